From an optimization exercise on the open Yosys and OpenROAD flow, aimed at small area, a short achievable clock period and few clock cycles; shortcuts taken in it are not production practice.
RTL that was checked went through simulation tests only; none was proved equivalent to the original.
Order is by start time. A run may have started before the one above it ended, and the first run may already hold edits.
Not every run is shown, and edits may drop behaviour that the tests do not exercise.
Function not checked in runs 2, 3, 5, 6 and 8 to 11: the RTL went through the layout flow alone.
Power and IR drop assume default switching activity.

==> flow/config.mk <==
export PLATFORM = sky130hd
export DESIGN_NAME = crc_units
export DESIGN_NICKNAME = crc_units
export VERILOG_FILES = /design/flow/design.v
export SDC_FILE = /design/flow/constraint.sdc
export NUM_CORES = 4
export LEC_CHECK = 0
export CAP_MARGIN = 20
export CORE_MARGIN = 2
export CORE_UTILIZATION = 40
export SLEW_MARGIN = 20
==> flow/constraint.sdc <==
create_clock -name core_clock -period 7.0 [get_ports {clk}]
set_input_delay 1.4000 -clock core_clock [delete_from_list [all_inputs] [get_ports {clk}]]
set_output_delay 1.4000 -clock core_clock [all_outputs]
set_load 0.01 [all_outputs]
==> flow/design.v <==
module crc_unit #(
    parameter integer W             = 32,    
    parameter [63:0]  POLY          = 64'h04C11DB7,
    parameter [63:0]  INIT          = 64'hFFFFFFFF,
    parameter         REFL          = 1'b1,  
    parameter [63:0]  XOROUT        = 64'hFFFFFFFF,
    parameter integer BYTES_PER_CLK = 2      
) (
    input  wire          clk,
    input  wire          rst,
    input  wire          seed_lo_we,
    input  wire          seed_hi_we,
    input  wire [31:0]   wdata,
    input  wire          init,
    input  wire          feed,
    input  wire [1:0]    width,          
    output reg  [W-1:0]  seed,
    output wire [W-1:0]  result,
    output reg           busy
);
    function [W-1:0] reflect;
        input [W-1:0] v;
        integer i;
        begin
            for (i = 0; i < W; i = i + 1)
                reflect[i] = v[W-1-i];
        end
    endfunction
    localparam [W-1:0] POLY_W = POLY[W-1:0];
    localparam [W-1:0] RPOLY  = reflect(POLY[W-1:0]);
    function [W-1:0] crc_byte;
        input [W-1:0] s;
        input [7:0]   d;
        integer i;
        reg [W-1:0] r;
        reg         fb;
        begin
            r = s;
            if (REFL) begin
                for (i = 0; i < 8; i = i + 1) begin
                    fb = r[0] ^ d[i];
                    r  = r >> 1;
                    if (fb) r = r ^ RPOLY;
                end
            end else begin
                for (i = 7; i >= 0; i = i - 1) begin
                    fb = r[W-1] ^ d[i];
                    r  = r << 1;
                    if (fb) r = r ^ POLY_W;
                end
            end
            crc_byte = r;
        end
    endfunction
    reg [W-1:0] crc;         
    reg [15:0]  pending;     
    wire [W-1:0] seed_lo_next;
    wire [W-1:0] seed_hi_next;
    generate
        if (W > 32) begin : g_wide
            assign seed_lo_next = {seed[W-1:32], wdata};
            assign seed_hi_next = {wdata[W-33:0], seed[31:0]};
        end else begin : g_narrow
            assign seed_lo_next = wdata[W-1:0];
            assign seed_hi_next = seed;
        end
    endgenerate
    wire [W-1:0] crc_b0 = crc_byte(crc,    wdata[7:0]);
    wire [W-1:0] crc_b1 = crc_byte(crc_b0, wdata[15:8]);
    wire [W-1:0] crc_b2 = crc_byte(crc_b1, wdata[23:16]);
    wire [W-1:0] crc_b3 = crc_byte(crc_b2, wdata[31:24]);
    wire [W-1:0] crc_p0 = crc_byte(crc,    pending[7:0]);
    wire [W-1:0] crc_p1 = crc_byte(crc_p0, pending[15:8]);
    always @(posedge clk) begin
        if (rst) begin
            seed <= INIT[W-1:0];
            crc  <= REFL ? reflect(INIT[W-1:0]) : INIT[W-1:0];
            busy <= 1'b0;
        end else begin
            if (seed_lo_we)
                seed <= seed_lo_next;
            else if (seed_hi_we)
                seed <= seed_hi_next;
            if (busy) begin
                crc  <= crc_p1;
                busy <= 1'b0;
            end else if (init) begin
                crc <= REFL ? reflect(seed) : seed;
            end else if (feed) begin
                case (width)
                    2'd0: crc <= crc_b0;
                    2'd1: crc <= crc_b1;
                    default: begin
                        if (BYTES_PER_CLK >= 4) begin
                            crc <= crc_b3;
                        end else begin
                            crc  <= crc_b1;
                            busy <= 1'b1;
                        end
                    end
                endcase
            end
        end
    end
    always @(posedge clk)
        if (feed && !busy)
            pending <= wdata[31:16];
    assign result = crc ^ XOROUT[W-1:0];
endmodule
module crc_units (
    input  wire        clk,
    input  wire        rst,
    input  wire        req,
    input  wire        we,
    input  wire [7:0]  addr,      
    input  wire [31:0] wdata,
    output wire        ready,
    output reg  [31:0] rdata,     
    input  wire [4:0]  bound
);
    localparam integer NUNITS = 5;
    localparam [3:0] R_CTRL    = 4'h0;
    localparam [3:0] R_SEED_LO = 4'h1;
    localparam [3:0] R_SEED_HI = 4'h2;
    localparam [3:0] R_DIN     = 4'h3;
    localparam [3:0] R_RES_LO  = 4'h4;
    localparam [3:0] R_RES_HI  = 4'h5;
    wire [3:0] unit_idx = addr[7:4];
    wire [3:0] reg_idx  = addr[3:0];
    wire       unit_hit = (unit_idx < 4'd5) && (reg_idx <= R_RES_HI);
    wire       err_hit  = (addr == 8'h80);
    wire [NUNITS-1:0] busy;
    wire [NUNITS-1:0] unit_sel;
    genvar k;
    generate
        for (k = 0; k < NUNITS; k = k + 1) begin : g_sel
            assign unit_sel[k] = unit_hit && (unit_idx == k);
        end
    endgenerate
    wire ctrl_read = !we && (reg_idx == R_CTRL);
    assign ready = !(req && |(unit_sel & busy) && !ctrl_read);
    wire acc = req && ready;
    wire wr  = acc && we;
    wire rd  = acc && !we;
    wire wr_cfg = wr && (reg_idx <= R_DIN);
    wire [NUNITS-1:0] wr_ok      = {NUNITS{wr_cfg}} & unit_sel & ~bound;
    wire [NUNITS-1:0] wr_blocked = {NUNITS{wr_cfg}} & unit_sel &  bound;
    reg [2*NUNITS-1:0] width;     
    reg [4:0] err;
    integer i;
    always @(posedge clk) begin
        if (rst) begin
            width <= {2*NUNITS{1'b0}};
            err <= 5'b0;
        end else begin
            for (i = 0; i < NUNITS; i = i + 1)
                if (wr_ok[i] && reg_idx == R_CTRL)
                    width[2*i +: 2] <= wdata[2:1];
            if (wr && err_hit)
                err <= (err & ~wdata[4:0]) | wr_blocked;
            else
                err <= err | wr_blocked;
        end
    end
    wire [7:0]  seed0, res0;
    wire [15:0] seed1, res1;
    wire [31:0] seed2, res2, seed3, res3;
    wire [63:0] seed4, res4;
    wire [NUNITS-1:0] do_seed_lo = wr_ok & {NUNITS{reg_idx == R_SEED_LO}};
    wire [NUNITS-1:0] do_seed_hi = wr_ok & {NUNITS{reg_idx == R_SEED_HI}};
    wire [NUNITS-1:0] do_init    = wr_ok & {NUNITS{reg_idx == R_CTRL}} & {NUNITS{wdata[0]}};
    wire [NUNITS-1:0] do_feed    = wr_ok & {NUNITS{reg_idx == R_DIN}};
    crc_unit #(.W(8), .POLY(64'h1D), .INIT(64'hFF), .REFL(1'b0),
               .XOROUT(64'hFF), .BYTES_PER_CLK(2)) u0 (
        .clk(clk), .rst(rst),
        .seed_lo_we(do_seed_lo[0]), .seed_hi_we(do_seed_hi[0]), .wdata(wdata),
        .init(do_init[0]), .feed(do_feed[0]), .width(width[1:0]),
        .seed(seed0), .result(res0), .busy(busy[0]));
    crc_unit #(.W(16), .POLY(64'h1021), .INIT(64'hFFFF), .REFL(1'b0),
               .XOROUT(64'h0), .BYTES_PER_CLK(2)) u1 (
        .clk(clk), .rst(rst),
        .seed_lo_we(do_seed_lo[1]), .seed_hi_we(do_seed_hi[1]), .wdata(wdata),
        .init(do_init[1]), .feed(do_feed[1]), .width(width[3:2]),
        .seed(seed1), .result(res1), .busy(busy[1]));
    crc_unit #(.W(32), .POLY(64'h04C11DB7), .INIT(64'hFFFFFFFF), .REFL(1'b1),
               .XOROUT(64'hFFFFFFFF), .BYTES_PER_CLK(2)) u2 (
        .clk(clk), .rst(rst),
        .seed_lo_we(do_seed_lo[2]), .seed_hi_we(do_seed_hi[2]), .wdata(wdata),
        .init(do_init[2]), .feed(do_feed[2]), .width(width[5:4]),
        .seed(seed2), .result(res2), .busy(busy[2]));
    crc_unit #(.W(32), .POLY(64'h1EDC6F41), .INIT(64'hFFFFFFFF), .REFL(1'b1),
               .XOROUT(64'hFFFFFFFF), .BYTES_PER_CLK(2)) u3 (
        .clk(clk), .rst(rst),
        .seed_lo_we(do_seed_lo[3]), .seed_hi_we(do_seed_hi[3]), .wdata(wdata),
        .init(do_init[3]), .feed(do_feed[3]), .width(width[7:6]),
        .seed(seed3), .result(res3), .busy(busy[3]));
    crc_unit #(.W(64), .POLY(64'h42F0E1EBA9EA3693), .INIT(64'h0), .REFL(1'b0),
               .XOROUT(64'h0), .BYTES_PER_CLK(4)) u4 (
        .clk(clk), .rst(rst),
        .seed_lo_we(do_seed_lo[4]), .seed_hi_we(do_seed_hi[4]), .wdata(wdata),
        .init(do_init[4]), .feed(do_feed[4]), .width(width[9:8]),
        .seed(seed4), .result(res4), .busy(busy[4]));
    reg [31:0] res_hi_shadow;
    always @(posedge clk) begin
        if (rst)
            res_hi_shadow <= 32'b0;
        else if (rd && unit_sel[4] && reg_idx == R_RES_LO)
            res_hi_shadow <= res4[63:32];
    end
    reg [31:0] seed_lo_mux, seed_hi_mux, res_lo_mux, res_hi_mux;
    reg [1:0]  width_mux;
    always @(*) begin
        case (unit_idx)
            4'd0:    width_mux = width[1:0];
            4'd1:    width_mux = width[3:2];
            4'd2:    width_mux = width[5:4];
            4'd3:    width_mux = width[7:6];
            default: width_mux = width[9:8];
        endcase
    end
    always @(*) begin
        case (unit_idx)
            4'd0: begin
                seed_lo_mux = {24'b0, seed0};  seed_hi_mux = 32'b0;
                res_lo_mux  = {24'b0, res0};   res_hi_mux  = 32'b0;
            end
            4'd1: begin
                seed_lo_mux = {16'b0, seed1};  seed_hi_mux = 32'b0;
                res_lo_mux  = {16'b0, res1};   res_hi_mux  = 32'b0;
            end
            4'd2: begin
                seed_lo_mux = seed2;           seed_hi_mux = 32'b0;
                res_lo_mux  = res2;            res_hi_mux  = 32'b0;
            end
            4'd3: begin
                seed_lo_mux = seed3;           seed_hi_mux = 32'b0;
                res_lo_mux  = res3;            res_hi_mux  = 32'b0;
            end
            default: begin
                seed_lo_mux = seed4[31:0];     seed_hi_mux = seed4[63:32];
                res_lo_mux  = res4[31:0];      res_hi_mux  = res_hi_shadow;
            end
        endcase
    end
    always @(*) begin
        rdata = 32'b0;
        if (err_hit) begin
            rdata = {27'b0, err};
        end else if (unit_hit) begin
            case (reg_idx)
                R_CTRL:    rdata = {|(unit_sel & bound), |(unit_sel & busy), 27'b0,
                                    width_mux, 1'b0};
                R_SEED_LO: rdata = seed_lo_mux;
                R_SEED_HI: rdata = seed_hi_mux;
                R_RES_LO:  rdata = res_lo_mux;
                R_RES_HI:  rdata = res_hi_mux;
                default:   rdata = 32'b0;       
            endcase
        end
    end
endmodule
==> flow/run.sh <==
#!/bin/bash
# synth_recipe.tcl (not shown) runs the flow's synth.tcl, then flattens the netlist and writes it again
# the make line also repeats each setting of config.mk as NAME=value (left out here)
make -C /OpenROAD-flow-scripts/flow DESIGN_CONFIG=/design/flow/config.mk WORK_HOME=/design/flow/orfs CLKGATE_MAP_FILE= SYNTH_SCRIPT=/design/flow/synth_recipe.tcl finish
==> results of run 1 <==
## cell usage after synthesis (6+ instances only)
library cell  instances  area (sq um)
xnor3_2              13           309
dfxtp_1             355          7110
clkbuf_1            240           901
xor2_1              317          2780
o211ai_1             34           255
or2_2                 6          37.5
buf_2                12          60.1
a221oi_1             23           201
a211o_1               6          52.6
nand2_1             559          2100
xnor2_4              19           523
xnor3_1              68          1530
and2_0                6          37.5
xnor2_2              19           309
inv_1                 8          30.0
mux4_2               12           270
and3_1                9          56.3
xor3_1               15           357
a221o_1               8          80.1
a211oi_1            127           953
nor2_1              285          1070
edfxtp_1             64          1920
nand3_1             111           556
and2_1               10          62.6
a2111oi_0            24           210
a21oi_1             271          1360
xor2_2                8           130
o21ai_0             149           746
xnor2_1            1005          8800
mux2_2               29           327
nor4_1               11          68.8
a22oi_1              79           593
buf_4                 9          67.6
nor3_1               41           205
o22ai_1              67           419
mux2i_1              34           340
buf_1                17          63.8
## through the flow
step | worst slack (ps) | area [sq um] | hold slack [ps] | utilization
floorplan | 941 | 35700 | 436 | -
global placement | 103 | 38800 | 442 | 0.439
detailed placement | 86.5 | 38800 | 446 | 0.440
CTS | 723 | 40700 | 454 | 0.460
global route | 485 | 40700 | 474 | 0.460
finish | 595 | 40700 | 456 | 0.460
## final timing paths
kind / startpoint / to / slack [ps] / cells after the start
worst min-delay path: res_hi_shadow[22] / res_hi_shadow[22] / 460 / 2
worst max register to register: u4.crc[57] / u4.crc[53] / 1430 / 11
worst max-delay path: addr[2] / rdata[19] / 600 / 10
worst min register to register: res_hi_shadow[22] / res_hi_shadow[22] / 460 / 2
## state kept, by name, indices dropped and copies added, names as in the netlist
signal,count
err,5
res_hi_shadow,32
u0.busy,1
u0.crc,8
u0.pending,16
u0.seed,8
u1.busy,1
u1.crc,16
u1.pending,16
u1.seed,16
u2.busy,1
u2.crc,32
u2.pending,16
u2.seed,32
u3.busy,1
u3.crc,32
u3.pending,16
u3.seed,32
u4.crc,64
u4.seed,64
width,10
## final cells by class
type / instances / share of cell area
antenna: 1 / 0.0000615
timing repair buffer: 331 / 0.0670
multi-input combinational: 3435 / 0.629
tap: 1165 / 0.0358
sequential: 419 / 0.222
clock buffer: 76 / 0.0380
inverter: 11 / 0.00108
clock inverter: 21 / 0.00637
## cells by family (layout without fill, tap and decap cells)
group	after synthesis	in the layout	share of synthesized area
AOI/OAI and AO/OA	828	828	0.147
xor gates and xnor gates	1473	1473	0.420
buffers and inverters	292	439	0.0326
DFF	419	419	0.253
muxes	75	75	0.0263
other	0	1	0
and+or+nand+nor	1059	1059	0.122
## per-layer routing
| metal | up-vias | part of all wire | global-route usage |
|---|---|---|---|
| li1 | 14304 | - | - |
| met1 | 15795 | 0.37 | 0.473 |
| met2 | 1923 | 0.44 | 0.603 |
| met3 | 587 | 0.086 | 0.0740 |
| met4 | 6 | 0.10 | 0.326 |
| met5 | - | 0.00023 | 0 |
## critical path: stages
cell and delay, ps:
clkdlybuf4s50_1 670, nor2_1 360, nand2_1 150, nor2_4 540
buf_4 310, a22oi_1 80, a21oi_1 680, a21oi_1 120
nor2_1 130, clkdlybuf4s50_1 540
==> flow_results.xml, run 1 <==
<?xml version="1.0" encoding="UTF-8"?>
<metrics>
  <group name="die">
    <metric name="design.portCount" unit="">82</metric>
    <metric name="die_w" unit="um">303</metric>
    <metric name="floorplan.rows" unit="">109</metric>
    <metric name="floorplan.initialDensity" unit="">0.404</metric>
    <metric name="die_h" unit="um">303</metric>
    <metric name="core" unit="sq um">88400</metric>
    <metric name="die_area" unit="sq um">91600</metric>
  </group>
  <group name="cts">
    <metric name="clock_sink_count" unit="">419</metric>
    <metric name="cts-resized-gates" unit="">0</metric>
    <metric name="ctsHtreeMaxLevel" unit="">2</metric>
    <metric name="clkSlewWorstSetupHoldPaths" unit="ps">60</metric>
    <metric name="clock_path_buffers" unit="">3</metric>
    <metric name="ctsRootBufferMaster" unit="">clkbuf_16</metric>
    <metric name="cts_setup_buffers" unit="">0</metric>
    <metric name="hold_buffers" unit="">0</metric>
    <metric name="cts_made_buffers" unit="">52</metric>
    <metric name="clkLatencyLatePin" unit="ps">670</metric>
    <metric name="cts_tree" unit="">built</metric>
  </group>
  <group name="cells_and_area">
    <metric name="fin_cells" unit="">5459</metric>
    <metric name="area_overhead_of_the_layout_relative_to_synthesis" unit="%">14.0</metric>
    <metric name="fillCellCount" unit="">8735</metric>
    <metric name="area.sequential" unit="sq um">9030</metric>
    <metric name="multi_input_area" unit="sq um">25600</metric>
    <metric name="nets" unit="">4299</metric>
    <metric name="post_route_cells_drive_above_1_share" unit="">0.114</metric>
    <metric name="final_cell_mix" unit="">xnor2_1 (1002), nand2_1 (556), dfxtp_1 (352)</metric>
    <metric name="layout_commonest_cell" unit="">xnor2_1</metric>
  </group>
  <group name="sta">
    <metric name="minimum_clock_period_after_layout" unit="ps">6400</metric>
    <metric name="post_route_setup_tns" unit="ps">0</metric>
    <metric name="finalSetupViolations" unit="">0</metric>
    <metric name="final.setup_skew" unit="ps">38.9</metric>
    <metric name="finalHoldViolCount" unit="">0</metric>
    <metric name="timing.fmax" unit="MHz">156</metric>
    <metric name="worstMarginPinSlew" unit="ps">1090</metric>
    <metric name="share_of_the_cycle_needed_by_the_critical_path_after_routing" unit="">0.915</metric>
    <metric name="count_of_final_max_slew_check_failures" unit="">0</metric>
    <metric name="rsz0062_at_grt" unit="">false</metric>
    <metric name="max-slew-margin-rel" unit="">0.268</metric>
  </group>
  <group name="placed_design">
    <metric name="portBuffers" unit="">81</metric>
    <metric name="place.detailed.instances" unit="">5361</metric>
    <metric name="dp_hpwl" unit="mm">142</metric>
    <metric name="routabilityCongestion" unit="">1.10</metric>
  </group>
  <group name="synthesis">
    <metric name="synthesis.area" unit="sq um">35700</metric>
    <metric name="yosysWarningCount" unit="">6</metric>
    <metric name="avgSynthCellArea" unit="sq um">8.60</metric>
    <metric name="register_bit_count_reported_by_yosys" unit="">419</metric>
    <metric name="mappedNetlistNets" unit="">4195</metric>
    <metric name="async_flop_share" unit="">0</metric>
    <metric name="synth.yosys.seq_area_share" unit="">0.253</metric>
    <metric name="netlist_instances" unit="">4146</metric>
    <metric name="synth_ff_type" unit="">dfxtp_1</metric>
    <metric name="synthDistinctLibCells" unit="">69</metric>
    <metric name="synth-edff-count" unit="">64</metric>
  </group>
  <group name="setup_path">
    <metric name="cp-start-kind" unit="">input pin</metric>
    <metric name="setup_crit_path_kind" unit="">in2out</metric>
    <metric name="cp_data_arrival_time" unit="ps">5000</metric>
    <metric name="critical_path.endpoint_type" unit="">output port</metric>
    <metric name="critical_path_peak_fanout" unit="">20</metric>
    <metric name="crit_required" unit="ps">5600</metric>
  </group>
  <group name="run_status">
    <metric name="outcome" unit="">timing/DRC/antenna clean</metric>
  </group>
  <group name="hold_path">
    <metric name="timing.hold.worst.class" unit="">reg2reg</metric>
  </group>
  <group name="grt">
    <metric name="antenna_found_initial" unit="">9</metric>
    <metric name="global_route.overflow_total" unit="">0</metric>
    <metric name="grt_pass1_wl" unit="mm">250</metric>
    <metric name="first_global_vias" unit="">31398</metric>
    <metric name="grt_start_max_net_pins" unit="">173</metric>
    <metric name="gr-usage-all-layers" unit="">0.391</metric>
  </group>
  <group name="route">
    <metric name="routed_wl" unit="mm">181</metric>
    <metric name="dr.pass1.iters" unit="">8</metric>
    <metric name="ant_nets" unit="">0</metric>
    <metric name="wl_per_cell" unit="um">33.2</metric>
    <metric name="dr_total_vias" unit="">32615</metric>
    <metric name="drt_drc_violations_left" unit="">0</metric>
    <metric name="drt-vias-per-instance" unit="">5.97</metric>
    <metric name="drt_iter0_markers" unit="">4250</metric>
  </group>
  <group name="run">
    <metric name="max_cap_viol_count" unit="">0</metric>
  </group>
</metrics>
Testbench counts, summed over its fixed seeds: cycles 25,332.
Power of run 1 is left out: the tool's default activity adds up to more than one toggle a clock period on the data nets, which glitch-free logic cannot reach.
==> inputs of run 2 (changes only) <==
--- a/flow/design.v
+++ b/flow/design.v
@@ -1,16 +1,16 @@
 module crc_unit #(
-    parameter integer W             = 32,    
-    parameter [63:0]  POLY          = 64'h04C11DB7,
-    parameter [63:0]  INIT          = 64'hFFFFFFFF,
-    parameter         REFL          = 1'b1,  
-    parameter [63:0]  XOROUT        = 64'hFFFFFFFF,
-    parameter integer BYTES_PER_CLK = 2      
+    parameter integer W      = 32,     
+    parameter [63:0]  POLY   = 64'h04C11DB7,
+    parameter [63:0]  INIT   = 64'hFFFFFFFF,
+    parameter         REFL   = 1'b1,   
+    parameter [63:0]  XOROUT = 64'hFFFFFFFF
 ) (
     input  wire          clk,
     input  wire          rst,
     input  wire          seed_lo_we,
     input  wire          seed_hi_we,
     input  wire [31:0]   wdata,
+    input  wire [15:0]   pending,        
     input  wire          init,
     input  wire          feed,
     input  wire [1:0]    width,          
@@ -28,32 +28,20 @@
     endfunction
     localparam [W-1:0] POLY_W = POLY[W-1:0];
     localparam [W-1:0] RPOLY  = reflect(POLY[W-1:0]);
-    function [W-1:0] crc_byte;
+    function [W-1:0] zadv;
         input [W-1:0] s;
-        input [7:0]   d;
+        input integer n;
         integer i;
         reg [W-1:0] r;
-        reg         fb;
         begin
             r = s;
-            if (REFL) begin
-                for (i = 0; i < 8; i = i + 1) begin
-                    fb = r[0] ^ d[i];
-                    r  = r >> 1;
-                    if (fb) r = r ^ RPOLY;
-                end
-            end else begin
-                for (i = 7; i >= 0; i = i - 1) begin
-                    fb = r[W-1] ^ d[i];
-                    r  = r << 1;
-                    if (fb) r = r ^ POLY_W;
-                end
-            end
-            crc_byte = r;
+            for (i = 0; i < n; i = i + 1)
+                if (REFL) r = (r >> 1) ^ (r[0] ? RPOLY : {W{1'b0}});
+                else      r = (r << 1) ^ (r[W-1] ? POLY_W : {W{1'b0}});
+            zadv = r;
         end
     endfunction
-    reg [W-1:0] crc;         
-    reg [15:0]  pending;     
+    reg [W-1:0] crc;      
     wire [W-1:0] seed_lo_next;
     wire [W-1:0] seed_hi_next;
     generate
@@ -65,12 +53,32 @@
             assign seed_hi_next = seed;
         end
     endgenerate
-    wire [W-1:0] crc_b0 = crc_byte(crc,    wdata[7:0]);
-    wire [W-1:0] crc_b1 = crc_byte(crc_b0, wdata[15:8]);
-    wire [W-1:0] crc_b2 = crc_byte(crc_b1, wdata[23:16]);
-    wire [W-1:0] crc_b3 = crc_byte(crc_b2, wdata[31:24]);
-    wire [W-1:0] crc_p0 = crc_byte(crc,    pending[7:0]);
-    wire [W-1:0] crc_p1 = crc_byte(crc_p0, pending[15:8]);
+    wire byte_feed = (width == 2'd0) && !busy;
+    wire [7:0] b0 = busy ? pending[7:0]  : wdata[7:0];
+    wire [7:0] b1 = busy ? pending[15:8] : wdata[15:8];
+    wire [W-1:0] crc_next;
+    generate
+        if (W >= 32) begin : g_fold
+            wire [31:0] m = busy ? 32'd0 :
+                            {{16{width[1]}}, {8{width != 2'd0}}, 8'hFF} & wdata;
+            wire [W-1:0] x;
+            if (REFL) begin : g_r
+                assign x = crc ^ {{(W-32){1'b0}}, m};
+            end else begin : g_n
+                wire [31:0] ma = {m[7:0], m[15:8], m[23:16], m[31:24]};
+                if (W > 32) begin : g_w
+                    assign x = crc ^ {ma, {(W-32){1'b0}}};
+                end else begin : g_e
+                    assign x = crc ^ ma;
+                end
+            end
+            assign crc_next = byte_feed ? zadv(x, 8) : zadv(x, 16);
+        end else begin : g_small
+            wire [W-1:0] y1 = zadv(crc ^ ({{(W-8){1'b0}}, b0} << (W-8)), 8);
+            wire [W-1:0] y2 = zadv(y1  ^ ({{(W-8){1'b0}}, b1} << (W-8)), 8);
+            assign crc_next = byte_feed ? y1 : y2;
+        end
+    endgenerate
     always @(posedge clk) begin
         if (rst) begin
             seed <= INIT[W-1:0];
@@ -81,30 +89,15 @@
                 seed <= seed_lo_next;
             else if (seed_hi_we)
                 seed <= seed_hi_next;
-            if (busy) begin
-                crc  <= crc_p1;
+            if (init) begin
+                crc  <= REFL ? reflect(seed) : seed;
                 busy <= 1'b0;
-            end else if (init) begin
-                crc <= REFL ? reflect(seed) : seed;
-            end else if (feed) begin
-                case (width)
-                    2'd0: crc <= crc_b0;
-                    2'd1: crc <= crc_b1;
-                    default: begin
-                        if (BYTES_PER_CLK >= 4) begin
-                            crc <= crc_b3;
-                        end else begin
-                            crc  <= crc_b1;
-                            busy <= 1'b1;
-                        end
-                    end
-                endcase
-            end
-        end
-    end
-    always @(posedge clk)
-        if (feed && !busy)
-            pending <= wdata[31:16];
+            end else if (busy || feed) begin
+                crc  <= crc_next;
+                busy <= feed && width[1];
+            end
+        end
+    end
     assign result = crc ^ XOROUT[W-1:0];
 endmodule
 module crc_units (
@@ -137,14 +130,19 @@
             assign unit_sel[k] = unit_hit && (unit_idx == k);
         end
     endgenerate
-    wire ctrl_read = !we && (reg_idx == R_CTRL);
-    assign ready = !(req && |(unit_sel & busy) && !ctrl_read);
+    wire busy_hit = (unit_idx == 4'd0 && busy[0]) || (unit_idx == 4'd1 && busy[1]) ||
+                    (unit_idx == 4'd2 && busy[2]) || (unit_idx == 4'd3 && busy[3]) ||
+                    (unit_idx == 4'd4 && busy[4]);
+    assign ready = !(busy_hit && (reg_idx == R_DIN || reg_idx == R_RES_LO));
     wire acc = req && ready;
     wire wr  = acc && we;
     wire rd  = acc && !we;
     wire wr_cfg = wr && (reg_idx <= R_DIN);
     wire [NUNITS-1:0] wr_ok      = {NUNITS{wr_cfg}} & unit_sel & ~bound;
     wire [NUNITS-1:0] wr_blocked = {NUNITS{wr_cfg}} & unit_sel &  bound;
+    reg [15:0] pending;
+    always @(posedge clk)
+        pending <= wdata[31:16];
     reg [2*NUNITS-1:0] width;     
     reg [4:0] err;
     integer i;
@@ -171,33 +169,33 @@
     wire [NUNITS-1:0] do_init    = wr_ok & {NUNITS{reg_idx == R_CTRL}} & {NUNITS{wdata[0]}};
     wire [NUNITS-1:0] do_feed    = wr_ok & {NUNITS{reg_idx == R_DIN}};
     crc_unit #(.W(8), .POLY(64'h1D), .INIT(64'hFF), .REFL(1'b0),
-               .XOROUT(64'hFF), .BYTES_PER_CLK(2)) u0 (
-        .clk(clk), .rst(rst),
-        .seed_lo_we(do_seed_lo[0]), .seed_hi_we(do_seed_hi[0]), .wdata(wdata),
+               .XOROUT(64'hFF)) u0 (
+        .clk(clk), .rst(rst),
+        .seed_lo_we(do_seed_lo[0]), .seed_hi_we(do_seed_hi[0]), .wdata(wdata), .pending(pending),
         .init(do_init[0]), .feed(do_feed[0]), .width(width[1:0]),
         .seed(seed0), .result(res0), .busy(busy[0]));
     crc_unit #(.W(16), .POLY(64'h1021), .INIT(64'hFFFF), .REFL(1'b0),
-               .XOROUT(64'h0), .BYTES_PER_CLK(2)) u1 (
-        .clk(clk), .rst(rst),
-        .seed_lo_we(do_seed_lo[1]), .seed_hi_we(do_seed_hi[1]), .wdata(wdata),
+               .XOROUT(64'h0)) u1 (
+        .clk(clk), .rst(rst),
+        .seed_lo_we(do_seed_lo[1]), .seed_hi_we(do_seed_hi[1]), .wdata(wdata), .pending(pending),
         .init(do_init[1]), .feed(do_feed[1]), .width(width[3:2]),
         .seed(seed1), .result(res1), .busy(busy[1]));
     crc_unit #(.W(32), .POLY(64'h04C11DB7), .INIT(64'hFFFFFFFF), .REFL(1'b1),
-               .XOROUT(64'hFFFFFFFF), .BYTES_PER_CLK(2)) u2 (
-        .clk(clk), .rst(rst),
-        .seed_lo_we(do_seed_lo[2]), .seed_hi_we(do_seed_hi[2]), .wdata(wdata),
+               .XOROUT(64'hFFFFFFFF)) u2 (
+        .clk(clk), .rst(rst),
+        .seed_lo_we(do_seed_lo[2]), .seed_hi_we(do_seed_hi[2]), .wdata(wdata), .pending(pending),
         .init(do_init[2]), .feed(do_feed[2]), .width(width[5:4]),
         .seed(seed2), .result(res2), .busy(busy[2]));
     crc_unit #(.W(32), .POLY(64'h1EDC6F41), .INIT(64'hFFFFFFFF), .REFL(1'b1),
-               .XOROUT(64'hFFFFFFFF), .BYTES_PER_CLK(2)) u3 (
-        .clk(clk), .rst(rst),
-        .seed_lo_we(do_seed_lo[3]), .seed_hi_we(do_seed_hi[3]), .wdata(wdata),
+               .XOROUT(64'hFFFFFFFF)) u3 (
+        .clk(clk), .rst(rst),
+        .seed_lo_we(do_seed_lo[3]), .seed_hi_we(do_seed_hi[3]), .wdata(wdata), .pending(pending),
         .init(do_init[3]), .feed(do_feed[3]), .width(width[7:6]),
         .seed(seed3), .result(res3), .busy(busy[3]));
     crc_unit #(.W(64), .POLY(64'h42F0E1EBA9EA3693), .INIT(64'h0), .REFL(1'b0),
-               .XOROUT(64'h0), .BYTES_PER_CLK(4)) u4 (
-        .clk(clk), .rst(rst),
-        .seed_lo_we(do_seed_lo[4]), .seed_hi_we(do_seed_hi[4]), .wdata(wdata),
+               .XOROUT(64'h0)) u4 (
+        .clk(clk), .rst(rst),
+        .seed_lo_we(do_seed_lo[4]), .seed_hi_we(do_seed_hi[4]), .wdata(wdata), .pending(pending),
         .init(do_init[4]), .feed(do_feed[4]), .width(width[9:8]),
         .seed(seed4), .result(res4), .busy(busy[4]));
     reg [31:0] res_hi_shadow;
==> run 2 against run 1 <==
Net effect:
- still clean on timing, DRC and antenna
- sequential share of layout area rose by 1.7 points
- critical path depth decreased by 2
- wire length is 31% lower
- sequential cell count shrank 47
- cell area is 24% lower
- first-iteration DRC count decreased by 9.3%
- setup slack improved by 150 ps
- non-clock buffer count down 127
- core utilization fell by 0.68 points
- critical path type unchanged
==> flow_results.xml, run 2 <==
<?xml version="1.0" encoding="UTF-8"?>
<metrics>
  <group name="power">
    <metric name="internal-power" unit="mW">5.19</metric>
    <metric name="clock_power_share" unit="">0.306</metric>
    <metric name="power.ir.vdd_worst" unit="mV">0.157</metric>
    <metric name="power-per-cell-area" unit="nW/um^2">261</metric>
    <metric name="combPwrFrac" unit="">0.432</metric>
    <metric name="switching_pwr" unit="mW">2.91</metric>
    <metric name="total_leakage_power" unit="nW">11.3</metric>
    <metric name="seqPwrFrac" unit="">0.262</metric>
    <metric name="power.share.switching" unit="">0.359</metric>
  </group>
  <group name="route">
    <metric name="dr_total_vias" unit="">26491</metric>
    <metric name="drt_drc_violations_left" unit="">0</metric>
    <metric name="routed_wl" unit="mm">124</metric>
    <metric name="ant_nets" unit="">0</metric>
    <metric name="drt_iter0_markers" unit="">3855</metric>
    <metric name="dr.pass1.iters" unit="">9</metric>
    <metric name="drt-vias-per-instance" unit="">6.11</metric>
    <metric name="wl_per_cell" unit="um">28.6</metric>
  </group>
  <group name="cells_and_area">
    <metric name="nets" unit="">3420</metric>
    <metric name="area_overhead_of_the_layout_relative_to_synthesis" unit="%">12.3</metric>
    <metric name="post_route_cells_drive_above_1_share" unit="">0.0911</metric>
    <metric name="layout_commonest_cell" unit="">nand2_1</metric>
    <metric name="final_cell_mix" unit="">nand2_1 (634), xnor2_1 (483), dfxtp_1 (371)</metric>
    <metric name="largest_registers" unit="">u4.crc x64, u4.seed x64</metric>
  </group>
  <group name="synthesis">
    <metric name="synth-edff-count" unit="">0</metric>
    <metric name="register_bit_count_reported_by_yosys" unit="">372</metric>
    <metric name="async_flop_share" unit="">0</metric>
    <metric name="avgSynthCellArea" unit="sq um">8.12</metric>
    <metric name="mappedNetlistNets" unit="">3458</metric>
    <metric name="ys_top_cells_by_area" unit="">dfxtp_1 (27%), xnor2_1 (15%), nand2_1 (8.6%)</metric>
    <metric name="synthesis.area" unit="sq um">27700</metric>
    <metric name="synth.largest_area_cell" unit="">dfxtp_1</metric>
    <metric name="netlist_instances" unit="">3409</metric>
    <metric name="synthDistinctLibCells" unit="">73</metric>
    <metric name="yosysWarningCount" unit="">6</metric>
    <metric name="synth_ff_type" unit="">dfxtp_1</metric>
    <metric name="synth.yosys.seq_area_share" unit="">0.269</metric>
    <metric name="synth_top_cells_by_count" unit="">nand2_1 (634), xnor2_1 (483), dfxtp_1 (372), clkbuf_1 (245), a21oi_1 (230)</metric>
    <metric name="synth_top_cell_area_share" unit="">0.269</metric>
    <metric name="yosys.cell_count.top_type" unit="">nand2_1</metric>
  </group>
  <group name="sta">
    <metric name="share_of_the_cycle_needed_by_the_critical_path_after_routing" unit="">0.894</metric>
    <metric name="post_route_setup_tns" unit="ps">0</metric>
    <metric name="max-slew-margin-rel" unit="">0.282</metric>
    <metric name="finalSetupViolations" unit="">0</metric>
    <metric name="worstMarginPinSlew" unit="ps">1070</metric>
    <metric name="finalHoldViolCount" unit="">0</metric>
    <metric name="worst_hold_slack" unit="ps">451</metric>
    <metric name="count_of_final_max_slew_check_failures" unit="">0</metric>
    <metric name="final.setup_skew" unit="ps">25.5</metric>
    <metric name="minimum_clock_period_after_layout" unit="ps">6260</metric>
    <metric name="rsz0062_at_grt" unit="">false</metric>
    <metric name="timing.fmax" unit="MHz">160</metric>
  </group>
  <group name="hold_path">
    <metric name="timing.hold.worst.class" unit="">reg2reg</metric>
  </group>
  <group name="grt">
    <metric name="grt_start_max_net_pins" unit="">143</metric>
    <metric name="gr-usage-all-layers" unit="">0.341</metric>
    <metric name="grt_pass1_wl" unit="mm">177</metric>
    <metric name="antenna_found_initial" unit="">2</metric>
    <metric name="first_global_vias" unit="">24282</metric>
    <metric name="global_route.overflow_total" unit="">0</metric>
  </group>
  <group name="cts">
    <metric name="cts_tree" unit="">built</metric>
    <metric name="cts_setup_buffers" unit="">0</metric>
    <metric name="clkSlewWorstSetupHoldPaths" unit="ps">60</metric>
    <metric name="cts_made_buffers" unit="">45</metric>
    <metric name="cts-resized-gates" unit="">0</metric>
    <metric name="clkLatencyLatePin" unit="ps">610</metric>
    <metric name="clock_sink_count" unit="">372</metric>
    <metric name="hold_buffers" unit="">0</metric>
    <metric name="clock_path_buffers" unit="">3</metric>
    <metric name="ctsHtreeMaxLevel" unit="">2</metric>
    <metric name="ctsRootBufferMaster" unit="">clkbuf_16</metric>
  </group>
  <group name="setup_path">
    <metric name="cp_data_arrival_time" unit="ps">4860</metric>
    <metric name="crit_required" unit="ps">5600</metric>
    <metric name="setup_crit_path_kind" unit="">in2out</metric>
    <metric name="critical_path_peak_fanout" unit="">13</metric>
    <metric name="critical_path.endpoint_type" unit="">output port</metric>
    <metric name="cp-start-kind" unit="">input pin</metric>
  </group>
  <group name="die">
    <metric name="floorplan.rows" unit="">96</metric>
    <metric name="die_w" unit="um">267</metric>
    <metric name="die_area" unit="sq um">71400</metric>
    <metric name="floorplan.initialDensity" unit="">0.404</metric>
    <metric name="core" unit="sq um">68600</metric>
    <metric name="die_h" unit="um">267</metric>
    <metric name="design.portCount" unit="">82</metric>
  </group>
  <group name="run">
    <metric name="max_cap_viol_count" unit="">0</metric>
  </group>
  <group name="placed_design">
    <metric name="dp_hpwl" unit="mm">90.2</metric>
    <metric name="routabilityCongestion" unit="">1.04</metric>
    <metric name="portBuffers" unit="">81</metric>
  </group>
  <group name="run_status">
    <metric name="outcome" unit="">timing/DRC/antenna clean</metric>
  </group>
</metrics>
run 2: cell types whose count changed after synthesis, moves of 38 or more:
cell	delta
xnor2_1	-522
xor2_1	-142
nor2_1	-84
nand2_1	+75
edfxtp_1	-64
o211ai_1	+53
a21oi_1	-41
a211oi_1	-38
run 2: logic make-up after synthesis:
kind of cell              synth area share
AOI/OAI and AO/OA                    0.173
DFF                                  0.269
xor gates and xnor gates             0.305
buffers and inverters               0.0430
and+or+nand+nor                      0.171
muxes                               0.0386
run 2: area by class of cell:
cell class | count | area [sq um]
fill | 6785 | 37500
multi-input combinational | 2742 | 19200
sequential | 372 | 7450
timing repair buffer | 204 | 1750
clock buffer | 62 | 1290
tap | 931 | 1160
clock inverter | 18 | 218
inverter | 6 | 25.0
antenna | 3 | 7.51
run 2: layer usage:
metal | vias to the layer above | track usage | share of wire
met5 | - | 0 | 0.00020
met4 | 4 | 0.187 | 0.064
met3 | 338 | 0.0801 | 0.12
met2 | 1799 | 0.494 | 0.41
met1 | 12703 | 0.465 | 0.40
li1 | 11647 | - | -
run 2: power by group through the flow:
stage	Sequential, mW	Clock [mW]	Combinational, mW
2_1_floorplan	2.17	0	2.68
3_3_place_gp	2.17	0	3.42
3_5_place_dp	2.17	0	3.41
4_1_cts	2.13	2.47	3.44
5_1_grt	2.13	2.56	3.68
6_report	2.13	2.48	3.50
run 2: stage by stage:
stage / util / instances / setup WS [ps] / total power, mW / instance area (sq um)
floorplan: - / 3409 / 2110 / 4.85 / 27700
global placement: 0.431 / 4255 / 852 / 5.59 / 29600
detailed placement: 0.431 / 4255 / 822 / 5.59 / 29600
CTS: 0.453 / 4335 / 796 / 8.04 / 31100
global route: 0.453 / 4335 / 637 / 8.36 / 31100
finish: 0.453 / 4338 / 744 / 8.10 / 31100
run 2: final timing paths:
kind	start	end	slack (ps)	cells past startpoint
max	addr[3]	rdata[18]	740	8
min	res_hi_shadow[31]	res_hi_shadow[31]	450	2
max reg2reg	u3.busy	u3.crc[17]	2220	10
min reg2reg	res_hi_shadow[31]	res_hi_shadow[31]	450	2
run 2: critical path, stage by stage:
cell and delay (ps):
clkdlybuf4s50_1 630, nor3_1 310, nand2_1 450, buf_4 380, o22ai_1 190, nor2_1 70, a211oi_1 700, clkdlybuf4s50_1 700
==> inputs of run 3 (changes only) <==
--- a/flow/config.mk
+++ b/flow/config.mk
@@ -8,4 +8,5 @@
 export CAP_MARGIN = 20
 export CORE_MARGIN = 2
 export CORE_UTILIZATION = 40
+export SETUP_SLACK_MARGIN = 2
 export SLEW_MARGIN = 20
==> run 3 against run 2 <==
Net effect:
- maximum frequency grew 24%
- sequential cell count is the same
- worst hold slack improved by 0.63 ps
- via count increased by 1.6%
- combinational power is 3% higher
- critical endpoint is now rdata[19]
- highest routed layer unchanged
==> flow_results.xml, run 3 <==
<?xml version="1.0" encoding="UTF-8"?>
<metrics>
  <group name="run_status">
    <metric name="outcome" unit="">timing/DRC/antenna clean</metric>
  </group>
  <group name="cts">
    <metric name="clkSlewWorstSetupHoldPaths" unit="ps">60</metric>
    <metric name="clkLatencyLatePin" unit="ps">610</metric>
    <metric name="hold_buffers" unit="">0</metric>
    <metric name="clock_path_buffers" unit="">3</metric>
    <metric name="ctsHtreeMaxLevel" unit="">2</metric>
    <metric name="clock_sink_count" unit="">372</metric>
    <metric name="cts_tree" unit="">built</metric>
    <metric name="cts_made_buffers" unit="">45</metric>
    <metric name="ctsRootBufferMaster" unit="">clkbuf_16</metric>
  </group>
  <group name="cells_and_area">
    <metric name="layout_commonest_cell" unit="">nand2_1</metric>
    <metric name="nets" unit="">3460</metric>
    <metric name="post_route_cells_drive_above_1_share" unit="">0.123</metric>
    <metric name="fillCellCount" unit="">6677</metric>
    <metric name="largest_registers" unit="">u4.crc x64, u4.seed x64</metric>
    <metric name="area_overhead_of_the_layout_relative_to_synthesis" unit="%">16.0</metric>
    <metric name="final_cell_mix" unit="">nand2_1 (632), xnor2_1 (478), dfxtp_1 (371)</metric>
    <metric name="fin_util" unit="">0.468</metric>
  </group>
  <group name="setup_path">
    <metric name="r2r_start" unit="">u3.busy</metric>
    <metric name="critPathCapture" unit="">rdata[19]</metric>
    <metric name="ff2ff_path_depth" unit="">9</metric>
    <metric name="cp_data_arrival_time" unit="ps">3660</metric>
    <metric name="cp-start-kind" unit="">input pin</metric>
    <metric name="launching_element_of_the_worst_setup_path" unit="">addr[7]</metric>
    <metric name="crit_required" unit="ps">5600</metric>
    <metric name="ff_to_ff_end" unit="">u3.crc[9]</metric>
    <metric name="setup_crit_path_kind" unit="">in2out</metric>
    <metric name="critical_path_peak_fanout" unit="">11</metric>
    <metric name="critical_path.endpoint_type" unit="">output port</metric>
    <metric name="r2r_slack" unit="ps">2580</metric>
  </group>
  <group name="grt">
    <metric name="gr-usage-all-layers" unit="">0.346</metric>
    <metric name="grt_pass1_wl" unit="mm">180</metric>
    <metric name="grt_start_max_net_pins" unit="">143</metric>
    <metric name="antenna_found_initial" unit="">4</metric>
    <metric name="first_global_vias" unit="">24587</metric>
    <metric name="global_route.overflow_total" unit="">0</metric>
  </group>
  <group name="synthesis">
    <metric name="synth.yosys.seq_area_share" unit="">0.269</metric>
    <metric name="avgSynthCellArea" unit="sq um">8.12</metric>
    <metric name="synth_xor_area_frac" unit="">0.305</metric>
    <metric name="synth.mux.area_fraction" unit="">0.0386</metric>
    <metric name="synth_ff_type" unit="">dfxtp_1</metric>
    <metric name="netlist_instances" unit="">3409</metric>
    <metric name="synthesis.area" unit="sq um">27700</metric>
    <metric name="register_bit_count_reported_by_yosys" unit="">372</metric>
    <metric name="mappedNetlistNets" unit="">3458</metric>
    <metric name="synth_top_cell_area_share" unit="">0.269</metric>
    <metric name="yosys.cell_count.top_type" unit="">nand2_1</metric>
    <metric name="synth_simple_gate_area_share" unit="">0.171</metric>
    <metric name="post_synthesis_share_of_cell_area_spent_on_full_adders_half_adders_and_majority_gates" unit="">0</metric>
    <metric name="synth-edff-count" unit="">0</metric>
    <metric name="yosysWarningCount" unit="">6</metric>
    <metric name="synth_top_cells_by_count" unit="">nand2_1 (634), xnor2_1 (483), dfxtp_1 (372), clkbuf_1 (245), a21oi_1 (230)</metric>
    <metric name="synth_comb_area_leader" unit="">XOR/XNOR gates</metric>
    <metric name="ys_top_cells_by_area" unit="">dfxtp_1 (27%), xnor2_1 (15%), nand2_1 (8.6%)</metric>
    <metric name="async_flop_share" unit="">0</metric>
    <metric name="synth.largest_area_cell" unit="">dfxtp_1</metric>
    <metric name="synthDistinctLibCells" unit="">73</metric>
    <metric name="area_fraction_in_compound_gates_after_synthesis" unit="">0.173</metric>
  </group>
  <group name="sta">
    <metric name="max-slew-margin-rel" unit="">0.261</metric>
    <metric name="final.setup_skew" unit="ps">25.4</metric>
    <metric name="timing.final.ws_setup" unit="ps">1940</metric>
    <metric name="worst_hold_slack" unit="ps">452</metric>
    <metric name="finalHoldViolCount" unit="">0</metric>
    <metric name="count_of_final_max_slew_check_failures" unit="">0</metric>
    <metric name="minimum_clock_period_after_layout" unit="ps">5060</metric>
    <metric name="worstMarginPinSlew" unit="ps">1100</metric>
    <metric name="finalSetupViolations" unit="">0</metric>
    <metric name="rsz0062_at_grt" unit="">true</metric>
    <metric name="post_route_setup_tns" unit="ps">0</metric>
    <metric name="share_of_the_cycle_needed_by_the_critical_path_after_routing" unit="">0.723</metric>
    <metric name="timing.fmax" unit="MHz">198</metric>
  </group>
  <group name="power">
    <metric name="total_leakage_power" unit="nW">11.9</metric>
    <metric name="power.ir.vdd_worst" unit="mV">0.158</metric>
    <metric name="post-layout-total-power" unit="mW">8.20</metric>
    <metric name="power-per-cell-area" unit="nW/um^2">255</metric>
  </group>
  <group name="route">
    <metric name="met2_wirelength" unit="mm">52.7</metric>
    <metric name="drt_iter0_markers" unit="">3822</metric>
    <metric name="dr_total_vias" unit="">26902</metric>
    <metric name="dr.pass1.iters" unit="">9</metric>
    <metric name="routed_wl" unit="mm">127</metric>
    <metric name="drt_drc_violations_left" unit="">0</metric>
    <metric name="drt-vias-per-instance" unit="">6.14</metric>
    <metric name="met3_wirelength" unit="mm">16.2</metric>
    <metric name="route.top_layer_used" unit="">met5</metric>
    <metric name="wl_per_cell" unit="um">29.0</metric>
    <metric name="wirelength_met1" unit="mm">49.5</metric>
    <metric name="ant_nets" unit="">0</metric>
  </group>
  <group name="hold_path">
    <metric name="timing.hold.worst.class" unit="">reg2reg</metric>
  </group>
  <group name="placed_design">
    <metric name="dp_hpwl" unit="mm">90.2</metric>
    <metric name="pre_cts_slack" unit="ps">822</metric>
    <metric name="portBuffers" unit="">81</metric>
    <metric name="routabilityCongestion" unit="">1.04</metric>
  </group>
  <group name="run">
    <metric name="max_cap_viol_count" unit="">0</metric>
  </group>
  <group name="die">
    <metric name="floorplan.rows" unit="">96</metric>
    <metric name="die_h" unit="um">267</metric>
    <metric name="core" unit="sq um">68600</metric>
    <metric name="floorplan.initialDensity" unit="">0.404</metric>
    <metric name="die_area" unit="sq um">71400</metric>
    <metric name="die_w" unit="um">267</metric>
    <metric name="design.portCount" unit="">82</metric>
  </group>
</metrics>
==> run 3: cell count changes in the layout (fill, tap and decap cells not counted), moves of 7 or more <==
| cell | previous run | this run |
|---|---|---|
| clkdlybuf4s50_1 | 78 | 36 |
| buf_4 | 121 | 135 |
| buf_12 | 2 | 13 |
| mux2i_1 | 57 | 50 |
| buf_6 | 1 | 8 |
| dlygate4sd2_1 | 0 | 24 |
| dlymetal6s2s_1 | 0 | 10 |
| a211oi_2 | 0 | 13 |
| a211oi_1 | 89 | 76 |
| xnor3_2 | 4 | 12 |
| xnor3_1 | 75 | 67 |
==> run 3: how the worst min path moves through the flow <==
stage	start	end	slack [ps]	cells past startpoint
6_report	res_hi_shadow[9]	res_hi_shadow[9]	450	2
5_1_grt	res_hi_shadow[9]	res_hi_shadow[9]	470	2
4_1_cts	res_hi_shadow[3]	res_hi_shadow[3]	450	2
3_5_place_dp	res_hi_shadow[3]	res_hi_shadow[3]	440	2
3_3_place_gp	res_hi_shadow[12]	res_hi_shadow[12]	440	2
2_1_floorplan	res_hi_shadow[0]	res_hi_shadow[0]	430	2
==> run 3: cell families (layout without fill, tap and decap cells) <==
group | after synthesis | in the layout
muxes | 92 | 92
xor gates and xnor gates | 782 | 782
AOI/OAI and AO/OA | 747 | 747
buffers and inverters | 295 | 329
other | 0 | 4
and+or+nand+nor | 1121 | 1122
DFF | 372 | 372
==> run 3: worst max-delay path: stages <==
cell and delay [ps]:
clkdlybuf4s15_2 270, nor2_4 170, and3_4 320, buf_4 230, a22oi_1 120, o22ai_4 260, nor2_1 100, a211oi_2 200
clkdlybuf4s50_1 580
==> run 3: final cells by class <==
class	instances	area, sq um	share of cell area
Timing Repair Buffer	243	2300	0.0715
Multi-Input combinational cell	2743	19700	0.612
Clock buffer	62	1290	0.0402
Inverter	6	25.0	0.000779
Tap cell	931	1160	0.0363
Sequential cell	372	7450	0.232
Clock inverter	18	218	0.00678
Antenna cell	4	10.0	0.000312
==> run 3: per-stage QoR <==
stage | instance area [sq um] | std cells
after floorplan | 27700 | 3409
after global placement | 29600 | 4255
after detailed placement | 29600 | 4255
after CTS | 31700 | 4353
after global routing | 32100 | 4375
final | 32100 | 4379
==> run 3: layer usage <==
metal  global-route usage  vias to the layer above
met1                0.468                    12894
met3               0.0833                      364
li1                     -                    11730
met4                0.203                        2
met5                    0                        -
met2                0.499                     1912
==> run 3: report_power, final <==
group	switching [mW]	internal [mW]	leakage [nW]
sequential	0.00386	2.12	3.01
combinational	1.90	1.69	8.16
clock	1.04	1.44	0.740
==> run 3: repair_timing <==
| action | CTS | global route |
|---|---|---|
| setup buffers | 12 | 19 |
| setup endpoints to repair | 61 | 59 |
| pin swaps | 17 | 13 |
| resized for setup | 155 | 52 |
| gates cloned | 6 | 3 |
==> inputs of run 4 (changes only) <==
--- a/flow/design.v
+++ b/flow/design.v
@@ -72,7 +72,9 @@
                     assign x = crc ^ ma;
                 end
             end
-            assign crc_next = byte_feed ? zadv(x, 8) : zadv(x, 16);
+            wire [W-1:0] y8  = zadv(x, 8);
+            wire [W-1:0] y16 = zadv(y8, 8);
+            assign crc_next = byte_feed ? y8 : y16;
         end else begin : g_small
             wire [W-1:0] y1 = zadv(crc ^ ({{(W-8){1'b0}}, b0} << (W-8)), 8);
             wire [W-1:0] y2 = zadv(y1  ^ ({{(W-8){1'b0}}, b1} << (W-8)), 8);
--- a/flow/config.mk
+++ b/flow/config.mk
@@ -8,5 +8,4 @@
 export CAP_MARGIN = 20
 export CORE_MARGIN = 2
 export CORE_UTILIZATION = 40
-export SETUP_SLACK_MARGIN = 2
 export SLEW_MARGIN = 20
==> run 4 against run 3 <==
Net effect:
- wire length decreased by 1.9%
- first-iteration DRC count increased by 17%
- global-route usage increased by 0.17 points
- core utilization decreased by 1.3 points
- critical path depth decreased by 1
- power increased by 0.31%
==> flow_results.xml, run 4 <==
<?xml version="1.0" encoding="UTF-8"?>
<metrics>
  <group name="run_status">
    <metric name="outcome" unit="">timing/DRC/antenna clean</metric>
  </group>
  <group name="cells_and_area">
    <metric name="nets" unit="">3372</metric>
    <metric name="fillCellCount" unit="">6728</metric>
    <metric name="layout_commonest_cell" unit="">nand2_1</metric>
    <metric name="area_overhead_of_the_layout_relative_to_synthesis" unit="%">12.7</metric>
    <metric name="largest_registers" unit="">u4.crc x64, u4.seed x64</metric>
    <metric name="post_route_cells_drive_above_1_share" unit="">0.0858</metric>
    <metric name="final_cell_mix" unit="">nand2_1 (570), xnor2_1 (452), dfxtp_1 (372)</metric>
  </group>
  <group name="setup_path">
    <metric name="cp-start-kind" unit="">input pin</metric>
    <metric name="r2r_start" unit="">u4.busy</metric>
    <metric name="crit_top_cell" unit="">clkdlybuf4s50_1</metric>
    <metric name="r2r_slack" unit="ps">2210</metric>
    <metric name="cp_data_arrival_time" unit="ps">4830</metric>
    <metric name="max_stage_delay" unit="ps">680</metric>
    <metric name="setup_crit_path_kind" unit="">in2out</metric>
    <metric name="critical_path.endpoint_type" unit="">output port</metric>
    <metric name="crit_required" unit="ps">5600</metric>
    <metric name="worstPathCellList" unit="">clkdlybuf4s50_1 -&gt; nor2_1 -&gt; nand2_1 -&gt; or2_2 -&gt; o21ai_0 -&gt; a31oi_1 -&gt; a211oi_1 -&gt; clkdlybuf4s50_1</metric>
    <metric name="launching_element_of_the_worst_setup_path" unit="">addr[3]</metric>
    <metric name="critical_path.slowest_cell" unit="">clkdlybuf4s50_1</metric>
    <metric name="critical_path_peak_fanout" unit="">27</metric>
  </group>
  <group name="cts">
    <metric name="clkSlewWorstSetupHoldPaths" unit="ps">60</metric>
    <metric name="clock_path_buffers" unit="">3</metric>
    <metric name="clock_sink_count" unit="">372</metric>
    <metric name="ctsHtreeMaxLevel" unit="">2</metric>
    <metric name="cts_made_buffers" unit="">44</metric>
    <metric name="ctsRootBufferMaster" unit="">clkbuf_16</metric>
    <metric name="cts_tree" unit="">built</metric>
    <metric name="cts_setup_buffers" unit="">0</metric>
    <metric name="clkLatencyLatePin" unit="ps">600</metric>
    <metric name="hold_buffers" unit="">0</metric>
    <metric name="cts-resized-gates" unit="">0</metric>
  </group>
  <group name="die">
    <metric name="design.portCount" unit="">82</metric>
    <metric name="die_w" unit="um">265</metric>
    <metric name="floorplan.rows" unit="">95</metric>
    <metric name="floorplan.initialDensity" unit="">0.404</metric>
    <metric name="die_area" unit="sq um">70100</metric>
    <metric name="die_h" unit="um">265</metric>
    <metric name="core" unit="sq um">67300</metric>
  </group>
  <group name="grt">
    <metric name="grt_start_max_net_pins" unit="">99</metric>
    <metric name="use_met2" unit="">0.497</metric>
    <metric name="global_route_met3_utilization" unit="">0.0772</metric>
    <metric name="gr-usage-all-layers" unit="">0.348</metric>
    <metric name="grt_pass1_wl" unit="mm">179</metric>
    <metric name="first_global_vias" unit="">24222</metric>
    <metric name="antenna_found_initial" unit="">5</metric>
    <metric name="grt_busiest_layer" unit="">met2</metric>
    <metric name="global_route.overflow_total" unit="">0</metric>
    <metric name="gr_layer_usage_met1" unit="">0.486</metric>
  </group>
  <group name="route">
    <metric name="ant_nets" unit="">0</metric>
    <metric name="wl_per_cell" unit="um">29.4</metric>
    <metric name="drt_iter0_markers" unit="">4464</metric>
    <metric name="routed_wl" unit="mm">125</metric>
    <metric name="dr.pass1.iters" unit="">9</metric>
    <metric name="drt-vias-per-instance" unit="">6.18</metric>
    <metric name="dr_total_vias" unit="">26170</metric>
    <metric name="drt_drc_violations_left" unit="">0</metric>
  </group>
  <group name="synthesis">
    <metric name="synth.largest_area_cell" unit="">dfxtp_1</metric>
    <metric name="avgSynthCellArea" unit="sq um">8.12</metric>
    <metric name="yosysWarningCount" unit="">6</metric>
    <metric name="synth_top_cell_area_share" unit="">0.274</metric>
    <metric name="synth_ff_type" unit="">dfxtp_1</metric>
    <metric name="synth.yosys.seq_area_share" unit="">0.274</metric>
    <metric name="ys_top_cells_by_area" unit="">dfxtp_1 (27%), xnor2_1 (15%), nand2_1 (7.9%)</metric>
    <metric name="synth-edff-count" unit="">0</metric>
    <metric name="async_flop_share" unit="">0</metric>
    <metric name="register_bit_count_reported_by_yosys" unit="">372</metric>
    <metric name="yosys.cell_count.top_type" unit="">nand2_1</metric>
    <metric name="synthDistinctLibCells" unit="">74</metric>
    <metric name="netlist_instances" unit="">3351</metric>
    <metric name="mappedNetlistNets" unit="">3400</metric>
    <metric name="synth_top_cells_by_count" unit="">nand2_1 (572), xnor2_1 (453), dfxtp_1 (372), nor2_1 (246), clkbuf_1 (236)</metric>
    <metric name="synthesis.area" unit="sq um">27200</metric>
  </group>
  <group name="sta">
    <metric name="rsz0062_at_grt" unit="">false</metric>
    <metric name="max-slew-margin-rel" unit="">0.135</metric>
    <metric name="share_of_the_cycle_needed_by_the_critical_path_after_routing" unit="">0.890</metric>
    <metric name="minimum_clock_period_after_layout" unit="ps">6230</metric>
    <metric name="worst_hold_slack" unit="ps">456</metric>
    <metric name="finalSetupViolations" unit="">0</metric>
    <metric name="final.setup_skew" unit="ps">23.5</metric>
    <metric name="finalHoldViolCount" unit="">0</metric>
    <metric name="post_route_setup_tns" unit="ps">0</metric>
    <metric name="count_of_final_max_slew_check_failures" unit="">0</metric>
    <metric name="timing.fmax" unit="MHz">160</metric>
    <metric name="worstMarginPinSlew" unit="ps">1300</metric>
  </group>
  <group name="run">
    <metric name="max_cap_viol_count" unit="">0</metric>
  </group>
  <group name="power">
    <metric name="total_leakage_power" unit="nW">11.0</metric>
    <metric name="power.ir.vdd_worst" unit="mV">0.157</metric>
    <metric name="power-per-cell-area" unit="nW/um^2">268</metric>
  </group>
  <group name="hold_path">
    <metric name="timing.hold.worst.class" unit="">reg2reg</metric>
    <metric name="origin_of_the_worst_min_delay_path" unit="">res_hi_shadow[15]</metric>
  </group>
  <group name="placed_design">
    <metric name="portBuffers" unit="">81</metric>
    <metric name="dp_hpwl" unit="mm">90.5</metric>
    <metric name="routabilityCongestion" unit="">1.04</metric>
  </group>
</metrics>
## run 4: final timing paths
| path | endpoint | cells after the start |
|---|---|---|
| worst max-delay path | rdata[16] | 8 |
| worst min-delay path | res_hi_shadow[15] | 2 |
| worst max register to register | u4.crc[13] | 9 |
| worst min register to register | res_hi_shadow[15] | 2 |
## run 4: kinds of logic (layout without fill, tap and decap cells)
kind of cell,Yosys count,in the layout,share of synthesized area
xor gates and xnor gates,765,765,0.294
muxes,130,130,0.0538
DFF,372,372,0.274
other,0,3,0
buffers and inverters,280,285,0.0401
AOI/OAI and AO/OA,746,746,0.175
and+or+nand+nor,1058,1058,0.163
## run 4: through the flow
| step | total power [mW] | util | instances | cell area (sq um) | worst slack (ps) |
|---|---|---|---|---|---|
| after global placement | 5.71 | 0.433 | 4150 | 29100 | 940 |
| after floorplan | 4.86 | - | 3351 | 27200 | 1570 |
| after global routing | 8.48 | 0.456 | 4229 | 30600 | 683 |
| final | 8.22 | 0.456 | 4232 | 30700 | 768 |
| after CTS | 8.14 | 0.455 | 4229 | 30600 | 928 |
| after detailed placement | 5.69 | 0.433 | 4150 | 29100 | 927 |
## run 4: where the power goes
group	internal, mW	switching, mW
Clock	1.45	1.01
Sequential	2.12	0.00499
Combinational	1.62	2.01
Total	5.19	3.03
## run 4: final cells by class
type / instances / area (sq um) / share of cell area
well taps: 873 / 1090 / 0.0356
repair buffers: 202 / 1760 / 0.0573
flip-flops and latches: 372 / 7450 / 0.243
multi-input cells: 2699 / 18800 / 0.614
clock buffers: 66 / 1330 / 0.0432
inverters: 4 / 17.5 / 0.000571
diodes: 3 / 7.51 / 0.000245
clock inverters: 13 / 181 / 0.00592
## run 4: worst max-delay path, delay by kind of cell
| family | cells | cell delay (ps) |
|---|---|---|
| buf+inv | 2 | 1280 |
| simple gates | 3 | 1130 |
| compound gates | 3 | 980 |
## run 4: per-layer routing
layer | routed length (um) | part of all wire
met1 | 50900 | 0.41
met2 | 50900 | 0.41
met3 | 15000 | 0.12
met4 | 7730 | 0.062
met5 | 17 | 0.00014
Testbench counts for the RTL of run 4, summed over its fixed seeds: cycles 25,557.
==> inputs of run 5 (changes only) <==
--- a/flow/design.v
+++ b/flow/design.v
@@ -72,9 +72,7 @@
                     assign x = crc ^ ma;
                 end
             end
-            wire [W-1:0] y8  = zadv(x, 8);
-            wire [W-1:0] y16 = zadv(y8, 8);
-            assign crc_next = byte_feed ? y8 : y16;
+            assign crc_next = byte_feed ? zadv(x, 8) : zadv(x, 16);
         end else begin : g_small
             wire [W-1:0] y1 = zadv(crc ^ ({{(W-8){1'b0}}, b0} << (W-8)), 8);
             wire [W-1:0] y2 = zadv(y1  ^ ({{(W-8){1'b0}}, b1} << (W-8)), 8);
--- a/flow/config.mk
+++ b/flow/config.mk
@@ -8,4 +8,5 @@
 export CAP_MARGIN = 20
 export CORE_MARGIN = 2
 export CORE_UTILIZATION = 40
+export SETUP_SLACK_MARGIN = 3
 export SLEW_MARGIN = 20
==> run 5 against run 4 <==
Net effect:
- still clean
- clock skew rose by 4.0 ps
- worst hold slack worse by 5.4 ps
- maximum frequency rose by 30%
- cell area up 18%
==> flow_results.xml, run 5 <==
<?xml version="1.0" encoding="UTF-8"?>
<metrics>
  <group name="run_status">
    <metric name="outcome" unit="">timing/DRC/antenna clean</metric>
  </group>
  <group name="synthesis">
    <metric name="register_bit_count_reported_by_yosys" unit="">372</metric>
    <metric name="synth-edff-count" unit="">0</metric>
    <metric name="synthDistinctLibCells" unit="">73</metric>
    <metric name="synth.largest_area_cell" unit="">dfxtp_1</metric>
    <metric name="synth_ff_type" unit="">dfxtp_1</metric>
    <metric name="yosys.cell_count.top_type" unit="">nand2_1</metric>
    <metric name="netlist_instances" unit="">3409</metric>
    <metric name="mappedNetlistNets" unit="">3458</metric>
    <metric name="synthesis.area" unit="sq um">27700</metric>
    <metric name="ys_top_cells_by_area" unit="">dfxtp_1 (27%), xnor2_1 (15%), nand2_1 (8.6%)</metric>
    <metric name="synth.yosys.seq_area_share" unit="">0.269</metric>
    <metric name="avgSynthCellArea" unit="sq um">8.12</metric>
    <metric name="synth_top_cells_by_count" unit="">nand2_1 (634), xnor2_1 (483), dfxtp_1 (372), clkbuf_1 (245), a21oi_1 (230)</metric>
    <metric name="async_flop_share" unit="">0</metric>
    <metric name="synth_top_cell_area_share" unit="">0.269</metric>
    <metric name="yosysWarningCount" unit="">6</metric>
  </group>
  <group name="placed_design">
    <metric name="dp_hpwl" unit="mm">92.4</metric>
    <metric name="routabilityCongestion" unit="">1.06</metric>
    <metric name="pre_cts_slack" unit="ps">953</metric>
    <metric name="place.detailed.instances" unit="">4247</metric>
    <metric name="portBuffers" unit="">81</metric>
  </group>
  <group name="power">
    <metric name="post-layout-total-power" unit="mW">9.07</metric>
    <metric name="switching_pwr" unit="mW">3.26</metric>
    <metric name="internal-power" unit="mW">5.82</metric>
    <metric name="power.ir.vdd_worst" unit="mV">0.279</metric>
    <metric name="seqPwrFrac" unit="">0.234</metric>
    <metric name="power.share.switching" unit="">0.359</metric>
    <metric name="combPwrFrac" unit="">0.504</metric>
    <metric name="clock_power_share" unit="">0.262</metric>
    <metric name="total_leakage_power" unit="nW">13.6</metric>
    <metric name="power-per-cell-area" unit="nW/um^2">251</metric>
  </group>
  <group name="setup_path">
    <metric name="setup_crit_path_kind" unit="">in2out</metric>
    <metric name="crit_required" unit="ps">5600</metric>
    <metric name="critical_path_peak_fanout" unit="">6</metric>
    <metric name="r2r_slack" unit="ps">3010</metric>
    <metric name="critical_path.endpoint_type" unit="">output port</metric>
    <metric name="launching_element_of_the_worst_setup_path" unit="">addr[4]</metric>
    <metric name="cp-start-kind" unit="">input pin</metric>
    <metric name="critical_path.slowest_cell" unit="">a222oi_1</metric>
    <metric name="cp_data_arrival_time" unit="ps">3390</metric>
    <metric name="ff_to_ff_end" unit="">u4.crc[3]</metric>
    <metric name="worstPathCellList" unit="">buf_16 -&gt; nor2b_4 -&gt; buf_6 -&gt; and3_4 -&gt; a221oi_2 -&gt; o211ai_1 -&gt; a222oi_1 -&gt; a21oi_1 -&gt; buf_2</metric>
    <metric name="max_stage_delay" unit="ps">770</metric>
    <metric name="ff2ff_path_depth" unit="">10</metric>
    <metric name="r2r_start" unit="">u4.busy</metric>
  </group>
  <group name="cells_and_area">
    <metric name="largest_registers" unit="">u4.crc x64, u4.seed x64</metric>
    <metric name="nets" unit="">3657</metric>
    <metric name="final_cell_mix" unit="">nand2_1 (629), xnor2_1 (417), dfxtp_1 (372)</metric>
    <metric name="fin_cells" unit="">4570</metric>
    <metric name="area_overhead_of_the_layout_relative_to_synthesis" unit="%">30.6</metric>
    <metric name="fillCellCount" unit="">6261</metric>
    <metric name="layout_commonest_cell" unit="">nand2_1</metric>
    <metric name="post_route_cells_drive_above_1_share" unit="">0.242</metric>
  </group>
  <group name="die">
    <metric name="die_h" unit="um">267</metric>
    <metric name="floorplan.initialDensity" unit="">0.404</metric>
    <metric name="floorplan.rows" unit="">96</metric>
    <metric name="design.portCount" unit="">82</metric>
    <metric name="core" unit="sq um">68600</metric>
    <metric name="die_area" unit="sq um">71400</metric>
    <metric name="die_w" unit="um">267</metric>
  </group>
  <group name="route">
    <metric name="dr_total_vias" unit="">28335</metric>
    <metric name="dr.pass1.iters" unit="">7</metric>
    <metric name="wl_per_cell" unit="um">29.5</metric>
    <metric name="drt_iter0_markers" unit="">4681</metric>
    <metric name="drt_drc_violations_left" unit="">0</metric>
    <metric name="routed_wl" unit="mm">135</metric>
    <metric name="drt-vias-per-instance" unit="">6.20</metric>
    <metric name="ant_nets" unit="">0</metric>
  </group>
  <group name="cts">
    <metric name="clkSlewWorstSetupHoldPaths" unit="ps">60</metric>
    <metric name="cts_made_buffers" unit="">42</metric>
    <metric name="clock_path_buffers" unit="">3</metric>
    <metric name="cts_tree" unit="">built</metric>
    <metric name="ctsHtreeMaxLevel" unit="">2</metric>
    <metric name="clock_sink_count" unit="">372</metric>
    <metric name="ctsRootBufferMaster" unit="">clkbuf_16</metric>
    <metric name="clkLatencyLatePin" unit="ps">600</metric>
  </group>
  <group name="sta">
    <metric name="worstMarginPinSlew" unit="ps">1110</metric>
    <metric name="post_route_setup_tns" unit="ps">0</metric>
    <metric name="share_of_the_cycle_needed_by_the_critical_path_after_routing" unit="">0.684</metric>
    <metric name="final.setup_skew" unit="ps">27.5</metric>
    <metric name="max-slew-margin-rel" unit="">0.259</metric>
    <metric name="finalHoldViolCount" unit="">0</metric>
    <metric name="timing.fmax" unit="MHz">209</metric>
    <metric name="finalSetupViolations" unit="">0</metric>
    <metric name="minimum_clock_period_after_layout" unit="ps">4790</metric>
    <metric name="count_of_final_max_slew_check_failures" unit="">0</metric>
    <metric name="rsz0062_at_grt" unit="">true</metric>
    <metric name="timing.final.ws_setup" unit="ps">2210</metric>
  </group>
  <group name="hold_path">
    <metric name="origin_of_the_worst_min_delay_path" unit="">res_hi_shadow[7]</metric>
    <metric name="whs_endpoint" unit="">res_hi_shadow[7]</metric>
    <metric name="timing.hold.worst.class" unit="">reg2reg</metric>
    <metric name="worst_hold_path_cells" unit="">2</metric>
  </group>
  <group name="grt">
    <metric name="global_route.overflow_total" unit="">0</metric>
    <metric name="grt_pass1_wl" unit="mm">188</metric>
    <metric name="gr-usage-all-layers" unit="">0.365</metric>
    <metric name="first_global_vias" unit="">25605</metric>
    <metric name="antenna_found_initial" unit="">10</metric>
    <metric name="grt_start_max_net_pins" unit="">121</metric>
  </group>
  <group name="run">
    <metric name="max_cap_viol_count" unit="">0</metric>
  </group>
</metrics>
run 5: stage by stage:
step	util	hold slack (ps)	area, sq um
floorplan	-	432	29100
global placement	0.444	437	30500
detailed placement	0.444	446	30500
CTS	0.511	454	35000
global route	0.527	461	36200
finish	0.527	450	36200
run 5: layer usage:
| metal | track usage | share of wire | vias to the layer above |
|---|---|---|---|
| li1 | - | - | 12124 |
| met1 | 0.477 | 0.38 | 13636 |
| met2 | 0.543 | 0.42 | 2110 |
| met3 | 0.0983 | 0.13 | 461 |
| met4 | 0.202 | 0.072 | 4 |
| met5 | 0 | 0.00019 | - |
run 5: worst max-delay path by stage:
stage	cells past startpoint	endpoint	slack, ps
2_1_floorplan	10	rdata[29]	2730
3_3_place_gp	8	rdata[16]	960
3_5_place_dp	8	rdata[16]	950
4_1_cts	9	rdata[31]	2340
5_1_grt	9	rdata[31]	2250
6_report	9	rdata[31]	2210
run 5: critical path, delay by kind of cell:
family          cells  cell delay (ps)
compound gates      4             1280
buf+inv             3              420
simple gates        2              290
run 5: power groups by stage:
stage	sequential, mW	combinational, mW	clock, mW
detailed placement	2.17	3.59	0
CTS	2.13	4.18	2.37
finish	2.13	4.57	2.38
global placement	2.17	3.60	0
global route	2.13	4.74	2.44
floorplan	2.17	2.85	0
run 5: timing repair:
| item | CTS | global route |
|---|---|---|
| setup buffers | 169 | 66 |
| endpoints found under the setup margin | 346 | 141 |
| resized for setup | 514 | 138 |
| hold buffers | 0 | 0 |
| pin swaps | 119 | 64 |
| cloned | 12 | 1 |
run 5: cell type report:
cell class | count | area (sq um) | area share
Timing Repair Buffer | 442 | 4320 | 0.120
Antenna cell | 2 | 5.00 | 0.000138
Clock buffer | 61 | 1220 | 0.0338
Clock inverter | 12 | 214 | 0.00592
Multi-Input combinational cell | 2744 | 21800 | 0.602
Sequential cell | 372 | 7450 | 0.206
Tap cell | 931 | 1160 | 0.0322
Inverter | 6 | 27.5 | 0.000761
run 5: cells by family after synthesis:
logic type	count (synthesis)	share of synthesized area
and+or+nand+nor	1121	0.171
DFF	372	0.269
muxes	92	0.0386
buffers and inverters	295	0.0430
AOI/OAI and AO/OA	747	0.173
xor gates and xnor gates	782	0.305
==> inputs of run 6 (changes only) <==
==> flow/flow/run.sh (new file) <==
#!/bin/bash
# The standard layout, with the port buffers made from plain buffers
# (buffer_ports -buffer_cell) so that timing repair can size them.
set -euo pipefail
export BUFFER_PORTS_ARGS="-buffer_cell sky130_fd_sc_hd__buf_2"
bash standard.sh > standard_flow.log 2>&1
==> flow/standard.sh (new file) <==
#!/bin/bash
# synth_recipe.tcl (not shown) runs the flow's synth.tcl, then flattens the netlist and writes it again
# the make line also repeats each setting of config.mk as NAME=value (left out here)
make -C /OpenROAD-flow-scripts/flow DESIGN_CONFIG=/design/flow/config.mk WORK_HOME=/design/flow/orfs CLKGATE_MAP_FILE= SYNTH_SCRIPT=/design/flow/synth_recipe.tcl "${@:-finish}"
removed: flow/run.sh
==> run 6 against run 5 <==
Net effect:
- still clean on timing, DRC and antenna
- cell count shrank 1.9%
- clock-buffer cell count fell by 4
- setup slack worse by 71 ps
- via count down 1.9%
- maximum frequency is 1.5% lower
- register-to-register slack improved by 120 ps
- worst hold slack gained 2.4 ps
- wire length rose by 0.21%
- highest routed layer unchanged
==> flow_results.xml, run 6 <==
<?xml version="1.0" encoding="UTF-8"?>
<metrics>
  <group name="synthesis">
    <metric name="synth_top_cell_area_share" unit="">0.269</metric>
    <metric name="register_bit_count_reported_by_yosys" unit="">372</metric>
    <metric name="avgSynthCellArea" unit="sq um">8.12</metric>
    <metric name="yosysWarningCount" unit="">6</metric>
    <metric name="mappedNetlistNets" unit="">3458</metric>
    <metric name="ys_top_cells_by_area" unit="">dfxtp_1 (27%), xnor2_1 (15%), nand2_1 (8.6%)</metric>
    <metric name="synth_ff_type" unit="">dfxtp_1</metric>
    <metric name="synthesis.area" unit="sq um">27700</metric>
    <metric name="synth.yosys.seq_area_share" unit="">0.269</metric>
    <metric name="async_flop_share" unit="">0</metric>
    <metric name="yosys.cell_count.top_type" unit="">nand2_1</metric>
    <metric name="synth-edff-count" unit="">0</metric>
    <metric name="synth_top_cells_by_count" unit="">nand2_1 (634), xnor2_1 (483), dfxtp_1 (372), clkbuf_1 (245), a21oi_1 (230)</metric>
    <metric name="synthDistinctLibCells" unit="">73</metric>
    <metric name="synth.largest_area_cell" unit="">dfxtp_1</metric>
    <metric name="netlist_instances" unit="">3409</metric>
  </group>
  <group name="setup_path">
    <metric name="ff_to_ff_end" unit="">u4.crc[21]</metric>
    <metric name="cp_data_arrival_time" unit="ps">3460</metric>
    <metric name="critPathCapture" unit="">rdata[31]</metric>
    <metric name="r2r_slack" unit="ps">3130</metric>
    <metric name="launching_element_of_the_worst_setup_path" unit="">addr[4]</metric>
    <metric name="r2r_start" unit="">u4.busy</metric>
    <metric name="critical_path_peak_fanout" unit="">4</metric>
    <metric name="crit_required" unit="ps">5600</metric>
    <metric name="cp-start-kind" unit="">input pin</metric>
    <metric name="setup_crit_path_kind" unit="">in2out</metric>
    <metric name="critical_path.endpoint_type" unit="">output port</metric>
    <metric name="ff2ff_path_depth" unit="">13</metric>
  </group>
  <group name="run_status">
    <metric name="outcome" unit="">timing/DRC/antenna clean</metric>
  </group>
  <group name="cells_and_area">
    <metric name="largest_registers" unit="">u4.crc x64, u4.seed x64</metric>
    <metric name="multi_input_area" unit="sq um">21500</metric>
    <metric name="fillCellCount" unit="">6278</metric>
    <metric name="area.sequential" unit="sq um">7450</metric>
    <metric name="area_overhead_of_the_layout_relative_to_synthesis" unit="%">26.6</metric>
    <metric name="nets" unit="">3567</metric>
    <metric name="layout_commonest_cell" unit="">nand2_1</metric>
    <metric name="final_area" unit="sq um">35100</metric>
    <metric name="post_route_cells_drive_above_1_share" unit="">0.224</metric>
    <metric name="final_cell_mix" unit="">nand2_1 (627), xnor2_1 (421), dfxtp_1 (369)</metric>
  </group>
  <group name="route">
    <metric name="drt-vias-per-instance" unit="">6.20</metric>
    <metric name="drt_drc_violations_left" unit="">0</metric>
    <metric name="ant_nets" unit="">0</metric>
    <metric name="drt_iter0_markers" unit="">4118</metric>
    <metric name="routed_wl" unit="mm">135</metric>
    <metric name="dr.pass1.iters" unit="">12</metric>
    <metric name="dr_total_vias" unit="">27795</metric>
    <metric name="wl_per_cell" unit="um">30.1</metric>
  </group>
  <group name="die">
    <metric name="die_w" unit="um">267</metric>
    <metric name="die_h" unit="um">267</metric>
    <metric name="design.portCount" unit="">82</metric>
    <metric name="floorplan.rows" unit="">96</metric>
    <metric name="die_area" unit="sq um">71400</metric>
    <metric name="core" unit="sq um">68600</metric>
    <metric name="floorplan.initialDensity" unit="">0.404</metric>
  </group>
  <group name="power">
    <metric name="post-layout-total-power" unit="mW">8.88</metric>
    <metric name="total_leakage_power" unit="nW">13.1</metric>
    <metric name="power-per-cell-area" unit="nW/um^2">253</metric>
    <metric name="power.ir.vdd_worst" unit="mV">0.268</metric>
  </group>
  <group name="cts">
    <metric name="clkLatencyLatePin" unit="ps">620</metric>
    <metric name="ctsHtreeMaxLevel" unit="">2</metric>
    <metric name="clkSlewWorstSetupHoldPaths" unit="ps">60</metric>
    <metric name="cts_tree" unit="">built</metric>
    <metric name="clock_path_buffers" unit="">3</metric>
    <metric name="ctsRootBufferMaster" unit="">clkbuf_16</metric>
    <metric name="cts_made_buffers" unit="">46</metric>
    <metric name="clock_sink_count" unit="">372</metric>
  </group>
  <group name="sta">
    <metric name="post_route_setup_tns" unit="ps">0</metric>
    <metric name="finalHoldViolCount" unit="">0</metric>
    <metric name="timing.fmax" unit="MHz">206</metric>
    <metric name="max-slew-margin-rel" unit="">0.229</metric>
    <metric name="final.setup_skew" unit="ps">21.0</metric>
    <metric name="worst_hold_slack" unit="ps">453</metric>
    <metric name="minimum_clock_period_after_layout" unit="ps">4860</metric>
    <metric name="share_of_the_cycle_needed_by_the_critical_path_after_routing" unit="">0.694</metric>
    <metric name="count_of_final_max_slew_check_failures" unit="">0</metric>
    <metric name="worstMarginPinSlew" unit="ps">1160</metric>
    <metric name="rsz0062_at_grt" unit="">true</metric>
    <metric name="finalSetupViolations" unit="">0</metric>
  </group>
  <group name="run">
    <metric name="max_cap_viol_count" unit="">0</metric>
  </group>
  <group name="grt">
    <metric name="gr-usage-all-layers" unit="">0.367</metric>
    <metric name="grt_start_max_net_pins" unit="">149</metric>
    <metric name="antenna_found_initial" unit="">5</metric>
    <metric name="first_global_vias" unit="">25331</metric>
    <metric name="global_route.overflow_total" unit="">0</metric>
    <metric name="grt_pass1_wl" unit="mm">189</metric>
  </group>
  <group name="placed_design">
    <metric name="routabilityCongestion" unit="">1.06</metric>
    <metric name="placedInstanceArea" unit="sq um">29700</metric>
    <metric name="portBuffers" unit="">81</metric>
    <metric name="dp_hpwl" unit="mm">90.2</metric>
  </group>
  <group name="hold_path">
    <metric name="timing.hold.worst.class" unit="">reg2reg</metric>
  </group>
</metrics>
-- run 6: cell counts after synthesis --
No cell type changed its count.
-- run 6: cell families (layout without fill, tap and decap cells) --
kind of cell    after synthesis  count (layout)  share of synthesized area
compound gates              747             748                      0.173
simple gates               1121            1129                      0.171
other cells                   0               3                          0
xor+xnor                    782             782                      0.305
mux                          92              92                     0.0386
buf+inv                     295             425                     0.0430
flops                       372             372                      0.269
-- run 6: per-stage QoR --
step / setup WS [ps] / instances / utilization
finish: 2140 / 4482 / 0.511
global route: 2180 / 4479 / 0.511
detailed placement: 1480 / 4198 / 0.433
CTS: 2290 / 4414 / 0.495
floorplan: 2730 / 3409 / -
global placement: 1470 / 4197 / 0.433
-- run 6: repair_timing --
item,CTS,global route
endpoints found under the setup margin,301,112
hold buffers,0,0
gates cloned,21,1
gates resized for setup,244,97
pin swaps,78,48
setup buffers,117,64
-- run 6: worst min path at each step --
stage / from / end / slack, ps / cells after the start
2_1_floorplan: res_hi_shadow[0] / res_hi_shadow[0] / 430 / 2
3_3_place_gp: res_hi_shadow[13] / res_hi_shadow[13] / 440 / 2
3_5_place_dp: res_hi_shadow[4] / res_hi_shadow[4] / 440 / 2
4_1_cts: res_hi_shadow[4] / res_hi_shadow[4] / 450 / 2
5_1_grt: res_hi_shadow[0] / res_hi_shadow[0] / 470 / 2
6_report: res_hi_shadow[4] / res_hi_shadow[4] / 450 / 2
-- run 6: layout make-up --
cell class              count  area share
diodes                      3    0.000214
clock buffers              57      0.0358
clock inverters            21     0.00771
inverters                   6    0.000785
multi-input cells        2751       0.614
flip-flops and latches    372       0.213
well taps                 931      0.0332
repair buffers            341      0.0962
-- run 6: layer usage --
layer / share of wire / global-route usage
met1: 0.38 / 0.481
met2: 0.41 / 0.529
met4: 0.077 / 0.229
met5: 0.00018 / 0
met3: 0.13 / 0.104
-- run 6: where the power goes --
part           internal (mW)  switching [mW]
combinational           2.07            2.19
sequential              2.12         0.00385
clock                   1.46            1.05
total                   5.65            3.23
-- run 6: critical path: stages --
cell,delay [ps]
buf_12,110
buf_12,120
nor2b_4,120
and3_4,200
a221oi_4,210
o211ai_1,130
a222oi_1,700
a21oi_1,250
buf_2,210
==> inputs of run 7 (changes only) <==
--- a/flow/design.v
+++ b/flow/design.v
@@ -72,7 +72,9 @@
                     assign x = crc ^ ma;
                 end
             end
-            assign crc_next = byte_feed ? zadv(x, 8) : zadv(x, 16);
+            wire [W-1:0] y8  = zadv(x, 8);
+            wire [W-1:0] y16 = zadv(y8, 8);
+            assign crc_next = byte_feed ? y8 : y16;
         end else begin : g_small
             wire [W-1:0] y1 = zadv(crc ^ ({{(W-8){1'b0}}, b0} << (W-8)), 8);
             wire [W-1:0] y2 = zadv(y1  ^ ({{(W-8){1'b0}}, b1} << (W-8)), 8);
==> flow/flow/run.sh (replaced) <==
#!/bin/bash
# The standard layout, with the port buffers made from plain buffers
# (buffer_ports -buffer_cell) and timing repair free to change a cell's
# footprint when it sizes it.
set -euo pipefail
export BUFFER_PORTS_ARGS="-buffer_cell sky130_fd_sc_hd__buf_2"
bash standard.sh MATCH_CELL_FOOTPRINT=0 finish > standard_flow.log 2>&1
--- a/flow/config.mk
+++ b/flow/config.mk
@@ -10,3 +10,4 @@
 export CORE_UTILIZATION = 40
 export SETUP_SLACK_MARGIN = 3
 export SLEW_MARGIN = 20
+export TNS_END_PERCENT = 10
==> run 7 against run 6 <==
Net effect:
- still clean on timing, DRC and antenna
- setup slack gained 280 ps
- power barely moved
- clock-buffer cell count stayed put
- critical endpoint is now rdata[3]
- wire length decreased by 3.4%
- cell area shrank 3.8%
- synthesized cell count down 1.7%
- sequential cell count did not move
- critical path depth did not move
- via count decreased by 1.6%
==> flow_results.xml, run 7 <==
<?xml version="1.0" encoding="UTF-8"?>
<metrics>
  <group name="run_status">
    <metric name="outcome" unit="">timing/DRC/antenna clean</metric>
  </group>
  <group name="setup_path">
    <metric name="ff2ff_path_depth" unit="">12</metric>
    <metric name="critical_path.slowest_cell" unit="">o21ai_1</metric>
    <metric name="worst_path_dominant_cell_family" unit="">compound AO/OA/AOI/OAI gates</metric>
    <metric name="crit_required" unit="ps">5600</metric>
    <metric name="setup_crit_path_kind" unit="">in2out</metric>
    <metric name="critical_path_peak_fanout" unit="">16</metric>
    <metric name="cp_data_arrival_time" unit="ps">3180</metric>
    <metric name="critical_path.n_buffers_inverters" unit="">3</metric>
    <metric name="critical_path.endpoint_type" unit="">output port</metric>
    <metric name="worstPathCellList" unit="">buf_16 -&gt; clkbuf_16 -&gt; nor3b_1 -&gt; o21ai_1 -&gt; o21ai_0 -&gt; a22oi_2 -&gt; a221oi_1 -&gt; a21o_1 -&gt; buf_2</metric>
    <metric name="cp-start-kind" unit="">input pin</metric>
    <metric name="max_stage_delay" unit="ps">370</metric>
    <metric name="worstSetupPathDepth" unit="">9</metric>
  </group>
  <group name="cells_and_area">
    <metric name="post_route_cells_drive_above_1_share" unit="">0.201</metric>
    <metric name="nets" unit="">3506</metric>
    <metric name="largest_registers" unit="">u4.crc x64, u4.seed x64</metric>
    <metric name="layout_commonest_cell" unit="">nand2_1</metric>
    <metric name="fillCellCount" unit="">6336</metric>
    <metric name="area_overhead_of_the_layout_relative_to_synthesis" unit="%">24.0</metric>
    <metric name="final_cell_mix" unit="">nand2_1 (567), xnor2_1 (410), dfxtp_1 (370)</metric>
  </group>
  <group name="synthesis">
    <metric name="synth-edff-count" unit="">0</metric>
    <metric name="yosysWarningCount" unit="">6</metric>
    <metric name="avgSynthCellArea" unit="sq um">8.12</metric>
    <metric name="netlist_instances" unit="">3351</metric>
    <metric name="register_bit_count_reported_by_yosys" unit="">372</metric>
    <metric name="synth.largest_area_cell" unit="">dfxtp_1</metric>
    <metric name="synth_top_cell_area_share" unit="">0.274</metric>
    <metric name="synth_ff_type" unit="">dfxtp_1</metric>
    <metric name="yosys.cell_count.top_type" unit="">nand2_1</metric>
    <metric name="ys_top_cells_by_area" unit="">dfxtp_1 (27%), xnor2_1 (15%), nand2_1 (7.9%)</metric>
    <metric name="async_flop_share" unit="">0</metric>
    <metric name="mappedNetlistNets" unit="">3400</metric>
    <metric name="synthDistinctLibCells" unit="">74</metric>
    <metric name="synth_top_cells_by_count" unit="">nand2_1 (572), xnor2_1 (453), dfxtp_1 (372), nor2_1 (246), clkbuf_1 (236)</metric>
    <metric name="synth.yosys.seq_area_share" unit="">0.274</metric>
    <metric name="synthesis.area" unit="sq um">27200</metric>
  </group>
  <group name="sta">
    <metric name="count_of_final_max_slew_check_failures" unit="">0</metric>
    <metric name="max-slew-margin-rel" unit="">0.253</metric>
    <metric name="post_route_setup_tns" unit="ps">0</metric>
    <metric name="timing.fmax" unit="MHz">218</metric>
    <metric name="finalSetupViolations" unit="">0</metric>
    <metric name="finalHoldViolCount" unit="">0</metric>
    <metric name="rsz0062_at_grt" unit="">true</metric>
    <metric name="share_of_the_cycle_needed_by_the_critical_path_after_routing" unit="">0.654</metric>
    <metric name="minimum_clock_period_after_layout" unit="ps">4580</metric>
    <metric name="worstMarginPinSlew" unit="ps">1120</metric>
    <metric name="final.setup_skew" unit="ps">28.5</metric>
  </group>
  <group name="cts">
    <metric name="clkSlewWorstSetupHoldPaths" unit="ps">60</metric>
    <metric name="clock_sink_count" unit="">372</metric>
    <metric name="ctsRootBufferMaster" unit="">clkbuf_16</metric>
    <metric name="ctsHtreeMaxLevel" unit="">2</metric>
    <metric name="hold_buffers" unit="">0</metric>
    <metric name="cts_made_buffers" unit="">44</metric>
    <metric name="clock_path_buffers" unit="">3</metric>
    <metric name="cts_tree" unit="">built</metric>
    <metric name="clkLatencyLatePin" unit="ps">600</metric>
  </group>
  <group name="power">
    <metric name="seqPwrFrac" unit="">0.239</metric>
    <metric name="power.share.switching" unit="">0.365</metric>
    <metric name="combPwrFrac" unit="">0.473</metric>
    <metric name="internal-power" unit="mW">5.64</metric>
    <metric name="power.ir.vdd_worst" unit="mV">0.170</metric>
    <metric name="power-per-cell-area" unit="nW/um^2">263</metric>
    <metric name="switching_pwr" unit="mW">3.24</metric>
    <metric name="clock_power_share" unit="">0.287</metric>
    <metric name="total_leakage_power" unit="nW">12.5</metric>
    <metric name="post-layout-total-power" unit="mW">8.88</metric>
  </group>
  <group name="die">
    <metric name="die_area" unit="sq um">70100</metric>
    <metric name="die_h" unit="um">265</metric>
    <metric name="floorplan.rows" unit="">95</metric>
    <metric name="design.portCount" unit="">82</metric>
    <metric name="core" unit="sq um">67300</metric>
    <metric name="die_w" unit="um">265</metric>
    <metric name="floorplan.initialDensity" unit="">0.404</metric>
  </group>
  <group name="route">
    <metric name="drt_drc_violations_left" unit="">0</metric>
    <metric name="ant_nets" unit="">0</metric>
    <metric name="drt_iter0_markers" unit="">4210</metric>
    <metric name="drt-vias-per-instance" unit="">6.27</metric>
    <metric name="dr.pass1.iters" unit="">7</metric>
    <metric name="wl_per_cell" unit="um">29.9</metric>
    <metric name="routed_wl" unit="mm">130</metric>
    <metric name="dr_total_vias" unit="">27349</metric>
  </group>
  <group name="placed_design">
    <metric name="dp_hpwl" unit="mm">88.6</metric>
    <metric name="portBuffers" unit="">81</metric>
    <metric name="routabilityCongestion" unit="">1.02</metric>
  </group>
  <group name="grt">
    <metric name="first_global_vias" unit="">24834</metric>
    <metric name="gr-usage-all-layers" unit="">0.356</metric>
    <metric name="grt_start_max_net_pins" unit="">88</metric>
    <metric name="global_route.overflow_total" unit="">0</metric>
    <metric name="antenna_found_initial" unit="">12</metric>
    <metric name="grt_pass1_wl" unit="mm">182</metric>
  </group>
  <group name="hold_path">
    <metric name="worst_hold_path_cells" unit="">2</metric>
    <metric name="timing.hold.worst.class" unit="">reg2reg</metric>
  </group>
  <group name="run">
    <metric name="max_cap_viol_count" unit="">0</metric>
  </group>
</metrics>
-- run 7: cell types whose count changed in the layout (fill, tap and decap cells not counted), moves of 20 or more --
cell     delta
mux2i_1    +54
xor2_1     +42
nand2_1    -60
o21ai_0    +29
nand3_1    -54
xnor2_2    -24
o22ai_1    -20
nor2_1     +47
-- run 7: final timing paths --
kind                startpoint                 to  slack [ps]
max                    addr[4]           rdata[3]        2420
min          res_hi_shadow[31]  res_hi_shadow[31]         450
max reg2reg            u3.busy          u3.crc[3]        3020
min reg2reg  res_hi_shadow[31]  res_hi_shadow[31]         450
-- run 7: tightest hold or removal path: cells and delay by family, from the launching register on --
kind / cells / cell delay (ps)
and+or+nand+nor: 1 / 50
AOI/OAI and AO/OA: 1 / 50
DFF: 1 / 310
-- run 7: cell type report --
class                      instances  area (sq um)  share of cell area
inverter                           4          17.5            0.000519
multi-input combinational       2706         20600               0.610
tap                              873          1090              0.0324
antenna                            2          5.00            0.000148
sequential                       372          7450               0.221
clock buffer                      57          1200              0.0356
timing repair buffer             329          3050              0.0904
clock inverter                    22           347              0.0103
-- run 7: power groups by stage --
stage          registers, mW  clock network (mW)  logic (mW)
6_report                2.13                2.55        4.20
5_1_grt                 2.13                2.63        4.37
4_1_cts                 2.13                2.54        3.64
3_5_place_dp            2.17                   0        3.51
3_3_place_gp            2.17                   0        3.53
2_1_floorplan           2.17                   0        2.79
-- run 7: routing by layer --
metal  track usage  share of wire  routed length [um]
met1         0.481           0.39               51200
met5             0        0.00043                  56
met4         0.170          0.060                7830
met2         0.515           0.41               53600
met3         0.111           0.14               17600
-- run 7: what timing repair did --
item,in CTS,in global routing
endpoints found under the hold margin,0,0
setup buffers,46,104
resized for setup,185,169
setup endpoints to repair,241,257
cloned,16,4
pin swaps,49,59
-- run 7: cell families after synthesis --
group / synth area share
and+or+nand+nor: 0.163
buffers and inverters: 0.0401
muxes: 0.0538
DFF: 0.274
xor gates and xnor gates: 0.294
AOI/OAI and AO/OA: 0.175
-- run 7: through the flow --
stage	instances	setup slack (ps)	hold slack, ps	utilization	area [sq um]
2_1_floorplan	3351	2720	431	-	28000
3_3_place_gp	4112	1580	438	0.429	28900
3_5_place_dp	4114	1600	445	0.430	28900
4_1_cts	4255	2520	451	0.474	31900
5_1_grt	4363	2440	475	0.501	33700
6_report	4365	2420	452	0.501	33700
Testbench counts for the RTL of run 7, summed over its fixed seeds: cycles 25,557.
==> inputs of run 8 (changes only) <==
--- a/flow/design.v
+++ b/flow/design.v
@@ -136,12 +136,13 @@
                     (unit_idx == 4'd2 && busy[2]) || (unit_idx == 4'd3 && busy[3]) ||
                     (unit_idx == 4'd4 && busy[4]);
     assign ready = !(busy_hit && (reg_idx == R_DIN || reg_idx == R_RES_LO));
-    wire acc = req && ready;
-    wire wr  = acc && we;
-    wire rd  = acc && !we;
+    wire wr  = req && we;
+    wire rd  = req && !we && !(busy[4] && reg_idx == R_RES_LO);
     wire wr_cfg = wr && (reg_idx <= R_DIN);
-    wire [NUNITS-1:0] wr_ok      = {NUNITS{wr_cfg}} & unit_sel & ~bound;
-    wire [NUNITS-1:0] wr_blocked = {NUNITS{wr_cfg}} & unit_sel &  bound;
+    wire [NUNITS-1:0] wr_ok      = {NUNITS{wr_cfg}} & unit_sel & ~bound &
+                                   ~(busy & {NUNITS{reg_idx == R_DIN}});
+    wire [NUNITS-1:0] wr_blocked = {NUNITS{wr_cfg}} & unit_sel &  bound &
+                                   ~(busy & {NUNITS{reg_idx == R_DIN}});
     reg [15:0] pending;
     always @(posedge clk)
         pending <= wdata[31:16];
@@ -207,55 +208,34 @@
         else if (rd && unit_sel[4] && reg_idx == R_RES_LO)
             res_hi_shadow <= res4[63:32];
     end
-    reg [31:0] seed_lo_mux, seed_hi_mux, res_lo_mux, res_hi_mux;
-    reg [1:0]  width_mux;
+    wire [4:0] u_is;                      
+    generate
+        for (k = 0; k < NUNITS; k = k + 1) begin : g_uis
+            assign u_is[k] = (unit_idx == k);
+        end
+    endgenerate
+    wire r_ctrl = (reg_idx == R_CTRL);
+    wire r_slo  = (reg_idx == R_SEED_LO);
+    wire r_shi  = (reg_idx == R_SEED_HI);
+    wire r_rlo  = (reg_idx == R_RES_LO);
+    wire r_rhi  = (reg_idx == R_RES_HI);
     always @(*) begin
-        case (unit_idx)
-            4'd0:    width_mux = width[1:0];
-            4'd1:    width_mux = width[3:2];
-            4'd2:    width_mux = width[5:4];
-            4'd3:    width_mux = width[7:6];
-            default: width_mux = width[9:8];
-        endcase
-    end
-    always @(*) begin
-        case (unit_idx)
-            4'd0: begin
-                seed_lo_mux = {24'b0, seed0};  seed_hi_mux = 32'b0;
-                res_lo_mux  = {24'b0, res0};   res_hi_mux  = 32'b0;
-            end
-            4'd1: begin
-                seed_lo_mux = {16'b0, seed1};  seed_hi_mux = 32'b0;
-                res_lo_mux  = {16'b0, res1};   res_hi_mux  = 32'b0;
-            end
-            4'd2: begin
-                seed_lo_mux = seed2;           seed_hi_mux = 32'b0;
-                res_lo_mux  = res2;            res_hi_mux  = 32'b0;
-            end
-            4'd3: begin
-                seed_lo_mux = seed3;           seed_hi_mux = 32'b0;
-                res_lo_mux  = res3;            res_hi_mux  = 32'b0;
-            end
-            default: begin
-                seed_lo_mux = seed4[31:0];     seed_hi_mux = seed4[63:32];
-                res_lo_mux  = res4[31:0];      res_hi_mux  = res_hi_shadow;
-            end
-        endcase
-    end
-    always @(*) begin
-        rdata = 32'b0;
-        if (err_hit) begin
-            rdata = {27'b0, err};
-        end else if (unit_hit) begin
-            case (reg_idx)
-                R_CTRL:    rdata = {|(unit_sel & bound), |(unit_sel & busy), 27'b0,
-                                    width_mux, 1'b0};
-                R_SEED_LO: rdata = seed_lo_mux;
-                R_SEED_HI: rdata = seed_hi_mux;
-                R_RES_LO:  rdata = res_lo_mux;
-                R_RES_HI:  rdata = res_hi_mux;
-                default:   rdata = 32'b0;       
-            endcase
-        end
+        rdata = ({32{err_hit}} & {27'b0, err})
+              | ({32{r_ctrl}} & {|(u_is & bound), 28'b0,
+                                 (u_is[0] ? width[1:0] : 2'b0) | (u_is[1] ? width[3:2] : 2'b0) |
+                                 (u_is[2] ? width[5:4] : 2'b0) | (u_is[3] ? width[7:6] : 2'b0) |
+                                 (u_is[4] ? width[9:8] : 2'b0), 1'b0})
+              | ({32{u_is[0] & r_slo}} & {24'b0, seed0})
+              | ({32{u_is[0] & r_rlo}} & {24'b0, res0})
+              | ({32{u_is[1] & r_slo}} & {16'b0, seed1})
+              | ({32{u_is[1] & r_rlo}} & {16'b0, res1})
+              | ({32{u_is[2] & r_slo}} & seed2)
+              | ({32{u_is[2] & r_rlo}} & res2)
+              | ({32{u_is[3] & r_slo}} & seed3)
+              | ({32{u_is[3] & r_rlo}} & res3)
+              | ({32{u_is[4] & r_slo}} & seed4[31:0])
+              | ({32{u_is[4] & r_shi}} & seed4[63:32])
+              | ({32{u_is[4] & r_rlo}} & res4[31:0])
+              | ({32{u_is[4] & r_rhi}} & res_hi_shadow);
     end
 endmodule
==> run 8 against run 7 <==
Net effect:
- still clean on timing, DRC and antenna
- non-clock buffer count is 36 lower
- clock-buffer cell count is 1 lower
- wire length is 4.7% lower
- die area is 3.2% lower
- cell area is 6.9% lower
- core utilization is 2.1 points lower
- register-to-register slack worse by 150 ps
- via count is 3.6% lower
- power is 0.40% lower
- largest cell class unchanged
- largest power group unchanged
==> flow_results.xml, run 8 <==
<?xml version="1.0" encoding="UTF-8"?>
<metrics>
  <group name="cells_and_area">
    <metric name="post_route_cells_drive_above_1_share" unit="">0.169</metric>
    <metric name="fillCellCount" unit="">6403</metric>
    <metric name="nets" unit="">3357</metric>
    <metric name="layout_commonest_cell" unit="">nand2_1</metric>
    <metric name="fin_util" unit="">0.480</metric>
    <metric name="largest_registers" unit="">u4.crc x64, u4.seed x64</metric>
    <metric name="area_overhead_of_the_layout_relative_to_synthesis" unit="%">19.4</metric>
    <metric name="final_cell_mix" unit="">nand2_1 (589), xnor2_1 (449), dfxtp_1 (371)</metric>
  </group>
  <group name="route">
    <metric name="drt-vias-per-instance" unit="">6.27</metric>
    <metric name="drt_iter0_markers" unit="">4437</metric>
    <metric name="ant_nets" unit="">0</metric>
    <metric name="dr_total_vias" unit="">26366</metric>
    <metric name="drt_drc_violations_left" unit="">0</metric>
    <metric name="routed_wl" unit="mm">124</metric>
    <metric name="dr.pass1.iters" unit="">7</metric>
    <metric name="wl_per_cell" unit="um">29.5</metric>
  </group>
  <group name="synthesis">
    <metric name="ys_top_cells_by_area" unit="">dfxtp_1 (28%), xnor2_1 (16%), nand2_1 (8.5%)</metric>
    <metric name="synth-edff-count" unit="">0</metric>
    <metric name="synth_top_cells_by_count" unit="">nand2_1 (595), xnor2_1 (477), dfxtp_1 (372), a21oi_1 (227), clkbuf_1 (218)</metric>
    <metric name="synthDistinctLibCells" unit="">71</metric>
    <metric name="mappedNetlistNets" unit="">3272</metric>
    <metric name="synth_top_cell_area_share" unit="">0.283</metric>
    <metric name="async_flop_share" unit="">0</metric>
    <metric name="synth_ff_type" unit="">dfxtp_1</metric>
    <metric name="avgSynthCellArea" unit="sq um">8.16</metric>
    <metric name="yosys.cell_count.top_type" unit="">nand2_1</metric>
    <metric name="synthesis.area" unit="sq um">26300</metric>
    <metric name="register_bit_count_reported_by_yosys" unit="">372</metric>
    <metric name="synth.yosys.seq_area_share" unit="">0.283</metric>
    <metric name="yosysWarningCount" unit="">6</metric>
    <metric name="synth.largest_area_cell" unit="">dfxtp_1</metric>
    <metric name="netlist_instances" unit="">3223</metric>
  </group>
  <group name="hold_path">
    <metric name="timing.hold.worst.class" unit="">reg2reg</metric>
  </group>
  <group name="setup_path">
    <metric name="crit_required" unit="ps">5600</metric>
    <metric name="cp_data_arrival_time" unit="ps">3450</metric>
    <metric name="critical_path.slowest_cell" unit="">a222oi_1</metric>
    <metric name="critical_path_peak_fanout" unit="">5</metric>
    <metric name="crit_top_cell" unit="">nor2_4</metric>
    <metric name="critical_path.n_buffers_inverters" unit="">5</metric>
    <metric name="max_stage_delay" unit="ps">790</metric>
    <metric name="worstSetupPathDepth" unit="">10</metric>
    <metric name="launching_element_of_the_worst_setup_path" unit="">addr[5]</metric>
    <metric name="critPathCapture" unit="">rdata[25]</metric>
    <metric name="r2r_start" unit="">u4.busy</metric>
    <metric name="r2r_slack" unit="ps">2870</metric>
    <metric name="setup_crit_path_kind" unit="">in2out</metric>
    <metric name="worstPathCellList" unit="">buf_12 -&gt; nor2_4 -&gt; nand3b_1 -&gt; buf_4 -&gt; buf_6 -&gt; nor2_4 -&gt; buf_8 -&gt; a222oi_1 -&gt; nand3_1 -&gt; buf_2</metric>
    <metric name="ff_to_ff_end" unit="">u4.crc[22]</metric>
    <metric name="critical_path.endpoint_type" unit="">output port</metric>
    <metric name="ff2ff_path_depth" unit="">10</metric>
    <metric name="cp-start-kind" unit="">input pin</metric>
    <metric name="worst_path_dominant_cell_family" unit="">compound AO/OA/AOI/OAI gates</metric>
  </group>
  <group name="placed_design">
    <metric name="routabilityCongestion" unit="">1.02</metric>
    <metric name="dp_hpwl" unit="mm">87.1</metric>
    <metric name="portBuffers" unit="">81</metric>
  </group>
  <group name="sta">
    <metric name="count_of_final_max_slew_check_failures" unit="">0</metric>
    <metric name="rsz0062_at_grt" unit="">true</metric>
    <metric name="timing.fmax" unit="MHz">206</metric>
    <metric name="post_route_setup_tns" unit="ps">0</metric>
    <metric name="final.setup_skew" unit="ps">27.8</metric>
    <metric name="finalSetupViolations" unit="">0</metric>
    <metric name="max-slew-margin-rel" unit="">0.250</metric>
    <metric name="finalHoldViolCount" unit="">0</metric>
    <metric name="worst_hold_slack" unit="ps">457</metric>
    <metric name="share_of_the_cycle_needed_by_the_critical_path_after_routing" unit="">0.693</metric>
    <metric name="worstMarginPinSlew" unit="ps">1120</metric>
    <metric name="minimum_clock_period_after_layout" unit="ps">4850</metric>
  </group>
  <group name="die">
    <metric name="die_w" unit="um">260</metric>
    <metric name="die_h" unit="um">260</metric>
    <metric name="die_area" unit="sq um">67800</metric>
    <metric name="core" unit="sq um">65400</metric>
    <metric name="design.portCount" unit="">82</metric>
    <metric name="floorplan.initialDensity" unit="">0.402</metric>
    <metric name="floorplan.rows" unit="">94</metric>
  </group>
  <group name="grt">
    <metric name="global_route.overflow_total" unit="">0</metric>
    <metric name="grt_start_max_net_pins" unit="">79</metric>
    <metric name="grt_pass1_wl" unit="mm">174</metric>
    <metric name="first_global_vias" unit="">23819</metric>
    <metric name="antenna_found_initial" unit="">12</metric>
    <metric name="gr-usage-all-layers" unit="">0.354</metric>
  </group>
  <group name="power">
    <metric name="post-layout-total-power" unit="mW">8.85</metric>
    <metric name="power-per-cell-area" unit="nW/um^2">282</metric>
    <metric name="power.ir.vdd_worst" unit="mV">0.186</metric>
    <metric name="total_leakage_power" unit="nW">11.9</metric>
  </group>
  <group name="cts">
    <metric name="hold_buffers" unit="">0</metric>
    <metric name="clock_sink_count" unit="">372</metric>
    <metric name="ctsRootBufferMaster" unit="">clkbuf_16</metric>
    <metric name="clkSlewWorstSetupHoldPaths" unit="ps">60</metric>
    <metric name="ctsHtreeMaxLevel" unit="">2</metric>
    <metric name="clock_path_buffers" unit="">3</metric>
    <metric name="clkLatencyLatePin" unit="ps">600</metric>
    <metric name="cts_made_buffers" unit="">43</metric>
    <metric name="cts_tree" unit="">built</metric>
  </group>
  <group name="run">
    <metric name="max_cap_viol_count" unit="">0</metric>
  </group>
  <group name="run_status">
    <metric name="outcome" unit="">timing/DRC/antenna clean</metric>
  </group>
</metrics>
==> run 8: cell count changes after synthesis, sizes merged, moves of 20 or more <==
cell and change:
nor2 -62, o22ai +50, nand3 +20, a221oi +32, nand2 +23, a31oi -21
a22oi -28, xnor2 +28, mux2i -72, nand3b +32
==> run 8: area by class of cell <==
cell class	instances	area [sq um]	area share
multi-input combinational	2591	18900	0.601
sequential	372	7450	0.237
timing repair buffer	293	2380	0.0757
clock buffer	56	1240	0.0394
tap	864	1080	0.0344
clock inverter	20	334	0.0106
inverter	7	27.5	0.000876
antenna	5	12.5	0.000398
==> run 8: cell families (layout without fill, tap and decap cells) <==
logic type / count (synthesis) / after routing / share of synthesized area
AND/OR/NAND/NOR: 1036 / 1038 / 0.168
other: 0 / 5 / 0
AO/OA/AOI/OAI: 732 / 732 / 0.178
XOR/XNOR: 783 / 783 / 0.316
buffers and inverters: 262 / 376 / 0.0405
multiplexers: 38 / 38 / 0.0146
flip-flops: 372 / 372 / 0.283
==> run 8: worst min-delay path by stage <==
stage / startpoint / cells past startpoint / to / slack [ps]
2_1_floorplan: res_hi_shadow[24] / 2 / res_hi_shadow[24] / 440
3_3_place_gp: res_hi_shadow[21] / 2 / res_hi_shadow[21] / 440
3_5_place_dp: res_hi_shadow[27] / 2 / res_hi_shadow[27] / 450
4_1_cts: res_hi_shadow[27] / 2 / res_hi_shadow[27] / 460
5_1_grt: res_hi_shadow[28] / 2 / res_hi_shadow[28] / 480
6_report: res_hi_shadow[24] / 2 / res_hi_shadow[24] / 460
==> run 8: what timing repair did <==
action / in CTS / in global routing
cloned: 5 / 0
setup buffers: 45 / 84
gates resized for setup: 96 / 121
endpoints found under the setup margin: 151 / 162
pin swaps: 13 / 52
==> run 8: through the flow <==
step	setup WS, ps	instance area (sq um)	cells
after detailed placement	1340	27700	3993
final	2150	31400	4208
after CTS	2300	30100	4119
after global placement	1150	27700	3993
after floorplan	2670	26700	3223
after global routing	2210	31400	4205
==> run 8: worst min-delay path, stage by stage (launching register included) <==
cell	delay [ps]
dfxtp_1	310
nand2_1	50
a21oi_1	50
==> run 8: routing by layer <==
metal	track usage	wire length (um)	up-vias
met4	0.177	7350	6
met5	0	49	-
li1	-	-	11291
met2	0.505	50700	1985
met3	0.108	18100	390
met1	0.480	48100	12694
==> run 8: report_power, final <==
part	switching [mW]	internal, mW
Combinational	2.15	1.98
Sequential	0.00498	2.12
Clock	1.02	1.57
==> inputs of run 9 (changes only) <==
--- a/flow/config.mk
+++ b/flow/config.mk
@@ -8,6 +8,8 @@
 export CAP_MARGIN = 20
 export CORE_MARGIN = 2
 export CORE_UTILIZATION = 40
+export CTS_BUF_LIST = sky130_fd_sc_hd__clkbuf_8
+export CTS_CLUSTER_SIZE = 30
 export SETUP_SLACK_MARGIN = 3
 export SLEW_MARGIN = 20
 export TNS_END_PERCENT = 10
==> run 9 against run 8 <==
Net effect:
- still clean
- non-clock buffer count is 22 lower
- sequential cell count is the same
- core utilization shrank 0.98 points
- combinational power decreased by 2%
- area after synthesis is the same
- clock power decreased by 15%
- synthesized cell count unchanged
- maximum frequency is 0.24% higher
- cell area down 2.0%
- global-route usage rose by 0.20 points
- largest cell class unchanged
==> flow_results.xml, run 9 <==
<?xml version="1.0" encoding="UTF-8"?>
<metrics>
  <group name="run_status">
    <metric name="outcome" unit="">timing/DRC/antenna clean</metric>
  </group>
  <group name="power">
    <metric name="combPwrFrac" unit="">0.483</metric>
    <metric name="power-per-cell-area" unit="nW/um^2">271</metric>
    <metric name="clock_power_share" unit="">0.262</metric>
    <metric name="power.share.switching" unit="">0.378</metric>
    <metric name="switching_pwr" unit="mW">3.16</metric>
    <metric name="internal-power" unit="mW">5.19</metric>
    <metric name="power.ir.vdd_worst" unit="mV">0.205</metric>
    <metric name="total_leakage_power" unit="nW">11.6</metric>
    <metric name="seqPwrFrac" unit="">0.255</metric>
  </group>
  <group name="setup_path">
    <metric name="worstPathCellList" unit="">buf_12 -&gt; nand3b_1 -&gt; buf_4 -&gt; nor2_4 -&gt; buf_8 -&gt; a222oi_1 -&gt; nand3_1 -&gt; buf_2</metric>
    <metric name="cp-start-kind" unit="">input pin</metric>
    <metric name="critical_path.endpoint_type" unit="">output port</metric>
    <metric name="critical_path.n_buffers_inverters" unit="">4</metric>
    <metric name="setup_crit_path_kind" unit="">in2out</metric>
    <metric name="critical_path.slowest_cell" unit="">a222oi_1</metric>
    <metric name="worst_path_dominant_cell_family" unit="">compound AO/OA/AOI/OAI gates</metric>
    <metric name="cp_data_arrival_time" unit="ps">3440</metric>
    <metric name="crit_required" unit="ps">5600</metric>
    <metric name="max_stage_delay" unit="ps">810</metric>
    <metric name="critical_path_peak_fanout" unit="">6</metric>
  </group>
  <group name="hold_path">
    <metric name="timing.hold.worst.class" unit="">reg2reg</metric>
  </group>
  <group name="cells_and_area">
    <metric name="multi_input_area" unit="sq um">18600</metric>
    <metric name="area.sequential" unit="sq um">7450</metric>
    <metric name="layout_commonest_cell" unit="">nand2_1</metric>
    <metric name="final_cell_mix" unit="">nand2_1 (589), xnor2_1 (467), dfxtp_1 (371)</metric>
    <metric name="nets" unit="">3361</metric>
    <metric name="area_overhead_of_the_layout_relative_to_synthesis" unit="%">17.0</metric>
    <metric name="final_area" unit="sq um">30800</metric>
    <metric name="largest_registers" unit="">u4.crc x64, u4.seed x64</metric>
    <metric name="post_route_cells_drive_above_1_share" unit="">0.159</metric>
    <metric name="fin_util" unit="">0.471</metric>
    <metric name="fillCellCount" unit="">6540</metric>
  </group>
  <group name="synthesis">
    <metric name="register_bit_count_reported_by_yosys" unit="">372</metric>
    <metric name="netlist_instances" unit="">3223</metric>
    <metric name="synth_top_cell_area_share" unit="">0.283</metric>
    <metric name="synth.largest_area_cell" unit="">dfxtp_1</metric>
    <metric name="async_flop_share" unit="">0</metric>
    <metric name="ys_top_cells_by_area" unit="">dfxtp_1 (28%), xnor2_1 (16%), nand2_1 (8.5%)</metric>
    <metric name="synthesis.area" unit="sq um">26300</metric>
    <metric name="synthDistinctLibCells" unit="">71</metric>
    <metric name="yosysWarningCount" unit="">6</metric>
    <metric name="synth_ff_type" unit="">dfxtp_1</metric>
    <metric name="synth_top_cells_by_count" unit="">nand2_1 (595), xnor2_1 (477), dfxtp_1 (372), a21oi_1 (227), clkbuf_1 (218)</metric>
    <metric name="mappedNetlistNets" unit="">3272</metric>
    <metric name="synth-edff-count" unit="">0</metric>
    <metric name="synth.yosys.seq_area_share" unit="">0.283</metric>
    <metric name="yosys.cell_count.top_type" unit="">nand2_1</metric>
    <metric name="avgSynthCellArea" unit="sq um">8.16</metric>
  </group>
  <group name="grt">
    <metric name="grt_pass1_wl" unit="mm">175</metric>
    <metric name="antenna_found_initial" unit="">10</metric>
    <metric name="global_route.overflow_total" unit="">0</metric>
    <metric name="first_global_vias" unit="">23886</metric>
    <metric name="gr-usage-all-layers" unit="">0.356</metric>
    <metric name="grt_start_max_net_pins" unit="">79</metric>
  </group>
  <group name="cts">
    <metric name="ctsHtreeMaxLevel" unit="">3</metric>
    <metric name="clock_sink_count" unit="">372</metric>
    <metric name="cts_made_buffers" unit="">69</metric>
    <metric name="clkLatencyLatePin" unit="ps">700</metric>
    <metric name="hold_buffers" unit="">0</metric>
    <metric name="ctsRootBufferMaster" unit="">clkbuf_8</metric>
    <metric name="cts_tree" unit="">built</metric>
    <metric name="clock_path_buffers" unit="">3</metric>
    <metric name="clkSlewWorstSetupHoldPaths" unit="ps">60</metric>
  </group>
  <group name="route">
    <metric name="routed_wl" unit="mm">125</metric>
    <metric name="dr_total_vias" unit="">26327</metric>
    <metric name="ant_nets" unit="">0</metric>
    <metric name="dr.pass1.iters" unit="">9</metric>
    <metric name="drt-vias-per-instance" unit="">6.24</metric>
    <metric name="drt_iter0_markers" unit="">4477</metric>
    <metric name="drt_drc_violations_left" unit="">0</metric>
    <metric name="wl_per_cell" unit="um">29.5</metric>
  </group>
  <group name="sta">
    <metric name="share_of_the_cycle_needed_by_the_critical_path_after_routing" unit="">0.692</metric>
    <metric name="worstMarginPinSlew" unit="ps">1110</metric>
    <metric name="finalHoldViolCount" unit="">0</metric>
    <metric name="count_of_final_max_slew_check_failures" unit="">0</metric>
    <metric name="finalSetupViolations" unit="">0</metric>
    <metric name="timing.fmax" unit="MHz">207</metric>
    <metric name="post_route_setup_tns" unit="ps">0</metric>
    <metric name="final.setup_skew" unit="ps">48.2</metric>
    <metric name="max-slew-margin-rel" unit="">0.259</metric>
    <metric name="worst_hold_slack" unit="ps">457</metric>
    <metric name="rsz0062_at_grt" unit="">true</metric>
    <metric name="minimum_clock_period_after_layout" unit="ps">4840</metric>
  </group>
  <group name="die">
    <metric name="die_w" unit="um">260</metric>
    <metric name="die_area" unit="sq um">67800</metric>
    <metric name="design.portCount" unit="">82</metric>
    <metric name="die_h" unit="um">260</metric>
    <metric name="core" unit="sq um">65400</metric>
    <metric name="floorplan.initialDensity" unit="">0.402</metric>
    <metric name="floorplan.rows" unit="">94</metric>
  </group>
  <group name="run">
    <metric name="max_cap_viol_count" unit="">0</metric>
  </group>
  <group name="placed_design">
    <metric name="portBuffers" unit="">81</metric>
    <metric name="placedInstanceArea" unit="sq um">27700</metric>
    <metric name="routabilityCongestion" unit="">1.02</metric>
    <metric name="dp_hpwl" unit="mm">87.1</metric>
  </group>
</metrics>
-- run 9: power groups by stage --
| stage | Sequential [mW] | Combinational, mW | Clock, mW |
|---|---|---|---|
| after CTS | 2.13 | 3.79 | 2.19 |
| after detailed placement | 2.17 | 3.74 | 0 |
| after floorplan | 2.17 | 3.04 | 0 |
| final | 2.13 | 4.03 | 2.19 |
| after global placement | 2.17 | 3.76 | 0 |
| after global routing | 2.13 | 4.20 | 2.28 |
-- run 9: routing by layer --
layer	track usage	part of all wire
met5	0	0.00039
met4	0.180	0.062
met3	0.116	0.15
met2	0.504	0.40
met1	0.481	0.39
-- run 9: worst min-delay path, stage by stage (launching register included) --
cell and delay (ps):
dfxtp_1 310, nand2_1 50, a21oi_1 50
-- run 9: final cells by class --
class / count / share of cell area
sequential: 372 / 0.242
clock inverter: 27 / 0.00586
clock buffer: 85 / 0.0380
tap: 864 / 0.0351
inverter: 7 / 0.000895
multi-input combinational: 2591 / 0.604
antenna: 1 / 0.0000813
timing repair buffer: 271 / 0.0737
-- run 9: repair_timing --
item / in CTS / in global routing
resized for setup: 92 / 72
pin swaps: 12 / 36
gates cloned: 5 / 1
endpoints found under the setup margin: 138 / 155
setup buffers: 43 / 63
-- run 9: final timing paths --
path                    startpoint                to  slack (ps)  depth (start not counted)
setup / recovery           addr[6]         rdata[25]        2160                          8
setup reg to reg           u4.busy        u4.crc[25]        2760                         12
hold / removal    res_hi_shadow[8]  res_hi_shadow[8]         460                          2
hold reg to reg   res_hi_shadow[8]  res_hi_shadow[8]         460                          2
-- run 9: logic make-up after synthesis --
logic type                count (synthesis)  synth area share
and+or+nand+nor                        1036             0.168
AOI/OAI and AO/OA                       732             0.178
buffers and inverters                   262            0.0405
xor gates and xnor gates                783             0.316
DFF                                     372             0.283
muxes                                    38            0.0146
-- run 9: metrics by stage --
stage	total power, mW	instances	setup slack, ps
after floorplan	5.21	3223	2670
after global placement	5.93	3993	1150
after detailed placement	5.91	3993	1340
after CTS	8.10	4153	2300
after global routing	8.61	4218	2270
final	8.34	4218	2160
==> inputs of run 10 (changes only) <==
--- a/flow/design.v
+++ b/flow/design.v
@@ -73,7 +73,7 @@
                 end
             end
             wire [W-1:0] y8  = zadv(x, 8);
-            wire [W-1:0] y16 = zadv(y8, 8);
+            wire [W-1:0] y16 = (W > 32) ? zadv(x, 16) : zadv(y8, 8);
             assign crc_next = byte_feed ? y8 : y16;
         end else begin : g_small
             wire [W-1:0] y1 = zadv(crc ^ ({{(W-8){1'b0}}, b0} << (W-8)), 8);
--- a/flow/config.mk
+++ b/flow/config.mk
@@ -11,5 +11,5 @@
 export CTS_BUF_LIST = sky130_fd_sc_hd__clkbuf_8
 export CTS_CLUSTER_SIZE = 30
 export SETUP_SLACK_MARGIN = 3
-export SLEW_MARGIN = 20
+export SLEW_MARGIN = 60
 export TNS_END_PERCENT = 10
==> run 10 against run 9 <==
Net effect:
- register-to-register slack better by 100 ps
- largest power group unchanged
- critical path type unchanged
- wire length grew 1.7%
- cell area is 4.8% higher
- cell count rose by 2.9%
- worst hold slack hardly changed
==> flow_results.xml, run 10 <==
<?xml version="1.0" encoding="UTF-8"?>
<metrics>
  <group name="die">
    <metric name="die_h" unit="um">262</metric>
    <metric name="core" unit="sq um">65900</metric>
    <metric name="die_area" unit="sq um">68600</metric>
    <metric name="floorplan.initialDensity" unit="">0.404</metric>
    <metric name="die_w" unit="um">262</metric>
    <metric name="floorplan.rows" unit="">94</metric>
    <metric name="design.portCount" unit="">82</metric>
  </group>
  <group name="setup_path">
    <metric name="r2r_slack" unit="ps">2860</metric>
    <metric name="setup_crit_path_kind" unit="">in2out</metric>
    <metric name="crit_required" unit="ps">5600</metric>
    <metric name="ff2ff_path_depth" unit="">13</metric>
    <metric name="critical_path.n_buffers_inverters" unit="">4</metric>
    <metric name="max_stage_delay" unit="ps">320</metric>
    <metric name="critical_path.endpoint_type" unit="">output port</metric>
    <metric name="cp-start-kind" unit="">input pin</metric>
    <metric name="critical_path_peak_fanout" unit="">6</metric>
    <metric name="critical_path.slowest_cell" unit="">a211o_1</metric>
    <metric name="cp_data_arrival_time" unit="ps">3300</metric>
    <metric name="worstSetupPathDepth" unit="">10</metric>
    <metric name="worstPathCellList" unit="">buf_12 -&gt; nand2b_4 -&gt; nand2b_4 -&gt; nor2_4 -&gt; buf_12 -&gt; buf_4 -&gt; a22oi_1 -&gt; nand3_1 -&gt; a211o_1 -&gt; buf_2</metric>
    <metric name="worst_path_dominant_cell_family" unit="">simple AND/OR/NAND/NOR gates</metric>
  </group>
  <group name="run_status">
    <metric name="outcome" unit="">timing/DRC/antenna clean</metric>
  </group>
  <group name="sta">
    <metric name="count_of_final_max_slew_check_failures" unit="">0</metric>
    <metric name="rsz0062_at_grt" unit="">true</metric>
    <metric name="final.setup_skew" unit="ps">55.1</metric>
    <metric name="timing.fmax" unit="MHz">213</metric>
    <metric name="finalSetupViolations" unit="">0</metric>
    <metric name="timing.final.ws_setup" unit="ps">2300</metric>
    <metric name="max-slew-margin-rel" unit="">0.422</metric>
    <metric name="share_of_the_cycle_needed_by_the_critical_path_after_routing" unit="">0.671</metric>
    <metric name="worstMarginPinSlew" unit="ps">865</metric>
    <metric name="finalHoldViolCount" unit="">0</metric>
    <metric name="post_route_setup_tns" unit="ps">0</metric>
    <metric name="minimum_clock_period_after_layout" unit="ps">4700</metric>
    <metric name="worst_hold_slack" unit="ps">457</metric>
  </group>
  <group name="route">
    <metric name="dr_total_vias" unit="">26591</metric>
    <metric name="ant_nets" unit="">0</metric>
    <metric name="dr.pass1.iters" unit="">8</metric>
    <metric name="routed_wl" unit="mm">127</metric>
    <metric name="drt-vias-per-instance" unit="">6.13</metric>
    <metric name="wl_per_cell" unit="um">29.2</metric>
    <metric name="drt_drc_violations_left" unit="">0</metric>
    <metric name="drt_iter0_markers" unit="">3870</metric>
  </group>
  <group name="power">
    <metric name="seqPwrFrac" unit="">0.246</metric>
    <metric name="post-layout-total-power" unit="mW">8.66</metric>
    <metric name="combPwrFrac" unit="">0.486</metric>
    <metric name="power.share.switching" unit="">0.372</metric>
    <metric name="internal-power" unit="mW">5.44</metric>
    <metric name="power-per-cell-area" unit="nW/um^2">269</metric>
    <metric name="clock_power_share" unit="">0.268</metric>
    <metric name="power.ir.vdd_worst" unit="mV">0.178</metric>
    <metric name="total_leakage_power" unit="nW">12.7</metric>
    <metric name="switching_pwr" unit="mW">3.22</metric>
  </group>
  <group name="grt">
    <metric name="grt_start_max_net_pins" unit="">83</metric>
    <metric name="global_route.overflow_total" unit="">0</metric>
    <metric name="grt_pass1_wl" unit="mm">177</metric>
    <metric name="antenna_found_initial" unit="">4</metric>
    <metric name="gr-usage-all-layers" unit="">0.358</metric>
    <metric name="first_global_vias" unit="">24116</metric>
  </group>
  <group name="cts">
    <metric name="clkLatencyLatePin" unit="ps">710</metric>
    <metric name="ctsRootBufferMaster" unit="">clkbuf_8</metric>
    <metric name="clock_path_buffers" unit="">3</metric>
    <metric name="hold_buffers" unit="">0</metric>
    <metric name="cts_made_buffers" unit="">71</metric>
    <metric name="clkSlewWorstSetupHoldPaths" unit="ps">60</metric>
    <metric name="ctsHtreeMaxLevel" unit="">3</metric>
    <metric name="clock_sink_count" unit="">372</metric>
    <metric name="cts_tree" unit="">built</metric>
  </group>
  <group name="synthesis">
    <metric name="synth_simple_gate_area_share" unit="">0.175</metric>
    <metric name="synth.yosys.seq_area_share" unit="">0.280</metric>
    <metric name="synth_xor_area_frac" unit="">0.316</metric>
    <metric name="synth_comb_area_leader" unit="">XOR/XNOR gates</metric>
    <metric name="synthDistinctLibCells" unit="">70</metric>
    <metric name="synth.mux.area_fraction" unit="">0.0144</metric>
    <metric name="synth_top_cell_area_share" unit="">0.280</metric>
    <metric name="async_flop_share" unit="">0</metric>
    <metric name="post_synthesis_share_of_cell_area_spent_on_full_adders_half_adders_and_majority_gates" unit="">0</metric>
    <metric name="avgSynthCellArea" unit="sq um">8.14</metric>
    <metric name="synth-edff-count" unit="">0</metric>
    <metric name="synth.largest_area_cell" unit="">dfxtp_1</metric>
    <metric name="area_fraction_in_compound_gates_after_synthesis" unit="">0.176</metric>
    <metric name="netlist_instances" unit="">3269</metric>
    <metric name="synthesis.area" unit="sq um">26600</metric>
    <metric name="yosysWarningCount" unit="">6</metric>
    <metric name="yosys.cell_count.top_type" unit="">nand2_1</metric>
    <metric name="register_bit_count_reported_by_yosys" unit="">372</metric>
    <metric name="mappedNetlistNets" unit="">3318</metric>
    <metric name="synth_top_cells_by_count" unit="">nand2_1 (621), xnor2_1 (478), dfxtp_1 (372), nor2_1 (224), clkbuf_1 (218)</metric>
    <metric name="synth_ff_type" unit="">dfxtp_1</metric>
    <metric name="ys_top_cells_by_area" unit="">dfxtp_1 (28%), xnor2_1 (16%), nand2_1 (8.8%)</metric>
  </group>
  <group name="placed_design">
    <metric name="routabilityCongestion" unit="">1.05</metric>
    <metric name="pre_cts_slack" unit="ps">1530</metric>
    <metric name="dp_hpwl" unit="mm">88.7</metric>
    <metric name="portBuffers" unit="">81</metric>
  </group>
  <group name="cells_and_area">
    <metric name="fillCellCount" unit="">6323</metric>
    <metric name="nets" unit="">3468</metric>
    <metric name="fin_util" unit="">0.489</metric>
    <metric name="final_cell_mix" unit="">nand2_1 (609), xnor2_1 (436), dfxtp_1 (369)</metric>
    <metric name="area_overhead_of_the_layout_relative_to_synthesis" unit="%">21.1</metric>
    <metric name="post_route_cells_drive_above_1_share" unit="">0.193</metric>
    <metric name="layout_commonest_cell" unit="">nand2_1</metric>
    <metric name="largest_registers" unit="">u4.crc x64, u4.seed x64</metric>
  </group>
  <group name="hold_path">
    <metric name="worst_hold_path_cells" unit="">2</metric>
    <metric name="timing.hold.worst.class" unit="">reg2reg</metric>
  </group>
  <group name="run">
    <metric name="max_cap_viol_count" unit="">0</metric>
  </group>
</metrics>
[run 10: changes by cell type after synthesis, moves of 15 or more]
cell / previous run / this run
a211oi_1: 71 / 102
a21oi_1: 227 / 191
a222oi_1: 30 / 15
a22oi_1: 31 / 52
a311oi_1: 1 / 16
nand2_1: 595 / 621
nand3_1: 108 / 144
nand3b_1: 35 / 2
nor2_1: 183 / 224
o211ai_1: 57 / 87
o21ai_0: 145 / 96
o22ai_1: 62 / 26
[run 10: worst paths after layout]
path	endpoint	start
worst max-delay path	rdata[10]	addr[7]
worst min register to register	res_hi_shadow[19]	res_hi_shadow[19]
worst max register to register	u4.crc[22]	u4.busy
worst min-delay path	res_hi_shadow[19]	res_hi_shadow[19]
[run 10: layout make-up]
type / count / area, sq um / share of cell area
Timing Repair Buffer: 335 / 2790 / 0.0866
Clock buffer: 85 / 1170 / 0.0363
Inverter: 3 / 21.3 / 0.000660
Tap cell: 864 / 1080 / 0.0335
Sequential cell: 372 / 7450 / 0.231
Clock inverter: 40 / 300 / 0.00931
Antenna cell: 6 / 15.0 / 0.000466
Multi-Input combinational cell: 2636 / 19400 / 0.602
[run 10: metrics by stage]
stage                     instances  area (sq um)
after floorplan                3269         26900
after global placement         4045         28100
after detailed placement       4052         28500
after CTS                      4207         30600
after global routing           4336         32200
final                          4341         32200
[run 10: cell families after synthesis]
| kind of cell | count (synthesis) |
|---|---|
| AND/OR/NAND/NOR | 1115 |
| XOR/XNOR | 781 |
| AO/OA/AOI/OAI | 701 |
| flip-flops | 372 |
| buffers and inverters | 262 |
| multiplexers | 38 |
[run 10: metal layers]
metal,GRT usage,vias up,routed length (um)
met3,0.0891,480,14200
met1,0.465,12683,48700
met2,0.524,1830,53400
met4,0.239,4,10300
met5,0,-,24
li1,-,11594,-
[run 10: power groups by stage]
stage                     Sequential [mW]  Combinational (mW)  Clock [mW]
final                                2.13                4.21        2.32
after global placement               2.17                3.63           0
after detailed placement             2.17                3.64           0
after global routing                 2.13                4.38        2.42
after floorplan                      2.17                2.84           0
after CTS                            2.13                3.68        2.32
[run 10: worst reg2reg max path: cells and delay by family, from the launching register on]
family          cells  cell delay [ps]
flops               1              510
compound gates      2              390
xor+xnor            6             2120
buf+inv             4              780
simple gates        1              240
[run 10: timing repair]
| action | CTS | global route |
|---|---|---|
| setup buffers | 29 | 123 |
| cloned | 1 | 1 |
| gates resized for setup | 98 | 97 |
| pin swaps | 26 | 51 |
| setup endpoints to repair | 130 | 152 |
==> inputs of run 11 (changes only) <==
--- a/flow/design.v
+++ b/flow/design.v
@@ -81,24 +81,26 @@
             assign crc_next = byte_feed ? y1 : y2;
         end
     endgenerate
+    localparam [W-1:0] CRC_RST = REFL ? reflect(INIT[W-1:0]) : INIT[W-1:0];
+    wire          upd    = busy || feed;
+    wire          c_init = !rst && init;
+    wire          c_upd  = !rst && !init && upd;
+    wire          c_hold = !rst && !init && !upd;
+    wire [W-1:0]  crc_d  = ({W{rst}}    & CRC_RST)
+                         | ({W{c_init}} & (REFL ? reflect(seed) : seed))
+                         | ({W{c_upd}}  & crc_next)
+                         | ({W{c_hold}} & crc);
+    wire          s_lo   = !rst && seed_lo_we;
+    wire          s_hi   = !rst && !seed_lo_we && seed_hi_we;
+    wire          s_hold = !rst && !seed_lo_we && !seed_hi_we;
+    wire [W-1:0]  seed_d = ({W{rst}}    & INIT[W-1:0])
+                         | ({W{s_lo}}   & seed_lo_next)
+                         | ({W{s_hi}}   & seed_hi_next)
+                         | ({W{s_hold}} & seed);
     always @(posedge clk) begin
-        if (rst) begin
-            seed <= INIT[W-1:0];
-            crc  <= REFL ? reflect(INIT[W-1:0]) : INIT[W-1:0];
-            busy <= 1'b0;
-        end else begin
-            if (seed_lo_we)
-                seed <= seed_lo_next;
-            else if (seed_hi_we)
-                seed <= seed_hi_next;
-            if (init) begin
-                crc  <= REFL ? reflect(seed) : seed;
-                busy <= 1'b0;
-            end else if (busy || feed) begin
-                crc  <= crc_next;
-                busy <= feed && width[1];
-            end
-        end
+        crc  <= crc_d;
+        seed <= seed_d;
+        busy <= !rst && !init && (upd ? (feed && width[1]) : busy);
     end
     assign result = crc ^ XOROUT[W-1:0];
 endmodule
--- a/flow/config.mk
+++ b/flow/config.mk
@@ -11,5 +11,5 @@
 export CTS_BUF_LIST = sky130_fd_sc_hd__clkbuf_8
 export CTS_CLUSTER_SIZE = 30
 export SETUP_SLACK_MARGIN = 3
-export SLEW_MARGIN = 60
+export SLEW_MARGIN = 20
 export TNS_END_PERCENT = 10
==> run 11 against run 10 <==
Net effect:
- critical endpoint is now rdata[1]
- first-iteration DRC count is 7.6% lower
- worst hold slack better by 1.3 ps
- largest cell class unchanged
- highest routed layer unchanged
- synthesized cell count is 9.6% lower
- register-to-register slack hardly changed
- core utilization hardly changed
- still clean on timing, DRC and antenna
==> flow_results.xml, run 11 <==
<?xml version="1.0" encoding="UTF-8"?>
<metrics>
  <group name="sta">
    <metric name="share_of_the_cycle_needed_by_the_critical_path_after_routing" unit="">0.663</metric>
    <metric name="finalSetupViolations" unit="">0</metric>
    <metric name="minimum_clock_period_after_layout" unit="ps">4640</metric>
    <metric name="finalHoldViolCount" unit="">0</metric>
    <metric name="post_route_setup_tns" unit="ps">0</metric>
    <metric name="timing.final.ws_setup" unit="ps">2360</metric>
    <metric name="worst_hold_slack" unit="ps">459</metric>
    <metric name="count_of_final_max_slew_check_failures" unit="">0</metric>
    <metric name="rsz0062_at_grt" unit="">true</metric>
    <metric name="timing.fmax" unit="MHz">215</metric>
    <metric name="worstMarginPinSlew" unit="ps">1100</metric>
    <metric name="final.setup_skew" unit="ps">37.3</metric>
    <metric name="max-slew-margin-rel" unit="">0.262</metric>
  </group>
  <group name="die">
    <metric name="die_h" unit="um">255</metric>
    <metric name="floorplan.rows" unit="">92</metric>
    <metric name="core" unit="sq um">62700</metric>
    <metric name="die_w" unit="um">255</metric>
    <metric name="floorplan.initialDensity" unit="">0.402</metric>
    <metric name="design.portCount" unit="">82</metric>
    <metric name="die_area" unit="sq um">65100</metric>
  </group>
  <group name="cts">
    <metric name="cts_tree" unit="">built</metric>
    <metric name="clock_path_buffers" unit="">3</metric>
    <metric name="cts_made_buffers" unit="">71</metric>
    <metric name="clkLatencyLatePin" unit="ps">700</metric>
    <metric name="clock_sink_count" unit="">372</metric>
    <metric name="hold_buffers" unit="">0</metric>
    <metric name="ctsHtreeMaxLevel" unit="">3</metric>
    <metric name="clkSlewWorstSetupHoldPaths" unit="ps">60</metric>
    <metric name="ctsRootBufferMaster" unit="">clkbuf_8</metric>
  </group>
  <group name="synthesis">
    <metric name="yosys.cell_count.top_type" unit="">xnor2_1</metric>
    <metric name="synth.largest_area_cell" unit="">dfxtp_1</metric>
    <metric name="synth.yosys.seq_area_share" unit="">0.295</metric>
    <metric name="synthesis.area" unit="sq um">25200</metric>
    <metric name="avgSynthCellArea" unit="sq um">8.54</metric>
    <metric name="mappedNetlistNets" unit="">3004</metric>
    <metric name="register_bit_count_reported_by_yosys" unit="">372</metric>
    <metric name="netlist_instances" unit="">2955</metric>
    <metric name="yosysWarningCount" unit="">6</metric>
    <metric name="synth_ff_type" unit="">dfxtp_1</metric>
    <metric name="ys_top_cells_by_area" unit="">dfxtp_1 (30%), xnor2_1 (16%), xor2_1 (7.4%)</metric>
    <metric name="synth_top_cell_area_share" unit="">0.295</metric>
    <metric name="synthDistinctLibCells" unit="">65</metric>
    <metric name="async_flop_share" unit="">0</metric>
    <metric name="synth-edff-count" unit="">0</metric>
    <metric name="synth_top_cells_by_count" unit="">xnor2_1 (460), nand2_1 (420), dfxtp_1 (372), xor2_1 (212), o21ai_0 (191)</metric>
  </group>
  <group name="hold_path">
    <metric name="timing.hold.worst.class" unit="">reg2reg</metric>
  </group>
  <group name="power">
    <metric name="total_leakage_power" unit="nW">11.4</metric>
    <metric name="power-per-cell-area" unit="nW/um^2">276</metric>
    <metric name="power.ir.vdd_worst" unit="mV">0.147</metric>
  </group>
  <group name="setup_path">
    <metric name="cp-start-kind" unit="">input pin</metric>
    <metric name="critical_path_peak_fanout" unit="">5</metric>
    <metric name="worst_path_dominant_cell_family" unit="">compound AO/OA/AOI/OAI gates</metric>
    <metric name="crit_required" unit="ps">5600</metric>
    <metric name="critical_path.slowest_cell" unit="">a222oi_1</metric>
    <metric name="critical_path.n_buffers_inverters" unit="">4</metric>
    <metric name="worstPathCellList" unit="">buf_12 -&gt; nor3b_4 -&gt; nand2b_4 -&gt; buf_6 -&gt; nor3_4 -&gt; buf_12 -&gt; a222oi_1 -&gt; o2111ai_1 -&gt; a21oi_1 -&gt; nand3_1 -&gt; buf_2</metric>
    <metric name="setup_crit_path_kind" unit="">in2out</metric>
    <metric name="cp_data_arrival_time" unit="ps">3240</metric>
    <metric name="max_stage_delay" unit="ps">460</metric>
    <metric name="crit_top_cell" unit="">buf_12</metric>
    <metric name="critical_path.endpoint_type" unit="">output port</metric>
  </group>
  <group name="placed_design">
    <metric name="dp_hpwl" unit="mm">94.1</metric>
    <metric name="portBuffers" unit="">81</metric>
    <metric name="pre_cts_slack" unit="ps">1400</metric>
    <metric name="routabilityCongestion" unit="">1.06</metric>
    <metric name="place.detailed.instances" unit="">3729</metric>
  </group>
  <group name="route">
    <metric name="wl_per_cell" unit="um">32.3</metric>
    <metric name="ant_nets" unit="">0</metric>
    <metric name="drt-vias-per-instance" unit="">6.29</metric>
    <metric name="drt_iter0_markers" unit="">3577</metric>
    <metric name="dr.pass1.iters" unit="">8</metric>
    <metric name="dr_total_vias" unit="">25312</metric>
    <metric name="routed_wl" unit="mm">130</metric>
    <metric name="drt_drc_violations_left" unit="">0</metric>
  </group>
  <group name="run">
    <metric name="max_cap_viol_count" unit="">0</metric>
  </group>
  <group name="cells_and_area">
    <metric name="final_cell_mix" unit="">xnor2_1 (431), nand2_1 (406), dfxtp_1 (370)</metric>
    <metric name="area_overhead_of_the_layout_relative_to_synthesis" unit="%">21.9</metric>
    <metric name="layout_commonest_cell" unit="">xnor2_1</metric>
    <metric name="nets" unit="">3170</metric>
    <metric name="fillCellCount" unit="">6050</metric>
    <metric name="largest_registers" unit="">u4.crc x64, u4.seed x64</metric>
    <metric name="multi_input_area" unit="sq um">18100</metric>
    <metric name="fin_cells" unit="">4021</metric>
    <metric name="fin_util" unit="">0.490</metric>
    <metric name="post_route_cells_drive_above_1_share" unit="">0.198</metric>
    <metric name="area.sequential" unit="sq um">7450</metric>
  </group>
  <group name="grt">
    <metric name="gr-usage-all-layers" unit="">0.389</metric>
    <metric name="antenna_found_initial" unit="">10</metric>
    <metric name="grt_start_max_net_pins" unit="">81</metric>
    <metric name="first_global_vias" unit="">23214</metric>
    <metric name="global_route.overflow_total" unit="">0</metric>
    <metric name="grt_pass1_wl" unit="mm">179</metric>
  </group>
  <group name="run_status">
    <metric name="outcome" unit="">timing/DRC/antenna clean</metric>
  </group>
</metrics>
-- run 11: worst paths after layout --
kind,from,to,slack (ps),depth (start not counted)
hold / removal,res_hi_shadow[26],res_hi_shadow[26],460,2
setup reg to reg,u3.crc[1],u3.crc[22],2850,9
setup / recovery,addr[0],rdata[1],2360,11
hold reg to reg,res_hi_shadow[26],res_hi_shadow[26],460,2
-- run 11: logic make-up (layout without fill, tap and decap cells) --
kind of cell              after synthesis  count (layout)  synth area share
other                                   0               8                 0
DFF                                   372             372             0.295
AOI/OAI and AO/OA                     800             800             0.216
buffers and inverters                 234             443            0.0374
and+or+nand+nor                       747             750             0.124
xor gates and xnor gates              763             763             0.312
muxes                                  39              39            0.0156
-- run 11: tightest hold or removal path: stages, from the launching register on --
cell     delay [ps]
dfxtp_1         310
nand2_1          50
a21oi_1          50
-- run 11: what timing repair did --
action                     in CTS  in global routing
pin swaps                      29                 46
resized for setup             161                 96
setup endpoints to repair     141                170
gates cloned                    4                  1
setup buffers                  49                111
-- run 11: cell type report --
cell class | instances | share of cell area
clock inverters | 33 | 0.00721
flip-flops and latches | 372 | 0.242
clock buffers | 86 | 0.0385
diodes | 8 | 0.000651
well taps | 846 | 0.0344
multi-input cells | 2352 | 0.588
inverters | 4 | 0.000489
repair buffers | 320 | 0.0881
-- run 11: where the power goes --
| part | switching (mW) | internal, mW |
|---|---|---|
| registers | 0.00341 | 2.12 |
| logic | 2.22 | 1.90 |
| clock network | 1.05 | 1.19 |
| total | 3.28 | 5.21 |
-- run 11: layer usage --
layer,up-vias,share of wire,track usage
met1,12377,0.40,0.511
met4,2,0.070,0.239
met5,-,0.000085,0
met2,1751,0.42,0.566
met3,429,0.12,0.103
li1,10753,-,-
-- run 11: through the flow --
| stage | power (mW) | cell area (sq um) |
|---|---|---|
| final | 8.49 | 30700 |
| after global routing | 8.77 | 30700 |
| after CTS | 8.07 | 29400 |
| after detailed placement | 5.82 | 26800 |
| after global placement | 5.86 | 26800 |
| after floorplan | 4.96 | 25600 |
==> inputs of run 12 (changes only) <==
--- a/flow/design.v
+++ b/flow/design.v
@@ -56,7 +56,7 @@
     wire byte_feed = (width == 2'd0) && !busy;
     wire [7:0] b0 = busy ? pending[7:0]  : wdata[7:0];
     wire [7:0] b1 = busy ? pending[15:8] : wdata[15:8];
-    wire [W-1:0] crc_next;
+    wire [W-1:0] nx1, nx2;    
     generate
         if (W >= 32) begin : g_fold
             wire [31:0] m = busy ? 32'd0 :
@@ -73,22 +73,26 @@
                 end
             end
             wire [W-1:0] y8  = zadv(x, 8);
-            wire [W-1:0] y16 = (W > 32) ? zadv(x, 16) : zadv(y8, 8);
-            assign crc_next = byte_feed ? y8 : y16;
+            wire [W-1:0] y16 = zadv(y8, 8);
+            assign nx1 = y8;
+            assign nx2 = y16;
         end else begin : g_small
             wire [W-1:0] y1 = zadv(crc ^ ({{(W-8){1'b0}}, b0} << (W-8)), 8);
             wire [W-1:0] y2 = zadv(y1  ^ ({{(W-8){1'b0}}, b1} << (W-8)), 8);
-            assign crc_next = byte_feed ? y1 : y2;
+            assign nx1 = y1;
+            assign nx2 = y2;
         end
     endgenerate
     localparam [W-1:0] CRC_RST = REFL ? reflect(INIT[W-1:0]) : INIT[W-1:0];
     wire          upd    = busy || feed;
     wire          c_init = !rst && init;
-    wire          c_upd  = !rst && !init && upd;
+    wire          c_upd1 = !rst && !init && upd && byte_feed;
+    wire          c_upd2 = !rst && !init && upd && !byte_feed;
     wire          c_hold = !rst && !init && !upd;
     wire [W-1:0]  crc_d  = ({W{rst}}    & CRC_RST)
                          | ({W{c_init}} & (REFL ? reflect(seed) : seed))
-                         | ({W{c_upd}}  & crc_next)
+                         | ({W{c_upd1}} & nx1)
+                         | ({W{c_upd2}} & nx2)
                          | ({W{c_hold}} & crc);
     wire          s_lo   = !rst && seed_lo_we;
     wire          s_hi   = !rst && !seed_lo_we && seed_hi_we;
@@ -150,20 +154,15 @@
         pending <= wdata[31:16];
     reg [2*NUNITS-1:0] width;     
     reg [4:0] err;
+    wire [NUNITS-1:0] w_wr = wr_ok & {NUNITS{reg_idx == R_CTRL && !rst}};
+    wire [NUNITS-1:0] w_hd = ~wr_ok | {NUNITS{reg_idx != R_CTRL || rst}};
+    wire              e_wr = wr && err_hit;
     integer i;
     always @(posedge clk) begin
-        if (rst) begin
-            width <= {2*NUNITS{1'b0}};
-            err <= 5'b0;
-        end else begin
-            for (i = 0; i < NUNITS; i = i + 1)
-                if (wr_ok[i] && reg_idx == R_CTRL)
-                    width[2*i +: 2] <= wdata[2:1];
-            if (wr && err_hit)
-                err <= (err & ~wdata[4:0]) | wr_blocked;
-            else
-                err <= err | wr_blocked;
-        end
+        for (i = 0; i < NUNITS; i = i + 1)
+            width[2*i +: 2] <= ({2{w_wr[i]}} & wdata[2:1])
+                             | ({2{w_hd[i] && !rst}} & width[2*i +: 2]);
+        err <= {5{!rst}} & ((err & ~({5{e_wr}} & wdata[4:0])) | wr_blocked);
     end
     wire [7:0]  seed0, res0;
     wire [15:0] seed1, res1;
@@ -204,12 +203,10 @@
         .init(do_init[4]), .feed(do_feed[4]), .width(width[9:8]),
         .seed(seed4), .result(res4), .busy(busy[4]));
     reg [31:0] res_hi_shadow;
-    always @(posedge clk) begin
-        if (rst)
-            res_hi_shadow <= 32'b0;
-        else if (rd && unit_sel[4] && reg_idx == R_RES_LO)
-            res_hi_shadow <= res4[63:32];
-    end
+    wire sh_ld = !rst && rd && unit_sel[4] && reg_idx == R_RES_LO;
+    wire sh_hd = !rst && !(rd && unit_sel[4] && reg_idx == R_RES_LO);
+    always @(posedge clk)
+        res_hi_shadow <= ({32{sh_ld}} & res4[63:32]) | ({32{sh_hd}} & res_hi_shadow);
     wire [4:0] u_is;                      
     generate
         for (k = 0; k < NUNITS; k = k + 1) begin : g_uis
==> run 12 against run 11 <==
Net effect:
- still clean
- setup slack got worse by 9.8 ps
- die area shrank 1.8%
- clock-buffer cell count increased by 1
- wire length is 3.8% higher
- core utilization is 0.061 points lower
- first-iteration DRC count increased by 12%
- clock skew rose by 3.6 ps
- sequential cell count unchanged
- maximum frequency shrank 0.21%
- largest power group unchanged
==> flow_results.xml, run 12 <==
<?xml version="1.0" encoding="UTF-8"?>
<metrics>
  <group name="cells_and_area">
    <metric name="area.sequential" unit="sq um">7450</metric>
    <metric name="layout_commonest_cell" unit="">xnor2_1</metric>
    <metric name="fin_util" unit="">0.489</metric>
    <metric name="final_cell_mix" unit="">xnor2_1 (484), dfxtp_1 (370), xor2_1 (232)</metric>
    <metric name="nets" unit="">2937</metric>
    <metric name="multi_input_area" unit="sq um">17600</metric>
    <metric name="fillCellCount" unit="">5882</metric>
    <metric name="area_overhead_of_the_layout_relative_to_synthesis" unit="%">21.6</metric>
    <metric name="post_route_cells_drive_above_1_share" unit="">0.210</metric>
    <metric name="final_area" unit="sq um">30100</metric>
    <metric name="fin_cells" unit="">3728</metric>
    <metric name="largest_registers" unit="">u4.crc x64, u4.seed x64</metric>
  </group>
  <group name="power">
    <metric name="switching_pwr" unit="mW">4.04</metric>
    <metric name="power.ir.vdd_worst" unit="mV">0.246</metric>
    <metric name="combPwrFrac" unit="">0.546</metric>
    <metric name="power-per-cell-area" unit="nW/um^2">326</metric>
    <metric name="total_leakage_power" unit="nW">10.9</metric>
    <metric name="post-layout-total-power" unit="mW">9.80</metric>
    <metric name="seqPwrFrac" unit="">0.226</metric>
    <metric name="clock_power_share" unit="">0.228</metric>
    <metric name="power.share.switching" unit="">0.412</metric>
    <metric name="internal-power" unit="mW">5.77</metric>
  </group>
  <group name="die">
    <metric name="design.portCount" unit="">82</metric>
    <metric name="floorplan.initialDensity" unit="">0.403</metric>
    <metric name="core" unit="sq um">61500</metric>
    <metric name="die_w" unit="um">253</metric>
    <metric name="die_area" unit="sq um">63900</metric>
    <metric name="floorplan.rows" unit="">91</metric>
    <metric name="die_h" unit="um">253</metric>
  </group>
  <group name="sta">
    <metric name="rsz0062_at_grt" unit="">true</metric>
    <metric name="post_route_setup_tns" unit="ps">0</metric>
    <metric name="finalSetupViolations" unit="">0</metric>
    <metric name="share_of_the_cycle_needed_by_the_critical_path_after_routing" unit="">0.664</metric>
    <metric name="minimum_clock_period_after_layout" unit="ps">4650</metric>
    <metric name="timing.final.ws_setup" unit="ps">2350</metric>
    <metric name="count_of_final_max_slew_check_failures" unit="">0</metric>
    <metric name="max-slew-margin-rel" unit="">0.192</metric>
    <metric name="worst_hold_slack" unit="ps">458</metric>
    <metric name="final.setup_skew" unit="ps">40.9</metric>
    <metric name="finalHoldViolCount" unit="">0</metric>
    <metric name="timing.fmax" unit="MHz">215</metric>
    <metric name="worstMarginPinSlew" unit="ps">1200</metric>
  </group>
  <group name="synthesis">
    <metric name="yosys.cell_count.top_type" unit="">xnor2_1</metric>
    <metric name="synth_ff_type" unit="">dfxtp_1</metric>
    <metric name="synth.yosys.seq_area_share" unit="">0.301</metric>
    <metric name="netlist_instances" unit="">2733</metric>
    <metric name="synth.largest_area_cell" unit="">dfxtp_1</metric>
    <metric name="yosysWarningCount" unit="">6</metric>
    <metric name="synth.mux.area_fraction" unit="">0.0148</metric>
    <metric name="synth_comb_area_leader" unit="">XOR/XNOR gates</metric>
    <metric name="area_fraction_in_compound_gates_after_synthesis" unit="">0.226</metric>
    <metric name="async_flop_share" unit="">0</metric>
    <metric name="synthesis.area" unit="sq um">24700</metric>
    <metric name="avgSynthCellArea" unit="sq um">9.06</metric>
    <metric name="mappedNetlistNets" unit="">2782</metric>
    <metric name="synth-edff-count" unit="">0</metric>
    <metric name="synth_top_cell_area_share" unit="">0.301</metric>
    <metric name="synth_xor_area_frac" unit="">0.327</metric>
    <metric name="register_bit_count_reported_by_yosys" unit="">372</metric>
    <metric name="post_synthesis_share_of_cell_area_spent_on_full_adders_half_adders_and_majority_gates" unit="">0</metric>
    <metric name="ys_top_cells_by_area" unit="">dfxtp_1 (30%), xnor2_1 (18%), xor2_1 (8.5%)</metric>
    <metric name="synthDistinctLibCells" unit="">69</metric>
    <metric name="synth_top_cells_by_count" unit="">xnor2_1 (513), dfxtp_1 (372), xor2_1 (240), nand2_1 (213), clkbuf_1 (191)</metric>
    <metric name="synth_simple_gate_area_share" unit="">0.0931</metric>
  </group>
  <group name="setup_path">
    <metric name="ff2ff_path_depth" unit="">10</metric>
    <metric name="setup_crit_path_kind" unit="">in2out</metric>
    <metric name="ff_to_ff_end" unit="">u2.crc[18]</metric>
    <metric name="critical_path.endpoint_type" unit="">output port</metric>
    <metric name="cp_data_arrival_time" unit="ps">3250</metric>
    <metric name="critical_path_peak_fanout" unit="">7</metric>
    <metric name="r2r_slack" unit="ps">2990</metric>
    <metric name="cp-start-kind" unit="">input pin</metric>
    <metric name="crit_required" unit="ps">5600</metric>
    <metric name="r2r_start" unit="">u2.busy</metric>
  </group>
  <group name="cts">
    <metric name="clkLatencyLatePin" unit="ps">690</metric>
    <metric name="clkSlewWorstSetupHoldPaths" unit="ps">50</metric>
    <metric name="clock_sink_count" unit="">372</metric>
    <metric name="cts_tree" unit="">built</metric>
    <metric name="hold_buffers" unit="">0</metric>
    <metric name="ctsRootBufferMaster" unit="">clkbuf_8</metric>
    <metric name="cts_made_buffers" unit="">74</metric>
    <metric name="ctsHtreeMaxLevel" unit="">3</metric>
    <metric name="clock_path_buffers" unit="">3</metric>
  </group>
  <group name="route">
    <metric name="ant_nets" unit="">0</metric>
    <metric name="drt_iter0_markers" unit="">4011</metric>
    <metric name="routed_wl" unit="mm">135</metric>
    <metric name="dr.pass1.iters" unit="">8</metric>
    <metric name="dr_total_vias" unit="">24795</metric>
    <metric name="wl_per_cell" unit="um">36.2</metric>
    <metric name="drt_drc_violations_left" unit="">0</metric>
    <metric name="drt-vias-per-instance" unit="">6.65</metric>
  </group>
  <group name="hold_path">
    <metric name="worst_hold_path_cells" unit="">2</metric>
    <metric name="timing.hold.worst.class" unit="">reg2reg</metric>
    <metric name="whs_endpoint" unit="">res_hi_shadow[30]</metric>
    <metric name="origin_of_the_worst_min_delay_path" unit="">res_hi_shadow[30]</metric>
  </group>
  <group name="placed_design">
    <metric name="place.detailed.instances" unit="">3440</metric>
    <metric name="portBuffers" unit="">81</metric>
    <metric name="routabilityCongestion" unit="">1.01</metric>
    <metric name="dp_hpwl" unit="mm">96.2</metric>
    <metric name="placedInstanceArea" unit="sq um">26200</metric>
    <metric name="pre_cts_slack" unit="ps">961</metric>
  </group>
  <group name="grt">
    <metric name="grt_start_max_net_pins" unit="">65</metric>
    <metric name="global_route.overflow_total" unit="">0</metric>
    <metric name="grt_pass1_wl" unit="mm">185</metric>
    <metric name="antenna_found_initial" unit="">3</metric>
    <metric name="first_global_vias" unit="">23227</metric>
    <metric name="gr-usage-all-layers" unit="">0.412</metric>
  </group>
  <group name="run_status">
    <metric name="outcome" unit="">timing/DRC/antenna clean</metric>
  </group>
  <group name="run">
    <metric name="max_cap_viol_count" unit="">0</metric>
  </group>
</metrics>
## run 12: kinds of logic (layout without fill, tap and decap cells)
kind of cell,Yosys count,count (layout)
AOI/OAI and AO/OA,744,744
xor gates and xnor gates,824,824
buffers and inverters,237,433
DFF,372,372
muxes,36,36
other,0,2
and+or+nand+nor,520,527
## run 12: worst max path at each step
stage                            end     start
after detailed placement   u4.crc[7]  wdata[7]
after global routing        rdata[3]   addr[3]
after CTS                   rdata[2]   addr[2]
after floorplan           u4.crc[27]  wdata[3]
after global placement     u4.crc[7]  wdata[7]
final                          ready   addr[3]
## run 12: power groups by stage
stage | clock network (mW) | logic [mW] | registers (mW)
global route | 2.33 | 5.58 | 2.21
floorplan | 0 | 3.71 | 2.21
CTS | 2.22 | 4.88 | 2.21
detailed placement | 0 | 4.75 | 2.26
finish | 2.23 | 5.35 | 2.22
global placement | 0 | 4.76 | 2.26
## run 12: layer usage
| layer | vias up | global-route usage | share of wire |
|---|---|---|---|
| met1 | 12117 | 0.522 | 0.37 |
| met5 | - | 0 | 0.000096 |
| met3 | 504 | 0.120 | 0.13 |
| li1 | 10156 | - | - |
| met4 | 2 | 0.278 | 0.081 |
| met2 | 2016 | 0.605 | 0.41 |
## run 12: timing repair
action / CTS / global route
endpoints found under the setup margin: 151 / 184
pin swaps: 42 / 31
cloned: 8 / 0
resized for setup: 139 / 87
setup buffers: 84 / 70
## run 12: layout make-up
type                            instances  area share
Antenna cell                            2    0.000166
Clock buffer                           87      0.0398
Clock inverter                         37     0.00670
Multi-Input combinational cell       2131       0.586
Sequential cell                       372       0.248
Tap cell                              790      0.0329
Timing Repair Buffer                  309      0.0872
## run 12: worst max-delay path, cell delays in order
cell     delay (ps)
buf_8           100
or2_4           290
buf_4           150
nor2_1          670
o21ai_0         390
buf_2           240
Testbench counts for the RTL of run 12, summed over its fixed seeds: cycles 25,557.
==> inputs of run 13 (changes only) <==
--- a/flow/config.mk
+++ b/flow/config.mk
@@ -10,6 +10,6 @@
 export CORE_UTILIZATION = 40
 export CTS_BUF_LIST = sky130_fd_sc_hd__clkbuf_8
 export CTS_CLUSTER_SIZE = 30
-export SETUP_SLACK_MARGIN = 3
+export SETUP_SLACK_MARGIN = 2.2
 export SLEW_MARGIN = 20
 export TNS_END_PERCENT = 10
==> run 13 against run 12 <==
Net effect:
- still clean
- first-iteration DRC count rose by 9.1%
- critical path depth rose by 3
- sequential share of layout area rose by 1.8 points
- non-clock buffer count fell by 124
- critical path type unchanged
==> flow_results.xml, run 13 <==
<?xml version="1.0" encoding="UTF-8"?>
<metrics>
  <group name="setup_path">
    <metric name="cp-start-kind" unit="">input pin</metric>
    <metric name="crit_required" unit="ps">5600</metric>
    <metric name="critical_path_peak_fanout" unit="">16</metric>
    <metric name="r2r_start" unit="">u4.busy</metric>
    <metric name="critical_path.n_buffers_inverters" unit="">3</metric>
    <metric name="max_stage_delay" unit="ps">460</metric>
    <metric name="cp_data_arrival_time" unit="ps">3500</metric>
    <metric name="critical_path.endpoint_type" unit="">output port</metric>
    <metric name="worstPathCellList" unit="">buf_2 -&gt; or2_4 -&gt; nor2_1 -&gt; buf_4 -&gt; a222oi_1 -&gt; o22ai_1 -&gt; a21oi_2 -&gt; nand3_1 -&gt; buf_2</metric>
    <metric name="worst_path_dominant_cell_family" unit="">compound AO/OA/AOI/OAI gates</metric>
    <metric name="setup_crit_path_kind" unit="">in2out</metric>
    <metric name="critical_path.slowest_cell" unit="">a222oi_1</metric>
    <metric name="r2r_slack" unit="ps">2190</metric>
    <metric name="ff2ff_path_depth" unit="">9</metric>
    <metric name="ff_to_ff_end" unit="">u4.crc[27]</metric>
    <metric name="crit_top_cell" unit="">buf_2</metric>
  </group>
  <group name="synthesis">
    <metric name="yosys.cell_count.top_type" unit="">xnor2_1</metric>
    <metric name="avgSynthCellArea" unit="sq um">9.06</metric>
    <metric name="synth.mux.area_fraction" unit="">0.0148</metric>
    <metric name="synth_top_cell_area_share" unit="">0.301</metric>
    <metric name="ys_top_cells_by_area" unit="">dfxtp_1 (30%), xnor2_1 (18%), xor2_1 (8.5%)</metric>
    <metric name="synth_xor_area_frac" unit="">0.327</metric>
    <metric name="async_flop_share" unit="">0</metric>
    <metric name="synth_comb_area_leader" unit="">XOR/XNOR gates</metric>
    <metric name="post_synthesis_share_of_cell_area_spent_on_full_adders_half_adders_and_majority_gates" unit="">0</metric>
    <metric name="yosysWarningCount" unit="">6</metric>
    <metric name="mappedNetlistNets" unit="">2782</metric>
    <metric name="synth_top_cells_by_count" unit="">xnor2_1 (513), dfxtp_1 (372), xor2_1 (240), nand2_1 (213), clkbuf_1 (191)</metric>
    <metric name="register_bit_count_reported_by_yosys" unit="">372</metric>
    <metric name="area_fraction_in_compound_gates_after_synthesis" unit="">0.226</metric>
    <metric name="synth_ff_type" unit="">dfxtp_1</metric>
    <metric name="synthesis.area" unit="sq um">24700</metric>
    <metric name="synth.largest_area_cell" unit="">dfxtp_1</metric>
    <metric name="synth.yosys.seq_area_share" unit="">0.301</metric>
    <metric name="synth-edff-count" unit="">0</metric>
    <metric name="netlist_instances" unit="">2733</metric>
    <metric name="synthDistinctLibCells" unit="">69</metric>
    <metric name="synth_simple_gate_area_share" unit="">0.0931</metric>
  </group>
  <group name="cts">
    <metric name="clock_sink_count" unit="">372</metric>
    <metric name="ctsRootBufferMaster" unit="">clkbuf_8</metric>
    <metric name="cts_tree" unit="">built</metric>
    <metric name="ctsHtreeMaxLevel" unit="">3</metric>
    <metric name="clock_path_buffers" unit="">3</metric>
    <metric name="cts_made_buffers" unit="">72</metric>
    <metric name="clkLatencyLatePin" unit="ps">690</metric>
    <metric name="clkSlewWorstSetupHoldPaths" unit="ps">60</metric>
  </group>
  <group name="sta">
    <metric name="finalHoldViolCount" unit="">0</metric>
    <metric name="final.setup_skew" unit="ps">34.5</metric>
    <metric name="share_of_the_cycle_needed_by_the_critical_path_after_routing" unit="">0.699</metric>
    <metric name="rsz0062_at_grt" unit="">true</metric>
    <metric name="worstMarginPinSlew" unit="ps">1200</metric>
    <metric name="finalSetupViolations" unit="">0</metric>
    <metric name="timing.fmax" unit="MHz">204</metric>
    <metric name="count_of_final_max_slew_check_failures" unit="">0</metric>
    <metric name="post_route_setup_tns" unit="ps">0</metric>
    <metric name="max-slew-margin-rel" unit="">0.196</metric>
    <metric name="minimum_clock_period_after_layout" unit="ps">4900</metric>
  </group>
  <group name="hold_path">
    <metric name="timing.hold.worst.class" unit="">reg2reg</metric>
    <metric name="worst_hold_path_cells" unit="">2</metric>
    <metric name="origin_of_the_worst_min_delay_path" unit="">res_hi_shadow[8]</metric>
    <metric name="whs_endpoint" unit="">res_hi_shadow[8]</metric>
  </group>
  <group name="die">
    <metric name="floorplan.rows" unit="">91</metric>
    <metric name="floorplan.initialDensity" unit="">0.403</metric>
    <metric name="core" unit="sq um">61500</metric>
    <metric name="die_area" unit="sq um">63900</metric>
    <metric name="die_w" unit="um">253</metric>
    <metric name="design.portCount" unit="">82</metric>
    <metric name="die_h" unit="um">253</metric>
  </group>
  <group name="route">
    <metric name="dr.pass1.iters" unit="">7</metric>
    <metric name="drt-vias-per-instance" unit="">6.67</metric>
    <metric name="route.top_layer_used" unit="">met5</metric>
    <metric name="ant_nets" unit="">0</metric>
    <metric name="wl_per_cell" unit="um">35.1</metric>
    <metric name="met3_wirelength" unit="mm">17.4</metric>
    <metric name="dr_total_vias" unit="">24071</metric>
    <metric name="drt_iter0_markers" unit="">4378</metric>
    <metric name="routed_wl" unit="mm">126</metric>
    <metric name="drt_drc_violations_left" unit="">0</metric>
    <metric name="wirelength_met1" unit="mm">49.2</metric>
    <metric name="met2_wirelength" unit="mm">50.9</metric>
  </group>
  <group name="power">
    <metric name="total_leakage_power" unit="nW">9.91</metric>
    <metric name="power-per-cell-area" unit="nW/um^2">340</metric>
    <metric name="power.ir.vdd_worst" unit="mV">0.311</metric>
    <metric name="post-layout-total-power" unit="mW">9.53</metric>
  </group>
  <group name="cells_and_area">
    <metric name="fin_util" unit="">0.456</metric>
    <metric name="nets" unit="">2805</metric>
    <metric name="post_route_cells_drive_above_1_share" unit="">0.144</metric>
    <metric name="fin_cells" unit="">3607</metric>
    <metric name="fillCellCount" unit="">6031</metric>
    <metric name="final_area" unit="sq um">28000</metric>
    <metric name="final_cell_mix" unit="">xnor2_1 (510), dfxtp_1 (372), xor2_1 (240)</metric>
    <metric name="largest_registers" unit="">u4.crc x64, u4.seed x64</metric>
    <metric name="area.sequential" unit="sq um">7450</metric>
    <metric name="multi_input_area" unit="sq um">16700</metric>
    <metric name="area_overhead_of_the_layout_relative_to_synthesis" unit="%">13.3</metric>
    <metric name="layout_commonest_cell" unit="">xnor2_1</metric>
  </group>
  <group name="grt">
    <metric name="first_global_vias" unit="">22686</metric>
    <metric name="grt_pass1_wl" unit="mm">176</metric>
    <metric name="global_route.overflow_total" unit="">0</metric>
    <metric name="antenna_found_initial" unit="">9</metric>
    <metric name="grt_start_max_net_pins" unit="">65</metric>
    <metric name="gr-usage-all-layers" unit="">0.386</metric>
  </group>
  <group name="placed_design">
    <metric name="placedInstanceArea" unit="sq um">25900</metric>
    <metric name="place.detailed.instances" unit="">3449</metric>
    <metric name="portBuffers" unit="">81</metric>
    <metric name="dp_hpwl" unit="mm">91.8</metric>
    <metric name="routabilityCongestion" unit="">1.04</metric>
  </group>
  <group name="run">
    <metric name="max_cap_viol_count" unit="">0</metric>
  </group>
  <group name="run_status">
    <metric name="outcome" unit="">timing/DRC/antenna clean</metric>
  </group>
</metrics>
-- run 13: cell counts after synthesis --
Identical to the previous run, type by type.
-- run 13: area by class of cell --
cell class	count	share of cell area
Multi-Input combinational cell	2125	0.596
Sequential cell	372	0.266
Timing Repair Buffer	185	0.0472
Clock buffer	96	0.0471
Tap cell	790	0.0353
Clock inverter	29	0.00750
Antenna cell	10	0.000893
-- run 13: cells by family (layout without fill, tap and decap cells) --
family,count (synthesis),in the layout
flops,372,372
simple gates,520,521
xor+xnor,824,824
mux,36,36
buf+inv,237,310
other cells,0,10
compound gates,744,744
-- run 13: power breakdown --
part	switching, mW	internal, mW	total (mW)	leakage [nW]
sequential	0.0611	2.15	2.21	3.03
combinational	2.81	2.12	4.93	6.03
clock	1.07	1.33	2.40	0.849
-- run 13: worst max-delay path by stage --
stage | from | endpoint | cells after the start
CTS | addr[6] | rdata[9] | 13
detailed placement | wdata[7] | u4.crc[27] | 10
global placement | wdata[7] | u4.crc[27] | 10
global route | addr[5] | rdata[15] | 11
finish | addr[2] | rdata[7] | 9
floorplan | addr[4] | rdata[18] | 9
-- run 13: per-layer routing --
layer	track usage	vias up
li1	-	9883
met1	0.513	11765
met2	0.546	1978
met3	0.125	439
met4	0.221	6
met5	0	-
-- run 13: through the flow --
step | worst slack [ps] | hold slack, ps
final | 2100 | 459
after global routing | 2080 | 470
after CTS | 2090 | 458
after detailed placement | 1010 | 449
after global placement | 1020 | 442
after floorplan | 2350 | 432
-- run 13: timing repair --
item / in CTS / in global routing
resized for setup: 36 / 37
cloned: 1 / 2
setup buffers: 15 / 5
pin swaps: 7 / 5
hold buffers: 0 / 0
setup endpoints to repair: 58 / 36
-- run 13: worst register-to-register path, cell delays in order (launching register included) --
cell,delay (ps)
dfxtp_1,1110
and2b_1,360
xnor2_4,410
xnor3_2,530
xnor3_2,720
xnor3_2,480
xor2_4,440
xor2_2,350
xor2_1,200
o21ai_1,70
==> inputs of run 14 (changes only) <==
--- a/flow/config.mk
+++ b/flow/config.mk
@@ -7,9 +7,9 @@
 export LEC_CHECK = 0
 export CAP_MARGIN = 20
 export CORE_MARGIN = 2
-export CORE_UTILIZATION = 40
+export CORE_UTILIZATION = 50
 export CTS_BUF_LIST = sky130_fd_sc_hd__clkbuf_8
 export CTS_CLUSTER_SIZE = 30
-export SETUP_SLACK_MARGIN = 2.2
+export SETUP_SLACK_MARGIN = 3
 export SLEW_MARGIN = 20
 export TNS_END_PERCENT = 10
==> run 14 against run 13 <==
Net effect:
- cell area up 2.9%
- non-clock buffer count up 41
- highest routed layer unchanged
- via count up 2.2%
- still clean on timing, DRC and antenna
- worst hold slack better by 4.5 ps
- maximum frequency up 5.3%
- clock power down 9.2%
- critical endpoint is now u4.crc[1]
- cell count down 2.5%
- setup slack better by 250 ps
==> flow_results.xml, run 14 <==
<?xml version="1.0" encoding="UTF-8"?>
<metrics>
  <group name="run_status">
    <metric name="outcome" unit="">timing/DRC/antenna clean</metric>
  </group>
  <group name="grt">
    <metric name="use_met2" unit="">0.672</metric>
    <metric name="grt_pass1_wl" unit="mm">176</metric>
    <metric name="global_route_met3_utilization" unit="">0.176</metric>
    <metric name="first_global_vias" unit="">23133</metric>
    <metric name="global_route.overflow_total" unit="">0</metric>
    <metric name="gr-usage-all-layers" unit="">0.485</metric>
    <metric name="gr_layer_usage_met1" unit="">0.631</metric>
    <metric name="grt_start_max_net_pins" unit="">70</metric>
    <metric name="grt_busiest_layer" unit="">met2</metric>
    <metric name="antenna_found_initial" unit="">9</metric>
  </group>
  <group name="route">
    <metric name="drt-vias-per-instance" unit="">6.99</metric>
    <metric name="dr.pass1.iters" unit="">9</metric>
    <metric name="wl_per_cell" unit="um">35.7</metric>
    <metric name="drt_iter0_markers" unit="">4672</metric>
    <metric name="ant_nets" unit="">0</metric>
    <metric name="routed_wl" unit="mm">126</metric>
    <metric name="drt_drc_violations_left" unit="">0</metric>
    <metric name="dr_total_vias" unit="">24596</metric>
  </group>
  <group name="cells_and_area">
    <metric name="final_cell_mix" unit="">xnor2_1 (504), dfxtp_1 (372), xor2_1 (236)</metric>
    <metric name="area_overhead_of_the_layout_relative_to_synthesis" unit="%">16.6</metric>
    <metric name="layout_commonest_cell" unit="">xnor2_1</metric>
    <metric name="largest_registers" unit="">u4.crc x64, u4.seed x64</metric>
    <metric name="post_route_cells_drive_above_1_share" unit="">0.179</metric>
    <metric name="nets" unit="">2850</metric>
  </group>
  <group name="synthesis">
    <metric name="avgSynthCellArea" unit="sq um">9.06</metric>
    <metric name="synth_top_cells_by_count" unit="">xnor2_1 (513), dfxtp_1 (372), xor2_1 (240), nand2_1 (213), clkbuf_1 (191)</metric>
    <metric name="synthesis.area" unit="sq um">24700</metric>
    <metric name="ys_top_cells_by_area" unit="">dfxtp_1 (30%), xnor2_1 (18%), xor2_1 (8.5%)</metric>
    <metric name="synth_ff_type" unit="">dfxtp_1</metric>
    <metric name="synthDistinctLibCells" unit="">69</metric>
    <metric name="synth.yosys.seq_area_share" unit="">0.301</metric>
    <metric name="synth_top_cell_area_share" unit="">0.301</metric>
    <metric name="yosys.cell_count.top_type" unit="">xnor2_1</metric>
    <metric name="async_flop_share" unit="">0</metric>
    <metric name="register_bit_count_reported_by_yosys" unit="">372</metric>
    <metric name="yosysWarningCount" unit="">6</metric>
    <metric name="synth.largest_area_cell" unit="">dfxtp_1</metric>
    <metric name="mappedNetlistNets" unit="">2782</metric>
    <metric name="netlist_instances" unit="">2733</metric>
    <metric name="synth-edff-count" unit="">0</metric>
  </group>
  <group name="power">
    <metric name="internal-power" unit="mW">5.43</metric>
    <metric name="total_leakage_power" unit="nW">10.4</metric>
    <metric name="switching_pwr" unit="mW">3.85</metric>
    <metric name="clock_power_share" unit="">0.235</metric>
    <metric name="power-per-cell-area" unit="nW/um^2">322</metric>
    <metric name="combPwrFrac" unit="">0.528</metric>
    <metric name="power.ir.vdd_worst" unit="mV">0.190</metric>
    <metric name="power.share.switching" unit="">0.415</metric>
    <metric name="seqPwrFrac" unit="">0.237</metric>
  </group>
  <group name="die">
    <metric name="die_area" unit="sq um">51300</metric>
    <metric name="die_h" unit="um">226</metric>
    <metric name="floorplan.rows" unit="">81</metric>
    <metric name="floorplan.initialDensity" unit="">0.507</metric>
    <metric name="design.portCount" unit="">82</metric>
    <metric name="die_w" unit="um">226</metric>
    <metric name="core" unit="sq um">48800</metric>
  </group>
  <group name="setup_path">
    <metric name="worstPathCellList" unit="">buf_2 -&gt; and2b_2 -&gt; xnor2_4 -&gt; xnor3_1 -&gt; buf_4 -&gt; xnor3_2 -&gt; xnor3_2 -&gt; xor2_4 -&gt; xnor2_2 -&gt; xor2_1 -&gt; o21ai_1</metric>
    <metric name="cp_data_arrival_time" unit="ps">5200</metric>
    <metric name="critical_path.endpoint_type" unit="">flip-flop</metric>
    <metric name="crit_required" unit="ps">7550</metric>
    <metric name="critical_path.n_buffers_inverters" unit="">2</metric>
    <metric name="critical_path_peak_fanout" unit="">17</metric>
    <metric name="ff2ff_path_depth" unit="">10</metric>
    <metric name="setup_crit_path_kind" unit="">in2reg</metric>
    <metric name="worst_path_dominant_cell_family" unit="">XOR/XNOR gates</metric>
    <metric name="cp-start-kind" unit="">input pin</metric>
    <metric name="critical_path.slowest_cell" unit="">xnor3_2</metric>
    <metric name="max_stage_delay" unit="ps">520</metric>
    <metric name="crit_top_cell" unit="">xnor3_2</metric>
    <metric name="worstSetupPathDepth" unit="">11</metric>
  </group>
  <group name="sta">
    <metric name="max-slew-margin-rel" unit="">0.138</metric>
    <metric name="finalSetupViolations" unit="">0</metric>
    <metric name="finalHoldViolCount" unit="">0</metric>
    <metric name="post_route_setup_tns" unit="ps">0</metric>
    <metric name="share_of_the_cycle_needed_by_the_critical_path_after_routing" unit="">0.664</metric>
    <metric name="worstMarginPinSlew" unit="ps">1280</metric>
    <metric name="final.setup_skew" unit="ps">48.3</metric>
    <metric name="count_of_final_max_slew_check_failures" unit="">0</metric>
    <metric name="minimum_clock_period_after_layout" unit="ps">4650</metric>
    <metric name="rsz0062_at_grt" unit="">true</metric>
    <metric name="timing.fmax" unit="MHz">215</metric>
    <metric name="worst_hold_slack" unit="ps">463</metric>
    <metric name="timing.final.ws_setup" unit="ps">2350</metric>
  </group>
  <group name="cts">
    <metric name="clkSlewWorstSetupHoldPaths" unit="ps">60</metric>
    <metric name="cts_made_buffers" unit="">70</metric>
    <metric name="ctsRootBufferMaster" unit="">clkbuf_8</metric>
    <metric name="clock_path_buffers" unit="">3</metric>
    <metric name="clock_sink_count" unit="">372</metric>
    <metric name="clkLatencyLatePin" unit="ps">710</metric>
    <metric name="ctsHtreeMaxLevel" unit="">3</metric>
    <metric name="cts_tree" unit="">built</metric>
    <metric name="hold_buffers" unit="">0</metric>
  </group>
  <group name="placed_design">
    <metric name="routabilityCongestion" unit="">1.07</metric>
    <metric name="portBuffers" unit="">81</metric>
    <metric name="pre_cts_slack" unit="ps">1270</metric>
    <metric name="dp_hpwl" unit="mm">89.0</metric>
  </group>
  <group name="run">
    <metric name="max_cap_viol_count" unit="">0</metric>
  </group>
  <group name="hold_path">
    <metric name="worst_hold_path_cells" unit="">2</metric>
    <metric name="timing.hold.worst.class" unit="">reg2reg</metric>
  </group>
</metrics>
==> run 14: changes by cell type in the layout (fill, tap and decap cells not counted), moves of 8 or more <==
| cell | delta |
|---|---|
| buf_4 | +21 |
| buf_6 | +16 |
| nor2_4 | +16 |
| nor2_1 | -14 |
| buf_12 | +12 |
| nand3_1 | -11 |
| nand3_2 | +11 |
| a21oi_1 | -10 |
| a221oi_1 | -9 |
| o21ai_0 | -9 |
| clkbuf_8 | -8 |
==> run 14: timing repair <==
action	in CTS	in global routing
pin swaps	53	2
setup endpoints to repair	196	209
resized for setup	161	9
setup buffers	76	0
gates cloned	8	0
==> run 14: power by group through the flow <==
stage / Sequential (mW) / Clock [mW] / Combinational, mW
after floorplan: 2.21 / 0 / 3.71
after global placement: 2.24 / 0 / 4.66
after detailed placement: 2.24 / 0 / 4.67
after CTS: 2.20 / 2.16 / 4.76
after global routing: 2.20 / 2.25 / 5.11
final: 2.20 / 2.18 / 4.90
==> run 14: final timing paths <==
check,slack (ps),from,endpoint
worst max register to register,2730,u4.busy,u4.crc[1]
worst min-delay path,460,res_hi_shadow[25],res_hi_shadow[25]
worst min register to register,460,res_hi_shadow[25],res_hi_shadow[25]
worst max-delay path,2350,wdata[3],u4.crc[1]
==> run 14: cells by family after synthesis <==
| kind of cell | Yosys count | share of synthesized area |
|---|---|---|
| buf+inv | 237 | 0.0383 |
| compound gates | 744 | 0.226 |
| simple gates | 520 | 0.0931 |
| xor+xnor | 824 | 0.327 |
| flops | 372 | 0.301 |
| mux | 36 | 0.0148 |
==> run 14: worst reg2reg max path: cells and delay by family, from the launching register on <==
kind,cells,cell delay (ps)
flops,1,700
compound gates,1,90
xor+xnor,7,2780
buf+inv,1,230
simple gates,1,330
==> run 14: final cells by class <==
| cell class | count | area (sq um) |
|---|---|---|
| Multi-Input combinational cell | 2131 | 17300 |
| Fill cell | 4441 | 20000 |
| Antenna cell | 6 | 15.0 |
| Timing Repair Buffer | 226 | 1880 |
| Clock inverter | 30 | 155 |
| Sequential cell | 372 | 7450 |
| Tap cell | 664 | 831 |
| Clock buffer | 88 | 1210 |
==> run 14: per-layer routing <==
metal / wire, um / up-vias / share of wire
met5: 27 / - / 0.00022
met4: 10500 / 4 / 0.084
met3: 19100 / 539 / 0.15
met2: 49200 / 2260 / 0.39
met1: 46700 / 11816 / 0.37
li1: - / 9977 / -
==> run 14: stage by stage <==
stage	utilization	cell area, sq um	std cells	power [mW]
after floorplan	-	25200	2733	5.92
after global placement	0.531	25900	3308	6.91
after detailed placement	0.531	25900	3308	6.91
after CTS	0.589	28800	3510	9.12
after global routing	0.590	28800	3512	9.57
final	0.591	28800	3517	9.28
==> inputs of run 15 (changes only) <==
--- a/flow/config.mk
+++ b/flow/config.mk
@@ -10,6 +10,6 @@
 export CORE_UTILIZATION = 50
 export CTS_BUF_LIST = sky130_fd_sc_hd__clkbuf_8
 export CTS_CLUSTER_SIZE = 30
-export SETUP_SLACK_MARGIN = 3
+export SETUP_SLACK_MARGIN = 2.2
 export SLEW_MARGIN = 20
 export TNS_END_PERCENT = 10
==> run 15 against run 14 <==
Net effect:
- largest power group unchanged
- critical endpoint is now rdata[7]
- clock power is essentially flat
- clock-buffer cell count shrank 3
- die area is the same
- maximum frequency shrank 6.2%
- wire length shrank 0.26%
- non-clock buffer count shrank 58
- first-iteration DRC count shrank 2.4%
- sequential cell count is the same
- register-to-register slack gained 60 ps
- worst hold slack lost 6.2 ps
==> flow_results.xml, run 15 <==
<?xml version="1.0" encoding="UTF-8"?>
<metrics>
  <group name="grt">
    <metric name="first_global_vias" unit="">22599</metric>
    <metric name="grt_pass1_wl" unit="mm">173</metric>
    <metric name="gr-usage-all-layers" unit="">0.478</metric>
    <metric name="global_route.overflow_total" unit="">0</metric>
    <metric name="antenna_found_initial" unit="">10</metric>
    <metric name="grt_start_max_net_pins" unit="">77</metric>
  </group>
  <group name="route">
    <metric name="wl_per_cell" unit="um">36.3</metric>
    <metric name="dr_total_vias" unit="">24495</metric>
    <metric name="ant_nets" unit="">0</metric>
    <metric name="drt-vias-per-instance" unit="">7.10</metric>
    <metric name="dr.pass1.iters" unit="">7</metric>
    <metric name="routed_wl" unit="mm">125</metric>
    <metric name="drt_iter0_markers" unit="">4561</metric>
    <metric name="drt_drc_violations_left" unit="">0</metric>
  </group>
  <group name="die">
    <metric name="die_w" unit="um">226</metric>
    <metric name="floorplan.rows" unit="">81</metric>
    <metric name="floorplan.initialDensity" unit="">0.507</metric>
    <metric name="design.portCount" unit="">82</metric>
    <metric name="core" unit="sq um">48800</metric>
    <metric name="die_area" unit="sq um">51300</metric>
    <metric name="die_h" unit="um">226</metric>
  </group>
  <group name="sta">
    <metric name="finalSetupViolations" unit="">0</metric>
    <metric name="rsz0062_at_grt" unit="">true</metric>
    <metric name="minimum_clock_period_after_layout" unit="ps">4960</metric>
    <metric name="finalHoldViolCount" unit="">0</metric>
    <metric name="final.setup_skew" unit="ps">21.8</metric>
    <metric name="post_route_setup_tns" unit="ps">0</metric>
    <metric name="share_of_the_cycle_needed_by_the_critical_path_after_routing" unit="">0.708</metric>
    <metric name="max-slew-margin-rel" unit="">0.228</metric>
    <metric name="timing.fmax" unit="MHz">202</metric>
    <metric name="worstMarginPinSlew" unit="ps">1160</metric>
    <metric name="count_of_final_max_slew_check_failures" unit="">0</metric>
  </group>
  <group name="cts">
    <metric name="clock_path_buffers" unit="">3</metric>
    <metric name="cts_made_buffers" unit="">71</metric>
    <metric name="hold_buffers" unit="">0</metric>
    <metric name="clkLatencyLatePin" unit="ps">670</metric>
    <metric name="ctsHtreeMaxLevel" unit="">3</metric>
    <metric name="clkSlewWorstSetupHoldPaths" unit="ps">60</metric>
    <metric name="cts_tree" unit="">built</metric>
    <metric name="ctsRootBufferMaster" unit="">clkbuf_8</metric>
    <metric name="clock_sink_count" unit="">372</metric>
  </group>
  <group name="synthesis">
    <metric name="avgSynthCellArea" unit="sq um">9.06</metric>
    <metric name="mappedNetlistNets" unit="">2782</metric>
    <metric name="synth-edff-count" unit="">0</metric>
    <metric name="synth_top_cells_by_count" unit="">xnor2_1 (513), dfxtp_1 (372), xor2_1 (240), nand2_1 (213), clkbuf_1 (191)</metric>
    <metric name="synthesis.area" unit="sq um">24700</metric>
    <metric name="async_flop_share" unit="">0</metric>
    <metric name="synth.largest_area_cell" unit="">dfxtp_1</metric>
    <metric name="yosys.cell_count.top_type" unit="">xnor2_1</metric>
    <metric name="synth_ff_type" unit="">dfxtp_1</metric>
    <metric name="register_bit_count_reported_by_yosys" unit="">372</metric>
    <metric name="yosysWarningCount" unit="">6</metric>
    <metric name="synth.yosys.seq_area_share" unit="">0.301</metric>
    <metric name="synth_top_cell_area_share" unit="">0.301</metric>
    <metric name="synthDistinctLibCells" unit="">69</metric>
    <metric name="netlist_instances" unit="">2733</metric>
    <metric name="ys_top_cells_by_area" unit="">dfxtp_1 (30%), xnor2_1 (18%), xor2_1 (8.5%)</metric>
  </group>
  <group name="cells_and_area">
    <metric name="area_overhead_of_the_layout_relative_to_synthesis" unit="%">11.0</metric>
    <metric name="fillCellCount" unit="">4579</metric>
    <metric name="largest_registers" unit="">u4.crc x64, u4.seed x64</metric>
    <metric name="post_route_cells_drive_above_1_share" unit="">0.135</metric>
    <metric name="final_cell_mix" unit="">xnor2_1 (509), dfxtp_1 (372), xor2_1 (240)</metric>
    <metric name="layout_commonest_cell" unit="">xnor2_1</metric>
    <metric name="nets" unit="">2787</metric>
    <metric name="final_area" unit="sq um">27500</metric>
  </group>
  <group name="setup_path">
    <metric name="cp_data_arrival_time" unit="ps">3560</metric>
    <metric name="critical_path_peak_fanout" unit="">20</metric>
    <metric name="r2r_slack" unit="ps">2790</metric>
    <metric name="crit_required" unit="ps">5600</metric>
    <metric name="ff_to_ff_end" unit="">u4.crc[45]</metric>
    <metric name="r2r_start" unit="">u4.crc[62]</metric>
    <metric name="cp-start-kind" unit="">input pin</metric>
    <metric name="critical_path.endpoint_type" unit="">output port</metric>
    <metric name="ff2ff_path_depth" unit="">8</metric>
    <metric name="setup_crit_path_kind" unit="">in2out</metric>
  </group>
  <group name="power">
    <metric name="power.ir.vdd_worst" unit="mV">0.330</metric>
    <metric name="post-layout-total-power" unit="mW">9.23</metric>
    <metric name="power-per-cell-area" unit="nW/um^2">336</metric>
    <metric name="total_leakage_power" unit="nW">9.74</metric>
  </group>
  <group name="hold_path">
    <metric name="whs_endpoint" unit="">res_hi_shadow[2]</metric>
    <metric name="origin_of_the_worst_min_delay_path" unit="">res_hi_shadow[2]</metric>
    <metric name="worst_hold_path_cells" unit="">2</metric>
    <metric name="timing.hold.worst.class" unit="">reg2reg</metric>
  </group>
  <group name="placed_design">
    <metric name="routabilityCongestion" unit="">1.07</metric>
    <metric name="dp_hpwl" unit="mm">90.1</metric>
    <metric name="placedInstanceArea" unit="sq um">25800</metric>
    <metric name="portBuffers" unit="">81</metric>
  </group>
  <group name="run_status">
    <metric name="outcome" unit="">timing/DRC/antenna clean</metric>
  </group>
  <group name="run">
    <metric name="max_cap_viol_count" unit="">0</metric>
  </group>
</metrics>
==> run 15: repair_timing <==
action	4_1_cts	5_1_grt
gates cloned	2	1
pin swaps	3	3
gates resized for setup	37	20
setup buffers	6	1
setup endpoints to repair	34	61
==> run 15: where the power goes <==
| group | internal, mW | leakage, nW | switching, mW |
|---|---|---|---|
| combinational | 2.10 | 5.96 | 2.77 |
| clock | 1.10 | 0.760 | 1.05 |
| sequential | 2.15 | 3.03 | 0.0658 |
==> run 15: worst max-delay path by stage <==
stage	startpoint	depth (start not counted)	to
after floorplan	addr[4]	9	rdata[18]
after global placement	wdata[4]	10	u4.crc[4]
after detailed placement	wdata[4]	10	u4.crc[4]
after CTS	addr[5]	13	rdata[2]
after global routing	addr[5]	11	rdata[15]
final	addr[1]	9	rdata[7]
==> run 15: area by class of cell <==
class | count | area [sq um] | share of cell area
multi-input combinational | 2125 | 16700 | 0.607
sequential | 372 | 7450 | 0.271
clock buffer | 85 | 1170 | 0.0426
timing repair buffer | 168 | 1160 | 0.0423
tap | 664 | 831 | 0.0303
clock inverter | 32 | 165 | 0.00601
antenna | 5 | 12.5 | 0.000456
==> run 15: cells by family after synthesis <==
| kind of cell | after synthesis | share of synthesized area |
|---|---|---|
| xor+xnor | 824 | 0.327 |
| compound gates | 744 | 0.226 |
| simple gates | 520 | 0.0931 |
| flops | 372 | 0.301 |
| buf+inv | 237 | 0.0383 |
| mux | 36 | 0.0148 |
==> run 15: metrics by stage <==
step / util / setup slack (ps) / hold slack [ps] / instances
after floorplan: - / 2350 / 432 / 2733
after global placement: 0.527 / 1390 / 444 / 3319
after detailed placement: 0.527 / 1410 / 449 / 3319
after CTS: 0.559 / 2070 / 458 / 3444
after global routing: 0.562 / 2040 / 480 / 3446
final: 0.562 / 2040 / 457 / 3451
==> run 15: worst max-delay path, cell delays in order <==
cell      delay [ps]
buf_2            190
nand2b_2         260
nor2_1            60
buf_4            240
a222oi_1         470
o22ai_1          170
a21oi_1          330
nand3_1          210
buf_2            200
==> run 15: routing by layer <==
| metal | track usage | wire, um | vias up |
|---|---|---|---|
| met5 | 0 | 29 | - |
| met4 | 0.326 | 10200 | 4 |
| met3 | 0.161 | 19000 | 538 |
| met2 | 0.671 | 49800 | 2214 |
| met1 | 0.615 | 46200 | 11891 |
| li1 | - | - | 9848 |
==> inputs of run 16 (changes only) <==
--- a/flow/config.mk
+++ b/flow/config.mk
@@ -7,9 +7,9 @@
 export LEC_CHECK = 0
 export CAP_MARGIN = 20
 export CORE_MARGIN = 2
-export CORE_UTILIZATION = 50
+export CORE_UTILIZATION = 55
 export CTS_BUF_LIST = sky130_fd_sc_hd__clkbuf_8
 export CTS_CLUSTER_SIZE = 30
-export SETUP_SLACK_MARGIN = 2.2
+export SETUP_SLACK_MARGIN = 2.5
 export SLEW_MARGIN = 20
 export TNS_END_PERCENT = 10
==> run 16 against run 15 <==
Net effect:
- maximum frequency rose by 4.3%
- global-route usage rose by 2.3 points
- power rose by 1.9%
- clock skew rose by 16 ps
- core utilization rose by 7.4 points
- cell area rose by 2.7%
- worst hold slack got worse by 1.1 ps
- combinational power rose by 2%
- via count rose by 1.4%
- sequential power barely moved
- synthesized cell count did not move
- clock power rose by 3%
==> flow_results.xml, run 16 <==
<?xml version="1.0" encoding="UTF-8"?>
<metrics>
  <group name="synthesis">
    <metric name="mappedNetlistNets" unit="">2782</metric>
    <metric name="avgSynthCellArea" unit="sq um">9.06</metric>
    <metric name="register_bit_count_reported_by_yosys" unit="">372</metric>
    <metric name="synth.yosys.seq_area_share" unit="">0.301</metric>
    <metric name="synthDistinctLibCells" unit="">69</metric>
    <metric name="async_flop_share" unit="">0</metric>
    <metric name="synth_ff_type" unit="">dfxtp_1</metric>
    <metric name="synth.largest_area_cell" unit="">dfxtp_1</metric>
    <metric name="synth_top_cell_area_share" unit="">0.301</metric>
    <metric name="ys_top_cells_by_area" unit="">dfxtp_1 (30%), xnor2_1 (18%), xor2_1 (8.5%)</metric>
    <metric name="synthesis.area" unit="sq um">24700</metric>
    <metric name="yosys.cell_count.top_type" unit="">xnor2_1</metric>
    <metric name="yosysWarningCount" unit="">6</metric>
    <metric name="synth_top_cells_by_count" unit="">xnor2_1 (513), dfxtp_1 (372), xor2_1 (240), nand2_1 (213), clkbuf_1 (191)</metric>
    <metric name="netlist_instances" unit="">2733</metric>
    <metric name="synth-edff-count" unit="">0</metric>
  </group>
  <group name="sta">
    <metric name="finalSetupViolations" unit="">0</metric>
    <metric name="post_route_setup_tns" unit="ps">0</metric>
    <metric name="final.setup_skew" unit="ps">37.7</metric>
    <metric name="worstMarginPinSlew" unit="ps">1220</metric>
    <metric name="count_of_final_max_slew_check_failures" unit="">0</metric>
    <metric name="minimum_clock_period_after_layout" unit="ps">4750</metric>
    <metric name="rsz0062_at_grt" unit="">true</metric>
    <metric name="share_of_the_cycle_needed_by_the_critical_path_after_routing" unit="">0.679</metric>
    <metric name="max-slew-margin-rel" unit="">0.178</metric>
    <metric name="timing.fmax" unit="MHz">210</metric>
    <metric name="finalHoldViolCount" unit="">0</metric>
  </group>
  <group name="setup_path">
    <metric name="worstPathCellList" unit="">buf_12 -&gt; buf_4 -&gt; nand2_1 -&gt; nor2_1 -&gt; buf_6 -&gt; nand2_8 -&gt; buf_6 -&gt; nor2_1 -&gt; a221oi_1 -&gt; nand3_1 -&gt; buf_2</metric>
    <metric name="worst_path_dominant_cell_family" unit="">buffers and inverters</metric>
    <metric name="critical_path.n_buffers_inverters" unit="">5</metric>
    <metric name="r2r_slack" unit="ps">2600</metric>
    <metric name="setup_crit_path_kind" unit="">in2out</metric>
    <metric name="critical_path.slowest_cell" unit="">a221oi_1</metric>
    <metric name="cp-start-kind" unit="">input pin</metric>
    <metric name="crit_required" unit="ps">5600</metric>
    <metric name="critical_path.endpoint_type" unit="">output port</metric>
    <metric name="cp_data_arrival_time" unit="ps">3350</metric>
    <metric name="max_stage_delay" unit="ps">530</metric>
    <metric name="critical_path_peak_fanout" unit="">11</metric>
  </group>
  <group name="die">
    <metric name="core" unit="sq um">44300</metric>
    <metric name="die_h" unit="um">216</metric>
    <metric name="die_area" unit="sq um">46700</metric>
    <metric name="floorplan.rows" unit="">77</metric>
    <metric name="die_w" unit="um">216</metric>
    <metric name="floorplan.initialDensity" unit="">0.558</metric>
    <metric name="design.portCount" unit="">82</metric>
  </group>
  <group name="cts">
    <metric name="ctsHtreeMaxLevel" unit="">3</metric>
    <metric name="clock_sink_count" unit="">372</metric>
    <metric name="clkLatencyLatePin" unit="ps">710</metric>
    <metric name="clock_path_buffers" unit="">3</metric>
    <metric name="clkSlewWorstSetupHoldPaths" unit="ps">60</metric>
    <metric name="ctsRootBufferMaster" unit="">clkbuf_8</metric>
    <metric name="cts_made_buffers" unit="">68</metric>
    <metric name="cts_tree" unit="">built</metric>
    <metric name="hold_buffers" unit="">0</metric>
  </group>
  <group name="route">
    <metric name="drt-vias-per-instance" unit="">7.26</metric>
    <metric name="dr.pass1.iters" unit="">10</metric>
    <metric name="wl_per_cell" unit="um">35.1</metric>
    <metric name="dr_total_vias" unit="">24835</metric>
    <metric name="drt_iter0_markers" unit="">5345</metric>
    <metric name="routed_wl" unit="mm">120</metric>
    <metric name="drt_drc_violations_left" unit="">0</metric>
    <metric name="ant_nets" unit="">0</metric>
  </group>
  <group name="cells_and_area">
    <metric name="layout_commonest_cell" unit="">xnor2_1</metric>
    <metric name="multi_input_area" unit="sq um">17000</metric>
    <metric name="area.sequential" unit="sq um">7450</metric>
    <metric name="fillCellCount" unit="">3790</metric>
    <metric name="final_cell_mix" unit="">xnor2_1 (506), dfxtp_1 (371), xor2_1 (237)</metric>
    <metric name="largest_registers" unit="">u4.crc x64, u4.seed x64</metric>
    <metric name="area_overhead_of_the_layout_relative_to_synthesis" unit="%">14.0</metric>
    <metric name="fin_cells" unit="">3423</metric>
    <metric name="post_route_cells_drive_above_1_share" unit="">0.156</metric>
    <metric name="nets" unit="">2823</metric>
  </group>
  <group name="placed_design">
    <metric name="dp_hpwl" unit="mm">85.0</metric>
    <metric name="place.detailed.instances" unit="">3234</metric>
    <metric name="routabilityCongestion" unit="">1.07</metric>
    <metric name="portBuffers" unit="">81</metric>
  </group>
  <group name="grt">
    <metric name="first_global_vias" unit="">23316</metric>
    <metric name="grt_pass1_wl" unit="mm">169</metric>
    <metric name="gr-usage-all-layers" unit="">0.501</metric>
    <metric name="global_route.overflow_total" unit="">0</metric>
    <metric name="grt_start_max_net_pins" unit="">79</metric>
    <metric name="antenna_found_initial" unit="">7</metric>
  </group>
  <group name="power">
    <metric name="total_leakage_power" unit="nW">10.1</metric>
    <metric name="power.ir.vdd_worst" unit="mV">0.345</metric>
    <metric name="power-per-cell-area" unit="nW/um^2">334</metric>
  </group>
  <group name="run">
    <metric name="max_cap_viol_count" unit="">0</metric>
  </group>
  <group name="hold_path">
    <metric name="timing.hold.worst.class" unit="">reg2reg</metric>
  </group>
  <group name="run_status">
    <metric name="outcome" unit="">timing/DRC/antenna clean</metric>
  </group>
</metrics>
## run 16: changes by cell type in the layout (fill, tap and decap cells not counted), moves of 7 or more
cell	before	now
buf_12	3	11
buf_2	78	68
buf_4	79	106
buf_6	4	13
nor2_2	8	1
nor2_4	2	9
## run 16: repair_timing
| action | CTS | global route |
|---|---|---|
| setup buffers | 50 | 7 |
| resized for setup | 127 | 26 |
| pin swaps | 28 | 11 |
| gates cloned | 5 | 0 |
| endpoints found under the hold margin | 0 | 0 |
| setup endpoints to repair | 93 | 86 |
## run 16: layout make-up
cell class | count | share of cell area
diodes | 6 | 0.000532
multi-input cells | 2127 | 0.603
flip-flops and latches | 372 | 0.264
clock inverters | 35 | 0.00754
well taps | 592 | 0.0263
clock buffers | 86 | 0.0420
repair buffers | 205 | 0.0566
## run 16: per-stage QoR
| step | util | area [sq um] | power (mW) | hold WS, ps | setup slack [ps] |
|---|---|---|---|---|---|
| after floorplan | - | 24800 | 5.88 | 432 | 2420 |
| after global placement | 0.577 | 25600 | 6.95 | 441 | 1150 |
| after detailed placement | 0.577 | 25600 | 6.96 | 447 | 1200 |
| after CTS | 0.631 | 28000 | 9.19 | 453 | 2420 |
| after global routing | 0.636 | 28200 | 9.67 | 467 | 2270 |
| final | 0.636 | 28200 | 9.41 | 456 | 2250 |
## run 16: cell families (layout without fill, tap and decap cells)
kind of cell,Yosys count,count (layout),share of synthesized area
DFF,372,372,0.301
xor gates and xnor gates,824,824,0.327
AOI/OAI and AO/OA,744,744,0.226
buffers and inverters,237,326,0.0383
muxes,36,36,0.0148
and+or+nand+nor,520,523,0.0931
other,0,6,0
## run 16: layer usage
metal,track usage,share of wire
met1,0.625,0.35
met2,0.687,0.39
met3,0.223,0.17
met4,0.347,0.090
met5,0.0135,0.00091
## run 16: worst reg2reg max path, delay by kind of cell (launching register included)
family	cells	cell delay, ps
xor+xnor	7	3130
compound gates	1	110
flops	1	890
simple gates	1	90
## run 16: report_power, final
group | internal [mW] | total, mW | switching, mW | leakage [nW]
Clock | 1.18 | 2.21 | 1.03 | 0.802
Sequential | 2.15 | 2.21 | 0.0643 | 3.03
Combinational | 2.15 | 4.98 | 2.84 | 6.30
## run 16: path summary, 6_finish.rpt
check                              from         to  depth (start not counted)
worst max-delay path            addr[5]  rdata[14]                         11
worst min-delay path             err[0]     err[0]                          2
worst max register to register  u3.busy  u3.crc[9]                          9
worst min register to register   err[0]     err[0]                          2
==> inputs of run 17 (changes only) <==
--- a/flow/config.mk
+++ b/flow/config.mk
@@ -10,6 +10,6 @@
 export CORE_UTILIZATION = 55
 export CTS_BUF_LIST = sky130_fd_sc_hd__clkbuf_8
 export CTS_CLUSTER_SIZE = 30
-export SETUP_SLACK_MARGIN = 2.5
+export SETUP_SLACK_MARGIN = 2.2
 export SLEW_MARGIN = 20
 export TNS_END_PERCENT = 10
==> run 17 against run 16 <==
Net effect:
- clock skew down 6.1 ps
- worst hold slack better by 2.3 ps
- critical endpoint is now u4.crc[1]
- via count up 0.12%
- sequential share of layout area up 0.53 points
- global-route usage down 0.32 points
- largest cell class unchanged
- cell area down 2.0%
- die area unchanged
- sequential power about the same
==> flow_results.xml, run 17 <==
<?xml version="1.0" encoding="UTF-8"?>
<metrics>
  <group name="die">
    <metric name="die_h" unit="um">216</metric>
    <metric name="floorplan.initialDensity" unit="">0.558</metric>
    <metric name="floorplan.rows" unit="">77</metric>
    <metric name="die_area" unit="sq um">46700</metric>
    <metric name="die_w" unit="um">216</metric>
    <metric name="core" unit="sq um">44300</metric>
    <metric name="design.portCount" unit="">82</metric>
  </group>
  <group name="synthesis">
    <metric name="yosys.cell_count.top_type" unit="">xnor2_1</metric>
    <metric name="ys_top_cells_by_area" unit="">dfxtp_1 (30%), xnor2_1 (18%), xor2_1 (8.5%)</metric>
    <metric name="post_synthesis_share_of_cell_area_spent_on_full_adders_half_adders_and_majority_gates" unit="">0</metric>
    <metric name="area_fraction_in_compound_gates_after_synthesis" unit="">0.226</metric>
    <metric name="synth.largest_area_cell" unit="">dfxtp_1</metric>
    <metric name="synth_xor_area_frac" unit="">0.327</metric>
    <metric name="register_bit_count_reported_by_yosys" unit="">372</metric>
    <metric name="netlist_instances" unit="">2733</metric>
    <metric name="avgSynthCellArea" unit="sq um">9.06</metric>
    <metric name="synth_top_cells_by_count" unit="">xnor2_1 (513), dfxtp_1 (372), xor2_1 (240), nand2_1 (213), clkbuf_1 (191)</metric>
    <metric name="async_flop_share" unit="">0</metric>
    <metric name="mappedNetlistNets" unit="">2782</metric>
    <metric name="synth.yosys.seq_area_share" unit="">0.301</metric>
    <metric name="synth_comb_area_leader" unit="">XOR/XNOR gates</metric>
    <metric name="synth_ff_type" unit="">dfxtp_1</metric>
    <metric name="synth-edff-count" unit="">0</metric>
    <metric name="synth_top_cell_area_share" unit="">0.301</metric>
    <metric name="synth.mux.area_fraction" unit="">0.0148</metric>
    <metric name="synthDistinctLibCells" unit="">69</metric>
    <metric name="synth_simple_gate_area_share" unit="">0.0931</metric>
    <metric name="synthesis.area" unit="sq um">24700</metric>
    <metric name="yosysWarningCount" unit="">6</metric>
  </group>
  <group name="grt">
    <metric name="antenna_found_initial" unit="">15</metric>
    <metric name="grt_pass1_wl" unit="mm">168</metric>
    <metric name="gr-usage-all-layers" unit="">0.498</metric>
    <metric name="grt_start_max_net_pins" unit="">76</metric>
    <metric name="first_global_vias" unit="">22833</metric>
    <metric name="global_route.overflow_total" unit="">0</metric>
  </group>
  <group name="cells_and_area">
    <metric name="fillCellCount" unit="">3885</metric>
    <metric name="nets" unit="">2805</metric>
    <metric name="largest_registers" unit="">u4.crc x64, u4.seed x64</metric>
    <metric name="final_area" unit="sq um">27600</metric>
    <metric name="post_route_cells_drive_above_1_share" unit="">0.140</metric>
    <metric name="final_cell_mix" unit="">xnor2_1 (508), dfxtp_1 (372), xor2_1 (240)</metric>
    <metric name="layout_commonest_cell" unit="">xnor2_1</metric>
    <metric name="area_overhead_of_the_layout_relative_to_synthesis" unit="%">11.7</metric>
  </group>
  <group name="cts">
    <metric name="clkLatencyLatePin" unit="ps">680</metric>
    <metric name="cts_made_buffers" unit="">68</metric>
    <metric name="ctsHtreeMaxLevel" unit="">3</metric>
    <metric name="clock_path_buffers" unit="">3</metric>
    <metric name="clock_sink_count" unit="">372</metric>
    <metric name="hold_buffers" unit="">0</metric>
    <metric name="cts_tree" unit="">built</metric>
    <metric name="clkSlewWorstSetupHoldPaths" unit="ps">60</metric>
    <metric name="ctsRootBufferMaster" unit="">clkbuf_8</metric>
  </group>
  <group name="route">
    <metric name="dr_total_vias" unit="">24864</metric>
    <metric name="drt_drc_violations_left" unit="">0</metric>
    <metric name="dr.pass1.iters" unit="">9</metric>
    <metric name="ant_nets" unit="">0</metric>
    <metric name="drt_iter0_markers" unit="">5523</metric>
    <metric name="wl_per_cell" unit="um">35.4</metric>
    <metric name="drt-vias-per-instance" unit="">7.31</metric>
    <metric name="routed_wl" unit="mm">121</metric>
  </group>
  <group name="sta">
    <metric name="worstMarginPinSlew" unit="ps">1190</metric>
    <metric name="timing.fmax" unit="MHz">200</metric>
    <metric name="count_of_final_max_slew_check_failures" unit="">0</metric>
    <metric name="rsz0062_at_grt" unit="">true</metric>
    <metric name="finalHoldViolCount" unit="">0</metric>
    <metric name="final.setup_skew" unit="ps">31.5</metric>
    <metric name="minimum_clock_period_after_layout" unit="ps">5000</metric>
    <metric name="finalSetupViolations" unit="">0</metric>
    <metric name="max-slew-margin-rel" unit="">0.204</metric>
    <metric name="post_route_setup_tns" unit="ps">0</metric>
    <metric name="share_of_the_cycle_needed_by_the_critical_path_after_routing" unit="">0.714</metric>
  </group>
  <group name="setup_path">
    <metric name="max_stage_delay" unit="ps">660</metric>
    <metric name="critical_path.endpoint_type" unit="">flip-flop</metric>
    <metric name="cp_data_arrival_time" unit="ps">5520</metric>
    <metric name="worst_path_dominant_cell_family" unit="">XOR/XNOR gates</metric>
    <metric name="crit_top_cell" unit="">xnor3_2</metric>
    <metric name="crit_required" unit="ps">7520</metric>
    <metric name="critical_path_peak_fanout" unit="">17</metric>
    <metric name="critical_path.slowest_cell" unit="">xnor3_2</metric>
    <metric name="critical_path.n_buffers_inverters" unit="">2</metric>
    <metric name="setup_crit_path_kind" unit="">in2reg</metric>
    <metric name="worstPathCellList" unit="">buf_2 -&gt; xnor2_1 -&gt; nor2_1 -&gt; xnor3_1 -&gt; buf_4 -&gt; xnor3_2 -&gt; xnor3_2 -&gt; xor2_4 -&gt; xnor2_2 -&gt; xor2_1 -&gt; o21ai_1</metric>
    <metric name="cp-start-kind" unit="">input pin</metric>
  </group>
  <group name="placed_design">
    <metric name="portBuffers" unit="">81</metric>
    <metric name="placedInstanceArea" unit="sq um">25600</metric>
    <metric name="routabilityCongestion" unit="">1.06</metric>
    <metric name="dp_hpwl" unit="mm">85.3</metric>
  </group>
  <group name="power">
    <metric name="power-per-cell-area" unit="nW/um^2">339</metric>
    <metric name="total_leakage_power" unit="nW">9.87</metric>
    <metric name="power.ir.vdd_worst" unit="mV">0.413</metric>
  </group>
  <group name="hold_path">
    <metric name="timing.hold.worst.class" unit="">reg2reg</metric>
  </group>
  <group name="run">
    <metric name="max_cap_viol_count" unit="">0</metric>
  </group>
  <group name="run_status">
    <metric name="outcome" unit="">timing/DRC/antenna clean</metric>
  </group>
</metrics>
## run 17: cell types whose count changed in the layout (fill, tap and decap cells not counted), moves of 7 or more
cell / change
a221oi_1: +10
a221oi_2: -7
buf_12: -8
buf_2: +7
buf_4: -9
inv_1: -8
o21ai_0: +7
## run 17: layer usage
| layer | vias to the layer above | part of all wire | track usage |
|---|---|---|---|
| met1 | 11807 | 0.36 | 0.640 |
| met4 | 18 | 0.085 | 0.336 |
| met2 | 2488 | 0.39 | 0.685 |
| met5 | - | 0.0017 | 0 |
| met3 | 660 | 0.16 | 0.194 |
| li1 | 9891 | - | - |
## run 17: logic make-up (layout without fill, tap and decap cells)
group,after synthesis,after routing
flip-flops,372,372
other,0,8
AO/OA/AOI/OAI,744,744
multiplexers,36,36
AND/OR/NAND/NOR,520,523
buffers and inverters,237,302
XOR/XNOR,824,824
## run 17: area by class of cell
cell class | instances | area [sq um] | share of cell area
Multi-Input combinational cell | 2127 | 16700 | 0.605
Sequential cell | 372 | 7450 | 0.269
Timing Repair Buffer | 187 | 1330 | 0.0481
Clock buffer | 87 | 1200 | 0.0433
Tap cell | 592 | 741 | 0.0268
Clock inverter | 28 | 185 | 0.00670
Antenna cell | 8 | 20.0 | 0.000724
## run 17: repair_timing
item | CTS | global route
setup endpoints to repair | 63 | 40
setup buffers | 11 | 19
cloned | 3 | 3
endpoints found under the hold margin | 0 | 0
pin swaps | 6 | 7
gates resized for setup | 33 | 40
## run 17: final timing paths
| check | start | to | slack [ps] | depth (start not counted) |
|---|---|---|---|---|
| worst max-delay path | wdata[7] | u4.crc[1] | 2000 | 11 |
| worst max register to register | u4.busy | u4.crc[1] | 2200 | 10 |
| worst min register to register | res_hi_shadow[30] | res_hi_shadow[30] | 460 | 2 |
| worst min-delay path | res_hi_shadow[30] | res_hi_shadow[30] | 460 | 2 |
## run 17: tightest hold or removal path, stage by stage (launching register included)
cell,delay (ps)
dfxtp_1,310
nand2_1,50
a21oi_1,50
## run 17: report_power, final
| part | internal (mW) | switching, mW | total [mW] |
|---|---|---|---|
| Clock | 1.19 | 1.02 | 2.21 |
| Combinational | 2.13 | 2.82 | 4.94 |
| Sequential | 2.15 | 0.0644 | 2.21 |
| Total | 5.46 | 3.90 | 9.36 |
## run 17: per-stage QoR
stage / utilization / setup WS [ps] / instances / hold slack, ps / total power [mW]
floorplan: - / 2350 / 2733 / 432 / 5.88
global placement: 0.578 / 1010 / 3242 / 444 / 6.96
detailed placement: 0.578 / 995 / 3242 / 447 / 6.95
CTS: 0.615 / 2060 / 3371 / 455 / 9.15
global route: 0.623 / 2070 / 3393 / 478 / 9.64
finish: 0.624 / 2000 / 3401 / 458 / 9.36

## separate check: timing with driven ports
The flow's constraints put no driver on any port. The routed layouts listed below were extracted and timed again, unchanged, in two steps.
Step 1: set_driving_cell puts a clkbuf_16 on clk and a buf_2 on each other input, an assumption about the parent block.
Step 2, shift: input delay + t, output delay - t, t = (earliest + latest rising clock arrival at the registers) / 2. This alone moves slack from input paths to output paths.
Slacks: ideal / step 1 / step 2; pairs: ideal / step 1.
run | t (ns) | setup slack, ns | worst hold slack (ns) | clock arrival spread, ns
run 1 | 0.712 | 0.595 / 0.573 / 0.090 | 0.456 / 0.456 / 0.456 | 0.043 / 0.043
run 2 | 0.657 | 0.744 / 0.658 / 0.658 | 0.451 / 0.451 / 0.451 | 0.031 / 0.031
run 3 | 0.653 | 1.940 / 1.873 / 1.398 | 0.452 / 0.452 / 0.452 | 0.031 / 0.031
run 4 | 0.654 | 0.768 / 0.744 / 0.695 | 0.456 / 0.456 / 0.456 | 0.024 / 0.024
run 5 | 0.649 | 2.212 / 2.121 / 2.121 | 0.450 / 0.450 / 0.450 | 0.030 / 0.031
run 6 | 0.675 | 2.141 / 2.059 / 2.059 | 0.453 / 0.453 / 0.453 | 0.023 / 0.023
run 7 | 0.657 | 2.420 / 2.320 / 1.856 | 0.452 / 0.452 / 0.452 | 0.033 / 0.034
run 8 | 0.654 | 2.146 / 2.073 / 1.778 | 0.457 / 0.457 / 0.457 | 0.032 / 0.032
run 9 | 0.738 | 2.158 / 2.084 / 1.756 | 0.457 / 0.457 / 0.457 | 0.052 / 0.052
run 10 | 0.742 | 2.304 / 2.135 / 1.983 | 0.457 / 0.457 / 0.457 | 0.057 / 0.057
run 11 | 0.739 | 2.359 / 2.301 / 1.881 | 0.459 / 0.459 / 0.459 | 0.043 / 0.042
run 12 | 0.737 | 2.349 / 2.295 / 1.819 | 0.458 / 0.458 / 0.458 | 0.046 / 0.046
run 13 | 0.734 | 2.105 / 2.079 / 1.425 | 0.459 / 0.459 / 0.459 | 0.035 / 0.036
run 14 | 0.748 | 2.350 / 2.200 / 1.644 | 0.463 / 0.463 / 0.463 | 0.048 / 0.049
run 15 | 0.727 | 2.044 / 1.991 / 1.456 | 0.457 / 0.457 / 0.457 | 0.030 / 0.030
run 16 | 0.750 | 2.246 / 2.198 / 1.625 | 0.456 / 0.456 / 0.456 | 0.044 / 0.045
run 17 | 0.730 | 2.003 / 1.959 / 1.296 | 0.458 / 0.458 / 0.458 | 0.037 / 0.037
After both steps every run listed still meets setup and hold. For run 17, which loses most, drivers alone change the setup slack by -0.044 ns; drivers and shift together by -0.707 ns.
